Context: an optimization exercise on an open-source flow, tuned for small area, a short achievable clock period and few clock cycles per item. The choices shown serve that exercise and are no tape-out recipe. In this exercise RTL edits were held to simulation tests only and were not proved equivalent to the original. Runs are listed by start time; runs that overlapped did not see each other's results, and the first one shown may already differ from the original design. The series may have gaps, and a smaller design here may also do less where the tests do not look.

## design/flow/config.mk

```make
export PLATFORM = sky130hd
export DESIGN_NAME = g96_mixer
export DESIGN_NICKNAME = g96_mixer
export VERILOG_FILES = /design/flow/design.v
export SDC_FILE = /design/flow/constraint.sdc
export NUM_CORES = 4
export LEC_CHECK = 0
export CAP_MARGIN = 20
export CORE_MARGIN = 2
export CORE_UTILIZATION = 40
export SLEW_MARGIN = 20
```

## design/flow/constraint.sdc

```tcl
create_clock -name core_clock -period 20.0 [get_ports {clk}]
set_input_delay 4.0000 -clock core_clock [delete_from_list [all_inputs] [get_ports {clk}]]
set_output_delay 4.0000 -clock core_clock [all_outputs]
set_load 0.01 [all_outputs]
```

## design/flow/design.v

```verilog
module g96_mixer (
    input  wire         clk,
    input  wire         rst,           
    input  wire         in_valid,
    output wire         in_ready,
    input  wire [63:0]  in_key,
    input  wire [31:0]  in_stream,
    input  wire [7:0]   in_purpose,
    input  wire [63:0]  in_pos,
    input  wire         in_quick,
    output wire         out_valid,
    input  wire         out_ready,
    output wire [127:0] out_block
);
    localparam [31:0] M0    = 32'hE817FB2D;
    localparam [31:0] M1    = 32'h9C5A3E71;
    localparam [31:0] KINC0 = 32'hA5C31E6B;
    localparam [31:0] KINC1 = 32'h7F4A9D27;
    reg [31:0] x0, x1, x2, x3;
    reg [31:0] k0, k1;
    reg        busy;         
    reg        done;         
    reg [2:0]  left;         
    assign in_ready  = !busy && (!done || out_ready);
    assign out_valid = done;
    assign out_block = {x3, x2, x1, x0};
    wire accept = in_valid && in_ready;
    wire [31:0] t0a = (x0 ^ k0) * M0;
    wire [31:0] t2a = (x2 ^ k1) * M1;
    wire [31:0] u1a = x1 + ({t0a[18:0], t0a[31:19]} ^ t2a);
    wire [31:0] u3a = x3 ^ ({t2a[12:0], t2a[31:13]} + t0a);
    wire [31:0] k0a = k0 + KINC0;
    wire [31:0] k1a = k1 + KINC1;
    wire [31:0] t0b = (u1a ^ k0a) * M0;
    wire [31:0] t2b = (u3a ^ k1a) * M1;
    wire [31:0] u1b = t2a + ({t0b[18:0], t0b[31:19]} ^ t2b);
    wire [31:0] u3b = t0a ^ ({t2b[12:0], t2b[31:13]} + t0b);
    wire [31:0] k0b = k0a + KINC0;
    wire [31:0] k1b = k1a + KINC1;
    always @(posedge clk) begin
        if (rst) begin
            busy <= 1'b0;
            done <= 1'b0;
            left <= 3'd0;
        end else if (accept) begin
            busy <= 1'b1;
            done <= 1'b0;
            left <= in_quick ? 3'd3 : 3'd5;
        end else if (busy) begin
            left <= left - 3'd1;
            if (left == 3'd1) begin
                busy <= 1'b0;
                done <= 1'b1;
            end
        end else if (done && out_ready) begin
            done <= 1'b0;
        end
    end
    always @(posedge clk) begin
        if (accept) begin
            x0 <= in_pos[31:0];
            x1 <= in_pos[63:32];
            x2 <= in_stream;
            x3 <= {in_purpose, 24'd0};
            k0 <= in_key[31:0];
            k1 <= in_key[63:32];
        end else if (busy) begin
            x0 <= u1b;
            x1 <= t2b;
            x2 <= u3b;
            x3 <= t0b;
            k0 <= k0b;
            k1 <= k1b;
        end
    end
endmodule
```

## design/flow/run.sh

```bash
#!/bin/bash
# synth_recipe.tcl (not shown) runs the flow's synth.tcl, then flattens the netlist and writes it again
# the make line also repeats each setting of config.mk as NAME=value (left out here)
make -C /OpenROAD-flow-scripts/flow DESIGN_CONFIG=/design/flow/config.mk WORK_HOME=/design/flow/orfs CLKGATE_MAP_FILE= SYNTH_SCRIPT=/design/flow/synth_recipe.tcl finish
```

==> impl_metrics.ini, run 1 <==
[setup_path]
r2r_setup_slack_ps = 650
r2r-end = x0[31]$_DFFE_PN_
worstSetupStartpointType = flip-flop
crit_path_top_delay_cell = fa_2
required_ps = 20410
r2r_start = k0[5]$_DFFE_PN_
endpoint = x0[31]$_DFFE_PN_
cp_num_cells = 68
max_stage_delay_ps = 650
path_buf_inv = 15
critical_path.startpoint = k0[5]$_DFFE_PN_
crit_family = adder cells
crit_fanout = 6
path_class = flip-flop to flip-flop
crit_top_cell = fa_1
r2r_cells = 68
worstPathArrival_ps = 19760
cp-end-kind = flip-flop

[yosys]
async_flop_share = 0
synthTopCellsByArea = fa_1 (30%), ha_1 (20%), inv_1 (10%)
synth_top_cell_by_area = fa_1
yosysSeqAreaShare = 0.108
netlist-cell-type-count = 93
netlist_area_mm2 = 0.0519
yosysWarnings = 1
syn-num-nets = 7318
syn-instance-count = 5541
synth_edf_count = 168
yosysTopAreaCellShare = 0.302
synth_flop_cell = edfxtp_1
ys_ff_latch = 197
synth_area_per_cell_um2 = 9.37

[sta]
tightestPinTransition_ps = 1290
min_period_ps = 19350
min_period_over_period = 0.968
fin_worst_skew_ps = 25.6
fin_setup_tns_ps = 0
setup_viol = 0
slew_headroom = 0.135
slew_viol_final = 0
hold_violations = 0
max_freq_ghz = 0.0517

[cells_and_area]
fill_cells = 12533
fin_cells = 7700
multi_input_comb_area_mm2 = 0.0412
utilization = 0.457
drive_above_1_share = 0.0497
regArea_mm2 = 0.00563
syn_to_final_growth_pct = 13.7
nets = 7722

[floorplanning]
start_util = 0.402
fp.dieArea_mm2 = 0.133
core_area_mm2 = 0.129
die_y_um = 364
ios = 303
die_w_um = 364
rows = 132

[cts]
htree_levels = 4
numCtsBuffers = 17
cts_tree = done
clockRootBuffer = clkbuf_16
clock-sinks = 197
cts.clk_slew.worst_paths_ps = 100
clock_path_buffers = 2
clkLatencyLatePin_ps = 560
cts_hold_buf = 0

[global_route]
grt_max_degree = 99
grt_pass1_wl_um = 282000
antenna_found_initial = 7
grt_util_all_layers = 0.297
grt_pass1_vias = 41544
grt-ovfl-total = 0

[placed_design]
gp_congestion = 1.06
io_buffer_count = 302
hpwl_um = 174000
place_inst = 7664

[job]
maxCapViolations = 0

[detailed_routing]
via_count = 40569
drc = 0
drtPass1Iterations = 6
via_per_inst = 5.27
drt-wirelength-per-cell_um = 25.4
drtIter0Drc = 3962
wl_um = 195000
postRouteAntennaNets = 0

[status]
outcome = timing/DRC/antenna clean

[hold_path]
hp-class = flip-flop to flip-flop
## worst min path at each step
| stage | endpoint | depth (start not counted) | start | slack (ps) |
|---|---|---|---|---|
| floorplan | x3[14]$_SDFFE_PP0P_ | 2 | x3[14]$_SDFFE_PP0P_ | 500 |
| global placement | x3[1]$_SDFFE_PP0P_ | 2 | x3[1]$_SDFFE_PP0P_ | 480 |
| detailed placement | x3[1]$_SDFFE_PP0P_ | 2 | x3[1]$_SDFFE_PP0P_ | 480 |
| CTS | x3[1]$_SDFFE_PP0P_ | 2 | x3[1]$_SDFFE_PP0P_ | 510 |
| global route | x3[1]$_SDFFE_PP0P_ | 2 | x3[1]$_SDFFE_PP0P_ | 540 |
| finish | x3[1]$_SDFFE_PP0P_ | 2 | x3[1]$_SDFFE_PP0P_ | 520 |
## synthesized netlist by cell type (4+ instances only)
cell type,n
inv_1,1405
ha_1,820
fa_1,784
xnor2_1,473
nand2_1,277
a21oi_1,267
nor2_1,249
xor2_1,194
o21ai_0,172
edfxtp_1,168
a21o_1,80
clkbuf_1,67
nor3_1,46
o21a_1,46
nand2b_1,33
nand3_1,32
o21bai_1,30
dfxtp_1,29
nor2b_1,29
a31oi_1,27
a211oi_1,23
and3_1,19
and2_1,17
nand4_1,16
or3_1,16
a22o_1,14
o211ai_1,13
or2_2,13
a21boi_0,11
nor4_1,11
o31ai_1,11
xnor3_1,11
a211o_1,9
o41ai_1,8
a221oi_1,6
o2111ai_1,6
mux2_2,5
o31a_1,5
a31o_2,4
buf_1,4
maj3_1,4
nor3b_1,4
or4_1,4
## stage by stage
step	hold slack (ps)	cell area [um^2]	worst slack [ps]
global placement	478	58000	-685
detailed placement	482	58000	-615
global route	537	59000	-28.4
finish	518	59000	648
floorplan	502	51900	2130
CTS	506	58700	-50.3
## final cells by class
class                      count  area share
tap                         1742      0.0369
sequential                   197      0.0953
antenna                        1   0.0000424
clock inverter                12     0.00229
timing repair buffer         457      0.0709
clock buffer                  19     0.00733
inverter                    1408      0.0897
multi-input combinational   3864       0.697
## routing by layer
metal	global-route usage	share of wire	wire (um)	vias up
met5	0	0.000067	13	-
met4	0.124	0.048	9430	2
met3	0.0437	0.082	16000	268
met2	0.461	0.44	86300	1650
met1	0.412	0.43	83500	20363
li1	-	-	-	18286
## worst min-delay path, stage by stage (launching register included)
cell and delay, ps:
dfxtp_1 350, nand2_1 60, o21ai_0 70
## kinds of logic after synthesis
group | share of synthesized area
buffers and inverters | 0.107
and+or+nand+nor | 0.0674
xor gates and xnor gates | 0.119
DFF | 0.108
AOI/OAI and AO/OA | 0.0949
muxes | 0.00195
adders and majority gates | 0.501
## layout by cell type (no fill, tap or decap), types with 23 or more instances in the layout
cell             Yosys  final
inv_1             1405   1403
ha_1               820    816
fa_1               784    783
xnor2_1            473    452
clkdlybuf4s50_1      0    302
nand2_1            277    276
a21oi_1            267    263
nor2_1             249    249
xor2_1             194    184
edfxtp_1           168    168
o21ai_0            172    167
buf_4                0    155
a21o_1              80     80
o21a_1              46     46
nor3_1              46     44
nand2b_1            33     33
nand3_1             32     32
o21bai_1            30     30
nor2b_1             29     28
dfxtp_1             29     28
a31oi_1             27     23
## state kept, by name (all words and copies together) (netlist names)
register	count
busy	1
done	1
k0	32
k1	32
left	3
x0	32
x1	32
x2	32
x3	32
## what timing repair did
action                                  4_1_cts  5_1_grt
pin swaps                                     1        4
gates resized for setup                      15       56
setup buffers                                 1        3
endpoints found under the setup margin       12       22
endpoints found under the hold margin         0        0
Testbench counts, summed over its fixed seeds: cycles 44,196, items 8,000.
Power of run 1 is left out: the tool's default activity adds up to more than one toggle a clock period on the data nets, which glitch-free logic cannot reach.
==> run 2, diff against run 1 <==
==> design/flow/design.v (replaced) <==
module g96_mixer (
    input  wire         clk,
    input  wire         rst,           
    input  wire         in_valid,
    output wire         in_ready,
    input  wire [63:0]  in_key,
    input  wire [31:0]  in_stream,
    input  wire [7:0]   in_purpose,
    input  wire [63:0]  in_pos,
    input  wire         in_quick,
    output wire         out_valid,
    input  wire         out_ready,
    output wire [127:0] out_block
);
    localparam [31:0] KINC0 = 32'hA5C31E6B;
    localparam [31:0] KINC1 = 32'h7F4A9D27;
    reg [31:0]  x0, x1, x2, x3;    
    reg [31:0]  k0, k1;            
    reg [127:0] ob;                
    reg         ofull;             
    reg         run;               
    reg         acc;               
    reg [3:0]   left;              
    wire last = (left == 4'd1);    
    wire load = !run || last;
    assign in_ready  = run && !acc && !ofull;
    assign out_valid = ofull;
    assign out_block = ob;
    wire accept = in_valid && in_ready;
    wire finish = run && last && (acc || accept);    
    wire [31:0] a0 = x0 ^ k0;
    wire [31:0] a2 = x2 ^ k1;
    wire [31:0] t0 = a0 - (a0 << 2) - (a0 << 4) + (a0 << 6) - (a0 << 8) - (a0 << 10) - (a0 << 19) + (a0 << 21) + (a0 << 27) - (a0 << 29);
    wire [31:0] t2 = a2 - (a2 << 4) + (a2 << 7) - (a2 << 9) + (a2 << 14) + (a2 << 17) - (a2 << 19) - (a2 << 21) + (a2 << 23) - (a2 << 26) + (a2 << 29) + (a2 << 31);
    wire [31:0] u1 = x1 + ({t0[18:0], t0[31:19]} ^ t2);
    wire [31:0] u3 = x3 ^ ({t2[12:0], t2[31:13]} + t0);
    always @(posedge clk) begin
        if (rst) begin
            run   <= 1'b0;
            acc   <= 1'b0;
            ofull <= 1'b0;
            left  <= 4'd0;
        end else begin
            if (finish)
                ofull <= 1'b1;
            else if (out_ready)
                ofull <= 1'b0;
            if (load) begin
                run  <= in_valid && !accept;
                acc  <= 1'b0;
                left <= in_quick ? 4'd6 : 4'd10;
            end else begin
                if (accept)
                    acc <= 1'b1;
                left <= left - 4'd1;
            end
        end
    end
    always @(posedge clk) begin
        if (finish)
            ob <= {t0, u3, t2, u1};
    end
    always @(posedge clk) begin
        if (load) begin
            x0 <= in_pos[31:0];
            x1 <= in_pos[63:32];
            x2 <= in_stream;
            x3 <= {in_purpose, 24'd0};
            k0 <= in_key[31:0];
            k1 <= in_key[63:32];
        end else begin
            x0 <= u1;
            x1 <= t2;
            x2 <= u3;
            x3 <= t0;
            k0 <= k0 + KINC0;
            k1 <= k1 + KINC1;
        end
    end
endmodule
==> run 2 against run 1 <==
Still clean on timing, DRC and antenna. Setup slack improved by 9600 ps. Hold slack worse by 28 ps. Area after synthesis down 50%. Register-to-register slack gained 9600 ps. Sequential share of layout area up 15 points. Maximum frequency increased by 98%. Utilization rose by 3.3 points. Routed wire length shrank 55%. Design area down 47%. Global-route usage fell by 3.6 points. Via count decreased by 51%. Non-clock buffer count shrank 124. Largest cell class unchanged.
==> impl_metrics.ini, run 2 <==
[cts]
clockRootBuffer = clkbuf_16
clock-sinks = 327
htree_levels = 2
cts_hold_buf = 0
post_cts_resized = 0
numCtsBuffers = 41
cts_setup_buffers = 0
cts.clk_slew.worst_paths_ps = 60
clock_path_buffers = 3
clkLatencyLatePin_ps = 590
cts_tree = done

[yosys]
yosysSeqAreaShare = 0.302
synth_top_cell_by_area = fa_1
synthTopCellsByCount = inv_1 (406), nand2_1 (335), ha_1 (278), xnor2_1 (227), fa_1 (214)
yosysWarnings = 1
synth_area_per_cell_um2 = 9.72
netlist-cell-type-count = 77
synth_flop_cell = dfxtp_1
netlist_area_mm2 = 0.0259
syn-instance-count = 2666
synth_edf_count = 128
yosysTopAreaCellShare = 0.165
synth_most_common_cell = inv_1
syn-num-nets = 3331
synthTopCellsByArea = fa_1 (17%), dfxtp_1 (15%), edfxtp_1 (15%)
async_flop_share = 0
ys_ff_latch = 327

[sta]
min_period_ps = 9790
slew_viol_final = 0
hold_violations = 0
fin_setup_tns_ps = 0
fin_worst_skew_ps = 25.0
setup_viol = 0
tightestPinTransition_ps = 1080
rsz0062_at_grt = false
min_period_over_period = 0.490
max_freq_ghz = 0.102
slew_headroom = 0.278

[job]
maxCapViolations = 0

[detailed_routing]
via_per_inst = 5.14
highest_layer = met5
wl_um = 87200
postRouteAntennaNets = 0
via_count = 19960
drtIter0Drc = 1171
drc = 0
drt-wirelength-per-cell_um = 22.5
wl_met3_um = 3780
drtPass1Iterations = 6
drt-met1-wl_um = 37200
wl_met2_um = 43100

[placed_design]
gp_congestion = 0.962
io_buffer_count = 302
hpwl_um = 71800

[global_route]
grt_pass1_wl_um = 130000
antenna_found_initial = 3
grt_max_degree = 91
grt-ovfl-total = 0
grt_util_all_layers = 0.261
grt_pass1_vias = 20717

[setup_path]
endpoint = ob[30]$_DFFE_PP_
r2r-end = ob[30]$_DFFE_PP_
r2r_setup_slack_ps = 10210
worstPathArrival_ps = 10110
path_class = flip-flop to flip-flop
crit_path_top_delay_cell = fa_1
crit_top_cell = ha_1
crit_fanout = 8
worstSetupStartpointType = flip-flop
r2r_cells = 33
cp-end-kind = flip-flop
r2r_start = k0[9]$_DFF_P_
required_ps = 20320
max_stage_delay_ps = 560
critical_path.startpoint = k0[9]$_DFF_P_

[cells_and_area]
regMostFlops = ob
nets = 3658
syn_to_final_growth_pct = 21.5
layout_commonest_cell = inv_1
largest_reg_flops = 128
drive_above_1_share = 0.0496
final_cell_mix = inv_1 (406), nand2_1 (334), clkdlybuf4s50_1 (302)

[floorplanning]
ios = 303
core_area_mm2 = 0.0642
rows = 93
die_y_um = 259
start_util = 0.403
die_w_um = 259
fp.dieArea_mm2 = 0.0668

[hold_path]
holdCritStartpoint = left[0]$_SDFF_PP0_
hp-class = flip-flop to flip-flop

[status]
outcome = timing/DRC/antenna clean
run 2: metrics by stage:
stage | utilization | std cells | hold slack (ps) | cell area [um^2] | setup slack, ps
5_1_grt | 0.490 | 3881 | 514 | 31500 | 9860
3_3_place_gp | 0.468 | 3805 | 466 | 30100 | 10440
4_1_cts | 0.490 | 3881 | 489 | 31500 | 10320
3_5_place_dp | 0.468 | 3805 | 482 | 30100 | 10370
6_report | 0.490 | 3882 | 490 | 31500 | 10210
2_1_floorplan | - | 2666 | 450 | 25900 | 5620
run 2: final cells by class:
type	instances	area (um^2)
diodes	1	2.50
multi-input cells	1881	16400
clock inverters	23	304
repair buffers	333	3260
clock buffers	53	1110
well taps	855	1070
inverters	409	1540
flip-flops and latches	327	7830
fillers	6033	32700
run 2: worst max-delay path, delay by kind of cell (launching register included):
kind,cells,cell delay [ps]
compound gates,13,3750
xor+xnor,3,840
fa+ha+maj,8,2980
buf+inv,4,490
flops,1,450
mux,1,270
simple gates,4,740
run 2: how the worst min path moves through the flow:
stage / end / slack, ps / depth (start not counted)
after global placement: left[0]$_SDFF_PP0_ / 470 / 1
after floorplan: left[0]$_SDFF_PP0_ / 450 / 1
final: left[0]$_SDFF_PP0_ / 490 / 1
after detailed placement: left[0]$_SDFF_PP0_ / 480 / 1
after CTS: left[0]$_SDFF_PP0_ / 490 / 1
after global routing: left[0]$_SDFF_PP0_ / 510 / 1
run 2: cell families after synthesis:
| kind of cell | share of synthesized area |
|---|---|
| xor gates and xnor gates | 0.111 |
| muxes | 0.0126 |
| adders and majority gates | 0.300 |
| AOI/OAI and AO/OA | 0.107 |
| and+or+nand+nor | 0.101 |
| DFF | 0.302 |
| buffers and inverters | 0.0665 |
run 2: metal layers:
layer  up-vias  GRT usage
met4         2     0.0909
met3       142     0.0288
met1      9835      0.334
met2       571      0.456
li1       9410          -
met5         -          0
Testbench counts for the RTL of run 2, summed over its fixed seeds: cycles 72,392, items 8,000.
Power of run 2 is left out for the same reason.
==> run 3, diff against run 2 <==
--- a/design/flow/design.v
+++ b/design/flow/design.v
@@ -23,11 +23,11 @@
     reg [3:0]   left;              
     wire last = (left == 4'd1);    
     wire load = !run || last;
-    assign in_ready  = run && !acc && !ofull;
+    assign in_ready  = run && !acc && !ofull && !last;
     assign out_valid = ofull;
     assign out_block = ob;
     wire accept = in_valid && in_ready;
-    wire finish = run && last && (acc || accept);    
+    wire finish = run && last && acc;    
     wire [31:0] a0 = x0 ^ k0;
     wire [31:0] a2 = x2 ^ k1;
     wire [31:0] t0 = a0 - (a0 << 2) - (a0 << 4) + (a0 << 6) - (a0 << 8) - (a0 << 10) - (a0 << 19) + (a0 << 21) + (a0 << 27) - (a0 << 29);
@@ -46,7 +46,7 @@
             else if (out_ready)
                 ofull <= 1'b0;
             if (load) begin
-                run  <= in_valid && !accept;
+                run  <= in_valid;
                 acc  <= 1'b0;
                 left <= in_quick ? 4'd6 : 4'd10;
             end else begin
==> run 3 against run 2 <==
Hold slack better by 30 ps. Sequential share of layout area fell by 0.12 points. Via count down 1.3%. Utilization grew 0.054 points. Clock skew is 3.9 ps lower. Maximum frequency rose by 4.3%. Largest cell class unchanged.
==> impl_metrics.ini, run 3 <==
[global_route]
grt_pass1_wl_um = 124000
grt_util_all_layers = 0.246
grt_pass1_vias = 20691
grt_max_degree = 92
antenna_found_initial = 4
grt-ovfl-total = 0

[yosys]
synth_edf_count = 128
syn-instance-count = 2663
synth_top_cell_by_area = fa_1
syn-num-nets = 3328
yosysWarnings = 1
synthTopCellsByCount = inv_1 (405), nand2_1 (316), ha_1 (278), xnor2_1 (219), fa_1 (214)
synth_most_common_cell = inv_1
ys_ff_latch = 327
yosysTopAreaCellShare = 0.164
netlist-cell-type-count = 89
async_flop_share = 0
synth_flop_cell = dfxtp_1
netlist_area_mm2 = 0.0261
synthTopCellsByArea = fa_1 (16%), dfxtp_1 (15%), edfxtp_1 (15%)
yosysSeqAreaShare = 0.300
synth_area_per_cell_um2 = 9.80

[status]
outcome = timing/DRC/antenna clean

[detailed_routing]
via_per_inst = 5.09
drc = 0
postRouteAntennaNets = 0
drtPass1Iterations = 5
wl_um = 82700
drtIter0Drc = 1259
drt-wirelength-per-cell_um = 21.3
via_count = 19709

[setup_path]
worstPathArrival_ps = 9840
cp-end-kind = flip-flop
max_stage_delay_ps = 590
worstSetupStartpointType = flip-flop
crit_fanout = 7
crit_family = compound AO/OA/AOI/OAI gates
required_ps = 20450
crit_top_cell = ha_1
critical_path.startpoint = k0[3]$_DFF_P_
crit_path_top_delay_cell = o21ai_1
path_buf_inv = 3
r2r_start = k0[3]$_DFF_P_
path_class = flip-flop to flip-flop

[cells_and_area]
layout_commonest_cell = inv_1
largest_reg_flops = 128
multi_input_comb_area_mm2 = 0.0166
drive_above_1_share = 0.0537
final_cell_mix = inv_1 (405), nand2_1 (316), clkdlybuf4s50_1 (302)
regArea_mm2 = 0.00783
regMostFlops = ob
nets = 3650
syn_to_final_growth_pct = 21.2
diodes = 0
fill_cells = 5979

[floorplanning]
start_util = 0.405
die_w_um = 259
fp.dieArea_mm2 = 0.0673
rows = 93
core_area_mm2 = 0.0645
die_y_um = 259
ios = 303

[hold_path]
holdCritStartpoint = left[0]$_SDFF_PP0_
hp-class = flip-flop to flip-flop

[cts]
clock-sinks = 327
clock_path_buffers = 3
cts_tree = done
post_cts_resized = 0
htree_levels = 2
cts_setup_buffers = 0
cts_hold_buf = 0
clockRootBuffer = clkbuf_16
cts.clk_slew.worst_paths_ps = 60
numCtsBuffers = 40
clkLatencyLatePin_ps = 570

[sta]
max_freq_ghz = 0.107
hold_violations = 0
fin_worst_skew_ps = 21.1
min_period_ps = 9380
rsz0062_at_grt = false
slew_headroom = 0.268
min_period_over_period = 0.469
setup_viol = 0
tightestPinTransition_ps = 1100
fin_setup_tns_ps = 0
slew_viol_final = 0

[placed_design]
io_buffer_count = 302
gp_congestion = 0.943
hpwl_um = 68100

[job]
maxCapViolations = 0
[run 3: worst paths after layout]
path,end,slack [ps],depth (start not counted)
setup / recovery,x0[21]$_DFF_P_,10620,31
hold / removal,left[0]$_SDFF_PP0_,520,1
hold reg to reg,left[0]$_SDFF_PP0_,520,1
setup reg to reg,x0[21]$_DFF_P_,10620,31
[run 3: cell type report]
type	count	area share
Tap cell	855	0.0338
Multi-Input combinational cell	1873	0.523
Sequential cell	327	0.247
Inverter	409	0.0487
Clock inverter	27	0.0105
Timing Repair Buffer	334	0.103
Clock buffer	47	0.0335
[run 3: logic make-up after synthesis]
family,Yosys count,share of synthesized area
DFF,327,0.300
AOI/OAI and AO/OA,458,0.115
muxes,24,0.0103
buffers and inverters,463,0.0670
xor gates and xnor gates,326,0.113
and+or+nand+nor,573,0.0979
adders and majority gates,492,0.297
[run 3: layer usage]
metal	global-route usage	routed length [um]
met1	0.325	36400
met2	0.407	38600
met3	0.0433	4690
met4	0.0852	2910
met5	0	13
[run 3: through the flow]
step / util / area (um^2) / cells / setup slack, ps / hold slack [ps]
floorplan: - / 26100 / 2663 / 11980 / 450
global placement: 0.469 / 30300 / 3798 / 10820 / 476
detailed placement: 0.469 / 30300 / 3798 / 10620 / 517
CTS: 0.491 / 31600 / 3872 / 10610 / 525
global route: 0.491 / 31600 / 3872 / 9990 / 533
finish: 0.491 / 31600 / 3872 / 10620 / 520
Testbench counts for the RTL of run 3, summed over its fixed seeds: cycles 72,392, items 8,000.
Power of run 3 is left out for the same reason.
==> run 4, diff against run 3 <==
--- a/design/flow/design.v
+++ b/design/flow/design.v
@@ -30,8 +30,524 @@
     wire finish = run && last && acc;    
     wire [31:0] a0 = x0 ^ k0;
     wire [31:0] a2 = x2 ^ k1;
-    wire [31:0] t0 = a0 - (a0 << 2) - (a0 << 4) + (a0 << 6) - (a0 << 8) - (a0 << 10) - (a0 << 19) + (a0 << 21) + (a0 << 27) - (a0 << 29);
-    wire [31:0] t2 = a2 - (a2 << 4) + (a2 << 7) - (a2 << 9) + (a2 << 14) + (a2 << 17) - (a2 << 19) - (a2 << 21) + (a2 << 23) - (a2 << 26) + (a2 << 29) + (a2 << 31);
+    wire m0_1 = a0[29] ^ ~a0[27];
+    wire m0_2 = a0[29] & ~a0[27];
+    wire m0_3 = a0[30] ^ ~a0[28] ^ ~a0[26];
+    wire m0_4 = (a0[30] & ~a0[28]) | (a0[30] & ~a0[26]) | (~a0[28] & ~a0[26]);
+    wire m0_5 = a0[31] ^ ~a0[29] ^ ~a0[27];
+    wire m0_6 = (a0[31] & ~a0[29]) | (a0[31] & ~a0[27]) | (~a0[29] & ~a0[27]);
+    wire m0_7 = a0[19] ^ ~a0[17];
+    wire m0_8 = a0[19] & ~a0[17];
+    wire m0_9 = a0[20] ^ ~a0[18] ^ ~a0[16];
+    wire m0_10 = (a0[20] & ~a0[18]) | (a0[20] & ~a0[16]) | (~a0[18] & ~a0[16]);
+    wire m0_11 = a0[21] ^ ~a0[19] ^ ~a0[17];
+    wire m0_12 = (a0[21] & ~a0[19]) | (a0[21] & ~a0[17]) | (~a0[19] & ~a0[17]);
+    wire m0_13 = a0[15] ^ ~a0[13];
+    wire m0_14 = a0[15] & ~a0[13];
+    wire m0_15 = a0[22] ^ ~a0[20] ^ ~a0[18];
+    wire m0_16 = (a0[22] & ~a0[20]) | (a0[22] & ~a0[18]) | (~a0[20] & ~a0[18]);
+    wire m0_17 = a0[16] ^ ~a0[14] ^ ~a0[12];
+    wire m0_18 = (a0[16] & ~a0[14]) | (a0[16] & ~a0[12]) | (~a0[14] & ~a0[12]);
+    wire m0_19 = a0[23] ^ ~a0[21] ^ ~a0[19];
+    wire m0_20 = (a0[23] & ~a0[21]) | (a0[23] & ~a0[19]) | (~a0[21] & ~a0[19]);
+    wire m0_21 = a0[17] ^ ~a0[15] ^ ~a0[13];
+    wire m0_22 = (a0[17] & ~a0[15]) | (a0[17] & ~a0[13]) | (~a0[15] & ~a0[13]);
+    wire m0_23 = a0[24] ^ ~a0[22] ^ ~a0[20];
+    wire m0_24 = (a0[24] & ~a0[22]) | (a0[24] & ~a0[20]) | (~a0[22] & ~a0[20]);
+    wire m0_25 = a0[18] ^ ~a0[16] ^ ~a0[14];
+    wire m0_26 = (a0[18] & ~a0[16]) | (a0[18] & ~a0[14]) | (~a0[16] & ~a0[14]);
+    wire m0_27 = a0[25] ^ ~a0[23] ^ ~a0[21];
+    wire m0_28 = (a0[25] & ~a0[23]) | (a0[25] & ~a0[21]) | (~a0[23] & ~a0[21]);
+    wire m0_29 = a0[19] ^ ~a0[17] ^ ~a0[15];
+    wire m0_30 = (a0[19] & ~a0[17]) | (a0[19] & ~a0[15]) | (~a0[17] & ~a0[15]);
+    wire m0_31 = a0[26] ^ ~a0[24] ^ ~a0[22];
+    wire m0_32 = (a0[26] & ~a0[24]) | (a0[26] & ~a0[22]) | (~a0[24] & ~a0[22]);
+    wire m0_33 = a0[20] ^ ~a0[18] ^ ~a0[16];
+    wire m0_34 = (a0[20] & ~a0[18]) | (a0[20] & ~a0[16]) | (~a0[18] & ~a0[16]);
+    wire m0_35 = a0[27] ^ ~a0[25] ^ ~a0[23];
+    wire m0_36 = (a0[27] & ~a0[25]) | (a0[27] & ~a0[23]) | (~a0[25] & ~a0[23]);
+    wire m0_37 = a0[21] ^ ~a0[19] ^ ~a0[17];
+    wire m0_38 = (a0[21] & ~a0[19]) | (a0[21] & ~a0[17]) | (~a0[19] & ~a0[17]);
+    wire m0_39 = ~a0[8] ^ a0[6];
+    wire m0_40 = ~a0[8] & a0[6];
+    wire m0_41 = a0[28] ^ ~a0[26] ^ ~a0[24];
+    wire m0_42 = (a0[28] & ~a0[26]) | (a0[28] & ~a0[24]) | (~a0[26] & ~a0[24]);
+    wire m0_43 = a0[22] ^ ~a0[20] ^ ~a0[18];
+    wire m0_44 = (a0[22] & ~a0[20]) | (a0[22] & ~a0[18]) | (~a0[20] & ~a0[18]);
+    wire m0_45 = ~a0[9] ^ a0[7] ^ a0[1];
+    wire m0_46 = (~a0[9] & a0[7]) | (~a0[9] & a0[1]) | (a0[7] & a0[1]);
+    wire m0_47 = m0_1 ^ ~a0[25] ^ a0[23];
+    wire m0_48 = (m0_1 & ~a0[25]) | (m0_1 & a0[23]) | (~a0[25] & a0[23]);
+    wire m0_49 = ~a0[21] ^ ~a0[19] ^ ~a0[10];
+    wire m0_50 = (~a0[21] & ~a0[19]) | (~a0[21] & ~a0[10]) | (~a0[19] & ~a0[10]);
+    wire m0_51 = a0[8] ^ a0[2] ^ ~a0[0];
+    wire m0_52 = (a0[8] & a0[2]) | (a0[8] & ~a0[0]) | (a0[2] & ~a0[0]);
+    wire m0_53 = m0_3 ^ a0[24] ^ ~a0[22];
+    wire m0_54 = (m0_3 & a0[24]) | (m0_3 & ~a0[22]) | (a0[24] & ~a0[22]);
+    wire m0_55 = ~a0[20] ^ ~a0[11] ^ a0[9];
+    wire m0_56 = (~a0[20] & ~a0[11]) | (~a0[20] & a0[9]) | (~a0[11] & a0[9]);
+    wire m0_57 = a0[3] ^ ~a0[1] ^ m0_2;
+    wire m0_58 = (a0[3] & ~a0[1]) | (a0[3] & m0_2) | (~a0[1] & m0_2);
+    wire m0_59 = m0_5 ^ a0[25] ^ ~a0[23];
+    wire m0_60 = (m0_5 & a0[25]) | (m0_5 & ~a0[23]) | (a0[25] & ~a0[23]);
+    wire m0_61 = ~a0[21] ^ ~a0[12] ^ a0[10];
+    wire m0_62 = (~a0[21] & ~a0[12]) | (~a0[21] & a0[10]) | (~a0[12] & a0[10]);
+    wire m0_63 = a0[4] ^ ~a0[2] ^ m0_4;
+    wire m0_64 = (a0[4] & ~a0[2]) | (a0[4] & m0_4) | (~a0[2] & m0_4);
+    wire m0_65 = a0[8] ^ ~a0[6];
+    wire m0_66 = a0[8] & ~a0[6];
+    wire m0_67 = a0[9] ^ ~a0[7] ^ ~a0[5];
+    wire m0_68 = (a0[9] & ~a0[7]) | (a0[9] & ~a0[5]) | (~a0[7] & ~a0[5]);
+    wire m0_69 = a0[10] ^ ~a0[8] ^ ~a0[6];
+    wire m0_70 = (a0[10] & ~a0[8]) | (a0[10] & ~a0[6]) | (~a0[8] & ~a0[6]);
+    wire m0_71 = a0[4] ^ ~a0[2];
+    wire m0_72 = a0[4] & ~a0[2];
+    wire m0_73 = a0[11] ^ ~a0[9] ^ ~a0[7];
+    wire m0_74 = (a0[11] & ~a0[9]) | (a0[11] & ~a0[7]) | (~a0[9] & ~a0[7]);
+    wire m0_75 = a0[5] ^ ~a0[3] ^ ~a0[1];
+    wire m0_76 = (a0[5] & ~a0[3]) | (a0[5] & ~a0[1]) | (~a0[3] & ~a0[1]);
+    wire m0_77 = a0[12] ^ ~a0[10] ^ ~a0[8];
+    wire m0_78 = (a0[12] & ~a0[10]) | (a0[12] & ~a0[8]) | (~a0[10] & ~a0[8]);
+    wire m0_79 = a0[6] ^ ~a0[4] ^ ~a0[2];
+    wire m0_80 = (a0[6] & ~a0[4]) | (a0[6] & ~a0[2]) | (~a0[4] & ~a0[2]);
+    wire m0_81 = a0[13] ^ ~a0[11] ^ ~a0[9];
+    wire m0_82 = (a0[13] & ~a0[11]) | (a0[13] & ~a0[9]) | (~a0[11] & ~a0[9]);
+    wire m0_83 = a0[7] ^ ~a0[5] ^ ~a0[3];
+    wire m0_84 = (a0[7] & ~a0[5]) | (a0[7] & ~a0[3]) | (~a0[5] & ~a0[3]);
+    wire m0_85 = a0[14] ^ ~a0[12] ^ ~a0[10];
+    wire m0_86 = (a0[14] & ~a0[12]) | (a0[14] & ~a0[10]) | (~a0[12] & ~a0[10]);
+    wire m0_87 = a0[8] ^ ~a0[6] ^ ~a0[4];
+    wire m0_88 = (a0[8] & ~a0[6]) | (a0[8] & ~a0[4]) | (~a0[6] & ~a0[4]);
+    wire m0_89 = a0[15] ^ ~a0[13] ^ ~a0[11];
+    wire m0_90 = (a0[15] & ~a0[13]) | (a0[15] & ~a0[11]) | (~a0[13] & ~a0[11]);
+    wire m0_91 = a0[9] ^ ~a0[7] ^ ~a0[5];
+    wire m0_92 = (a0[9] & ~a0[7]) | (a0[9] & ~a0[5]) | (~a0[7] & ~a0[5]);
+    wire m0_93 = a0[16] ^ ~a0[14] ^ ~a0[12];
+    wire m0_94 = (a0[16] & ~a0[14]) | (a0[16] & ~a0[12]) | (~a0[14] & ~a0[12]);
+    wire m0_95 = a0[10] ^ ~a0[8] ^ ~a0[6];
+    wire m0_96 = (a0[10] & ~a0[8]) | (a0[10] & ~a0[6]) | (~a0[8] & ~a0[6]);
+    wire m0_97 = a0[17] ^ ~a0[15] ^ ~a0[13];
+    wire m0_98 = (a0[17] & ~a0[15]) | (a0[17] & ~a0[13]) | (~a0[15] & ~a0[13]);
+    wire m0_99 = a0[11] ^ ~a0[9] ^ ~a0[7];
+    wire m0_100 = (a0[11] & ~a0[9]) | (a0[11] & ~a0[7]) | (~a0[9] & ~a0[7]);
+    wire m0_101 = a0[18] ^ ~a0[16] ^ ~a0[14];
+    wire m0_102 = (a0[18] & ~a0[16]) | (a0[18] & ~a0[14]) | (~a0[16] & ~a0[14]);
+    wire m0_103 = a0[12] ^ ~a0[10] ^ ~a0[8];
+    wire m0_104 = (a0[12] & ~a0[10]) | (a0[12] & ~a0[8]) | (~a0[10] & ~a0[8]);
+    wire m0_105 = m0_7 ^ ~a0[15] ^ a0[13];
+    wire m0_106 = (m0_7 & ~a0[15]) | (m0_7 & a0[13]) | (~a0[15] & a0[13]);
+    wire m0_107 = ~a0[11] ^ ~a0[9] ^ ~a0[0];
+    wire m0_108 = (~a0[11] & ~a0[9]) | (~a0[11] & ~a0[0]) | (~a0[9] & ~a0[0]);
+    wire m0_109 = m0_9 ^ a0[14] ^ ~a0[12];
+    wire m0_110 = (m0_9 & a0[14]) | (m0_9 & ~a0[12]) | (a0[14] & ~a0[12]);
+    wire m0_111 = ~a0[10] ^ ~a0[1] ^ m0_8;
+    wire m0_112 = (~a0[10] & ~a0[1]) | (~a0[10] & m0_8) | (~a0[1] & m0_8);
+    wire m0_113 = m0_11 ^ m0_13 ^ ~a0[11];
+    wire m0_114 = (m0_11 & m0_13) | (m0_11 & ~a0[11]) | (m0_13 & ~a0[11]);
+    wire m0_115 = ~a0[2] ^ a0[0] ^ m0_10;
+    wire m0_116 = (~a0[2] & a0[0]) | (~a0[2] & m0_10) | (a0[0] & m0_10);
+    wire m0_117 = m0_15 ^ m0_17 ^ ~a0[3];
+    wire m0_118 = (m0_15 & m0_17) | (m0_15 & ~a0[3]) | (m0_17 & ~a0[3]);
+    wire m0_119 = a0[1] ^ m0_12 ^ m0_14;
+    wire m0_120 = (a0[1] & m0_12) | (a0[1] & m0_14) | (m0_12 & m0_14);
+    wire m0_121 = m0_19 ^ m0_21 ^ ~a0[4];
+    wire m0_122 = (m0_19 & m0_21) | (m0_19 & ~a0[4]) | (m0_21 & ~a0[4]);
+    wire m0_123 = a0[2] ^ m0_16 ^ m0_18;
+    wire m0_124 = (a0[2] & m0_16) | (a0[2] & m0_18) | (m0_16 & m0_18);
+    wire m0_125 = m0_23 ^ m0_25 ^ ~a0[5];
+    wire m0_126 = (m0_23 & m0_25) | (m0_23 & ~a0[5]) | (m0_25 & ~a0[5]);
+    wire m0_127 = a0[3] ^ m0_20 ^ m0_22;
+    wire m0_128 = (a0[3] & m0_20) | (a0[3] & m0_22) | (m0_20 & m0_22);
+    wire m0_129 = m0_27 ^ m0_29 ^ ~a0[6];
+    wire m0_130 = (m0_27 & m0_29) | (m0_27 & ~a0[6]) | (m0_29 & ~a0[6]);
+    wire m0_131 = a0[4] ^ m0_24 ^ m0_26;
+    wire m0_132 = (a0[4] & m0_24) | (a0[4] & m0_26) | (m0_24 & m0_26);
+    wire m0_133 = m0_31 ^ m0_33 ^ ~a0[7];
+    wire m0_134 = (m0_31 & m0_33) | (m0_31 & ~a0[7]) | (m0_33 & ~a0[7]);
+    wire m0_135 = a0[5] ^ m0_28 ^ m0_30;
+    wire m0_136 = (a0[5] & m0_28) | (a0[5] & m0_30) | (m0_28 & m0_30);
+    wire m0_137 = m0_35 ^ m0_37 ^ m0_39;
+    wire m0_138 = (m0_35 & m0_37) | (m0_35 & m0_39) | (m0_37 & m0_39);
+    wire m0_139 = a0[0] ^ m0_32 ^ m0_34;
+    wire m0_140 = (a0[0] & m0_32) | (a0[0] & m0_34) | (m0_32 & m0_34);
+    wire m0_141 = m0_41 ^ m0_43 ^ m0_45;
+    wire m0_142 = (m0_41 & m0_43) | (m0_41 & m0_45) | (m0_43 & m0_45);
+    wire m0_143 = m0_36 ^ m0_38 ^ m0_40;
+    wire m0_144 = (m0_36 & m0_38) | (m0_36 & m0_40) | (m0_38 & m0_40);
+    wire m0_145 = m0_47 ^ m0_49 ^ m0_51;
+    wire m0_146 = (m0_47 & m0_49) | (m0_47 & m0_51) | (m0_49 & m0_51);
+    wire m0_147 = m0_42 ^ m0_44 ^ m0_46;
+    wire m0_148 = (m0_42 & m0_44) | (m0_42 & m0_46) | (m0_44 & m0_46);
+    wire m0_149 = m0_53 ^ m0_55 ^ m0_57;
+    wire m0_150 = (m0_53 & m0_55) | (m0_53 & m0_57) | (m0_55 & m0_57);
+    wire m0_151 = m0_48 ^ m0_50 ^ m0_52;
+    wire m0_152 = (m0_48 & m0_50) | (m0_48 & m0_52) | (m0_50 & m0_52);
+    wire m0_153 = m0_59 ^ m0_61 ^ m0_63;
+    wire m0_154 = (m0_59 & m0_61) | (m0_59 & m0_63) | (m0_61 & m0_63);
+    wire m0_155 = m0_54 ^ m0_56 ^ m0_58;
+    wire m0_156 = (m0_54 & m0_56) | (m0_54 & m0_58) | (m0_56 & m0_58);
+    wire m0_157 = a0[6] ^ ~a0[4];
+    wire m0_158 = a0[6] & ~a0[4];
+    wire m0_159 = a0[7] ^ ~a0[5] ^ ~a0[3];
+    wire m0_160 = (a0[7] & ~a0[5]) | (a0[7] & ~a0[3]) | (~a0[5] & ~a0[3]);
+    wire m0_161 = m0_65 ^ ~a0[4] ^ a0[2];
+    wire m0_162 = (m0_65 & ~a0[4]) | (m0_65 & a0[2]) | (~a0[4] & a0[2]);
+    wire m0_163 = m0_67 ^ a0[3] ^ ~a0[1];
+    wire m0_164 = (m0_67 & a0[3]) | (m0_67 & ~a0[1]) | (a0[3] & ~a0[1]);
+    wire m0_165 = m0_69 ^ m0_71 ^ ~a0[0];
+    wire m0_166 = (m0_69 & m0_71) | (m0_69 & ~a0[0]) | (m0_71 & ~a0[0]);
+    wire m0_167 = m0_73 ^ m0_75 ^ m0_70;
+    wire m0_168 = (m0_73 & m0_75) | (m0_73 & m0_70) | (m0_75 & m0_70);
+    wire m0_169 = m0_77 ^ m0_79 ^ m0_74;
+    wire m0_170 = (m0_77 & m0_79) | (m0_77 & m0_74) | (m0_79 & m0_74);
+    wire m0_171 = m0_81 ^ m0_83 ^ m0_78;
+    wire m0_172 = (m0_81 & m0_83) | (m0_81 & m0_78) | (m0_83 & m0_78);
+    wire m0_173 = m0_85 ^ m0_87 ^ m0_82;
+    wire m0_174 = (m0_85 & m0_87) | (m0_85 & m0_82) | (m0_87 & m0_82);
+    wire m0_175 = m0_89 ^ m0_91 ^ m0_86;
+    wire m0_176 = (m0_89 & m0_91) | (m0_89 & m0_86) | (m0_91 & m0_86);
+    wire m0_177 = m0_93 ^ m0_95 ^ m0_90;
+    wire m0_178 = (m0_93 & m0_95) | (m0_93 & m0_90) | (m0_95 & m0_90);
+    wire m0_179 = m0_97 ^ m0_99 ^ m0_94;
+    wire m0_180 = (m0_97 & m0_99) | (m0_97 & m0_94) | (m0_99 & m0_94);
+    wire m0_181 = m0_101 ^ m0_103 ^ m0_98;
+    wire m0_182 = (m0_101 & m0_103) | (m0_101 & m0_98) | (m0_103 & m0_98);
+    wire m0_183 = m0_105 ^ m0_107 ^ m0_102;
+    wire m0_184 = (m0_105 & m0_107) | (m0_105 & m0_102) | (m0_107 & m0_102);
+    wire m0_185 = m0_109 ^ m0_111 ^ m0_106;
+    wire m0_186 = (m0_109 & m0_111) | (m0_109 & m0_106) | (m0_111 & m0_106);
+    wire m0_187 = m0_113 ^ m0_115 ^ m0_110;
+    wire m0_188 = (m0_113 & m0_115) | (m0_113 & m0_110) | (m0_115 & m0_110);
+    wire m0_189 = m0_117 ^ m0_119 ^ m0_114;
+    wire m0_190 = (m0_117 & m0_119) | (m0_117 & m0_114) | (m0_119 & m0_114);
+    wire m0_191 = m0_121 ^ m0_123 ^ m0_118;
+    wire m0_192 = (m0_121 & m0_123) | (m0_121 & m0_118) | (m0_123 & m0_118);
+    wire m0_193 = m0_125 ^ m0_127 ^ m0_122;
+    wire m0_194 = (m0_125 & m0_127) | (m0_125 & m0_122) | (m0_127 & m0_122);
+    wire m0_195 = m0_129 ^ m0_131 ^ m0_126;
+    wire m0_196 = (m0_129 & m0_131) | (m0_129 & m0_126) | (m0_131 & m0_126);
+    wire m0_197 = m0_133 ^ m0_135 ^ m0_130;
+    wire m0_198 = (m0_133 & m0_135) | (m0_133 & m0_130) | (m0_135 & m0_130);
+    wire m0_199 = m0_137 ^ m0_139 ^ m0_134;
+    wire m0_200 = (m0_137 & m0_139) | (m0_137 & m0_134) | (m0_139 & m0_134);
+    wire m0_201 = m0_141 ^ m0_143 ^ m0_138;
+    wire m0_202 = (m0_141 & m0_143) | (m0_141 & m0_138) | (m0_143 & m0_138);
+    wire m0_203 = m0_145 ^ m0_147 ^ m0_142;
+    wire m0_204 = (m0_145 & m0_147) | (m0_145 & m0_142) | (m0_147 & m0_142);
+    wire m0_205 = m0_149 ^ m0_151 ^ m0_146;
+    wire m0_206 = (m0_149 & m0_151) | (m0_149 & m0_146) | (m0_151 & m0_146);
+    wire m0_207 = m0_153 ^ m0_155 ^ m0_150;
+    wire m0_208 = (m0_153 & m0_155) | (m0_153 & m0_150) | (m0_155 & m0_150);
+    wire m0_209 = a0[4] ^ ~a0[2];
+    wire m0_210 = a0[4] & ~a0[2];
+    wire m0_211 = a0[5] ^ ~a0[3] ^ ~a0[1];
+    wire m0_212 = (a0[5] & ~a0[3]) | (a0[5] & ~a0[1]) | (~a0[3] & ~a0[1]);
+    wire m0_213 = m0_157 ^ ~a0[2] ^ a0[0];
+    wire m0_214 = (m0_157 & ~a0[2]) | (m0_157 & a0[0]) | (~a0[2] & a0[0]);
+    wire m0_215 = m0_159 ^ a0[1] ^ m0_158;
+    wire m0_216 = (m0_159 & a0[1]) | (m0_159 & m0_158) | (a0[1] & m0_158);
+    wire m0_217 = m0_161 ^ ~a0[0] ^ m0_160;
+    wire m0_218 = (m0_161 & ~a0[0]) | (m0_161 & m0_160) | (~a0[0] & m0_160);
+    wire m0_219 = m0_163 ^ m0_66 ^ m0_162;
+    wire m0_220 = (m0_163 & m0_66) | (m0_163 & m0_162) | (m0_66 & m0_162);
+    wire m0_221 = m0_165 ^ m0_68 ^ m0_164;
+    wire m0_222 = (m0_165 & m0_68) | (m0_165 & m0_164) | (m0_68 & m0_164);
+    wire m0_223 = m0_167 ^ m0_72 ^ m0_166;
+    wire m0_224 = (m0_167 & m0_72) | (m0_167 & m0_166) | (m0_72 & m0_166);
+    wire m0_225 = m0_169 ^ m0_76 ^ m0_168;
+    wire m0_226 = (m0_169 & m0_76) | (m0_169 & m0_168) | (m0_76 & m0_168);
+    wire m0_227 = m0_171 ^ m0_80 ^ m0_170;
+    wire m0_228 = (m0_171 & m0_80) | (m0_171 & m0_170) | (m0_80 & m0_170);
+    wire m0_229 = m0_173 ^ m0_84 ^ m0_172;
+    wire m0_230 = (m0_173 & m0_84) | (m0_173 & m0_172) | (m0_84 & m0_172);
+    wire m0_231 = m0_175 ^ m0_88 ^ m0_174;
+    wire m0_232 = (m0_175 & m0_88) | (m0_175 & m0_174) | (m0_88 & m0_174);
+    wire m0_233 = m0_177 ^ m0_92 ^ m0_176;
+    wire m0_234 = (m0_177 & m0_92) | (m0_177 & m0_176) | (m0_92 & m0_176);
+    wire m0_235 = m0_179 ^ m0_96 ^ m0_178;
+    wire m0_236 = (m0_179 & m0_96) | (m0_179 & m0_178) | (m0_96 & m0_178);
+    wire m0_237 = m0_181 ^ m0_100 ^ m0_180;
+    wire m0_238 = (m0_181 & m0_100) | (m0_181 & m0_180) | (m0_100 & m0_180);
+    wire m0_239 = m0_183 ^ m0_104 ^ m0_182;
+    wire m0_240 = (m0_183 & m0_104) | (m0_183 & m0_182) | (m0_104 & m0_182);
+    wire m0_241 = m0_185 ^ m0_108 ^ m0_184;
+    wire m0_242 = (m0_185 & m0_108) | (m0_185 & m0_184) | (m0_108 & m0_184);
+    wire m0_243 = m0_187 ^ m0_112 ^ m0_186;
+    wire m0_244 = (m0_187 & m0_112) | (m0_187 & m0_186) | (m0_112 & m0_186);
+    wire m0_245 = m0_189 ^ m0_116 ^ m0_188;
+    wire m0_246 = (m0_189 & m0_116) | (m0_189 & m0_188) | (m0_116 & m0_188);
+    wire m0_247 = m0_191 ^ m0_120 ^ m0_190;
+    wire m0_248 = (m0_191 & m0_120) | (m0_191 & m0_190) | (m0_120 & m0_190);
+    wire m0_249 = m0_193 ^ m0_124 ^ m0_192;
+    wire m0_250 = (m0_193 & m0_124) | (m0_193 & m0_192) | (m0_124 & m0_192);
+    wire m0_251 = m0_195 ^ m0_128 ^ m0_194;
+    wire m0_252 = (m0_195 & m0_128) | (m0_195 & m0_194) | (m0_128 & m0_194);
+    wire m0_253 = m0_197 ^ m0_132 ^ m0_196;
+    wire m0_254 = (m0_197 & m0_132) | (m0_197 & m0_196) | (m0_132 & m0_196);
+    wire m0_255 = m0_199 ^ m0_136 ^ m0_198;
+    wire m0_256 = (m0_199 & m0_136) | (m0_199 & m0_198) | (m0_136 & m0_198);
+    wire m0_257 = m0_201 ^ m0_140 ^ m0_200;
+    wire m0_258 = (m0_201 & m0_140) | (m0_201 & m0_200) | (m0_140 & m0_200);
+    wire m0_259 = m0_203 ^ m0_144 ^ m0_202;
+    wire m0_260 = (m0_203 & m0_144) | (m0_203 & m0_202) | (m0_144 & m0_202);
+    wire m0_261 = m0_205 ^ m0_148 ^ m0_204;
+    wire m0_262 = (m0_205 & m0_148) | (m0_205 & m0_204) | (m0_148 & m0_204);
+    wire m0_263 = m0_207 ^ m0_152 ^ m0_206;
+    wire m0_264 = (m0_207 & m0_152) | (m0_207 & m0_206) | (m0_152 & m0_206);
+    wire [31:0] m0_s = {m0_263, m0_261, m0_259, m0_257, m0_255, m0_253, m0_251, m0_249, m0_247, m0_245, m0_243, m0_241, m0_239, m0_237, m0_235, m0_233, m0_231, m0_229, m0_227, m0_225, m0_223, m0_221, m0_219, m0_217, m0_215, m0_213, m0_211, m0_209, a0[3], a0[2], a0[1], a0[0]};
+    wire [31:0] m0_c = {m0_262, m0_260, m0_258, m0_256, m0_254, m0_252, m0_250, m0_248, m0_246, m0_244, m0_242, m0_240, m0_238, m0_236, m0_234, m0_232, m0_230, m0_228, m0_226, m0_224, m0_222, m0_220, m0_218, m0_216, m0_214, m0_212, m0_210, ~a0[0], ~a0[1], ~a0[0], 1'b0, 1'b0};
+    wire [31:0] t0 = m0_s + m0_c + 32'h20080514;
+    wire m2_1 = a2[26] ^ ~a2[22];
+    wire m2_2 = a2[26] & ~a2[22];
+    wire m2_3 = a2[27] ^ ~a2[23] ^ a2[20];
+    wire m2_4 = (a2[27] & ~a2[23]) | (a2[27] & a2[20]) | (~a2[23] & a2[20]);
+    wire m2_5 = a2[28] ^ ~a2[24] ^ a2[21];
+    wire m2_6 = (a2[28] & ~a2[24]) | (a2[28] & a2[21]) | (~a2[24] & a2[21]);
+    wire m2_7 = a2[29] ^ ~a2[25] ^ a2[22];
+    wire m2_8 = (a2[29] & ~a2[25]) | (a2[29] & a2[22]) | (~a2[25] & a2[22]);
+    wire m2_9 = ~a2[20] ^ a2[15];
+    wire m2_10 = ~a2[20] & a2[15];
+    wire m2_11 = a2[30] ^ ~a2[26] ^ a2[23];
+    wire m2_12 = (a2[30] & ~a2[26]) | (a2[30] & a2[23]) | (~a2[26] & a2[23]);
+    wire m2_13 = ~a2[21] ^ a2[16] ^ a2[13];
+    wire m2_14 = (~a2[21] & a2[16]) | (~a2[21] & a2[13]) | (a2[16] & a2[13]);
+    wire m2_15 = a2[31] ^ ~a2[27] ^ a2[24];
+    wire m2_16 = (a2[31] & ~a2[27]) | (a2[31] & a2[24]) | (~a2[27] & a2[24]);
+    wire m2_17 = ~a2[22] ^ a2[17] ^ a2[14];
+    wire m2_18 = (~a2[22] & a2[17]) | (~a2[22] & a2[14]) | (a2[17] & a2[14]);
+    wire m2_19 = ~a2[12] ^ ~a2[10];
+    wire m2_20 = ~a2[12] & ~a2[10];
+    wire m2_21 = a2[19] ^ ~a2[15];
+    wire m2_22 = a2[19] & ~a2[15];
+    wire m2_23 = a2[20] ^ ~a2[16] ^ a2[13];
+    wire m2_24 = (a2[20] & ~a2[16]) | (a2[20] & a2[13]) | (~a2[16] & a2[13]);
+    wire m2_25 = a2[21] ^ ~a2[17] ^ a2[14];
+    wire m2_26 = (a2[21] & ~a2[17]) | (a2[21] & a2[14]) | (~a2[17] & a2[14]);
+    wire m2_27 = ~a2[12] ^ a2[7];
+    wire m2_28 = ~a2[12] & a2[7];
+    wire m2_29 = a2[22] ^ ~a2[18] ^ a2[15];
+    wire m2_30 = (a2[22] & ~a2[18]) | (a2[22] & a2[15]) | (~a2[18] & a2[15]);
+    wire m2_31 = ~a2[13] ^ a2[8] ^ a2[5];
+    wire m2_32 = (~a2[13] & a2[8]) | (~a2[13] & a2[5]) | (a2[8] & a2[5]);
+    wire m2_33 = a2[23] ^ ~a2[19] ^ a2[16];
+    wire m2_34 = (a2[23] & ~a2[19]) | (a2[23] & a2[16]) | (~a2[19] & a2[16]);
+    wire m2_35 = ~a2[14] ^ a2[9] ^ a2[6];
+    wire m2_36 = (~a2[14] & a2[9]) | (~a2[14] & a2[6]) | (a2[9] & a2[6]);
+    wire m2_37 = ~a2[4] ^ ~a2[2];
+    wire m2_38 = ~a2[4] & ~a2[2];
+    wire m2_39 = a2[24] ^ ~a2[20] ^ a2[17];
+    wire m2_40 = (a2[24] & ~a2[20]) | (a2[24] & a2[17]) | (~a2[20] & a2[17]);
+    wire m2_41 = ~a2[15] ^ a2[10] ^ a2[7];
+    wire m2_42 = (~a2[15] & a2[10]) | (~a2[15] & a2[7]) | (a2[10] & a2[7]);
+    wire m2_43 = ~a2[5] ^ ~a2[3] ^ a2[1];
+    wire m2_44 = (~a2[5] & ~a2[3]) | (~a2[5] & a2[1]) | (~a2[3] & a2[1]);
+    wire m2_45 = a2[25] ^ ~a2[21] ^ a2[18];
+    wire m2_46 = (a2[25] & ~a2[21]) | (a2[25] & a2[18]) | (~a2[21] & a2[18]);
+    wire m2_47 = ~a2[16] ^ a2[11] ^ a2[8];
+    wire m2_48 = (~a2[16] & a2[11]) | (~a2[16] & a2[8]) | (a2[11] & a2[8]);
+    wire m2_49 = ~a2[6] ^ ~a2[4] ^ a2[2];
+    wire m2_50 = (~a2[6] & ~a2[4]) | (~a2[6] & a2[2]) | (~a2[4] & a2[2]);
+    wire m2_51 = m2_1 ^ a2[19] ^ ~a2[17];
+    wire m2_52 = (m2_1 & a2[19]) | (m2_1 & ~a2[17]) | (a2[19] & ~a2[17]);
+    wire m2_53 = a2[12] ^ a2[9] ^ ~a2[7];
+    wire m2_54 = (a2[12] & a2[9]) | (a2[12] & ~a2[7]) | (a2[9] & ~a2[7]);
+    wire m2_55 = ~a2[5] ^ a2[3] ^ ~a2[0];
+    wire m2_56 = (~a2[5] & a2[3]) | (~a2[5] & ~a2[0]) | (a2[3] & ~a2[0]);
+    wire m2_57 = m2_3 ^ ~a2[18] ^ a2[13];
+    wire m2_58 = (m2_3 & ~a2[18]) | (m2_3 & a2[13]) | (~a2[18] & a2[13]);
+    wire m2_59 = a2[10] ^ ~a2[8] ^ ~a2[6];
+    wire m2_60 = (a2[10] & ~a2[8]) | (a2[10] & ~a2[6]) | (~a2[8] & ~a2[6]);
+    wire m2_61 = a2[4] ^ ~a2[1] ^ m2_2;
+    wire m2_62 = (a2[4] & ~a2[1]) | (a2[4] & m2_2) | (~a2[1] & m2_2);
+    wire m2_63 = m2_5 ^ ~a2[19] ^ a2[14];
+    wire m2_64 = (m2_5 & ~a2[19]) | (m2_5 & a2[14]) | (~a2[19] & a2[14]);
+    wire m2_65 = a2[11] ^ ~a2[9] ^ ~a2[7];
+    wire m2_66 = (a2[11] & ~a2[9]) | (a2[11] & ~a2[7]) | (~a2[9] & ~a2[7]);
+    wire m2_67 = a2[5] ^ ~a2[2] ^ m2_4;
+    wire m2_68 = (a2[5] & ~a2[2]) | (a2[5] & m2_4) | (~a2[2] & m2_4);
+    wire m2_69 = m2_7 ^ m2_9 ^ a2[12];
+    wire m2_70 = (m2_7 & m2_9) | (m2_7 & a2[12]) | (m2_9 & a2[12]);
+    wire m2_71 = ~a2[10] ^ ~a2[8] ^ a2[6];
+    wire m2_72 = (~a2[10] & ~a2[8]) | (~a2[10] & a2[6]) | (~a2[8] & a2[6]);
+    wire m2_73 = ~a2[3] ^ a2[0] ^ m2_6;
+    wire m2_74 = (~a2[3] & a2[0]) | (~a2[3] & m2_6) | (a2[0] & m2_6);
+    wire m2_75 = m2_11 ^ m2_13 ^ ~a2[11];
+    wire m2_76 = (m2_11 & m2_13) | (m2_11 & ~a2[11]) | (m2_13 & ~a2[11]);
+    wire m2_77 = ~a2[9] ^ a2[7] ^ ~a2[4];
+    wire m2_78 = (~a2[9] & a2[7]) | (~a2[9] & ~a2[4]) | (a2[7] & ~a2[4]);
+    wire m2_79 = a2[1] ^ m2_8 ^ m2_10;
+    wire m2_80 = (a2[1] & m2_8) | (a2[1] & m2_10) | (m2_8 & m2_10);
+    wire m2_81 = m2_15 ^ m2_17 ^ m2_19;
+    wire m2_82 = (m2_15 & m2_17) | (m2_15 & m2_19) | (m2_17 & m2_19);
+    wire m2_83 = a2[8] ^ ~a2[5] ^ a2[2];
+    wire m2_84 = (a2[8] & ~a2[5]) | (a2[8] & a2[2]) | (~a2[5] & a2[2]);
+    wire m2_85 = a2[0] ^ m2_12 ^ m2_14;
+    wire m2_86 = (a2[0] & m2_12) | (a2[0] & m2_14) | (m2_12 & m2_14);
+    wire m2_87 = a2[14] ^ ~a2[10];
+    wire m2_88 = a2[14] & ~a2[10];
+    wire m2_89 = a2[15] ^ ~a2[11] ^ a2[8];
+    wire m2_90 = (a2[15] & ~a2[11]) | (a2[15] & a2[8]) | (~a2[11] & a2[8]);
+    wire m2_91 = a2[16] ^ ~a2[12] ^ a2[9];
+    wire m2_92 = (a2[16] & ~a2[12]) | (a2[16] & a2[9]) | (~a2[12] & a2[9]);
+    wire m2_93 = a2[17] ^ ~a2[13] ^ a2[10];
+    wire m2_94 = (a2[17] & ~a2[13]) | (a2[17] & a2[10]) | (~a2[13] & a2[10]);
+    wire m2_95 = ~a2[8] ^ a2[3];
+    wire m2_96 = ~a2[8] & a2[3];
+    wire m2_97 = a2[18] ^ ~a2[14] ^ a2[11];
+    wire m2_98 = (a2[18] & ~a2[14]) | (a2[18] & a2[11]) | (~a2[14] & a2[11]);
+    wire m2_99 = ~a2[9] ^ a2[4] ^ a2[1];
+    wire m2_100 = (~a2[9] & a2[4]) | (~a2[9] & a2[1]) | (a2[4] & a2[1]);
+    wire m2_101 = m2_21 ^ a2[12] ^ ~a2[10];
+    wire m2_102 = (m2_21 & a2[12]) | (m2_21 & ~a2[10]) | (a2[12] & ~a2[10]);
+    wire m2_103 = a2[5] ^ a2[2] ^ ~a2[0];
+    wire m2_104 = (a2[5] & a2[2]) | (a2[5] & ~a2[0]) | (a2[2] & ~a2[0]);
+    wire m2_105 = m2_23 ^ ~a2[11] ^ a2[6];
+    wire m2_106 = (m2_23 & ~a2[11]) | (m2_23 & a2[6]) | (~a2[11] & a2[6]);
+    wire m2_107 = a2[3] ^ ~a2[1] ^ m2_22;
+    wire m2_108 = (a2[3] & ~a2[1]) | (a2[3] & m2_22) | (~a2[1] & m2_22);
+    wire m2_109 = m2_25 ^ m2_27 ^ a2[4];
+    wire m2_110 = (m2_25 & m2_27) | (m2_25 & a2[4]) | (m2_27 & a2[4]);
+    wire m2_111 = ~a2[2] ^ ~a2[0] ^ m2_24;
+    wire m2_112 = (~a2[2] & ~a2[0]) | (~a2[2] & m2_24) | (~a2[0] & m2_24);
+    wire m2_113 = m2_29 ^ m2_31 ^ ~a2[3];
+    wire m2_114 = (m2_29 & m2_31) | (m2_29 & ~a2[3]) | (m2_31 & ~a2[3]);
+    wire m2_115 = ~a2[1] ^ m2_26 ^ m2_28;
+    wire m2_116 = (~a2[1] & m2_26) | (~a2[1] & m2_28) | (m2_26 & m2_28);
+    wire m2_117 = m2_33 ^ m2_35 ^ m2_37;
+    wire m2_118 = (m2_33 & m2_35) | (m2_33 & m2_37) | (m2_35 & m2_37);
+    wire m2_119 = a2[0] ^ m2_30 ^ m2_32;
+    wire m2_120 = (a2[0] & m2_30) | (a2[0] & m2_32) | (m2_30 & m2_32);
+    wire m2_121 = m2_39 ^ m2_41 ^ m2_43;
+    wire m2_122 = (m2_39 & m2_41) | (m2_39 & m2_43) | (m2_41 & m2_43);
+    wire m2_123 = m2_34 ^ m2_36 ^ m2_38;
+    wire m2_124 = (m2_34 & m2_36) | (m2_34 & m2_38) | (m2_36 & m2_38);
+    wire m2_125 = m2_45 ^ m2_47 ^ m2_49;
+    wire m2_126 = (m2_45 & m2_47) | (m2_45 & m2_49) | (m2_47 & m2_49);
+    wire m2_127 = m2_40 ^ m2_42 ^ m2_44;
+    wire m2_128 = (m2_40 & m2_42) | (m2_40 & m2_44) | (m2_42 & m2_44);
+    wire m2_129 = m2_51 ^ m2_53 ^ m2_55;
+    wire m2_130 = (m2_51 & m2_53) | (m2_51 & m2_55) | (m2_53 & m2_55);
+    wire m2_131 = m2_46 ^ m2_48 ^ m2_50;
+    wire m2_132 = (m2_46 & m2_48) | (m2_46 & m2_50) | (m2_48 & m2_50);
+    wire m2_133 = m2_57 ^ m2_59 ^ m2_61;
+    wire m2_134 = (m2_57 & m2_59) | (m2_57 & m2_61) | (m2_59 & m2_61);
+    wire m2_135 = m2_52 ^ m2_54 ^ m2_56;
+    wire m2_136 = (m2_52 & m2_54) | (m2_52 & m2_56) | (m2_54 & m2_56);
+    wire m2_137 = m2_63 ^ m2_65 ^ m2_67;
+    wire m2_138 = (m2_63 & m2_65) | (m2_63 & m2_67) | (m2_65 & m2_67);
+    wire m2_139 = m2_58 ^ m2_60 ^ m2_62;
+    wire m2_140 = (m2_58 & m2_60) | (m2_58 & m2_62) | (m2_60 & m2_62);
+    wire m2_141 = m2_69 ^ m2_71 ^ m2_73;
+    wire m2_142 = (m2_69 & m2_71) | (m2_69 & m2_73) | (m2_71 & m2_73);
+    wire m2_143 = m2_64 ^ m2_66 ^ m2_68;
+    wire m2_144 = (m2_64 & m2_66) | (m2_64 & m2_68) | (m2_66 & m2_68);
+    wire m2_145 = m2_75 ^ m2_77 ^ m2_79;
+    wire m2_146 = (m2_75 & m2_77) | (m2_75 & m2_79) | (m2_77 & m2_79);
+    wire m2_147 = m2_70 ^ m2_72 ^ m2_74;
+    wire m2_148 = (m2_70 & m2_72) | (m2_70 & m2_74) | (m2_72 & m2_74);
+    wire m2_149 = m2_81 ^ m2_83 ^ m2_85;
+    wire m2_150 = (m2_81 & m2_83) | (m2_81 & m2_85) | (m2_83 & m2_85);
+    wire m2_151 = m2_76 ^ m2_78 ^ m2_80;
+    wire m2_152 = (m2_76 & m2_78) | (m2_76 & m2_80) | (m2_78 & m2_80);
+    wire m2_153 = a2[9] ^ ~a2[5];
+    wire m2_154 = a2[9] & ~a2[5];
+    wire m2_155 = a2[10] ^ ~a2[6] ^ a2[3];
+    wire m2_156 = (a2[10] & ~a2[6]) | (a2[10] & a2[3]) | (~a2[6] & a2[3]);
+    wire m2_157 = a2[11] ^ ~a2[7] ^ a2[4];
+    wire m2_158 = (a2[11] & ~a2[7]) | (a2[11] & a2[4]) | (~a2[7] & a2[4]);
+    wire m2_159 = a2[12] ^ ~a2[8] ^ a2[5];
+    wire m2_160 = (a2[12] & ~a2[8]) | (a2[12] & a2[5]) | (~a2[8] & a2[5]);
+    wire m2_161 = a2[13] ^ ~a2[9] ^ a2[6];
+    wire m2_162 = (a2[13] & ~a2[9]) | (a2[13] & a2[6]) | (~a2[9] & a2[6]);
+    wire m2_163 = m2_87 ^ a2[7] ^ ~a2[5];
+    wire m2_164 = (m2_87 & a2[7]) | (m2_87 & ~a2[5]) | (a2[7] & ~a2[5]);
+    wire m2_165 = m2_89 ^ ~a2[6] ^ a2[1];
+    wire m2_166 = (m2_89 & ~a2[6]) | (m2_89 & a2[1]) | (~a2[6] & a2[1]);
+    wire m2_167 = m2_91 ^ ~a2[7] ^ a2[2];
+    wire m2_168 = (m2_91 & ~a2[7]) | (m2_91 & a2[2]) | (~a2[7] & a2[2]);
+    wire m2_169 = m2_93 ^ m2_95 ^ a2[0];
+    wire m2_170 = (m2_93 & m2_95) | (m2_93 & a2[0]) | (m2_95 & a2[0]);
+    wire m2_171 = m2_97 ^ m2_99 ^ m2_94;
+    wire m2_172 = (m2_97 & m2_99) | (m2_97 & m2_94) | (m2_99 & m2_94);
+    wire m2_173 = m2_101 ^ m2_103 ^ m2_98;
+    wire m2_174 = (m2_101 & m2_103) | (m2_101 & m2_98) | (m2_103 & m2_98);
+    wire m2_175 = m2_105 ^ m2_107 ^ m2_102;
+    wire m2_176 = (m2_105 & m2_107) | (m2_105 & m2_102) | (m2_107 & m2_102);
+    wire m2_177 = m2_109 ^ m2_111 ^ m2_106;
+    wire m2_178 = (m2_109 & m2_111) | (m2_109 & m2_106) | (m2_111 & m2_106);
+    wire m2_179 = m2_113 ^ m2_115 ^ m2_110;
+    wire m2_180 = (m2_113 & m2_115) | (m2_113 & m2_110) | (m2_115 & m2_110);
+    wire m2_181 = m2_117 ^ m2_119 ^ m2_114;
+    wire m2_182 = (m2_117 & m2_119) | (m2_117 & m2_114) | (m2_119 & m2_114);
+    wire m2_183 = m2_121 ^ m2_123 ^ m2_118;
+    wire m2_184 = (m2_121 & m2_123) | (m2_121 & m2_118) | (m2_123 & m2_118);
+    wire m2_185 = m2_125 ^ m2_127 ^ m2_122;
+    wire m2_186 = (m2_125 & m2_127) | (m2_125 & m2_122) | (m2_127 & m2_122);
+    wire m2_187 = m2_129 ^ m2_131 ^ m2_126;
+    wire m2_188 = (m2_129 & m2_131) | (m2_129 & m2_126) | (m2_131 & m2_126);
+    wire m2_189 = m2_133 ^ m2_135 ^ m2_130;
+    wire m2_190 = (m2_133 & m2_135) | (m2_133 & m2_130) | (m2_135 & m2_130);
+    wire m2_191 = m2_137 ^ m2_139 ^ m2_134;
+    wire m2_192 = (m2_137 & m2_139) | (m2_137 & m2_134) | (m2_139 & m2_134);
+    wire m2_193 = m2_141 ^ m2_143 ^ m2_138;
+    wire m2_194 = (m2_141 & m2_143) | (m2_141 & m2_138) | (m2_143 & m2_138);
+    wire m2_195 = m2_145 ^ m2_147 ^ m2_142;
+    wire m2_196 = (m2_145 & m2_147) | (m2_145 & m2_142) | (m2_147 & m2_142);
+    wire m2_197 = m2_149 ^ m2_151 ^ m2_146;
+    wire m2_198 = (m2_149 & m2_151) | (m2_149 & m2_146) | (m2_151 & m2_146);
+    wire m2_199 = a2[7] ^ ~a2[3];
+    wire m2_200 = a2[7] & ~a2[3];
+    wire m2_201 = a2[8] ^ ~a2[4] ^ a2[1];
+    wire m2_202 = (a2[8] & ~a2[4]) | (a2[8] & a2[1]) | (~a2[4] & a2[1]);
+    wire m2_203 = m2_153 ^ a2[2] ^ ~a2[0];
+    wire m2_204 = (m2_153 & a2[2]) | (m2_153 & ~a2[0]) | (a2[2] & ~a2[0]);
+    wire m2_205 = m2_155 ^ ~a2[1] ^ m2_154;
+    wire m2_206 = (m2_155 & ~a2[1]) | (m2_155 & m2_154) | (~a2[1] & m2_154);
+    wire m2_207 = m2_157 ^ ~a2[2] ^ m2_156;
+    wire m2_208 = (m2_157 & ~a2[2]) | (m2_157 & m2_156) | (~a2[2] & m2_156);
+    wire m2_209 = m2_159 ^ ~a2[3] ^ m2_158;
+    wire m2_210 = (m2_159 & ~a2[3]) | (m2_159 & m2_158) | (~a2[3] & m2_158);
+    wire m2_211 = m2_161 ^ ~a2[4] ^ m2_160;
+    wire m2_212 = (m2_161 & ~a2[4]) | (m2_161 & m2_160) | (~a2[4] & m2_160);
+    wire m2_213 = m2_163 ^ a2[0] ^ m2_162;
+    wire m2_214 = (m2_163 & a2[0]) | (m2_163 & m2_162) | (a2[0] & m2_162);
+    wire m2_215 = m2_165 ^ m2_88 ^ m2_164;
+    wire m2_216 = (m2_165 & m2_88) | (m2_165 & m2_164) | (m2_88 & m2_164);
+    wire m2_217 = m2_167 ^ m2_90 ^ m2_166;
+    wire m2_218 = (m2_167 & m2_90) | (m2_167 & m2_166) | (m2_90 & m2_166);
+    wire m2_219 = m2_169 ^ m2_92 ^ m2_168;
+    wire m2_220 = (m2_169 & m2_92) | (m2_169 & m2_168) | (m2_92 & m2_168);
+    wire m2_221 = m2_171 ^ m2_96 ^ m2_170;
+    wire m2_222 = (m2_171 & m2_96) | (m2_171 & m2_170) | (m2_96 & m2_170);
+    wire m2_223 = m2_173 ^ m2_100 ^ m2_172;
+    wire m2_224 = (m2_173 & m2_100) | (m2_173 & m2_172) | (m2_100 & m2_172);
+    wire m2_225 = m2_175 ^ m2_104 ^ m2_174;
+    wire m2_226 = (m2_175 & m2_104) | (m2_175 & m2_174) | (m2_104 & m2_174);
+    wire m2_227 = m2_177 ^ m2_108 ^ m2_176;
+    wire m2_228 = (m2_177 & m2_108) | (m2_177 & m2_176) | (m2_108 & m2_176);
+    wire m2_229 = m2_179 ^ m2_112 ^ m2_178;
+    wire m2_230 = (m2_179 & m2_112) | (m2_179 & m2_178) | (m2_112 & m2_178);
+    wire m2_231 = m2_181 ^ m2_116 ^ m2_180;
+    wire m2_232 = (m2_181 & m2_116) | (m2_181 & m2_180) | (m2_116 & m2_180);
+    wire m2_233 = m2_183 ^ m2_120 ^ m2_182;
+    wire m2_234 = (m2_183 & m2_120) | (m2_183 & m2_182) | (m2_120 & m2_182);
+    wire m2_235 = m2_185 ^ m2_124 ^ m2_184;
+    wire m2_236 = (m2_185 & m2_124) | (m2_185 & m2_184) | (m2_124 & m2_184);
+    wire m2_237 = m2_187 ^ m2_128 ^ m2_186;
+    wire m2_238 = (m2_187 & m2_128) | (m2_187 & m2_186) | (m2_128 & m2_186);
+    wire m2_239 = m2_189 ^ m2_132 ^ m2_188;
+    wire m2_240 = (m2_189 & m2_132) | (m2_189 & m2_188) | (m2_132 & m2_188);
+    wire m2_241 = m2_191 ^ m2_136 ^ m2_190;
+    wire m2_242 = (m2_191 & m2_136) | (m2_191 & m2_190) | (m2_136 & m2_190);
+    wire m2_243 = m2_193 ^ m2_140 ^ m2_192;
+    wire m2_244 = (m2_193 & m2_140) | (m2_193 & m2_192) | (m2_140 & m2_192);
+    wire m2_245 = m2_195 ^ m2_144 ^ m2_194;
+    wire m2_246 = (m2_195 & m2_144) | (m2_195 & m2_194) | (m2_144 & m2_194);
+    wire m2_247 = m2_197 ^ m2_148 ^ m2_196;
+    wire m2_248 = (m2_197 & m2_148) | (m2_197 & m2_196) | (m2_148 & m2_196);
+    wire [31:0] m2_s = {m2_247, m2_245, m2_243, m2_241, m2_239, m2_237, m2_235, m2_233, m2_231, m2_229, m2_227, m2_225, m2_223, m2_221, m2_219, m2_217, m2_215, m2_213, m2_211, m2_209, m2_207, m2_205, m2_203, m2_201, m2_199, a2[6], a2[5], a2[4], a2[3], a2[2], a2[1], a2[0]};
+    wire [31:0] m2_c = {m2_246, m2_244, m2_242, m2_240, m2_238, m2_236, m2_234, m2_232, m2_230, m2_228, m2_226, m2_224, m2_222, m2_220, m2_218, m2_216, m2_214, m2_212, m2_210, m2_208, m2_206, m2_204, m2_202, m2_200, a2[0], ~a2[2], ~a2[1], ~a2[0], 1'b0, 1'b0, 1'b0, 1'b0};
+    wire [31:0] t2 = m2_s + m2_c + 32'h04280210;
     wire [31:0] u1 = x1 + ({t0[18:0], t0[31:19]} ^ t2);
     wire [31:0] u3 = x3 ^ ({t2[12:0], t2[31:13]} + t0);
     always @(posedge clk) begin
--- a/design/flow/config.mk
+++ b/design/flow/config.mk
@@ -7,5 +7,6 @@
 export LEC_CHECK = 0
 export CAP_MARGIN = 20
 export CORE_MARGIN = 2
-export CORE_UTILIZATION = 40
+export CORE_UTILIZATION = 50
+export CTS_BUF_LIST = sky130_fd_sc_hd__clkbuf_4 sky130_fd_sc_hd__clkbuf_8
 export SLEW_MARGIN = 20
==> run 4 against run 3 <==
Still clean. Area after synthesis shrank 7.0%. Register-to-register slack got worse by 270 ps. Die area fell by 25%. Critical path depth shrank 2. Count of clock-buffer cells in the layout rose by 35. Design area is 7.5% lower. Setup slack worse by 270 ps. Critical path type unchanged.
==> impl_metrics.ini, run 4 <==
[floorplanning]
die_w_um = 224
die_y_um = 224
start_util = 0.508
fp.dieArea_mm2 = 0.0504
core_area_mm2 = 0.0478
ios = 303
rows = 80

[cts]
cts_setup_buffers = 0
clockRootBuffer = clkbuf_8
cts_tree = done
htree_levels = 2
post_cts_resized = 0
clock-sinks = 327
numCtsBuffers = 55
cts.clk_slew.worst_paths_ps = 60
cts_hold_buf = 0
clock_path_buffers = 3
clkLatencyLatePin_ps = 680

[sta]
hold_violations = 0
slew_headroom = 0.193
fin_worst_skew_ps = 38.8
setup_viol = 0
min_period_ps = 9650
min_period_over_period = 0.483
slew_viol_final = 0
max_freq_ghz = 0.104
tightestPinTransition_ps = 1200
rsz0062_at_grt = false
fin_setup_tns_ps = 0

[yosys]
syn-instance-count = 2512
yosysTopAreaCellShare = 0.164
yosysSeqAreaShare = 0.322
synthTopCellsByArea = dfxtp_1 (16%), edfxtp_1 (16%), fa_1 (14%)
synthTopCellsByCount = nand2_1 (346), inv_1 (307), xnor2_1 (226), ha_1 (216), dfxtp_1 (199)
synth_most_common_cell = nand2_1
netlist-cell-type-count = 72
synth_top_cell_by_area = dfxtp_1
synth_flop_cell = dfxtp_1
yosysWarnings = 1
netlist_area_mm2 = 0.0243
async_flop_share = 0
syn-num-nets = 3069
synth_edf_count = 128
synth_area_per_cell_um2 = 9.67
ys_ff_latch = 327

[setup_path]
crit_top_cell = ha_1
worstPathArrival_ps = 10210
crit_path_top_delay_cell = a2111oi_0
crit_family = compound AO/OA/AOI/OAI gates
cp-end-kind = flip-flop
r2r_start = k0[3]$_DFF_P_
path_class = flip-flop to flip-flop
r2r_setup_slack_ps = 10350
path_buf_inv = 2
required_ps = 20550
critical_path.startpoint = k0[3]$_DFF_P_
crit_fanout = 6
worstSetupStartpointType = flip-flop
max_stage_delay_ps = 840

[job]
maxCapViolations = 0

[global_route]
antenna_found_initial = 2
grt-ovfl-total = 0
grt_pass1_wl_um = 117000
grt_util_all_layers = 0.315
grt_pass1_vias = 19396
grt_max_degree = 90

[detailed_routing]
wl_um = 79600
drtPass1Iterations = 6
via_count = 18961
via_per_inst = 5.41
drc = 0
postRouteAntennaNets = 0
drtIter0Drc = 1325
drt-wirelength-per-cell_um = 22.7

[cells_and_area]
nets = 3398
largest_reg_flops = 128
final_cell_mix = nand2_1 (346), inv_1 (307), clkdlybuf4s50_1 (302)
layout_commonest_cell = nand2_1
drive_above_1_share = 0.0606
syn_to_final_growth_pct = 20.5
regMostFlops = ob

[placed_design]
gp_congestion = 0.944
io_buffer_count = 302
hpwl_um = 65400

[hold_path]
hp-class = flip-flop to flip-flop
holdCritStartpoint = left[0]$_SDFF_PP0_

[status]
outcome = timing/DRC/antenna clean
run 4: changes by cell type in the layout (fill, tap and decap cells not counted), moves of 23 or more:
cell	before	now
nand2_1	316	346
a21o_1	70	47
fa_1	214	168
ha_1	278	216
inv_1	405	307
clkbuf_8	1	66
clkbuf_16	41	0
run 4: worst paths after layout:
| path | to | cells past startpoint |
|---|---|---|
| min reg2reg | left[0]$_SDFF_PP0_ | 1 |
| max reg2reg | x0[30]$_DFF_P_ | 29 |
| max | x0[30]$_DFF_P_ | 29 |
| min | left[0]$_SDFF_PP0_ | 1 |
run 4: logic make-up (layout without fill, tap and decap cells):
kind of cell | count (synthesis) | after routing | share of synthesized area
muxes | 27 | 27 | 0.0126
DFF | 327 | 327 | 0.322
xor gates and xnor gates | 356 | 356 | 0.133
AOI/OAI and AO/OA | 438 | 438 | 0.112
other | 0 | 1 | 0
and+or+nand+nor | 607 | 607 | 0.108
adders and majority gates | 397 | 397 | 0.255
buffers and inverters | 360 | 736 | 0.0562
run 4: layout make-up:
class / instances / area [um^2]
Timing Repair Buffer: 323 / 3180
Multi-Input combinational cell: 1825 / 15100
Antenna cell: 1 / 2.50
Fill cell: 4126 / 18600
Clock inverter: 22 / 181
Clock buffer: 82 / 1030
Sequential cell: 327 / 7830
Inverter: 309 / 1160
Tap cell: 615 / 769
run 4: layer usage:
layer  share of wire  track usage  up-vias  wire length, um
met1            0.42        0.409     9233            33500
li1                -            -     8974                -
met5               0            0        -                0
met3           0.061       0.0476      142             4850
met4           0.039        0.121        0             3070
met2            0.48        0.532      612            38200
run 4: through the flow:
step | instance area, um^2 | utilization | setup WS (ps) | cells | hold WS (ps)
global route | 29300 | 0.612 | 9810 | 3503 | 550
global placement | 28100 | 0.586 | 10520 | 3399 | 473
detailed placement | 28100 | 0.586 | 10440 | 3399 | 506
CTS | 29300 | 0.612 | 10460 | 3503 | 536
finish | 29300 | 0.612 | 10350 | 3504 | 529
floorplan | 24300 | - | 12270 | 2512 | 450
Testbench counts for the RTL of run 4, summed over its fixed seeds: cycles 72,392, items 8,000.
Power of run 4 is left out for the same reason.
==> run 5, diff against run 4 <==
==> design/flow/flow/run.sh (new file) <==
#!/bin/bash
# The standard layout, with the port buffers made of the smallest buffer
# (buf_1) instead of the one buffer_ports picks by default.
set -euo pipefail
export BUFFER_PORTS_ARGS="-buffer_cell sky130_fd_sc_hd__buf_1"
bash standard.sh > standard_make.log 2>&1
==> design/flow/standard.sh (new file) <==
#!/bin/bash
# synth_recipe.tcl (not shown) runs the flow's synth.tcl, then flattens the netlist and writes it again
# the make line also repeats each setting of config.mk as NAME=value (left out here)
make -C /OpenROAD-flow-scripts/flow DESIGN_CONFIG=/design/flow/config.mk WORK_HOME=/design/flow/orfs CLKGATE_MAP_FILE= SYNTH_SCRIPT=/design/flow/synth_recipe.tcl "${@:-finish}"
removed: design/flow/run.sh
==> run 5 against run 4 <==
Register-to-register slack better by 200 ps. Global-route usage is 0.83 points lower. Setup slack better by 200 ps. Design area is 6.3% lower. Still clean on timing, DRC and antenna. First-iteration DRC count is 6.6% lower. Via count is 1.1% lower. Sequential share of layout area is 1.8 points higher. Non-clock buffer count is 5 higher. Synthesized cell count stayed put. Routed wire length is 2.7% lower. Critical path type unchanged. Largest cell class unchanged.
==> impl_metrics.ini, run 5 <==
[yosys]
yosysTopAreaCellShare = 0.164
syn-num-nets = 3069
netlist-cell-type-count = 72
synthTopCellsByCount = nand2_1 (346), inv_1 (307), xnor2_1 (226), ha_1 (216), dfxtp_1 (199)
syn-instance-count = 2512
synth_flop_cell = dfxtp_1
synth_top_cell_by_area = dfxtp_1
yosysSeqAreaShare = 0.322
ys_ff_latch = 327
synth_area_per_cell_um2 = 9.67
synth_most_common_cell = nand2_1
synth_edf_count = 128
synthTopCellsByArea = dfxtp_1 (16%), edfxtp_1 (16%), fa_1 (14%)
async_flop_share = 0
yosysWarnings = 1
netlist_area_mm2 = 0.0243

[detailed_routing]
drt-wirelength-per-cell_um = 22.1
drtPass1Iterations = 7
drc = 0
postRouteAntennaNets = 0
wl_um = 77500
drtIter0Drc = 1237
via_per_inst = 5.35
via_count = 18756

[cells_and_area]
fill_cells = 4366
final_cell_mix = nand2_1 (346), inv_1 (307), buf_1 (302)
drive_above_1_share = 0.0629
regArea_mm2 = 0.00783
utilization = 0.573
syn_to_final_growth_pct = 12.9
largest_reg_flops = 128
stdcell_area_mm2 = 0.0274
multi_input_comb_area_mm2 = 0.0151
layout_commonest_cell = nand2_1
regMostFlops = ob
nets = 3405

[global_route]
grt_pass1_wl_um = 114000
antenna_found_initial = 2
grt-ovfl-total = 0
met1_usage = 0.402
top_usage_layer = met2
grt_pass1_vias = 19049
grt_max_degree = 88
use_met2 = 0.503
grt_util_all_layers = 0.307
met3_usage = 0.0508

[setup_path]
required_ps = 20570
r2r_setup_slack_ps = 10550
crit_fanout = 6
cp-end-kind = flip-flop
max_stage_delay_ps = 610
r2r_start = k0[9]$_DFF_P_
critical_path.startpoint = k0[9]$_DFF_P_
path_buf_inv = 2
worstPathArrival_ps = 10020
worstSetupStartpointType = flip-flop
path_class = flip-flop to flip-flop
crit_path_top_delay_cell = xor2_1
crit_family = compound AO/OA/AOI/OAI gates
crit_top_cell = ha_1

[sta]
fin_setup_tns_ps = 0
max_freq_ghz = 0.106
slew_headroom = 0.235
setup_viol = 0
min_period_over_period = 0.473
slew_viol_final = 0
hold_violations = 0
tightestPinTransition_ps = 1140
rsz0062_at_grt = false
fin_worst_skew_ps = 60.2
min_period_ps = 9450
hold_ws_ps = 500

[cts]
clock-sinks = 327
post_cts_resized = 0
cts.clk_slew.worst_paths_ps = 60
htree_levels = 2
cts_hold_buf = 0
clockRootBuffer = clkbuf_8
cts_tree = done
numCtsBuffers = 57
clkLatencyLatePin_ps = 700
clock_path_buffers = 3
cts_setup_buffers = 0

[floorplanning]
fp.dieArea_mm2 = 0.0504
die_y_um = 224
core_area_mm2 = 0.0478
die_w_um = 224
ios = 303
rows = 80
start_util = 0.508

[placed_design]
hpwl_um = 63400
dpl_cell_area_mm2 = 0.0262
io_buffer_count = 302
gp_congestion = 0.969

[job]
maxCapViolations = 0

[hold_path]
holdCritStartpoint = left[0]$_SDFF_PP0_
hp-class = flip-flop to flip-flop

[status]
outcome = timing/DRC/antenna clean
==> run 5: cell count changes in the layout (fill, tap and decap cells not counted), sizes merged <==
cell | previous run | this run
bufinv | 2 | 3
clkinv | 17 | 16
buf | 21 | 328
clkdlybuf4s50 | 302 | 0
clkinvlp | 3 | 1
inv | 309 | 310
clkbuf | 82 | 83
==> run 5: cell families (layout without fill, tap and decap cells) <==
family / after synthesis / in the layout / share of synthesized area
fa+ha+maj: 397 / 397 / 0.255
other cells: 0 / 1 / 0
xor+xnor: 356 / 356 / 0.133
buf+inv: 360 / 741 / 0.0562
simple gates: 607 / 607 / 0.108
mux: 27 / 27 / 0.0126
flops: 327 / 327 / 0.322
compound gates: 438 / 438 / 0.112
==> run 5: layer usage <==
metal	vias up	wire length (um)
met2	549	36500
li1	8996	-
met3	141	4120
met1	9068	33600
met4	2	3270
met5	-	10
==> run 5: worst reg2reg max path, delay by kind of cell, from the launching register on <==
kind | cells | cell delay (ps)
compound gates | 11 | 3480
buf+inv | 2 | 370
xor+xnor | 3 | 1140
simple gates | 4 | 690
flops | 1 | 440
fa+ha+maj | 7 | 3010
mux | 1 | 270
==> run 5: layout make-up <==
type | instances | share of cell area
inverters | 309 | 0.0423
diodes | 1 | 0.0000913
clock inverters | 21 | 0.00716
well taps | 615 | 0.0281
multi-input cells | 1825 | 0.551
flip-flops and latches | 327 | 0.285
clock buffers | 83 | 0.0373
repair buffers | 328 | 0.0485
==> run 5: worst paths after layout <==
path | to | cells past startpoint
worst max-delay path | x0[30]$_DFF_P_ | 28
worst min-delay path | left[0]$_SDFF_PP0_ | 1
worst max register to register | x0[30]$_DFF_P_ | 28
worst min register to register | left[0]$_SDFF_PP0_ | 1
==> run 5: per-stage QoR <==
stage / setup WS [ps] / instances
global placement: 10660 / 3404
floorplan: 12270 / 2512
CTS: 10600 / 3508
detailed placement: 10600 / 3404
global route: 9930 / 3509
finish: 10550 / 3509
Power of run 5 is left out for the same reason.
==> run 6, diff against run 5 <==
--- a/design/flow/design.v
+++ b/design/flow/design.v
@@ -16,18 +16,22 @@
     localparam [31:0] KINC1 = 32'h7F4A9D27;
     reg [31:0]  x0, x1, x2, x3;    
     reg [31:0]  k0, k1;            
-    reg [127:0] ob;                
+    reg [63:0]  ob;                
     reg         ofull;             
     reg         run;               
     reg         acc;               
+    reg         first;             
     reg [3:0]   left;              
-    wire last = (left == 4'd1);    
-    wire load = !run || last;
+    wire last = (left == 4'd1);
+    wire hold = ofull && !out_ready;           
+    wire load = !run || last || hold;
     assign in_ready  = run && !acc && !ofull && !last;
     assign out_valid = ofull;
-    assign out_block = ob;
+    assign out_block = {x3, ob[63:32], x1, ob[31:0]};
     wire accept = in_valid && in_ready;
-    wire finish = run && last && acc;    
+    wire finish = run && last && acc;          
+    wire [31:0] y1 = first ? in_pos[63:32] : x1;
+    wire [31:0] y3 = first ? {in_purpose, 24'd0} : x3;
     wire [31:0] a0 = x0 ^ k0;
     wire [31:0] a2 = x2 ^ k1;
     wire m0_1 = a0[29] ^ ~a0[27];
@@ -548,19 +552,21 @@
     wire [31:0] m2_s = {m2_247, m2_245, m2_243, m2_241, m2_239, m2_237, m2_235, m2_233, m2_231, m2_229, m2_227, m2_225, m2_223, m2_221, m2_219, m2_217, m2_215, m2_213, m2_211, m2_209, m2_207, m2_205, m2_203, m2_201, m2_199, a2[6], a2[5], a2[4], a2[3], a2[2], a2[1], a2[0]};
     wire [31:0] m2_c = {m2_246, m2_244, m2_242, m2_240, m2_238, m2_236, m2_234, m2_232, m2_230, m2_228, m2_226, m2_224, m2_222, m2_220, m2_218, m2_216, m2_214, m2_212, m2_210, m2_208, m2_206, m2_204, m2_202, m2_200, a2[0], ~a2[2], ~a2[1], ~a2[0], 1'b0, 1'b0, 1'b0, 1'b0};
     wire [31:0] t2 = m2_s + m2_c + 32'h04280210;
-    wire [31:0] u1 = x1 + ({t0[18:0], t0[31:19]} ^ t2);
-    wire [31:0] u3 = x3 ^ ({t2[12:0], t2[31:13]} + t0);
+    wire [31:0] u1 = y1 + ({t0[18:0], t0[31:19]} ^ t2);
+    wire [31:0] u3 = y3 ^ ({t2[12:0], t2[31:13]} + t0);
     always @(posedge clk) begin
         if (rst) begin
             run   <= 1'b0;
             acc   <= 1'b0;
             ofull <= 1'b0;
+            first <= 1'b1;
             left  <= 4'd0;
         end else begin
             if (finish)
                 ofull <= 1'b1;
             else if (out_ready)
                 ofull <= 1'b0;
+            first <= load;
             if (load) begin
                 run  <= in_valid;
                 acc  <= 1'b0;
@@ -574,21 +580,21 @@
     end
     always @(posedge clk) begin
         if (finish)
-            ob <= {t0, u3, t2, u1};
+            ob <= {u3, u1};
+        if (!hold) begin
+            x1 <= t2;
+            x3 <= t0;
+        end
     end
     always @(posedge clk) begin
         if (load) begin
             x0 <= in_pos[31:0];
-            x1 <= in_pos[63:32];
             x2 <= in_stream;
-            x3 <= {in_purpose, 24'd0};
             k0 <= in_key[31:0];
             k1 <= in_key[63:32];
         end else begin
             x0 <= u1;
-            x1 <= t2;
             x2 <= u3;
-            x3 <= t0;
             k0 <= k0 + KINC0;
             k1 <= k1 + KINC1;
         end
==> design/flow/run.sh (new file) <==
#!/bin/bash
# synth_recipe.tcl (not shown) runs the flow's synth.tcl, then flattens the netlist and writes it again
# the make line also repeats each setting of config.mk as NAME=value (left out here)
make -C /OpenROAD-flow-scripts/flow DESIGN_CONFIG=/design/flow/config.mk WORK_HOME=/design/flow/orfs CLKGATE_MAP_FILE= SYNTH_SCRIPT=/design/flow/synth_recipe.tcl finish
removed: design/flow/flow/run.sh
removed: design/flow/standard.sh
==> run 6 against run 5 <==
Still clean. Sequential share of layout area down 5.0 points. Global-route usage decreased by 0.37 points. Register-to-register slack got worse by 150 ps. Area after synthesis is 5.1% lower. Via count is 6.5% lower.
==> impl_metrics.ini, run 6 <==
[yosys]
netlist-cell-type-count = 73
yosys.area_share.simple = 0.0792
yosysSeqAreaShare = 0.285
synth_mux_area_frac = 0.0524
yosysTopAreaCellShare = 0.167
async_flop_share = 0
synth_most_common_cell = inv_1
synth_flop_cell = dfxtp_1
syn-num-nets = 2843
synth_comb_area_leader = adder cells
synthTopCellsByCount = inv_1 (315), xnor2_1 (226), ha_1 (221), fa_1 (174), dfxtp_1 (136)
syn-instance-count = 2275
synthTopCellsByArea = edfxtp_1 (17%), fa_1 (15%), ha_1 (12%)
synthAdderAreaFrac = 0.275
synth_edf_count = 128
synth_area_per_cell_um2 = 10.1
synthXorXnorAreaFrac = 0.138
synth-compound-area-share = 0.113
netlist_area_mm2 = 0.0231
synth_top_cell_by_area = edfxtp_1
ys_ff_latch = 264
yosysWarnings = 1

[setup_path]
crit_top_cell = ha_1
r2r_start = k0[9]$_DFF_P_
required_ps = 20520
max_stage_delay_ps = 610
cp-end-kind = flip-flop
worstPathArrival_ps = 10120
crit_path_top_delay_cell = a2111oi_0
path_class = flip-flop to flip-flop
critical_path.startpoint = k0[9]$_DFF_P_
crit_fanout = 7
worstSetupStartpointType = flip-flop

[placed_design]
dpl_cell_area_mm2 = 0.0269
io_buffer_count = 302
pre_cts_slack_ps = 10540
gp_congestion = 0.983
hpwl_um = 60100

[sta]
min_period_ps = 9600
slew_headroom = 0.291
hold_violations = 0
fin_worst_skew_ps = 20.9
max_freq_ghz = 0.104
rsz0062_at_grt = false
setup_viol = 0
fin_ws_ps = 10400
min_period_over_period = 0.480
tightestPinTransition_ps = 1060
fin_setup_tns_ps = 0
slew_viol_final = 0

[floorplanning]
ios = 303
core_area_mm2 = 0.0455
fp.dieArea_mm2 = 0.0478
start_util = 0.507
rows = 78
die_w_um = 219
die_y_um = 219

[status]
outcome = timing/DRC/antenna clean

[cts]
cts.clk_slew.worst_paths_ps = 70
clockRootBuffer = clkbuf_8
clock-sinks = 264
cts_hold_buf = 0
htree_levels = 2
clkLatencyLatePin_ps = 640
post_cts_resized = 0
cts_setup_buffers = 0
numCtsBuffers = 48
cts_tree = done
clock_path_buffers = 3

[detailed_routing]
drt-wirelength-per-cell_um = 22.3
postRouteAntennaNets = 0
via_per_inst = 5.38
drtIter0Drc = 1288
wl_um = 72600
via_count = 17529
drc = 0
drtPass1Iterations = 5

[global_route]
grt_pass1_wl_um = 108000
grt_max_degree = 103
antenna_found_initial = 1
grt_util_all_layers = 0.303
grt_pass1_vias = 18074
grt-ovfl-total = 0

[cells_and_area]
regMostFlops = ob
nets = 3185
fill_cells = 3920
layout_commonest_cell = inv_1
final_cell_mix = inv_1 (314), clkdlybuf4s50_1 (302), xnor2_1 (226)
largest_reg_flops = 64
stdcell_area_mm2 = 0.0279
syn_to_final_growth_pct = 21.2
drive_above_1_share = 0.0926

[hold_path]
hp-class = flip-flop to flip-flop
holdCritStartpoint = left[0]$_SDFF_PP0_

[job]
maxCapViolations = 0
## run 6: routing by layer
metal	global-route usage	vias up	wire length [um]	share of wire
met5	0	-	0	0
met4	0.0939	0	2050	0.028
met3	0.0347	114	2780	0.038
met2	0.539	458	36900	0.51
met1	0.384	8638	30900	0.43
li1	-	8319	-	-
## run 6: logic make-up after synthesis
family	count (synthesis)
flip-flops	264
multiplexers	108
AO/OA/AOI/OAI	413
buffers and inverters	351
AND/OR/NAND/NOR	383
XOR/XNOR	351
adder cells (fa/ha/maj)	405
## run 6: final cells by class
| cell class | instances | area [um^2] | share of cell area |
|---|---|---|---|
| flip-flops and latches | 264 | 6570 | 0.235 |
| diodes | 1 | 2.50 | 0.0000895 |
| multi-input cells | 1660 | 15200 | 0.543 |
| inverters | 316 | 1190 | 0.0424 |
| well taps | 600 | 751 | 0.0269 |
| clock inverters | 15 | 108 | 0.00385 |
| clock buffers | 74 | 912 | 0.0326 |
| repair buffers | 327 | 3230 | 0.116 |
## run 6: worst paths after layout
check / endpoint / slack [ps] / depth (start not counted)
setup / recovery: x0[30]$_DFF_P_ / 10400 / 32
hold / removal: left[0]$_SDFF_PP0_ / 470 / 1
setup reg to reg: x0[30]$_DFF_P_ / 10400 / 32
hold reg to reg: left[0]$_SDFF_PP0_ / 470 / 1
## run 6: metrics by stage
step | utilization | hold WS (ps) | cells
floorplan | - | 430 | 2275
global placement | 0.591 | 452 | 3166
detailed placement | 0.591 | 462 | 3166
CTS | 0.614 | 475 | 3255
global route | 0.614 | 491 | 3257
finish | 0.614 | 470 | 3257
## run 6: worst max-delay path: cells and delay by family, from the launching register on
family | cells | cell delay [ps]
compound gates | 14 | 3440
fa+ha+maj | 7 | 2970
simple gates | 4 | 970
xor+xnor | 3 | 940
flops | 1 | 460
buf+inv | 3 | 410
mux | 1 | 260
Testbench counts for the RTL of run 6, summed over its fixed seeds: cycles 72,392, items 8,000.
Power of run 6 is left out for the same reason.
==> run 7, diff against run 6 <==
--- a/design/flow/design.v
+++ b/design/flow/design.v
@@ -14,7 +14,8 @@
 );
     localparam [31:0] KINC0 = 32'hA5C31E6B;
     localparam [31:0] KINC1 = 32'h7F4A9D27;
-    reg [31:0]  x0, x1, x2, x3;    
+    reg [31:0]  x1, x3;            
+    reg [31:0]  a0, a2;            
     reg [31:0]  k0, k1;            
     reg [63:0]  ob;                
     reg         ofull;             
@@ -32,8 +33,6 @@
     wire finish = run && last && acc;          
     wire [31:0] y1 = first ? in_pos[63:32] : x1;
     wire [31:0] y3 = first ? {in_purpose, 24'd0} : x3;
-    wire [31:0] a0 = x0 ^ k0;
-    wire [31:0] a2 = x2 ^ k1;
     wire m0_1 = a0[29] ^ ~a0[27];
     wire m0_2 = a0[29] & ~a0[27];
     wire m0_3 = a0[30] ^ ~a0[28] ^ ~a0[26];
@@ -554,6 +553,10 @@
     wire [31:0] t2 = m2_s + m2_c + 32'h04280210;
     wire [31:0] u1 = y1 + ({t0[18:0], t0[31:19]} ^ t2);
     wire [31:0] u3 = y3 ^ ({t2[12:0], t2[31:13]} + t0);
+    wire [31:0] m0 = last ? 32'd0 : k0;
+    wire [31:0] m1 = last ? 32'd0 : k1;
+    wire [31:0] v0 = u1 ^ m0;
+    wire [31:0] v2 = u3 ^ m1;
     always @(posedge clk) begin
         if (rst) begin
             run   <= 1'b0;
@@ -580,7 +583,7 @@
     end
     always @(posedge clk) begin
         if (finish)
-            ob <= {u3, u1};
+            ob <= {v2, v0};
         if (!hold) begin
             x1 <= t2;
             x3 <= t0;
@@ -588,13 +591,13 @@
     end
     always @(posedge clk) begin
         if (load) begin
-            x0 <= in_pos[31:0];
-            x2 <= in_stream;
-            k0 <= in_key[31:0];
-            k1 <= in_key[63:32];
+            a0 <= in_pos[31:0] ^ in_key[31:0];
+            a2 <= in_stream ^ in_key[63:32];
+            k0 <= in_key[31:0] + KINC0;
+            k1 <= in_key[63:32] + KINC1;
         end else begin
-            x0 <= u1;
-            x2 <= u3;
+            a0 <= v0;
+            a2 <= v2;
             k0 <= k0 + KINC0;
             k1 <= k1 + KINC1;
         end
==> design/flow/flow/run.sh (new file) <==
#!/bin/bash
# The standard layout, with the port buffers made of the smallest buffer
# (buf_1) instead of the one buffer_ports picks by default, and timing
# repair asked to leave setup slack to spare at the design's clock.
set -euo pipefail
export BUFFER_PORTS_ARGS="-buffer_cell sky130_fd_sc_hd__buf_1"
export SETUP_SLACK_MARGIN=12.5
bash standard.sh > standard_make.log 2>&1
==> design/flow/standard.sh (new file) <==
#!/bin/bash
# synth_recipe.tcl (not shown) runs the flow's synth.tcl, then flattens the netlist and writes it again
# the make line also repeats each setting of config.mk as NAME=value (left out here)
make -C /OpenROAD-flow-scripts/flow DESIGN_CONFIG=/design/flow/config.mk WORK_HOME=/design/flow/orfs CLKGATE_MAP_FILE= SYNTH_SCRIPT=/design/flow/synth_recipe.tcl "${@:-finish}"
removed: design/flow/run.sh
==> run 7 against run 6 <==
Still clean. Via count up 12%. Setup slack better by 2300 ps. Maximum frequency is 31% higher. Sequential share of layout area fell by 0.31 points. Design area rose by 2.7%. Die area increased by 5.1%. Routed wire length rose by 16%. Clock skew grew 5.0 ps. Final cell count up 7.3%. Utilization fell by 1.4 points. Non-clock buffer count up 52.
==> impl_metrics.ini, run 7 <==
[yosys]
synth_top_cell_by_area = fa_1
synth_comb_area_leader = adder cells
synth-compound-area-share = 0.114
synthTopCellsByArea = fa_1 (18%), edfxtp_1 (16%), dfxtp_1 (11%)
yosysSeqAreaShare = 0.271
synthXorXnorAreaFrac = 0.138
async_flop_share = 0
synth_flop_cell = dfxtp_1
netlist_area_mm2 = 0.0242
syn-num-nets = 3050
synthTopCellsByCount = inv_1 (354), xnor2_1 (297), fa_1 (213), nand2_1 (213), ha_1 (204)
yosysTopAreaCellShare = 0.176
netlist-cell-type-count = 82
synth_most_common_cell = inv_1
synth_edf_count = 128
yosys.area_share.simple = 0.0922
synthAdderAreaFrac = 0.281
yosysWarnings = 1
synth_mux_area_frac = 0.0391
ys_ff_latch = 264
synth_area_per_cell_um2 = 9.86
syn-instance-count = 2460

[setup_path]
cp-end-kind = flip-flop
worstPathArrival_ps = 7820
path_class = flip-flop to flip-flop
r2r_setup_slack_ps = 12660
crit_fanout = 6
crit_family = compound AO/OA/AOI/OAI gates
r2r_cells = 31
path_buf_inv = 3
max_stage_delay_ps = 590
r2r-end = a0[31]$_DFF_P_
crit_top_cell = a21o_1
worstSetupStartpointType = flip-flop
r2r_start = a0[11]$_DFF_P_
crit_path_top_delay_cell = fa_1
required_ps = 20480

[job]
maxCapViolations = 0

[sta]
hold_violations = 0
tightestPinTransition_ps = 1060
rsz0062_at_grt = true
slew_viol_final = 0
fin_setup_tns_ps = 0
max_freq_ghz = 0.136
setup_viol = 0
slew_headroom = 0.278
min_period_over_period = 0.367
fin_worst_skew_ps = 25.9
min_period_ps = 7340

[floorplanning]
start_util = 0.507
fp.dieArea_mm2 = 0.0503
rows = 80
ios = 303
die_w_um = 224
die_y_um = 224
core_area_mm2 = 0.0478

[hold_path]
whs_path_depth = 1
holdCritStartpoint = left[0]$_SDFF_PP0_
holdPathEnd = left[0]$_SDFF_PP0_
hp-class = flip-flop to flip-flop

[cells_and_area]
nets = 3432
syn_to_final_growth_pct = 18.4
largest_reg_flops = 64
stdcell_area_mm2 = 0.0287
regMostFlops = ob
drive_above_1_share = 0.148
diodes = 0
layout_commonest_cell = inv_1
utilization = 0.600
final_cell_mix = inv_1 (324), buf_1 (302), xnor2_1 (285)

[placed_design]
gp_congestion = 1.01
dpl_cell_area_mm2 = 0.0260
hpwl_um = 68800
io_buffer_count = 302

[global_route]
grt_pass1_wl_um = 124000
grt_util_all_layers = 0.332
grt_max_degree = 201
antenna_found_initial = 2
grt_pass1_vias = 19510
grt-ovfl-total = 0

[cts]
clkLatencyLatePin_ps = 590
clock-sinks = 264
htree_levels = 2
cts_tree = done
clock_path_buffers = 3
clockRootBuffer = clkbuf_8
cts.clk_slew.worst_paths_ps = 60
numCtsBuffers = 47

[detailed_routing]
drtIter0Drc = 1717
drt-wirelength-per-cell_um = 24.2
postRouteAntennaNets = 0
via_count = 19686
wl_um = 84400
drtPass1Iterations = 5
via_per_inst = 5.63
drc = 0

[status]
outcome = timing/DRC/antenna clean
==> run 7: stage by stage <==
step / hold WS, ps / instances / setup WS (ps)
after global placement: 449 / 3340 / 11300
final: 478 / 3494 / 12660
after detailed placement: 465 / 3340 / 11170
after CTS: 479 / 3455 / 12490
after floorplan: 430 / 2460 / 12520
after global routing: 505 / 3494 / 12390
==> run 7: worst reg2reg max path, delay by kind of cell, from the launching register on <==
kind / cells / cell delay (ps)
compound gates: 16 / 3100
fa+ha+maj: 7 / 2550
flops: 1 / 390
xor+xnor: 2 / 360
buf+inv: 3 / 350
mux: 1 / 270
simple gates: 2 / 190
==> run 7: cell type report <==
cell class | instances | area [um^2]
Fill cell | 4225 | 19100
Clock inverter | 14 | 145
Multi-Input combinational cell | 1793 | 17100
Inverter | 357 | 1390
Clock buffer | 72 | 891
Sequential cell | 264 | 6660
Timing Repair Buffer | 379 | 1740
Tap cell | 615 | 769
==> run 7: worst max path at each step <==
stage                    from             end  depth (start not counted)
5_1_grt        a0[17]$_DFF_P_  a0[31]$_DFF_P_                         30
3_5_place_dp    a0[1]$_DFF_P_  a0[31]$_DFF_P_                         28
3_3_place_gp    a0[1]$_DFF_P_  a0[31]$_DFF_P_                         28
4_1_cts         a0[4]$_DFF_P_  a0[31]$_DFF_P_                         27
2_1_floorplan       out_ready  k1[26]$_DFF_P_                         21
6_report       a0[11]$_DFF_P_  a0[31]$_DFF_P_                         31
==> run 7: cells by family after synthesis <==
family | after synthesis
buffers and inverters | 403
DFF | 264
AOI/OAI and AO/OA | 423
xor gates and xnor gates | 381
and+or+nand+nor | 482
muxes | 90
adders and majority gates | 417
==> run 7: metal layers <==
layer  vias up  GRT usage  part of all wire
met5         -          0           0.00015
li1       8916          -                 -
met1      9798      0.470              0.43
met2       817      0.526              0.45
met4         2      0.104             0.034
met3       153     0.0505             0.079
==> run 7: what timing repair did <==
action,4_1_cts,5_1_grt
resized for setup,107,143
endpoints found under the setup margin,69,53
setup buffers,29,39
hold buffers,0,0
pin swaps,21,61
Testbench counts for the RTL of run 7, summed over its fixed seeds: cycles 72,392, items 8,000.
Power of run 7 is left out for the same reason.
==> run 8, diff against run 7 <==
--- a/design/flow/flow/run.sh
+++ b/design/flow/flow/run.sh
@@ -4,5 +4,5 @@
 # repair asked to leave setup slack to spare at the design's clock.
 set -euo pipefail
 export BUFFER_PORTS_ARGS="-buffer_cell sky130_fd_sc_hd__buf_1"
-export SETUP_SLACK_MARGIN=12.5
+export SETUP_SLACK_MARGIN=14
 bash standard.sh > standard_make.log 2>&1
==> run 8 against run 7 <==
Maximum frequency grew 5.0%. Highest routed layer unchanged. Flip-flop and latch count is the same. Routed wire length increased by 7.8%. Die area did not move. Sequential share of layout area fell by 2.7 points. Non-clock buffer count rose by 171. Critical path depth fell by 5. Clock skew is 21 ps higher.
==> impl_metrics.ini, run 8 <==
[status]
outcome = timing/DRC/antenna clean

[detailed_routing]
drt-wirelength-per-cell_um = 24.8
drc = 0
via_per_inst = 5.60
postRouteAntennaNets = 0
drtPass1Iterations = 8
via_count = 20562
wl_um = 91000
drtIter0Drc = 1640

[floorplanning]
ios = 303
start_util = 0.507
rows = 80
core_area_mm2 = 0.0478
fp.dieArea_mm2 = 0.0503
die_y_um = 224
die_w_um = 224

[cells_and_area]
drive_above_1_share = 0.280
syn_to_final_growth_pct = 34.7
regMostFlops = ob
final_cell_mix = inv_1 (300), buf_1 (300), xnor2_1 (237)
multi_input_comb_area_mm2 = 0.0192
nets = 3607
fill_cells = 3697
largest_reg_flops = 64
regArea_mm2 = 0.00670

[global_route]
grt-ovfl-total = 0
grt_max_degree = 71
grt_util_all_layers = 0.351
grt_pass1_wl_um = 129000
antenna_found_initial = 6
grt_pass1_vias = 20478

[sta]
min_period_ps = 6990
rsz0062_at_grt = true
slew_headroom = 0.292
fin_worst_skew_ps = 46.8
max_freq_ghz = 0.143
hold_violations = 0
tightestPinTransition_ps = 1050
slew_viol_final = 0
min_period_over_period = 0.350
setup_viol = 0
fin_setup_tns_ps = 0

[yosys]
ys_ff_latch = 264
synth_top_cell_by_area = fa_1
yosysWarnings = 1
synth_flop_cell = dfxtp_1
syn-num-nets = 3050
yosysSeqAreaShare = 0.271
synthTopCellsByCount = inv_1 (354), xnor2_1 (297), fa_1 (213), nand2_1 (213), ha_1 (204)
synthTopCellsByArea = fa_1 (18%), edfxtp_1 (16%), dfxtp_1 (11%)
synth_area_per_cell_um2 = 9.86
netlist-cell-type-count = 82
synth_most_common_cell = inv_1
syn-instance-count = 2460
netlist_area_mm2 = 0.0242
yosysTopAreaCellShare = 0.176
async_flop_share = 0
synth_edf_count = 128

[setup_path]
path_class = flip-flop to flip-flop
worstPathArrival_ps = 7400
required_ps = 20410
cp-end-kind = flip-flop
crit_fanout = 5
worstSetupStartpointType = flip-flop

[cts]
clock-sinks = 264
htree_levels = 2
cts_hold_buf = 0
clkLatencyLatePin_ps = 680
cts.clk_slew.worst_paths_ps = 60
clock_path_buffers = 3
clockRootBuffer = clkbuf_8
numCtsBuffers = 51
cts_tree = done

[placed_design]
io_buffer_count = 302
gp_congestion = 0.925
hpwl_um = 68500

[hold_path]
hp-class = flip-flop to flip-flop

[job]
maxCapViolations = 0
run 8: kinds of logic (layout without fill, tap and decap cells):
kind of cell	Yosys count	after routing	synth area share
DFF	264	264	0.271
adders and majority gates	417	417	0.281
AOI/OAI and AO/OA	423	423	0.114
muxes	90	90	0.0391
xor gates and xnor gates	381	381	0.138
other	0	1	0
buffers and inverters	403	1002	0.0647
and+or+nand+nor	482	482	0.0922
run 8: final timing paths:
path                              to          startpoint  slack, ps  cells after the start
hold / removal    left[0]$_SDFF_PP0_  left[0]$_SDFF_PP0_        470                      1
setup / recovery    ob[63]$_DFFE_PP_      a2[22]$_DFF_P_      13010                     26
hold reg to reg   left[0]$_SDFF_PP0_  left[0]$_SDFF_PP0_        470                      1
setup reg to reg    ob[63]$_DFFE_PP_      a2[22]$_DFF_P_      13010                     26
run 8: layer usage:
metal	routed length (um)	GRT usage	up-vias
met5	50	0	-
met4	4000	0.140	8
met3	6520	0.0634	208
met2	42700	0.568	847
met1	37700	0.469	10195
li1	-	-	9304
run 8: cell type report:
class | instances | area share
Multi-Input combinational cell | 1793 | 0.587
Sequential cell | 264 | 0.205
Timing Repair Buffer | 550 | 0.105
Inverter | 357 | 0.0430
Clock buffer | 69 | 0.0270
Tap cell | 615 | 0.0236
Clock inverter | 26 | 0.00924
Antenna cell | 1 | 0.0000766
run 8: worst max-delay path: stages (launching register included):
cell and delay [ps]:
dfxtp_1 370, inv_2 110, ha_1 330, fa_1 470
fa_1 500, inv_1 50, fa_1 500, fa_1 460
ha_1 320, inv_1 90, ha_4 220, and4_1 190
a221o_1 350, nand4_1 100, nand4b_1 150, a21oi_4 270
xnor2_4 170, ha_4 250, a21oi_1 140, o21ai_0 120
o211ai_1 340, nand2_2 140, o41ai_4 420, o21ai_2 90
a31oi_1 190, xnor2_1 150, xnor3_1 250
run 8: through the flow:
step	utilization	area, um^2	setup WS, ps	hold slack (ps)	std cells
final	0.682	32700	13010	468	3675
after global routing	0.682	32700	12750	485	3675
after CTS	0.641	30700	12970	473	3572
after detailed placement	0.553	26400	12090	456	3340
after global placement	0.553	26400	12170	453	3340
after floorplan	-	24700	12740	430	2460
run 8: timing repair:
| item | CTS | global route |
|---|---|---|
| pin swaps | 135 | 147 |
| setup buffers | 133 | 100 |
| cloned | 4 | 2 |
| setup endpoints to repair | 158 | 118 |
| gates resized for setup | 393 | 235 |
Power of run 8 is left out for the same reason.
==> run 9, diff against run 8 <==
--- a/design/flow/flow/run.sh
+++ b/design/flow/flow/run.sh
@@ -4,5 +4,5 @@
 # repair asked to leave setup slack to spare at the design's clock.
 set -euo pipefail
 export BUFFER_PORTS_ARGS="-buffer_cell sky130_fd_sc_hd__buf_1"
-export SETUP_SLACK_MARGIN=14
+export SETUP_SLACK_MARGIN=12.5
 bash standard.sh > standard_make.log 2>&1
--- a/design/flow/config.mk
+++ b/design/flow/config.mk
@@ -7,6 +7,6 @@
 export LEC_CHECK = 0
 export CAP_MARGIN = 20
 export CORE_MARGIN = 2
-export CORE_UTILIZATION = 50
+export CORE_UTILIZATION = 65
 export CTS_BUF_LIST = sky130_fd_sc_hd__clkbuf_4 sky130_fd_sc_hd__clkbuf_8
 export SLEW_MARGIN = 20
==> run 9 against run 8 <==
Still clean. Routed wire length decreased by 9.8%. Utilization grew 8.0 points. Flip-flop and latch count unchanged. Register-to-register slack worse by 530 ps. Die area shrank 23%. Final cell count down 9.2%. Via count is 0.84% lower. Non-clock buffer count decreased by 176. Area after synthesis stayed put. Critical path depth is 3 higher. Maximum frequency down 7.1%. First-iteration DRC count increased by 31%. Highest routed layer unchanged.
==> impl_metrics.ini, run 9 <==
[yosys]
netlist_area_mm2 = 0.0242
ys_ff_latch = 264
synth_flop_cell = dfxtp_1
synth_edf_count = 128
yosysSeqAreaShare = 0.271
synth_most_common_cell = inv_1
synthTopCellsByArea = fa_1 (18%), edfxtp_1 (16%), dfxtp_1 (11%)
synth_area_per_cell_um2 = 9.86
async_flop_share = 0
syn-num-nets = 3050
netlist-cell-type-count = 82
syn-instance-count = 2460
synthTopCellsByCount = inv_1 (354), xnor2_1 (297), fa_1 (213), nand2_1 (213), ha_1 (204)
yosysWarnings = 1
yosysTopAreaCellShare = 0.176
synth_top_cell_by_area = fa_1

[cts]
clock_path_buffers = 3
cts_hold_buf = 0
cts_tree = done
htree_levels = 2
clkLatencyLatePin_ps = 590
clock-sinks = 264
cts.clk_slew.worst_paths_ps = 60
numCtsBuffers = 44
clockRootBuffer = clkbuf_8

[global_route]
grt_util_all_layers = 0.417
grt-ovfl-total = 0
grt_pass1_wl_um = 120000
grt_pass1_vias = 19976
grt_max_degree = 102
antenna_found_initial = 8

[setup_path]
cp-end-kind = flip-flop
path_class = flip-flop to flip-flop
worstSetupStartpointType = flip-flop
crit_family = adder cells
worstPathArrival_ps = 7990
crit_path_top_delay_cell = fa_1
crit_fanout = 6
path_buf_inv = 5
max_stage_delay_ps = 600
required_ps = 20470

[cells_and_area]
nets = 3424
multi_input_comb_area_mm2 = 0.0168
final_cell_mix = inv_1 (325), buf_1 (302), xnor2_1 (286)
syn_to_final_growth_pct = 15.4
largest_reg_flops = 64
regArea_mm2 = 0.00664
fill_cells = 2605
drive_above_1_share = 0.135
layout_commonest_cell = inv_1
regMostFlops = ob

[floorplanning]
ios = 303
start_util = 0.661
die_y_um = 197
rows = 70
fp.dieArea_mm2 = 0.0389
core_area_mm2 = 0.0367
die_w_um = 197

[sta]
fin_setup_tns_ps = 0
hold_violations = 0
slew_viol_final = 0
slew_headroom = 0.341
tightestPinTransition_ps = 989
max_freq_ghz = 0.133
setup_viol = 0
fin_worst_skew_ps = 20.0
min_period_over_period = 0.376
min_period_ps = 7520
rsz0062_at_grt = true

[detailed_routing]
drc = 0
via_count = 20390
postRouteAntennaNets = 0
drtPass1Iterations = 5
via_per_inst = 6.11
drtIter0Drc = 2150
wl_um = 82000
drt-wirelength-per-cell_um = 24.6

[placed_design]
gp_congestion = 1.05
io_buffer_count = 302
hpwl_um = 66000

[hold_path]
hp-class = flip-flop to flip-flop

[job]
maxCapViolations = 0

[status]
outcome = timing/DRC/antenna clean
-- run 9: cell counts after synthesis --
No cell type changed its count.
-- run 9: stage by stage --
stage | util | area [um^2] | worst slack [ps] | hold slack (ps) | std cells
finish | 0.763 | 28000 | 12480 | 485 | 3337
global route | 0.762 | 28000 | 12270 | 509 | 3335
detailed placement | 0.704 | 25800 | 11590 | 478 | 3195
global placement | 0.704 | 25800 | 11780 | 446 | 3195
floorplan | - | 24200 | 12520 | 430 | 2460
CTS | 0.740 | 27200 | 12500 | 493 | 3297
-- run 9: per-layer routing --
layer	share of wire	vias up	wire, um	track usage
li1	-	8892	-	-
met1	0.39	9992	32100	0.595
met2	0.45	1275	36600	0.641
met3	0.12	229	9690	0.0719
met4	0.045	2	3710	0.157
met5	0.00016	-	13	0
-- run 9: area by class of cell --
class / instances / share of cell area
multi-input cells: 1793 / 0.601
flip-flops and latches: 264 / 0.237
repair buffers: 374 / 0.0600
inverters: 357 / 0.0496
clock buffers: 71 / 0.0298
well taps: 468 / 0.0209
clock inverters: 8 / 0.00134
diodes: 2 / 0.000179
-- run 9: cells by family (layout without fill, tap and decap cells) --
group	Yosys count	count (layout)	share of synthesized area
other	0	2	0
and+or+nand+nor	482	482	0.0922
adders and majority gates	417	417	0.281
buffers and inverters	403	810	0.0647
xor gates and xnor gates	381	381	0.138
AOI/OAI and AO/OA	423	423	0.114
muxes	90	90	0.0391
DFF	264	264	0.271
-- run 9: worst paths after layout --
kind	startpoint	end	slack [ps]	depth (start not counted)
max	a0[3]$_DFF_P_	a0[24]$_DFF_P_	12480	29
min	left[0]$_SDFF_PP0_	left[0]$_SDFF_PP0_	480	1
max reg2reg	a0[3]$_DFF_P_	a0[24]$_DFF_P_	12480	29
min reg2reg	left[0]$_SDFF_PP0_	left[0]$_SDFF_PP0_	480	1
-- run 9: timing repair --
item | CTS | global route
setup buffers | 23 | 38
pin swaps | 13 | 31
resized for setup | 71 | 129
endpoints found under the setup margin | 56 | 49
Power of run 9 is left out for the same reason.
==> run 10, diff against run 9 <==
--- a/design/flow/config.mk
+++ b/design/flow/config.mk
@@ -5,8 +5,9 @@
 export SDC_FILE = /design/flow/constraint.sdc
 export NUM_CORES = 4
 export LEC_CHECK = 0
+export ABC_AREA = 1
 export CAP_MARGIN = 20
 export CORE_MARGIN = 2
-export CORE_UTILIZATION = 65
+export CORE_UTILIZATION = 50
 export CTS_BUF_LIST = sky130_fd_sc_hd__clkbuf_4 sky130_fd_sc_hd__clkbuf_8
 export SLEW_MARGIN = 20
==> run 10 against run 9 <==
Still clean. Routed wire length up 12%. Critical path depth down 1. Utilization decreased by 19 points. Via count up 12%. Critical path type unchanged. Critical endpoint is now a0[17]$_DFF_P_. Highest routed layer unchanged.
==> impl_metrics.ini, run 10 <==
[global_route]
grt_util_all_layers = 0.342
antenna_found_initial = 7
grt_pass1_vias = 21891
grt-ovfl-total = 0
grt_pass1_wl_um = 135000
grt_max_degree = 82

[setup_path]
max_stage_delay_ps = 570
crit_path_top_delay_cell = xnor2_1
required_ps = 20380
crit_top_cell = inv_1
worstSetupStartpointType = flip-flop
worstPathArrival_ps = 7590
crit_family = adder cells
path_buf_inv = 6
crit_fanout = 6
path_class = flip-flop to flip-flop
cp-end-kind = flip-flop

[status]
outcome = timing/DRC/antenna clean

[cells_and_area]
layout_commonest_cell = nand2_1
nets = 4140
drive_above_1_share = 0.0757
regMostFlops = ob
final_cell_mix = nand2_1 (760), inv_1 (584), buf_1 (302)
largest_reg_flops = 64
fill_cells = 4894
syn_to_final_growth_pct = 13.4

[sta]
min_period_over_period = 0.360
hold_violations = 0
setup_viol = 0
max_freq_ghz = 0.139
fin_worst_skew_ps = 44.5
min_period_ps = 7210
fin_setup_tns_ps = 0
slew_viol_final = 0
tightestPinTransition_ps = 1120
slew_headroom = 0.246
rsz0062_at_grt = false

[floorplanning]
ios = 303
die_y_um = 231
die_w_um = 231
rows = 83
fp.dieArea_mm2 = 0.0534
core_area_mm2 = 0.0512
start_util = 0.504

[yosys]
synth_edf_count = 128
synth_flop_cell = dfxtp_1
ys_ff_latch = 264
synth_area_per_cell_um2 = 8.06
async_flop_share = 0
synth_top_cell_by_area = fa_1
netlist-cell-type-count = 58
yosysTopAreaCellShare = 0.165
syn-num-nets = 3790
synthTopCellsByArea = fa_1 (17%), edfxtp_1 (15%), nand2_1 (11%)
netlist_area_mm2 = 0.0258
synth_most_common_cell = nand2_1
syn-instance-count = 3200
yosysSeqAreaShare = 0.254
synthTopCellsByCount = nand2_1 (761), inv_1 (592), fa_1 (213), ha_1 (204), xor2_1 (178)
yosysWarnings = 1

[placed_design]
gp_congestion = 0.995
hpwl_um = 77200
io_buffer_count = 302

[cts]
cts.clk_slew.worst_paths_ps = 60
clockRootBuffer = clkbuf_8
htree_levels = 2
cts_tree = done
numCtsBuffers = 51
clkLatencyLatePin_ps = 650
clock-sinks = 264
clock_path_buffers = 3
cts_hold_buf = 0

[detailed_routing]
via_per_inst = 5.33
postRouteAntennaNets = 0
drtIter0Drc = 2171
drt-wirelength-per-cell_um = 21.5
wl_um = 92000
drc = 0
drtPass1Iterations = 6
via_count = 22778

[hold_path]
hp-class = flip-flop to flip-flop

[job]
maxCapViolations = 0
run 10: cell types whose count changed after synthesis, sizes merged, moves of 20 or more:
cell / before / now
a21oi: 118 / 150
nand2: 214 / 767
o21ai: 117 / 198
nand3: 26 / 109
mux2i: 52 / 4
xor2: 83 / 178
nand2b: 24 / 0
nor2: 98 / 165
inv: 357 / 606
mux2: 38 / 0
nor2b: 25 / 0
o21a: 24 / 4
xnor2: 297 / 145
a21o: 64 / 10
run 10: cell families after synthesis:
group,share of synthesized area
mux,0.00155
compound gates,0.0912
simple gates,0.180
xor+xnor,0.111
flops,0.254
buf+inv,0.0982
fa+ha+maj,0.264
run 10: area by class of cell:
type / count / area, um^2 / area share
diodes: 4 / 10.0 / 0.000342
clock buffers: 67 / 847 / 0.0289
clock inverters: 28 / 279 / 0.00954
inverters: 607 / 2310 / 0.0789
multi-input cells: 2284 / 16900 / 0.579
flip-flops and latches: 264 / 6580 / 0.225
well taps: 680 / 851 / 0.0291
repair buffers: 342 / 1450 / 0.0494
run 10: through the flow:
step	setup WS (ps)	hold WS (ps)	cells	instance area [um^2]	utilization
3_5_place_dp	11690	431	4149	27600	0.540
2_1_floorplan	12570	430	3200	25800	-
6_report	12790	434	4276	29300	0.572
4_1_cts	12450	439	4247	28800	0.563
3_3_place_gp	11750	426	4149	27600	0.540
5_1_grt	12480	471	4275	29300	0.571
run 10: worst register-to-register path: cells and delay by family (launching register included):
kind / cells / cell delay (ps)
buf+inv: 6 / 440
xor+xnor: 2 / 720
simple gates: 6 / 810
fa+ha+maj: 8 / 3340
flops: 1 / 420
compound gates: 6 / 1210
run 10: final timing paths:
kind	startpoint	slack, ps	cells after the start	endpoint
setup / recovery	a0[19]$_DFF_P_	12790	28	a0[17]$_DFF_P_
hold / removal	a2[2]$_DFF_P_	430	0	x1[2]$_DFFE_PN_
hold reg to reg	a2[2]$_DFF_P_	430	0	x1[2]$_DFFE_PN_
setup reg to reg	a0[19]$_DFF_P_	12790	28	a0[17]$_DFF_P_
run 10: what timing repair did:
action                     in CTS  in global routing
pin swaps                       1                  3
gates resized for setup        15                 66
setup buffers                   3                 25
setup endpoints to repair      28                 78
run 10: routing by layer:
metal	global-route usage	share of wire
met2	0.506	0.43
met4	0.0877	0.028
met3	0.0785	0.097
met1	0.503	0.45
met5	0	0.00011
Power of run 10 is left out for the same reason.
==> run 11, diff against run 10 <==
--- a/design/flow/design.v
+++ b/design/flow/design.v
@@ -14,8 +14,7 @@
 );
     localparam [31:0] KINC0 = 32'hA5C31E6B;
     localparam [31:0] KINC1 = 32'h7F4A9D27;
-    reg [31:0]  x1, x3;            
-    reg [31:0]  a0, a2;            
+    reg [31:0]  x0, x1, x2, x3;    
     reg [31:0]  k0, k1;            
     reg [63:0]  ob;                
     reg         ofull;             
@@ -33,6 +32,8 @@
     wire finish = run && last && acc;          
     wire [31:0] y1 = first ? in_pos[63:32] : x1;
     wire [31:0] y3 = first ? {in_purpose, 24'd0} : x3;
+    wire [31:0] a0 = x0 ^ k0;
+    wire [31:0] a2 = x2 ^ k1;
     wire m0_1 = a0[29] ^ ~a0[27];
     wire m0_2 = a0[29] & ~a0[27];
     wire m0_3 = a0[30] ^ ~a0[28] ^ ~a0[26];
@@ -553,10 +554,6 @@
     wire [31:0] t2 = m2_s + m2_c + 32'h04280210;
     wire [31:0] u1 = y1 + ({t0[18:0], t0[31:19]} ^ t2);
     wire [31:0] u3 = y3 ^ ({t2[12:0], t2[31:13]} + t0);
-    wire [31:0] m0 = last ? 32'd0 : k0;
-    wire [31:0] m1 = last ? 32'd0 : k1;
-    wire [31:0] v0 = u1 ^ m0;
-    wire [31:0] v2 = u3 ^ m1;
     always @(posedge clk) begin
         if (rst) begin
             run   <= 1'b0;
@@ -583,7 +580,7 @@
     end
     always @(posedge clk) begin
         if (finish)
-            ob <= {v2, v0};
+            ob <= {u3, u1};
         if (!hold) begin
             x1 <= t2;
             x3 <= t0;
@@ -591,13 +588,13 @@
     end
     always @(posedge clk) begin
         if (load) begin
-            a0 <= in_pos[31:0] ^ in_key[31:0];
-            a2 <= in_stream ^ in_key[63:32];
-            k0 <= in_key[31:0] + KINC0;
-            k1 <= in_key[63:32] + KINC1;
+            x0 <= in_pos[31:0];
+            x2 <= in_stream;
+            k0 <= in_key[31:0];
+            k1 <= in_key[63:32];
         end else begin
-            a0 <= v0;
-            a2 <= v2;
+            x0 <= u1;
+            x2 <= u3;
             k0 <= k0 + KINC0;
             k1 <= k1 + KINC1;
         end
--- a/design/flow/config.mk
+++ b/design/flow/config.mk
@@ -5,7 +5,6 @@
 export SDC_FILE = /design/flow/constraint.sdc
 export NUM_CORES = 4
 export LEC_CHECK = 0
-export ABC_AREA = 1
 export CAP_MARGIN = 20
 export CORE_MARGIN = 2
 export CORE_UTILIZATION = 50
==> run 11 against run 10 <==
Non-clock buffer count up 131. Final cell count down 20%. Die area down 10%. Critical endpoint is now x0[30]$_DFF_P_.
==> impl_metrics.ini, run 11 <==
[status]
outcome = timing/DRC/antenna clean

[cts]
cts_tree = done
clockRootBuffer = clkbuf_8
clkLatencyLatePin_ps = 640
clock-sinks = 264
htree_levels = 2
cts.clk_slew.worst_paths_ps = 70
numCtsBuffers = 48
clock_path_buffers = 3
cts_hold_buf = 0

[yosys]
yosysWarnings = 1
synthTopCellsByCount = inv_1 (315), xnor2_1 (226), ha_1 (221), fa_1 (174), dfxtp_1 (136)
yosysSeqAreaShare = 0.285
ys_ff_latch = 264
yosysTopAreaCellShare = 0.167
synth_most_common_cell = inv_1
synth_top_cell_by_area = edfxtp_1
netlist-cell-type-count = 73
async_flop_share = 0
netlist_area_mm2 = 0.0231
synth_area_per_cell_um2 = 10.1
synthTopCellsByArea = edfxtp_1 (17%), fa_1 (15%), ha_1 (12%)
synth_edf_count = 128
syn-instance-count = 2275
syn-num-nets = 2843
synth_flop_cell = dfxtp_1

[setup_path]
r2r_start = k0[1]$_DFF_P_
crit_path_top_delay_cell = fa_2
worstPathArrival_ps = 8580
max_stage_delay_ps = 530
path_class = flip-flop to flip-flop
r2r_setup_slack_ps = 11940
critical_path.startpoint = k0[1]$_DFF_P_
r2r-end = x0[30]$_DFF_P_
required_ps = 20520
crit_top_cell = ha_4
r2r_cells = 33
worstSetupStartpointType = flip-flop
endpoint = x0[30]$_DFF_P_
crit_fanout = 3
cp-end-kind = flip-flop

[floorplanning]
ios = 303
rows = 78
start_util = 0.507
die_y_um = 219
fp.dieArea_mm2 = 0.0478
die_w_um = 219
core_area_mm2 = 0.0455

[global_route]
grt_pass1_vias = 18447
grt_util_all_layers = 0.308
grt-ovfl-total = 0
grt_pass1_wl_um = 109000
grt_max_degree = 96
antenna_found_initial = 2

[cells_and_area]
drive_above_1_share = 0.239
largest_reg_flops = 64
syn_to_final_growth_pct = 27.5
diodes = 0
final_cell_mix = buf_1 (302), inv_1 (287), xnor2_1 (189)
fill_cells = 3832
layout_commonest_cell = buf_1
fin_cells = 3401
nets = 3331
regMostFlops = ob

[detailed_routing]
via_count = 18240
drtPass1Iterations = 5
wl_um = 74500
drtIter0Drc = 1080
via_per_inst = 5.36
drc = 0
postRouteAntennaNets = 0
drt-wirelength-per-cell_um = 21.9

[placed_design]
io_buffer_count = 302
gp_congestion = 0.950
place_inst = 3165
hpwl_um = 58300

[sta]
slew_headroom = 0.331
rsz0062_at_grt = true
min_period_ps = 8060
min_period_over_period = 0.403
slew_viol_final = 0
fin_worst_skew_ps = 25.6
fin_setup_tns_ps = 0
setup_viol = 0
tightestPinTransition_ps = 1000
max_freq_ghz = 0.124
hold_violations = 0

[job]
maxCapViolations = 0

[hold_path]
hp-class = flip-flop to flip-flop
## run 11: cells by family after synthesis
family,Yosys count,share of synthesized area
buffers and inverters,351,0.0572
XOR/XNOR,351,0.138
adder cells (fa/ha/maj),405,0.275
AO/OA/AOI/OAI,413,0.113
flip-flops,264,0.285
multiplexers,108,0.0524
AND/OR/NAND/NOR,383,0.0792
## run 11: worst min-delay path by stage
| stage | start | cells after the start | endpoint | slack [ps] |
|---|---|---|---|---|
| 6_report | left[0]$_SDFF_PP0_ | 1 | left[0]$_SDFF_PP0_ | 480 |
| 5_1_grt | left[0]$_SDFF_PP0_ | 1 | left[0]$_SDFF_PP0_ | 520 |
| 4_1_cts | left[0]$_SDFF_PP0_ | 1 | left[0]$_SDFF_PP0_ | 480 |
| 3_5_place_dp | left[0]$_SDFF_PP0_ | 1 | left[0]$_SDFF_PP0_ | 470 |
| 3_3_place_gp | left[0]$_SDFF_PP0_ | 1 | left[0]$_SDFF_PP0_ | 460 |
| 2_1_floorplan | left[0]$_SDFF_PP0_ | 1 | left[0]$_SDFF_PP0_ | 430 |
## run 11: cell type report
| cell class | count | area (um^2) | area share |
|---|---|---|---|
| Timing Repair Buffer | 473 | 2490 | 0.0847 |
| Clock buffer | 75 | 932 | 0.0317 |
| Tap cell | 600 | 751 | 0.0255 |
| Inverter | 316 | 1220 | 0.0417 |
| Multi-Input combinational cell | 1660 | 17200 | 0.584 |
| Sequential cell | 264 | 6660 | 0.226 |
| Clock inverter | 13 | 178 | 0.00604 |
## run 11: through the flow
stage          setup WS [ps]  cell area, um^2  hold slack (ps)   util
2_1_floorplan          12450            23400              430      -
3_3_place_gp           10810            25300              457  0.556
3_5_place_dp           10730            25300              466  0.556
4_1_cts                11980            28000              475  0.617
5_1_grt                11770            29400              519  0.646
6_report               11940            29400              477  0.646
## run 11: repair_timing
| item | 4_1_cts | 5_1_grt |
|---|---|---|
| setup endpoints to repair | 81 | 67 |
| pin swaps | 59 | 85 |
| hold endpoints to repair | 0 | 0 |
| resized for setup | 186 | 175 |
| setup buffers | 84 | 64 |
| cloned | 0 | 0 |
## run 11: worst max-delay path: cells and delay by family (launching register included)
| kind | cells | cell delay [ps] |
|---|---|---|
| compound gates | 16 | 2910 |
| fa+ha+maj | 7 | 2560 |
| simple gates | 4 | 1090 |
| xor+xnor | 3 | 570 |
| flops | 1 | 400 |
| mux | 1 | 270 |
| buf+inv | 2 | 120 |
## run 11: layer usage
layer	vias to the layer above	global-route usage	share of wire
li1	8585	-	-
met3	165	0.0408	0.046
met1	8964	0.403	0.43
met2	524	0.501	0.48
met4	2	0.154	0.047
met5	-	0	0.00017
Testbench counts for the RTL of run 11, summed over its fixed seeds: cycles 72,392, items 8,000.
Power of run 11 is left out for the same reason.
==> run 12, diff against run 11 <==
--- a/design/flow/design.v
+++ b/design/flow/design.v
@@ -14,7 +14,8 @@
 );
     localparam [31:0] KINC0 = 32'hA5C31E6B;
     localparam [31:0] KINC1 = 32'h7F4A9D27;
-    reg [31:0]  x0, x1, x2, x3;    
+    reg [31:0]  x1, x3;            
+    reg [31:0]  a0, a2;            
     reg [31:0]  k0, k1;            
     reg [63:0]  ob;                
     reg         ofull;             
@@ -32,8 +33,6 @@
     wire finish = run && last && acc;          
     wire [31:0] y1 = first ? in_pos[63:32] : x1;
     wire [31:0] y3 = first ? {in_purpose, 24'd0} : x3;
-    wire [31:0] a0 = x0 ^ k0;
-    wire [31:0] a2 = x2 ^ k1;
     wire m0_1 = a0[29] ^ ~a0[27];
     wire m0_2 = a0[29] & ~a0[27];
     wire m0_3 = a0[30] ^ ~a0[28] ^ ~a0[26];
@@ -554,6 +553,10 @@
     wire [31:0] t2 = m2_s + m2_c + 32'h04280210;
     wire [31:0] u1 = y1 + ({t0[18:0], t0[31:19]} ^ t2);
     wire [31:0] u3 = y3 ^ ({t2[12:0], t2[31:13]} + t0);
+    wire [31:0] m0 = last ? 32'd0 : k0;
+    wire [31:0] m1 = last ? 32'd0 : k1;
+    wire [31:0] v0 = u1 ^ m0;
+    wire [31:0] v2 = u3 ^ m1;
     always @(posedge clk) begin
         if (rst) begin
             run   <= 1'b0;
@@ -580,7 +583,7 @@
     end
     always @(posedge clk) begin
         if (finish)
-            ob <= {u3, u1};
+            ob <= {v2, v0};
         if (!hold) begin
             x1 <= t2;
             x3 <= t0;
@@ -588,13 +591,13 @@
     end
     always @(posedge clk) begin
         if (load) begin
-            x0 <= in_pos[31:0];
-            x2 <= in_stream;
-            k0 <= in_key[31:0];
-            k1 <= in_key[63:32];
+            a0 <= in_pos[31:0] ^ in_key[31:0];
+            a2 <= in_stream ^ in_key[63:32];
+            k0 <= in_key[31:0] + KINC0;
+            k1 <= in_key[63:32] + KINC1;
         end else begin
-            x0 <= u1;
-            x2 <= u3;
+            a0 <= v0;
+            a2 <= v2;
             k0 <= k0 + KINC0;
             k1 <= k1 + KINC1;
         end
--- a/design/flow/flow/run.sh
+++ b/design/flow/flow/run.sh
@@ -4,5 +4,5 @@
 # repair asked to leave setup slack to spare at the design's clock.
 set -euo pipefail
 export BUFFER_PORTS_ARGS="-buffer_cell sky130_fd_sc_hd__buf_1"
-export SETUP_SLACK_MARGIN=12.5
+export SETUP_SLACK_MARGIN=13.2
 bash standard.sh > standard_make.log 2>&1
==> run 12 against run 11 <==
Flip-flop and latch count unchanged. Design area increased by 4.0%. Routed wire length increased by 24%. Area after synthesis increased by 5.2%. Still clean. Hold slack got worse by 14 ps. Critical path depth unchanged. First-iteration DRC count increased by 75%. Critical path type unchanged. Register-to-register slack improved by 870 ps. Via count increased by 13%. Largest cell class unchanged. Die area increased by 5.1%. Global-route usage increased by 5.3 points. Non-clock buffer count decreased by 9.
==> impl_metrics.ini, run 12 <==
[placed_design]
hpwl_um = 72400
gp_congestion = 0.980
io_buffer_count = 302

[setup_path]
endpoint = a2[31]$_DFF_P_
r2r_start = a2[15]$_DFF_P_
crit_fanout = 4
max_stage_delay_ps = 530
path_buf_inv = 5
cp-end-kind = flip-flop
worstPathArrival_ps = 7720
critical_path.startpoint = a2[15]$_DFF_P_
crit_path_top_delay_cell = fa_1
crit_family = compound AO/OA/AOI/OAI gates
path_class = flip-flop to flip-flop
cp_num_cells = 33
worstSetupStartpointType = flip-flop
required_ps = 20530
r2r_cells = 33
r2r-end = a2[31]$_DFF_P_
r2r_setup_slack_ps = 12810

[yosys]
syn-num-nets = 3050
synth_flop_cell = dfxtp_1
netlist_area_mm2 = 0.0242
yosysTopAreaCellShare = 0.176
synth_most_common_cell = inv_1
yosysSeqAreaShare = 0.271
syn-instance-count = 2460
ys_ff_latch = 264
synthTopCellsByCount = inv_1 (354), xnor2_1 (297), fa_1 (213), nand2_1 (213), ha_1 (204)
synth_area_per_cell_um2 = 9.86
synthTopCellsByArea = fa_1 (18%), edfxtp_1 (16%), dfxtp_1 (11%)
yosysWarnings = 1
netlist-cell-type-count = 82
async_flop_share = 0
synth_top_cell_by_area = fa_1
synth_edf_count = 128

[detailed_routing]
via_per_inst = 5.75
via_count = 20631
drc = 0
drtPass1Iterations = 6
drt-wirelength-per-cell_um = 25.7
wl_um = 92200
drtIter0Drc = 1887
postRouteAntennaNets = 0

[status]
outcome = timing/DRC/antenna clean

[cells_and_area]
syn_to_final_growth_pct = 26.1
regMostFlops = ob
drive_above_1_share = 0.218
layout_commonest_cell = inv_1
regArea_mm2 = 0.00671
multi_input_comb_area_mm2 = 0.0181
largest_reg_flops = 64
fill_cells = 4084
utilization = 0.639
final_cell_mix = inv_1 (312), buf_1 (302), xnor2_1 (258)
nets = 3522

[floorplanning]
die_y_um = 224
die_w_um = 224
ios = 303
start_util = 0.507
rows = 80
core_area_mm2 = 0.0478
fp.dieArea_mm2 = 0.0503

[sta]
hold_violations = 0
min_period_ps = 7190
min_period_over_period = 0.359
rsz0062_at_grt = true
max_freq_ghz = 0.139
slew_headroom = 0.277
fin_setup_tns_ps = 0
fin_worst_skew_ps = 74.0
setup_viol = 0
slew_viol_final = 0
hold_ws_ps = 463
tightestPinTransition_ps = 1070

[global_route]
grt-ovfl-total = 0
antenna_found_initial = 6
grt_pass1_wl_um = 132000
grt_util_all_layers = 0.361
grt_max_degree = 96
grt_pass1_vias = 20525

[hold_path]
whs_path_depth = 1
holdCritStartpoint = left[0]$_SDFF_PP0_
hp-class = flip-flop to flip-flop

[cts]
cts_tree = done
clock-sinks = 264
clock_path_buffers = 3
htree_levels = 2
cts.clk_slew.worst_paths_ps = 60
cts_hold_buf = 0
numCtsBuffers = 52
clkLatencyLatePin_ps = 690
clockRootBuffer = clkbuf_8

[job]
maxCapViolations = 0
[run 12: changes by cell type in the layout (fill, tap and decap cells not counted), sizes merged, moves of 33 or more]
cell   change
mux2      -61
xor2      -33
mux2i     +43
xnor2     +65
inv       +38
nand2     +83
fa        +39
[run 12: per-stage QoR]
step | worst slack [ps] | std cells | instance area [um^2]
6_report | 12810 | 3591 | 30600
5_1_grt | 12570 | 3590 | 30600
4_1_cts | 12890 | 3542 | 29500
3_5_place_dp | 11770 | 3339 | 26100
3_3_place_gp | 11780 | 3339 | 26100
2_1_floorplan | 12710 | 2460 | 24300
[run 12: routing by layer]
layer  vias up  track usage  wire, um
met4         0        0.113      3270
met2      1065        0.548     40800
met5         -            0         0
li1       9119            -         -
met3       182       0.0632      8570
met1     10265        0.525     39600
[run 12: timing repair]
item	CTS	global route
endpoints found under the setup margin	107	87
gates cloned	1	0
setup buffers	105	48
pin swaps	124	110
resized for setup	310	152
[run 12: cell families after synthesis]
logic type / Yosys count / synth area share
fa+ha+maj: 417 / 0.281
compound gates: 423 / 0.114
xor+xnor: 381 / 0.138
mux: 90 / 0.0391
buf+inv: 403 / 0.0647
simple gates: 482 / 0.0922
flops: 264 / 0.271
[run 12: worst min-delay path by stage]
stage | to | slack (ps)
2_1_floorplan | left[0]$_SDFF_PP0_ | 430
3_3_place_gp | left[0]$_SDFF_PP0_ | 450
3_5_place_dp | left[0]$_SDFF_PP0_ | 450
4_1_cts | left[0]$_SDFF_PP0_ | 470
5_1_grt | left[0]$_SDFF_PP0_ | 480
6_report | left[0]$_SDFF_PP0_ | 460
[run 12: cell type report]
| type | instances | area share |
|---|---|---|
| multi-input cells | 1793 | 0.592 |
| flip-flops and latches | 264 | 0.219 |
| repair buffers | 464 | 0.0804 |
| inverters | 357 | 0.0456 |
| clock buffers | 67 | 0.0275 |
| well taps | 615 | 0.0252 |
| clock inverters | 30 | 0.00929 |
| diodes | 1 | 0.0000818 |
Testbench counts for the RTL of run 12, summed over its fixed seeds: cycles 72,392, items 8,000.
Power of run 12 is left out for the same reason.
==> run 13, diff against run 12 <==
--- a/design/flow/flow/run.sh
+++ b/design/flow/flow/run.sh
@@ -4,5 +4,5 @@
 # repair asked to leave setup slack to spare at the design's clock.
 set -euo pipefail
 export BUFFER_PORTS_ARGS="-buffer_cell sky130_fd_sc_hd__buf_1"
-export SETUP_SLACK_MARGIN=13.2
+export SETUP_SLACK_MARGIN=11.9
 bash standard.sh > standard_make.log 2>&1
==> run 13 against run 12 <==
Via count fell by 6.3%. Setup slack lost 660 ps. Final cell count is 3.8% lower. Clock skew is 30 ps lower. Critical path depth is 5 lower. Utilization decreased by 6.4 points. Global-route usage shrank 2.6 points. Non-clock buffer count fell by 129. Synthesized cell count is the same. Count of clock-buffer cells in the layout shrank 7. First-iteration DRC count is 9.8% lower. Maximum frequency is 8.4% lower. Critical path type unchanged. Critical endpoint is now a0[31]$_DFF_P_.
==> impl_metrics.ini, run 13 <==
[setup_path]
path_class = flip-flop to flip-flop
max_stage_delay_ps = 590
worstPathArrival_ps = 8370
crit_path_top_delay_cell = fa_1
cp-end-kind = flip-flop
worstSetupStartpointType = flip-flop
path_buf_inv = 3
crit_fanout = 6
crit_family = adder cells
critical_path.startpoint = a0[21]$_DFF_P_
r2r_start = a0[21]$_DFF_P_
required_ps = 20530

[detailed_routing]
via_per_inst = 5.59
drtIter0Drc = 1702
drc = 0
drtPass1Iterations = 5
wl_um = 83900
via_count = 19329
drt-wirelength-per-cell_um = 24.3
postRouteAntennaNets = 0

[sta]
slew_headroom = 0.352
slew_viol_final = 0
hold_ws_ps = 453
fin_setup_tns_ps = 0
tightestPinTransition_ps = 973
max_freq_ghz = 0.128
rsz0062_at_grt = false
fin_worst_skew_ps = 44.5
setup_viol = 0
min_period_ps = 7840
hold_violations = 0
min_period_over_period = 0.392

[cts]
cts.clk_slew.worst_paths_ps = 60
clock-sinks = 264
cts_hold_buf = 0
clock_path_buffers = 3
clockRootBuffer = clkbuf_8
htree_levels = 2
numCtsBuffers = 48
clkLatencyLatePin_ps = 660
cts_tree = done

[placed_design]
io_buffer_count = 302
hpwl_um = 69700
gp_congestion = 0.946

[floorplanning]
start_util = 0.507
die_w_um = 224
fp.dieArea_mm2 = 0.0503
ios = 303
rows = 80
core_area_mm2 = 0.0478
die_y_um = 224

[cells_and_area]
regMostFlops = ob
layout_commonest_cell = inv_1
syn_to_final_growth_pct = 13.5
largest_reg_flops = 64
nets = 3389
fill_cells = 4315
final_cell_mix = inv_1 (345), buf_1 (302), xnor2_1 (290)
drive_above_1_share = 0.0874

[yosys]
yosysTopAreaCellShare = 0.176
yosysSeqAreaShare = 0.271
synthTopCellsByCount = inv_1 (354), xnor2_1 (297), fa_1 (213), nand2_1 (213), ha_1 (204)
async_flop_share = 0
synth_edf_count = 128
syn-instance-count = 2460
syn-num-nets = 3050
yosysWarnings = 1
synthTopCellsByArea = fa_1 (18%), edfxtp_1 (16%), dfxtp_1 (11%)
synth_most_common_cell = inv_1
synth_top_cell_by_area = fa_1
netlist_area_mm2 = 0.0242
netlist-cell-type-count = 82
ys_ff_latch = 264
synth_flop_cell = dfxtp_1
synth_area_per_cell_um2 = 9.86

[global_route]
grt_pass1_vias = 19510
grt-ovfl-total = 0
grt_max_degree = 87
antenna_found_initial = 8
grt_util_all_layers = 0.335
grt_pass1_wl_um = 124000

[hold_path]
hp-class = flip-flop to flip-flop
holdCritStartpoint = a0[0]$_DFF_P_

[job]
maxCapViolations = 0

[status]
outcome = timing/DRC/antenna clean
-- run 13: cell type report --
type                    count  area [um^2]  area share
clock buffers              60          763      0.0277
inverters                 357         1370      0.0498
clock inverters            30          229     0.00832
multi-input cells        1793        16400       0.596
well taps                 615          769      0.0280
repair buffers            335         1380      0.0502
diodes                      1         2.50   0.0000909
flip-flops and latches    264         6600       0.240
-- run 13: path summary, 6_finish.rpt --
| check | to | slack [ps] | cells past startpoint |
|---|---|---|---|
| worst min-delay path | x3[0]$_DFFE_PN_ | 450 | 0 |
| worst max register to register | a0[31]$_DFF_P_ | 12160 | 28 |
| worst min register to register | x3[0]$_DFFE_PN_ | 450 | 0 |
| worst max-delay path | a0[31]$_DFF_P_ | 12160 | 28 |
-- run 13: cells by family after synthesis --
family | Yosys count | synth area share
AO/OA/AOI/OAI | 423 | 0.114
XOR/XNOR | 381 | 0.138
adder cells (fa/ha/maj) | 417 | 0.281
buffers and inverters | 403 | 0.0647
flip-flops | 264 | 0.271
multiplexers | 90 | 0.0391
AND/OR/NAND/NOR | 482 | 0.0922
-- run 13: repair_timing --
item	4_1_cts	5_1_grt
pin swaps	0	12
resized for setup	16	57
endpoints found under the setup margin	39	34
setup buffers	3	18
-- run 13: metrics by stage --
stage / instances / setup WS, ps / util / area, um^2
4_1_cts: 3436 / 11890 / 0.567 / 27100
3_3_place_gp: 3343 / 11260 / 0.544 / 26000
6_report: 3455 / 12160 / 0.575 / 27500
2_1_floorplan: 2460 / 12340 / - / 24200
5_1_grt: 3455 / 11770 / 0.575 / 27500
3_5_place_dp: 3343 / 11150 / 0.544 / 26000
-- run 13: routing by layer --
metal / global-route usage / routed length [um]
met1: 0.472 / 36700
met2: 0.528 / 38300
met3: 0.0682 / 6760
met4: 0.0902 / 2170
met5: 0 / 9
Power of run 13 is left out for the same reason.
==> run 14, diff against run 13 <==
--- a/design/flow/flow/run.sh
+++ b/design/flow/flow/run.sh
@@ -4,5 +4,5 @@
 # repair asked to leave setup slack to spare at the design's clock.
 set -euo pipefail
 export BUFFER_PORTS_ARGS="-buffer_cell sky130_fd_sc_hd__buf_1"
-export SETUP_SLACK_MARGIN=11.9
+export SETUP_SLACK_MARGIN=12.5
 bash standard.sh > standard_make.log 2>&1
--- a/design/flow/config.mk
+++ b/design/flow/config.mk
@@ -8,5 +8,7 @@
 export CAP_MARGIN = 20
 export CORE_MARGIN = 2
 export CORE_UTILIZATION = 50
-export CTS_BUF_LIST = sky130_fd_sc_hd__clkbuf_4 sky130_fd_sc_hd__clkbuf_8
+export CTS_BUF_LIST = sky130_fd_sc_hd__clkbuf_8
+export CTS_CLUSTER_DIAMETER = 50
+export CTS_CLUSTER_SIZE = 16
 export SLEW_MARGIN = 20
==> run 14 against run 13 <==
Still clean on timing, DRC and antenna. Setup slack better by 490 ps. Hold slack better by 26 ps. Global-route usage is 0.50 points lower.
==> impl_metrics.ini, run 14 <==
[status]
outcome = timing/DRC/antenna clean

[sta]
min_period_over_period = 0.368
hold_ws_ps = 479
setup_viol = 0
hold_violations = 0
rsz0062_at_grt = true
min_period_ps = 7350
slew_viol_final = 0
tightestPinTransition_ps = 948
slew_headroom = 0.352
max_freq_ghz = 0.136
fin_worst_skew_ps = 47.5
fin_ws_ps = 12650
fin_setup_tns_ps = 0

[cts]
clkLatencyLatePin_ps = 670
clockRootBuffer = clkbuf_8
numCtsBuffers = 31
clock-sinks = 264
clock_path_buffers = 3
cts.clk_slew.worst_paths_ps = 100
htree_levels = 1
cts_hold_buf = 0
cts_tree = done

[placed_design]
io_buffer_count = 302
pre_cts_slack_ps = 11170
hpwl_um = 68800
gp_congestion = 1.01
dpl_cell_area_mm2 = 0.0260

[cells_and_area]
largest_reg_flops = 64
nets = 3429
syn_to_final_growth_pct = 17.4
drive_above_1_share = 0.141
layout_commonest_cell = inv_1
regMostFlops = ob
final_cell_mix = inv_1 (331), buf_1 (302), xnor2_1 (286)
stdcell_area_mm2 = 0.0285

[detailed_routing]
drtPass1Iterations = 5
wl_um = 84100
via_count = 19700
drc = 0
via_per_inst = 5.66
postRouteAntennaNets = 0
drtIter0Drc = 1917
drt-wirelength-per-cell_um = 24.2

[setup_path]
cp-end-kind = flip-flop
max_stage_delay_ps = 590
r2r_setup_slack_ps = 12650
path_class = flip-flop to flip-flop
crit_top_cell = a21o_1
worstSetupStartpointType = flip-flop
crit_path_top_delay_cell = fa_1
worstPathArrival_ps = 7890
required_ps = 20530
r2r_cells = 31
crit_fanout = 6

[yosys]
synth_top_cell_by_area = fa_1
netlist-cell-type-count = 82
yosysSeqAreaShare = 0.271
synth_most_common_cell = inv_1
synth_flop_cell = dfxtp_1
yosysTopAreaCellShare = 0.176
synthTopCellsByArea = fa_1 (18%), edfxtp_1 (16%), dfxtp_1 (11%)
synth_edf_count = 128
yosysWarnings = 1
syn-num-nets = 3050
ys_ff_latch = 264
netlist_area_mm2 = 0.0242
async_flop_share = 0
synthTopCellsByCount = inv_1 (354), xnor2_1 (297), fa_1 (213), nand2_1 (213), ha_1 (204)
synth_area_per_cell_um2 = 9.86
syn-instance-count = 2460

[global_route]
grt_pass1_wl_um = 123000
antenna_found_initial = 2
grt_util_all_layers = 0.330
grt-ovfl-total = 0
grt_pass1_vias = 19422
grt_max_degree = 201

[floorplanning]
die_w_um = 224
die_y_um = 224
core_area_mm2 = 0.0478
fp.dieArea_mm2 = 0.0503
rows = 80
start_util = 0.507
ios = 303

[hold_path]
whs_path_depth = 1
hp-class = flip-flop to flip-flop

[job]
maxCapViolations = 0
==> run 14: cell counts after synthesis <==
No cell type changed its count.
==> run 14: worst max-delay path, delay by kind of cell, from the launching register on <==
family	cells	cell delay [ps]
xor+xnor	2	340
flops	1	400
simple gates	2	180
fa+ha+maj	7	2540
mux	1	270
buf+inv	3	350
compound gates	16	3150
==> run 14: worst paths after layout <==
kind / from / end
hold / removal: left[0]$_SDFF_PP0_ / left[0]$_SDFF_PP0_
setup reg to reg: a0[11]$_DFF_P_ / a0[31]$_DFF_P_
setup / recovery: a0[11]$_DFF_P_ / a0[31]$_DFF_P_
hold reg to reg: left[0]$_SDFF_PP0_ / left[0]$_SDFF_PP0_
==> run 14: per-stage QoR <==
| step | cells | utilization |
|---|---|---|
| after floorplan | 2460 | - |
| after global placement | 3340 | 0.544 |
| after detailed placement | 3340 | 0.544 |
| after CTS | 3431 | 0.574 |
| after global routing | 3480 | 0.595 |
| final | 3480 | 0.595 |
==> run 14: cells by family (layout without fill, tap and decap cells) <==
group	count (synthesis)	in the layout	share of synthesized area
AOI/OAI and AO/OA	423	423	0.114
xor gates and xnor gates	381	381	0.138
adders and majority gates	417	417	0.281
buffers and inverters	403	807	0.0647
DFF	264	264	0.271
muxes	90	90	0.0391
other	0	1	0
and+or+nand+nor	482	482	0.0922
==> run 14: final cells by class <==
cell class                      count  area [um^2]
Multi-Input combinational cell   1793        17100
Tap cell                          615          769
Antenna cell                        1         2.50
Clock buffer                       32          440
Timing Repair Buffer              392         1840
Fill cell                        4220        19400
Clock inverter                     26          263
Inverter                          357         1400
Sequential cell                   264         6660
==> run 14: what timing repair did <==
item                                    in CTS  in global routing
gates resized for setup                    111                134
pin swaps                                   24                 57
setup buffers                               33                 48
endpoints found under the setup margin      68                 50
==> run 14: metal layers <==
metal / part of all wire / GRT usage
met5: 0.00015 / 0
met4: 0.031 / 0.0899
met1: 0.44 / 0.471
met3: 0.076 / 0.0439
met2: 0.46 / 0.530
Power of run 14 is left out for the same reason.
==> run 15, diff against run 14 <==
==> design/flow/flow/run.sh (replaced) <==
#!/bin/bash
# The standard layout, with three changes:
#  - the port buffers are the smallest buffer (buf_1) instead of the one
#    buffer_ports picks by default;
#  - timing repair is asked to leave setup slack to spare at the design's
#    clock (the clock and constraints are the design's own);
#  - after the standard synthesis, flow/polfix.py re-chooses the polarity of
#    the full adders to drop inverters (same logic, same registers), and the
#    layout is made from that netlist.
set -euo pipefail
export BUFFER_PORTS_ARGS="-buffer_cell sky130_fd_sc_hd__buf_1"
export SETUP_SLACK_MARGIN=12.5
R="$PWD/orfs/results/${FLOW_PLATFORM}/g96_mixer/base"
bash standard.sh "$R/1_2_yosys.v" > synth_make.log 2>&1
cp "$R/1_2_yosys.v" "$R/1_2_yosys.standard.v"
python3 flow/polfix.py "$R/1_2_yosys.standard.v" "$R/1_2_yosys.polfix.v" > polfix.log 2>&1
cp "$R/1_2_yosys.polfix.v" "$R/1_2_yosys.v"
bash standard.sh > standard_make.log 2>&1
==> design/flow/flow/polfix.py (new file) <==
#!/usr/bin/env python3
"""Re-choose the polarity of full adders in a mapped sky130 netlist.

A full adder is self-dual: FA(~a, ~b, ~c) = (~sum, ~cout). Yosys's adder
extraction leaves many inverters between full adders; this pass flips full
adders (feeding them the complements of their inputs, so their outputs carry
the complements of their old values) where that lets inverters go, and then
rebuilds the inverters the loads need, one per net. The logic function of
every register input and output port is unchanged.

usage: polfix.py IN.v OUT.v
"""
import re, sys
from collections import defaultdict

src = open(sys.argv[1]).read()
OUT = ('X', 'Y', 'SUM', 'COUT', 'Q', 'Q_N')
cell_re = re.compile(r'^(\s*)(sky130_fd_sc_hd__\w+)\s+(\S+)\s*\((.*?)\);\n', re.S | re.M)
pin_re = re.compile(r'\.(\w+)\(\s*([^()]*?)\s*\)')

m = re.search(r'module\s+\w+\s*\(([^)]*)\)', src)
ports = set(p.strip() for p in m.group(1).split(','))
def is_port(n):
    b = n.lstrip('\\').split('[')[0].strip()
    return b in ports

cells = []
for mm in cell_re.finditer(src):
    pins = [(p, n.strip()) for p, n in pin_re.findall(mm.group(4))]
    cells.append({'ty': mm.group(2), 'name': mm.group(3), 'pins': pins,
                  'span': mm.span(), 'ind': mm.group(1)})
short = lambda ty: ty.replace('sky130_fd_sc_hd__', '')
isinv = lambda c: re.match(r'(clk)?inv_\d+$', short(c['ty'])) is not None
isfa = lambda c: short(c['ty']).startswith('fa_')

drv = {}
for i, c in enumerate(cells):
    for p, n in c['pins']:
        if p in OUT:
            drv[n] = i

def base(n):
    par = 0
    while n in drv and isinv(cells[drv[n]]) and not is_port(n):
        n = dict(cells[drv[n]]['pins'])['A']; par ^= 1
    return n, par

# loads: (cell, pin, base, parity); ports driven by inverters are loads too
loads = []
for i, c in enumerate(cells):
    if isinv(c) and not any(is_port(n) for p, n in c['pins'] if p in OUT):
        continue
    for p, n in c['pins']:
        if p in OUT:
            continue
        b, par = base(n)
        loads.append((i, p, b, par))

fa_idx = [i for i, c in enumerate(cells) if isfa(c)
          and not any(is_port(n) for p, n in c['pins'] if p in OUT)]
flip = defaultdict(int)

def req_pol(i, b, par):
    pol = par
    if flip[i]:
        pol ^= 1
    if b in drv and flip[drv[b]]:
        pol ^= 1
    return pol

def cost():
    need = defaultdict(set)
    for i, p, b, par in loads:
        need[b].add(req_pol(i, b, par))
    return sum(1 for s in need.values() if 1 in s)

by_base = defaultdict(list)
for L in loads:
    by_base[L[2]].append(L)
fa_bases = {}
for i in fa_idx:
    c = cells[i]
    bs = set()
    for p, n in c['pins']:
        if p in OUT:
            bs.add(n)
        else:
            bs.add(base(n)[0])
    fa_bases[i] = bs
def local(bs):
    k = 0
    for b in bs:
        s = set(req_pol(i, b, par) for i, p, b2, par in by_base[b])
        k += 1 in s
    return k

before = cost()
for it in range(30):
    changed = False
    for i in fa_idx:
        bs = fa_bases[i]
        c0 = local(bs)
        flip[i] ^= 1
        if local(bs) < c0:
            changed = True
        else:
            flip[i] ^= 1
    if not changed:
        break
after = cost()

# rebuild: one inverter per base net that some load needs inverted
inv_of = {}
new_cells = []
k = 0
def inv_net(b):
    global k
    if b not in inv_of:
        k += 1
        w = f'_pol{k}_'
        inv_of[b] = w
        new_cells.append((w, b))
    return inv_of[b]
conn = {}
for i, p, b, par in loads:
    conn[(i, p)] = inv_net(b) if req_pol(i, b, par) else b

def esc(n):
    return n + ' ' if n.startswith('\\') else n
out = []
pos = 0
for i, c in enumerate(cells):
    s, e = c['span']
    out.append(src[pos:s]); pos = e
    keep_inv = isinv(c) and any(is_port(n) for p, n in c['pins'] if p in OUT)
    if isinv(c) and not keep_inv:
        continue
    pins = []
    for p, n in c['pins']:
        if p not in OUT:
            n = conn[(i, p)]
        pins.append(f"    .{p}({esc(n)})")
    out.append(f"{c['ind']}{c['ty']} {c['name']} (\n" + ",\n".join(pins) + "\n  );\n")
tail = src[pos:]
decl = ''.join(f"  wire {w};\n" for w, b in new_cells)
insts = ''.join(f"  sky130_fd_sc_hd__inv_1 _polinv{j}_ (\n    .A({esc(b)}),\n    .Y({w})\n  );\n"
                for j, (w, b) in enumerate(new_cells))
text = ''.join(out)
# declarations go right after the port/wire declarations, before the first cell
first = text.index('sky130_fd_sc_hd__')
first = text.rindex('\n', 0, first) + 1
text = text[:first] + decl + text[first:] + insts + tail
open(sys.argv[2], 'w').write(text)
ninv = sum(1 for c in cells if isinv(c))
print(f"polfix: {len(fa_idx)} full adders, {sum(flip[i] for i in fa_idx)} flipped; "
      f"inverters {ninv} -> {len(new_cells) + sum(1 for c in cells if isinv(c) and any(is_port(n) for p, n in c['pins'] if p in OUT))}")
==> run 15 against run 14 <==
Critical endpoint unchanged. Count of clock-buffer cells in the layout rose by 10. Sequential share of layout area rose by 0.71 points. Highest routed layer is now met4. Register-to-register slack better by 20 ps. Maximum frequency increased by 0.27%. Global-route usage is 1.3 points higher. Still clean on timing, DRC and antenna.
==> impl_metrics.ini, run 15 <==
[sta]
slew_headroom = 0.276
setup_viol = 0
tightestPinTransition_ps = 1090
fin_worst_skew_ps = 81.4
min_period_over_period = 0.367
slew_viol_final = 0
max_freq_ghz = 0.136
rsz0062_at_grt = false
fin_setup_tns_ps = 0
min_period_ps = 7330
hold_violations = 0
hold_ws_ps = 469

[cells_and_area]
final_cell_mix = buf_1 (302), xnor2_1 (291), nand2_1 (213)
syn_to_final_growth_pct = 16.6
drive_above_1_share = 0.141
regMostFlops = ob
layout_commonest_cell = buf_1
nets = 3289
largest_reg_flops = 64
diodes = 0

[detailed_routing]
postRouteAntennaNets = 0
drt-wirelength-per-cell_um = 25.5
highest_layer = met4
wl_met3_um = 5130
via_per_inst = 5.71
drtPass1Iterations = 25
drt-met1-wl_um = 34800
via_count = 19079
drtIter0Drc = 1629
wl_um = 85200
wl_met2_um = 40500
drc = 0

[cts]
clock-sinks = 264
cts_tree = done
cts_hold_buf = 0
cts.clk_slew.worst_paths_ps = 100
clkLatencyLatePin_ps = 680
clockRootBuffer = clkbuf_8
clock_path_buffers = 3
htree_levels = 2
numCtsBuffers = 41

[hold_path]
holdPathEnd = left[0]$_SDFF_PP0_
holdCritStartpoint = left[0]$_SDFF_PP0_
hp-class = flip-flop to flip-flop
whs_path_depth = 1

[floorplanning]
core_area_mm2 = 0.0467
fp.dieArea_mm2 = 0.0492
die_w_um = 222
die_y_um = 222
start_util = 0.508
ios = 303
rows = 79

[yosys]
syn-instance-count = 2315
syn-num-nets = 2905
synth_area_per_cell_um2 = 10.2
yosysWarnings = 1
netlist_area_mm2 = 0.0237

[setup_path]
r2r_start = a0[18]$_DFF_P_
worstSetupStartpointType = flip-flop
worstPathArrival_ps = 7870
required_ps = 20540
cp-end-kind = flip-flop
r2r_cells = 24
r2r_setup_slack_ps = 12670
crit_fanout = 6
r2r-end = a0[31]$_DFF_P_
path_class = flip-flop to flip-flop

[global_route]
grt_pass1_wl_um = 123000
grt_util_all_layers = 0.343
grt-ovfl-total = 0
grt_max_degree = 199
grt_pass1_vias = 18909
antenna_found_initial = 1

[placed_design]
hpwl_um = 70500
io_buffer_count = 302
gp_congestion = 0.998

[job]
maxCapViolations = 0

[status]
outcome = timing/DRC/antenna clean
==> run 15: how the worst max path moves through the flow <==
stage,from,endpoint
detailed placement,a0[1]$_DFF_P_,a0[30]$_DFF_P_
CTS,a0[8]$_DFF_P_,a0[30]$_DFF_P_
finish,a0[18]$_DFF_P_,a0[31]$_DFF_P_
global route,a0[9]$_DFF_P_,a0[31]$_DFF_P_
floorplan,out_ready,k1[26]$_DFF_P_
global placement,a0[1]$_DFF_P_,a0[30]$_DFF_P_
==> run 15: area by class of cell <==
cell class	instances	area [um^2]
tap	607	759
sequential	264	6670
timing repair buffer	387	1800
fill	4240	19000
multi-input combinational	1793	16700
clock buffer	42	578
clock inverter	34	284
inverter	212	856
==> run 15: timing repair <==
item	in CTS	in global routing
resized for setup	62	137
setup buffers	21	51
gates cloned	0	0
pin swaps	7	33
setup endpoints to repair	49	40
==> run 15: worst max-delay path: stages, from the launching register on <==
cell      delay [ps]
dfxtp_1          470
fa_1             500
fa_1             530
fa_1             430
fa_1             510
inv_1             60
ha_1             290
ha_1             380
o21ai_0          190
a32oi_4          320
a31oi_4          140
xnor2_1          350
ha_1             420
ha_1             420
a21o_1           210
a21oi_1          250
o211ai_1         210
a41oi_2          260
o21a_1           220
o31ai_4          100
nand3_1          150
nand2_1          110
a221oi_2         270
xor2_1           120
mux2_2           280
==> run 15: per-layer routing <==
metal  vias up  GRT usage
li1       8643          -
met1      9427      0.451
met2       816      0.569
met3       193     0.0370
met4         0      0.164
met5         -          0
==> run 15: stage by stage <==
stage                     worst slack, ps  std cells  instance area [um^2]   util
after global routing                12460       3339                 27600  0.592
after CTS                           12410       3288                 26700  0.573
final                               12670       3339                 27600  0.592
after detailed placement            11880       3191                 25500  0.546
after global placement              12050       3191                 25500  0.546
after floorplan                     12520       2315                 23700      -
Power of run 15 is left out for the same reason.
==> run 16, diff against run 15 <==
--- a/design/flow/flow/run.sh
+++ b/design/flow/flow/run.sh
@@ -9,7 +9,7 @@
 #    layout is made from that netlist.
 set -euo pipefail
 export BUFFER_PORTS_ARGS="-buffer_cell sky130_fd_sc_hd__buf_1"
-export SETUP_SLACK_MARGIN=12.5
+export SETUP_SLACK_MARGIN=12.2
 R="$PWD/orfs/results/${FLOW_PLATFORM}/g96_mixer/base"
 bash standard.sh "$R/1_2_yosys.v" > synth_make.log 2>&1
 cp "$R/1_2_yosys.v" "$R/1_2_yosys.standard.v"
==> run 16 against run 15 <==
Highest routed layer unchanged. Critical path type unchanged. Still clean. Critical path depth grew 1. Clock skew down 26 ps. Setup slack got worse by 290 ps.
==> impl_metrics.ini, run 16 <==
[setup_path]
worstPathArrival_ps = 8120
critical_path.startpoint = a0[13]$_DFF_P_
path_class = flip-flop to flip-flop
crit_top_cell = ha_1
r2r_start = a0[13]$_DFF_P_
required_ps = 20500
worstSetupStartpointType = flip-flop
max_stage_delay_ps = 660
crit_path_top_delay_cell = fa_2
cp-end-kind = flip-flop
crit_fanout = 6

[sta]
hold_ws_ps = 476
max_freq_ghz = 0.131
fin_setup_tns_ps = 0
tightestPinTransition_ps = 960
hold_violations = 0
setup_viol = 0
slew_viol_final = 0
fin_worst_skew_ps = 55.2
slew_headroom = 0.360
min_period_over_period = 0.381
min_period_ps = 7620
rsz0062_at_grt = true

[detailed_routing]
wl_um = 84900
drt-wirelength-per-cell_um = 25.7
drc = 0
drtIter0Drc = 1399
drtPass1Iterations = 17
via_per_inst = 5.71
via_count = 18847
postRouteAntennaNets = 0

[global_route]
grt-ovfl-total = 0
grt_max_degree = 84
grt_pass1_vias = 19046
grt_util_all_layers = 0.344
antenna_found_initial = 0
grt_pass1_wl_um = 124000

[yosys]
syn-instance-count = 2315
syn-num-nets = 2905
yosysWarnings = 1
netlist_area_mm2 = 0.0237
synth_area_per_cell_um2 = 10.2

[cells_and_area]
syn_to_final_growth_pct = 13.5
layout_commonest_cell = buf_1
drive_above_1_share = 0.100
nets = 3252
largest_reg_flops = 64
regMostFlops = ob
diodes = 0
fin_cells = 3298
final_cell_mix = buf_1 (302), xnor2_1 (294), nand2_1 (213)
utilization = 0.577

[floorplanning]
ios = 303
die_w_um = 222
fp.dieArea_mm2 = 0.0492
die_y_um = 222
rows = 79
core_area_mm2 = 0.0467
start_util = 0.508

[cts]
clkLatencyLatePin_ps = 630
cts_tree = done
htree_levels = 2
numCtsBuffers = 37
clock-sinks = 264
clockRootBuffer = clkbuf_8
cts.clk_slew.worst_paths_ps = 90
clock_path_buffers = 3

[placed_design]
io_buffer_count = 302
gp_congestion = 1.01
place_inst = 3193
hpwl_um = 71500

[status]
outcome = timing/DRC/antenna clean

[job]
maxCapViolations = 0

[hold_path]
hp-class = flip-flop to flip-flop
holdCritStartpoint = left[0]$_SDFF_PP0_
==> run 16: changes by cell type in the layout (fill, tap and decap cells not counted), moves of 7 or more <==
cell	change
a21oi_1	+7
buf_4	-30
dfxtp_1	+13
dfxtp_4	-16
ha_1	+27
ha_2	-19
ha_4	-8
inv_1	+9
inv_2	-10
==> run 16: final timing paths <==
path                   endpoint  slack, ps  cells after the start
max              a0[31]$_DFF_P_      12380                     25
min          left[0]$_SDFF_PP0_        480                      1
max reg2reg      a0[31]$_DFF_P_      12380                     25
min reg2reg  left[0]$_SDFF_PP0_        480                      1
==> run 16: routing by layer <==
layer / GRT usage / up-vias / part of all wire
met1: 0.443 / 9312 / 0.40
met5: 0 / - / 0
li1: - / 8570 / -
met4: 0.168 / 0 / 0.054
met3: 0.0384 / 179 / 0.062
met2: 0.577 / 786 / 0.48
==> run 16: layout make-up <==
cell class	instances	area [um^2]
multi-input combinational	1793	16300
clock buffer	38	523
sequential	264	6610
fill	4227	19700
inverter	212	845
timing repair buffer	354	1520
clock inverter	30	310
tap	607	759
==> run 16: critical path: cells and delay by family (launching register included) <==
family	cells	cell delay (ps)
buffers and inverters	1	140
muxes	1	260
adders and majority gates	7	3240
AOI/OAI and AO/OA	10	2360
xor gates and xnor gates	2	470
and+or+nand+nor	4	560
DFF	1	470
==> run 16: per-stage QoR <==
| step | setup slack (ps) | area, um^2 |
|---|---|---|
| after floorplan | 12340 | 23700 |
| after global placement | 11860 | 25500 |
| after detailed placement | 11760 | 25500 |
| after CTS | 12190 | 26500 |
| after global routing | 12100 | 26900 |
| final | 12380 | 26900 |
==> run 16: timing repair <==
action	in CTS	in global routing
setup endpoints to repair	30	33
hold buffers	0	0
pin swaps	0	10
setup buffers	6	31
gates resized for setup	20	66
Power of run 16 is left out for the same reason.
==> run 17, diff against run 16 <==
--- a/design/flow/flow/run.sh
+++ b/design/flow/flow/run.sh
@@ -9,7 +9,7 @@
 #    layout is made from that netlist.
 set -euo pipefail
 export BUFFER_PORTS_ARGS="-buffer_cell sky130_fd_sc_hd__buf_1"
-export SETUP_SLACK_MARGIN=12.2
+export SETUP_SLACK_MARGIN=12.9
 R="$PWD/orfs/results/${FLOW_PLATFORM}/g96_mixer/base"
 bash standard.sh "$R/1_2_yosys.v" > synth_make.log 2>&1
 cp "$R/1_2_yosys.v" "$R/1_2_yosys.standard.v"
==> run 17 against run 16 <==
First-iteration DRC count is 6.1% higher. Non-clock buffer count is 84 higher. Setup slack better by 550 ps. Area after synthesis stayed put. Critical path depth is 4 higher. Final cell count is 2.7% higher. Hold slack better by 2.2 ps. Maximum frequency is 7.7% higher. Synthesized cell count stayed put. Critical endpoint is now ob[63]$_DFFE_PP_. Register-to-register slack better by 550 ps. Clock skew is 14 ps lower. Flip-flop and latch count stayed put.
==> impl_metrics.ini, run 17 <==
[placed_design]
io_buffer_count = 302
gp_congestion = 0.981
hpwl_um = 69000
dpl_cell_area_mm2 = 0.0255

[cells_and_area]
syn_to_final_growth_pct = 22.4
nets = 3339
regArea_mm2 = 0.00670
drive_above_1_share = 0.189
final_cell_mix = buf_1 (302), xnor2_1 (279), nand2_1 (212)
diodes = 0
regMostFlops = ob
fill_cells = 3951
multi_input_comb_area_mm2 = 0.0176
stdcell_area_mm2 = 0.0290
layout_commonest_cell = buf_1
largest_reg_flops = 64

[detailed_routing]
drtPass1Iterations = 26
drt-wirelength-per-cell_um = 25.4
via_per_inst = 5.65
via_count = 19140
postRouteAntennaNets = 0
drtIter0Drc = 1485
drc = 0
wl_um = 86200

[cts]
clock-sinks = 264
htree_levels = 2
clockRootBuffer = clkbuf_8
numCtsBuffers = 40
cts.clk_slew.worst_paths_ps = 90
clkLatencyLatePin_ps = 640
cts_tree = done
clock_path_buffers = 3

[yosys]
yosysWarnings = 1
synth_area_per_cell_um2 = 10.2
syn-num-nets = 2905
netlist_area_mm2 = 0.0237
syn-instance-count = 2315

[floorplanning]
rows = 79
core_area_mm2 = 0.0467
die_w_um = 222
fp.dieArea_mm2 = 0.0492
ios = 303
start_util = 0.508
die_y_um = 222

[sta]
max_freq_ghz = 0.141
min_period_ps = 7070
slew_headroom = 0.384
fin_worst_skew_ps = 41.7
rsz0062_at_grt = true
slew_viol_final = 0
hold_violations = 0
min_period_over_period = 0.354
tightestPinTransition_ps = 925
setup_viol = 0
fin_setup_tns_ps = 0

[setup_path]
r2r_setup_slack_ps = 12930
worstSetupStartpointType = flip-flop
crit_top_cell = fa_1
worstPathArrival_ps = 7430
max_stage_delay_ps = 500
required_ps = 20360
path_class = flip-flop to flip-flop
crit_fanout = 5
cp-end-kind = flip-flop
crit_path_top_delay_cell = fa_1

[global_route]
antenna_found_initial = 4
grt_pass1_vias = 19802
grt_max_degree = 76
grt-ovfl-total = 0
grt_pass1_wl_um = 125000
grt_util_all_layers = 0.346

[hold_path]
hp-class = flip-flop to flip-flop

[job]
maxCapViolations = 0

[status]
outcome = timing/DRC/antenna clean
## run 17: changes by cell type in the layout (fill, tap and decap cells not counted), moves of 13 or more
cell     change
inv_1       -21
buf_4       +74
dfxtp_4     +27
ha_4        +45
ha_1        -52
a21oi_1     -17
xnor2_2     +13
dfxtp_1     -19
xnor2_1     -15
## run 17: critical path, delay by kind of cell, from the launching register on
family / cells / cell delay [ps]
AOI/OAI and AO/OA: 13 / 2660
adders and majority gates: 6 / 2240
xor gates and xnor gates: 3 / 640
and+or+nand+nor: 4 / 520
DFF: 1 / 420
buffers and inverters: 3 / 330
## run 17: timing repair
action	in CTS	in global routing
setup buffers	65	56
endpoints found under the setup margin	91	66
hold endpoints to repair	0	0
resized for setup	226	138
hold buffers	0	0
pin swaps	64	93
## run 17: through the flow
stage	utilization	hold slack, ps	cells	setup slack [ps]
after global routing	0.622	511	3387	12630
final	0.622	479	3387	12930
after floorplan	-	430	2315	12750
after detailed placement	0.547	461	3193	11780
after CTS	0.597	490	3331	12900
after global placement	0.547	447	3193	11820
## run 17: layout make-up
cell class,instances,area share
clock buffers,40,0.0190
repair buffers,438,0.0761
multi-input cells,1793,0.606
well taps,607,0.0262
flip-flops and latches,264,0.231
clock inverters,33,0.0117
inverters,212,0.0303
## run 17: worst paths after layout
check	from	cells after the start	end
setup / recovery	a2[17]$_DFF_P_	29	ob[63]$_DFFE_PP_
hold reg to reg	left[0]$_SDFF_PP0_	1	left[0]$_SDFF_PP0_
setup reg to reg	a2[17]$_DFF_P_	29	ob[63]$_DFFE_PP_
hold / removal	left[0]$_SDFF_PP0_	1	left[0]$_SDFF_PP0_
## run 17: per-layer routing
| metal | track usage | part of all wire |
|---|---|---|
| met2 | 0.574 | 0.48 |
| met3 | 0.0440 | 0.059 |
| met4 | 0.205 | 0.066 |
| met5 | 0 | 0 |
| met1 | 0.433 | 0.40 |
Power of run 17 is left out for the same reason.
==> run 18, diff against run 17 <==
--- a/design/flow/flow/run.sh
+++ b/design/flow/flow/run.sh
@@ -9,7 +9,7 @@
 #    layout is made from that netlist.
 set -euo pipefail
 export BUFFER_PORTS_ARGS="-buffer_cell sky130_fd_sc_hd__buf_1"
-export SETUP_SLACK_MARGIN=12.9
+export SETUP_SLACK_MARGIN=12.5
 R="$PWD/orfs/results/${FLOW_PLATFORM}/g96_mixer/base"
 bash standard.sh "$R/1_2_yosys.v" > synth_make.log 2>&1
 cp "$R/1_2_yosys.v" "$R/1_2_yosys.standard.v"
--- a/design/flow/config.mk
+++ b/design/flow/config.mk
@@ -11,4 +11,5 @@
 export CTS_BUF_LIST = sky130_fd_sc_hd__clkbuf_8
 export CTS_CLUSTER_DIAMETER = 50
 export CTS_CLUSTER_SIZE = 16
+export PLACE_DENSITY = 0.72
 export SLEW_MARGIN = 20
==> run 18 against run 17 <==
Still clean. Utilization fell by 2.5 points. Count of clock-buffer cells in the layout shrank 2. Register-to-register slack worse by 310 ps. Hold slack lost 8.1 ps. Via count fell by 0.67%. Synthesized cell count stayed put. Design area is 4.1% lower. Final cell count down 1.7%. Flip-flop and latch count did not move. Critical path depth fell by 7.
==> impl_metrics.ini, run 18 <==
[setup_path]
critical_path.startpoint = a2[6]$_DFF_P_
worstSetupStartpointType = flip-flop
r2r-end = a2[31]$_DFF_P_
crit_path_top_delay_cell = a2111oi_1
crit_top_cell = ha_1
crit_fanout = 5
path_buf_inv = 2
crit_path_cell_trace = clkinvlp_4, buf_4, fa_1, fa_1, ha_1, ha_1, a2111oi_1, nor2_1, a31o_2, xor2_1, ha_1, a211oi_1, o21ai_1, a221oi_2, a221oi_2, o41ai_4, o21ai_2, a31oi_1, xnor2_1, xnor3_2, nand2_1, o21ai_1
max_stage_delay_ps = 660
endpoint = a2[31]$_DFF_P_
r2r_cells = 22
r2r_setup_slack_ps = 12610
cp-end-kind = flip-flop
r2r_start = a2[6]$_DFF_P_
worstPathArrival_ps = 7880
cp_num_cells = 22
path_class = flip-flop to flip-flop
crit_family = compound AO/OA/AOI/OAI gates
required_ps = 20500

[sta]
min_period_ps = 7390
setup_viol = 0
tightestPinTransition_ps = 994
fin_worst_skew_ps = 36.9
slew_headroom = 0.328
slew_viol_final = 0
min_period_over_period = 0.369
max_freq_ghz = 0.135
rsz0062_at_grt = true
fin_setup_tns_ps = 0
hold_violations = 0

[placed_design]
hpwl_um = 66800
gp_congestion = 0.970
io_buffer_count = 302

[floorplanning]
fp.dieArea_mm2 = 0.0492
ios = 303
core_area_mm2 = 0.0467
start_util = 0.508
die_w_um = 222
rows = 79
die_y_um = 222

[cells_and_area]
regArea_mm2 = 0.00666
layout_commonest_cell = buf_1
nets = 3282
drive_above_1_share = 0.140
syn_to_final_growth_pct = 17.4
final_cell_mix = buf_1 (302), xnor2_1 (284), nand2_1 (212)
fill_cells = 4032
multi_input_comb_area_mm2 = 0.0169
largest_reg_flops = 64
regMostFlops = ob

[cts]
cts.clk_slew.worst_paths_ps = 80
clockRootBuffer = clkbuf_8
clkLatencyLatePin_ps = 670
clock_path_buffers = 3
clock-sinks = 264
cts_tree = done
numCtsBuffers = 36
htree_levels = 2

[global_route]
grt_util_all_layers = 0.326
antenna_found_initial = 1
grt_pass1_vias = 19339
grt_pass1_wl_um = 119000
grt-ovfl-total = 0
grt_max_degree = 92

[yosys]
syn-instance-count = 2315
synth_area_per_cell_um2 = 10.2
yosysWarnings = 1
netlist_area_mm2 = 0.0237
syn-num-nets = 2905

[detailed_routing]
drc = 0
drtPass1Iterations = 18
drtIter0Drc = 1461
via_count = 19012
drt-wirelength-per-cell_um = 24.3
postRouteAntennaNets = 0
wl_um = 80900
via_per_inst = 5.71

[job]
maxCapViolations = 0

[hold_path]
whs_path_depth = 1
hp-class = flip-flop to flip-flop

[status]
outcome = timing/DRC/antenna clean
-- run 18: stage by stage --
stage | worst slack [ps] | cells | util | instance area (um^2) | hold slack [ps]
global placement | 11590 | 3190 | 0.546 | 25500 | 451
global route | 12410 | 3327 | 0.596 | 27800 | 497
detailed placement | 11420 | 3190 | 0.546 | 25500 | 461
floorplan | 12520 | 2315 | - | 23700 | 430
finish | 12610 | 3328 | 0.596 | 27800 | 470
CTS | 12440 | 3285 | 0.577 | 26900 | 478
-- run 18: repair_timing --
item / in CTS / in global routing
hold buffers: 0 / 0
setup buffers: 29 / 42
pin swaps: 12 / 39
gates resized for setup: 86 / 134
setup endpoints to repair: 60 / 52
-- run 18: worst min path at each step --
stage	end	slack [ps]	from
final	left[0]$_SDFF_PP0_	470	left[0]$_SDFF_PP0_
after global routing	x3[1]$_DFFE_PN_	500	a0[1]$_DFF_P_
after CTS	left[0]$_SDFF_PP0_	480	left[0]$_SDFF_PP0_
after detailed placement	left[0]$_SDFF_PP0_	460	left[0]$_SDFF_PP0_
after global placement	left[0]$_SDFF_PP0_	450	left[0]$_SDFF_PP0_
after floorplan	left[0]$_SDFF_PP0_	430	left[0]$_SDFF_PP0_
-- run 18: worst reg2reg max path: stages (launching register included) --
cell and delay (ps):
dfxtp_2 460, clkinvlp_4 230, buf_4 220, fa_1 540, fa_1 450, ha_1 320, ha_1 240, a2111oi_1 660
nor2_1 150, a31o_2 290, xor2_1 560, ha_1 390, a211oi_1 460, o21ai_1 220, a221oi_2 540, a221oi_2 200
o41ai_4 290, o21ai_2 130, a31oi_1 220, xnor2_1 160, xnor3_2 330, nand2_1 90, o21ai_1 80
-- run 18: cell type report --
| cell class | instances | share of cell area |
|---|---|---|
| multi-input cells | 1793 | 0.607 |
| well taps | 607 | 0.0273 |
| flip-flops and latches | 264 | 0.239 |
| diodes | 1 | 0.0000899 |
| repair buffers | 385 | 0.0641 |
| clock inverters | 28 | 0.0122 |
| clock buffers | 38 | 0.0188 |
| inverters | 212 | 0.0309 |
-- run 18: routing by layer --
metal	up-vias	share of wire	GRT usage
li1	8620	-	-
met1	9406	0.40	0.415
met2	819	0.48	0.546
met3	167	0.079	0.0685
met4	0	0.042	0.121
met5	-	0	0
Power of run 18 is left out for the same reason.

## what the ideal ports hide
In the flow no input, the clock included, has a driving cell. The finished layouts below were timed again as built, in two steps. Step 1: set_driving_cell puts a clkbuf_16 on clk and a buf_2 on each other input, an assumption about the parent block. Step 2 also shifts input and output timing later by t, the mid clock arrival at the registers, as if the neighbouring blocks saw the same clock. a / b / c = ideal ports / drivers / drivers and shift; a / b = the first two.
| run | shift t [ns] | setup WS [ns] | hold WS [ns] | cell pins on the clock port's net |
|---|---|---|---|---|
| run 1 | 0.599 | 0.648 / 0.648 / 0.648 | 0.518 / 0.518 / 0.518 | 1 |
| run 2 | 0.642 | 10.207 / 10.207 / 10.207 | 0.490 / 0.490 / 0.490 | 1 |
| run 3 | 0.617 | 10.615 / 10.615 / 10.615 | 0.520 / 0.520 / 0.520 | 1 |
| run 4 | 0.710 | 10.346 / 10.346 / 10.346 | 0.529 / 0.529 / 0.529 | 1 |
| run 5 | 0.720 | 10.549 / 10.549 / 10.549 | 0.500 / 0.500 / 0.500 | 1 |
| run 6 | 0.686 | 10.395 / 10.395 / 10.395 | 0.470 / 0.470 / 0.470 | 1 |
| run 7 | 0.636 | 12.660 / 12.660 / 12.137 | 0.478 / 0.478 / 0.478 | 1 |
| run 8 | 0.710 | 13.009 / 13.009 / 13.009 | 0.468 / 0.468 / 0.468 | 1 |
| run 9 | 0.627 | 12.476 / 12.476 / 12.265 | 0.485 / 0.485 / 0.485 | 1 |
| run 10 | 0.693 | 12.790 / 12.790 / 12.271 | 0.434 / 0.434 / 0.434 | 1 |
| run 11 | 0.686 | 11.939 / 11.939 / 11.939 | 0.477 / 0.477 / 0.477 | 1 |
| run 12 | 0.711 | 12.814 / 12.814 / 12.274 | 0.463 / 0.463 / 0.463 | 1 |
| run 13 | 0.696 | 12.157 / 12.157 / 11.960 | 0.453 / 0.453 / 0.453 | 1 |
| run 14 | 0.695 | 12.649 / 12.649 / 12.132 | 0.479 / 0.479 / 0.479 | 1 |
| run 15 | 0.694 | 12.669 / 12.669 / 12.109 | 0.469 / 0.469 / 0.469 | 1 |
| run 16 | 0.657 | 12.379 / 12.379 / 11.916 | 0.476 / 0.476 / 0.476 | 1 |
| run 17 | 0.679 | 12.925 / 12.925 / 12.300 | 0.479 / 0.479 / 0.479 | 1 |
| run 18 | 0.704 | 12.614 / 12.614 / 12.141 | 0.470 / 0.470 / 0.470 | 1 |
After both steps every run listed still meets setup and hold. The setup slack of run 17, which loses most, moves by 0.000 ns with the drivers and by -0.625 ns with both steps.
